What follows belongs to an exercise in optimizing a design on an open flow for small area, a short achievable clock period and few clock cycles per item; a production flow would make more cautious choices. At most, simulation tests tie the RTL to the original design; equivalence was not proved. The runs stand in the order in which they began. Some may have run side by side, so a run need not build on the results above it, and the first need not be the original design. Not every run is shown, and edits may drop behaviour that the tests do not exercise. No functional check of the RTL was part of runs 4 to 7. Power figures rest on the tool's default switching activity, not on a simulated workload.

==> design.v <==
module fma32_core (
    input  wire [31:0] a,
    input  wire [31:0] b,
    input  wire [31:0] c,
    input  wire        strict,
    input  wire [1:0]  rnd,      
    output reg  [31:0] result,
    output reg  [3:0]  flags
);
    localparam RNE = 2'd0, RTZ = 2'd1, RUP = 2'd2, RDN = 2'd3;
    wire [1:0] rm = strict ? rnd : RNE;
    wire       sa = a[31], sb = b[31], sc = c[31];
    wire [7:0] ea = a[30:23], eb = b[30:23], ec = c[30:23];
    wire [22:0] fa = a[22:0], fb = b[22:0], fc = c[22:0];
    wire a_nan = (ea == 8'hFF) && (fa != 0);
    wire b_nan = (eb == 8'hFF) && (fb != 0);
    wire c_nan = (ec == 8'hFF) && (fc != 0);
    wire a_snan = a_nan && !fa[22];
    wire b_snan = b_nan && !fb[22];
    wire c_snan = c_nan && !fc[22];
    wire a_inf = (ea == 8'hFF) && (fa == 0);
    wire b_inf = (eb == 8'hFF) && (fb == 0);
    wire c_inf = (ec == 8'hFF) && (fc == 0);
    wire a_sub = (ea == 0) && (fa != 0);
    wire b_sub = (eb == 0) && (fb != 0);
    wire c_sub = (ec == 0) && (fc != 0);
    wire flush_a = !strict && a_sub;
    wire flush_b = !strict && b_sub;
    wire flush_c = !strict && c_sub;
    wire in_underflow = flush_a || flush_b || flush_c;
    wire a_zero = (ea == 0) && ((fa == 0) || flush_a);
    wire b_zero = (eb == 0) && ((fb == 0) || flush_b);
    wire c_zero = (ec == 0) && ((fc == 0) || flush_c);
    wire any_nan  = a_nan || b_nan || c_nan;
    wire any_snan = a_snan || b_snan || c_snan;
    reg  [31:0] nan_res;
    always @* begin
        if (!strict)    nan_res = 32'h7FC00000;
        else if (a_nan) nan_res = {sa, 8'hFF, 1'b1, fa[21:0]};
        else if (b_nan) nan_res = {sb, 8'hFF, 1'b1, fb[21:0]};
        else            nan_res = {sc, 8'hFF, 1'b1, fc[21:0]};
    end
    wire sp = sa ^ sb;                         
    wire prod_inf  = a_inf || b_inf;
    wire prod_zero = a_zero || b_zero;
    wire inv_mul   = prod_inf && prod_zero;    
    wire inv_add   = prod_inf && !prod_zero && c_inf && (sp != sc);   
    wire [23:0] ma_raw = {(ea != 0), fa};
    wire [23:0] mb_raw = {(eb != 0), fb};
    wire [23:0] mc     = c_zero ? 24'd0 : {(ec != 0), fc};
    function [4:0] lz24(input [23:0] x);
        integer i;
        begin
            lz24 = 5'd0;
            for (i = 0; i < 24; i = i + 1)
                if (x[i]) lz24 = 5'd23 - i[4:0];
        end
    endfunction
    wire [4:0]  lza = lz24(ma_raw);
    wire [4:0]  lzb = lz24(mb_raw);
    wire [23:0] ma = ma_raw << lza;
    wire [23:0] mb = mb_raw << lzb;
    wire signed [11:0] xa = (ea == 0) ? (12'sd1 - $signed({7'd0, lza})) : $signed({4'd0, ea});
    wire signed [11:0] xb = (eb == 0) ? (12'sd1 - $signed({7'd0, lzb})) : $signed({4'd0, eb});
    wire signed [11:0] xc = (ec == 0) ? 12'sd1 : $signed({4'd0, ec});
    wire [47:0] prod = ma * mb;
    wire signed [11:0] ep = xa + xb - 12'sd300;
    wire signed [11:0] d  = xc - 12'sd150 - ep;
    wire               clamp_hi = (d > 12'sd50);
    wire signed [11:0] ep_eff   = clamp_hi ? (xc - 12'sd200) : ep;
    wire [11:0]        rs       = clamp_hi ? 12'd0 : (12'd50 - d);
    wire [77:0] pw = {27'd0, prod, 3'd0};
    reg  [77:0] cw;
    reg         c_sticky;
    reg  [153:0] ctmp;
    always @* begin
        ctmp = {1'b0, mc, 53'd0, 76'd0} >> rs;    
        if (rs > 12'd100) begin
            cw = 78'd0;
            c_sticky = (mc != 0);
        end else begin
            cw = ctmp[153:76];
            c_sticky = (ctmp[75:0] != 0);
        end
        cw[0] = cw[0] | c_sticky;
    end
    wire        eff_sub = sp ^ sc;
    wire [77:0] sum_add = pw + cw;
    wire [78:0] sum_sub = {1'b0, pw} - {1'b0, cw};
    wire        neg_res = eff_sub && sum_sub[78];
    wire [77:0] mag     = eff_sub ? (neg_res ? (cw - pw) : sum_sub[77:0]) : sum_add;
    wire        rsign   = neg_res ? sc : sp;
    wire        mag_zero = (mag == 0);
    reg [6:0] L;    
    integer k;
    always @* begin
        L = 7'd0;
        for (k = 0; k < 78; k = k + 1)
            if (mag[k]) L = k[6:0];
    end
    wire signed [11:0] E_norm = ep_eff + $signed({5'd0, L}) + 12'sd124;
    wire               is_normal = (E_norm >= 12'sd1);
    wire signed [11:0] rp = is_normal ? ($signed({5'd0, L}) - 12'sd23) : (-12'sd146 - ep_eff);
    wire signed [11:0] ls = 12'sd54 - rp;      
    reg [77:0] mn;
    reg        sh_sticky;
    reg [155:0] rtmp;
    always @* begin
        rtmp = 156'd0;
        sh_sticky = 1'b0;
        if (ls >= 0) begin
            mn = mag << ls[6:0];
        end else if (ls < -12'sd77) begin
            mn = 78'd0;
            sh_sticky = !mag_zero;
        end else begin
            rtmp = {mag, 78'd0} >> (-ls);
            mn = rtmp[155:78];
            sh_sticky = (rtmp[77:0] != 0);
        end
    end
    wire [7:0]  e_field = is_normal ? E_norm[7:0] : 8'd0;
    wire        pre_ovf = is_normal && (E_norm >= 12'sd255);
    wire        lsb     = mn[54];
    wire        rbit    = mn[53];
    wire        sticky  = (mn[52:0] != 0) || sh_sticky;
    wire        inexact = rbit || sticky;
    reg         inc;
    always @* begin
        case (rm)
            RNE: inc = rbit && (sticky || lsb);
            RTZ: inc = 1'b0;
            RUP: inc = !rsign && inexact;
            default: inc = rsign && inexact;
        endcase
    end
    wire [30:0] rounded = {e_field, mn[76:54]} + {30'd0, inc};
    wire        ovf     = pre_ovf || (rounded[30:23] == 8'hFF);
    wire        to_inf  = (rm == RNE) || (rm == RUP && !rsign) || (rm == RDN && rsign);
    wire        res_zero = (rounded == 0);
    wire        res_sub  = (rounded[30:23] == 0);
    always @* begin
        flags  = 4'b0000;
        result = 32'd0;
        if (any_nan) begin
            result = nan_res;
            if (strict && any_snan) flags = 4'b1000;
        end else if (inv_mul || inv_add) begin
            result = 32'h7FC00000;
            flags  = 4'b1000;
        end else if (prod_inf) begin
            result = {sp, 8'hFF, 23'd0};
        end else if (c_inf) begin
            result = {sc, 8'hFF, 23'd0};
        end else if (prod_zero) begin
            if (!c_zero)
                result = c;
            else if (sp == sc)
                result = {sp, 31'd0};
            else
                result = {(rm == RDN), 31'd0};
        end else if (mag_zero) begin
            result = {(rm == RDN), 31'd0};
        end else if (ovf) begin
            if (!strict) begin
                result = {rsign, 31'h7F7FFFFF};
                flags  = 4'b0010;
            end else begin
                result = to_inf ? {rsign, 8'hFF, 23'd0} : {rsign, 31'h7F7FFFFF};
                flags  = 4'b0100;
            end
        end else if (res_zero || (!strict && res_sub)) begin
            result = {rsign, 31'd0};
            flags  = 4'b0001;
        end else begin
            result = {rsign, rounded};
        end
        if (flags == 4'b0000 && in_underflow)
            flags = 4'b0001;
    end
endmodule
module fma32 (
    input  wire        clk,
    input  wire        rst,         
    input  wire        in_valid,
    input  wire [31:0] a,
    input  wire [31:0] b,
    input  wire [31:0] c,
    input  wire        strict,      
    input  wire [1:0]  rnd,         
    output reg         out_valid,
    output reg  [31:0] result,
    output reg  [3:0]  flags        
);
    reg        s1_valid;
    reg [31:0] s1_a, s1_b, s1_c;
    reg        s1_strict;
    reg [1:0]  s1_rnd;
    wire [31:0] core_result;
    wire [3:0]  core_flags;
    fma32_core u_core (
        .a      (s1_a),
        .b      (s1_b),
        .c      (s1_c),
        .strict (s1_strict),
        .rnd    (s1_rnd),
        .result (core_result),
        .flags  (core_flags)
    );
    always @(posedge clk) begin
        if (rst) begin
            s1_valid  <= 1'b0;
            out_valid <= 1'b0;
        end else begin
            s1_valid  <= in_valid;
            out_valid <= s1_valid;
        end
    end
    always @(posedge clk) begin
        s1_a      <= a;
        s1_b      <= b;
        s1_c      <= c;
        s1_strict <= strict;
        s1_rnd    <= rnd;
        result    <= core_result;
        flags     <= core_flags;
    end
endmodule
==> run.sh <==
#!/bin/bash
# synth_recipe.tcl (not shown) runs the flow's synth.tcl, then flattens the netlist and writes it again
# the make line also repeats each setting of config.mk as NAME=value (left out here)
make -C /OpenROAD-flow-scripts/flow DESIGN_CONFIG=/design/flow/config.mk WORK_HOME=/design/flow/orfs CLKGATE_MAP_FILE= SYNTH_SCRIPT=/design/flow/synth_recipe.tcl finish
==> config.mk <==
export PLATFORM = sky130hd
export DESIGN_NAME = fma32
export DESIGN_NICKNAME = fma32
export VERILOG_FILES = /design/flow/design.v
export SDC_FILE = /design/flow/constraint.sdc
export NUM_CORES = 4
export LEC_CHECK = 0
export CAP_MARGIN = 20
export CORE_MARGIN = 2
export CORE_UTILIZATION = 40
export SLEW_MARGIN = 20
==> constraint.sdc <==
create_clock -name core_clock -period 28.0 [get_ports {clk}]
set_input_delay 5.6000 -clock core_clock [delete_from_list [all_inputs] [get_ports {clk}]]
set_output_delay 5.6000 -clock core_clock [all_outputs]
set_load 0.01 [all_outputs]
==> results of run 1 <==
==> flip-flops by register name (all words and copies together) (netlist names) <==
name       count
s1_b          32
result        32
s1_rnd         2
flags          4
s1_c          32
s1_valid       1
out_valid      1
s1_strict      1
s1_a          32
==> worst max-delay path by stage <==
stage	from	to	slack, ps
after floorplan	s1_a[1]$_DFF_P_	result[14]$_DFF_P_	8
after global routing	s1_a[1]$_DFF_P_	result[12]$_DFF_P_	-300
final	s1_b[27]$_DFF_P_	result[12]$_DFF_P_	950
after global placement	s1_a[1]$_DFF_P_	result[12]$_DFF_P_	-1100
after detailed placement	s1_b[1]$_DFF_P_	result[12]$_DFF_P_	-800
after CTS	s1_a[1]$_DFF_P_	result[12]$_DFF_P_	50
==> critical path, delay by kind of cell (launching register included) <==
family	cells	cell delay, ps
DFF	1	340
xor gates and xnor gates	3	520
AOI/OAI and AO/OA	34	9650
buffers and inverters	18	3340
and+or+nand+nor	33	9100
muxes	3	1170
adders and majority gates	10	2670
==> cells in the mapped netlist (115+ instances only) <==
cell         n
xnor2_1    115
nor2_1     823
nand3_1    200
ha_1       404
fa_1       487
nor3_1     232
mux2i_1    243
nand2_1   1038
dfxtp_1    137
a211oi_1   128
clkbuf_1   327
a21oi_1    579
inv_1      788
o21ai_0    439
==> metrics by stage <==
stage	hold WS [ps]	TNS (ps)	worst slack, ps
after floorplan	413.8	0	8.045
after global placement	422.3	-26430	-1103
after CTS	457.3	0	53.83
after global routing	484.1	-5971	-303.0
after detailed placement	438.0	-18920	-800.4
final	453.0	0	946.2
==> layer usage <==
metal | share of wire, % | up-vias | global-route usage, %
met3 | 12 | 1269 | 12.37
met1 | 37 | 36892 | 55.74
met2 | 42 | 5230 | 68.01
met5 | 0.012 | - | 0
li1 | - | 32753 | -
met4 | 8.4 | 6 | 29.98
==> what timing repair did <==
action	in CTS	in global routing
gates cloned	3	5
pin swaps	6	81
endpoints found under the setup margin	34	34
resized for setup	31	218
hold buffers	0	0
setup buffers	6	36
==> kinds of logic after synthesis <==
logic type / count (synthesis)
XOR/XNOR: 174
buffers and inverters: 1289
AND/OR/NAND/NOR: 3093
flip-flops: 137
multiplexers: 354
AO/OA/AOI/OAI: 2381
adder cells (fa/ha/maj): 891
==> final cells by class <==
cell class	instances	area, µm²
timing repair buffer	1970	15760
sequential	137	2743
fill	14641	70260
clock inverter	13	178.9
inverter	794	2983
tap	1930	2415
multi-input combinational	6895	53050
clock buffer	18	439.2
antenna	6	15.01
==> flow_summary.ini, run 1 <==
[yosys]
synth.ff_latch_count = 137
synth_area_mm2 = 0.05962
async_flop_share_pct = 0
post_synth_fa_ha_maj_area_fraction_pct = 24.83
yosysTopAreaCellShare_pct = 16.35
synth_xor_area_share_pct = 2.629
synth_comb_area_leader = compound AO/OA/AOI/OAI gates
syn_nets = 9312
synth_edf_count = 0
synthDistinctLibCells = 146
synth_ff_type = dfxtp_1
netlist_instances = 8319
yosys_warnings = 2
synthSimpleGateAreaFrac_pct = 24.58
synth_compound_area_share_pct = 27.35
synth_area_per_cell_um2 = 7.167
synthMuxAreaShare_pct = 7.460
yosysSeqAreaShare_pct = 4.600
synth_area_leader_cell = fa_1
synth.area.top_cells = fa_1 16%, ha_1 8.5%, nand2_1 6.5%

[setup_path]
r2r_start = s1_b[27]$_DFF_P_
start_kind = flip-flop
endpoint_kind = flip-flop
rrSetupSlack_ps = 950
cp.required_ps = 28370
critical_path.max_stage_delay_ps = 1010
worst-path-max-fanout = 39
r2r_cells = 101
worstReg2RegEnd = result[12]$_DFF_P_
critPathKind = reg -> reg
critPathSlowestCell = o21ai_0
cp.arrival_ps = 27420
crit_top_cell = buf_4

[cts]
path_clk_slew_ps = 110
cts_buffers = 17
h-tree-depth = 4
cts_tree = built
cts_buffer_depth = 2
cts-root-buf = clkbuf_16
cts.sinks = 137
clkLatencyLatePin_ps = 500

[die]
io_pins = 139
num_rows = 141
coreArea_mm2 = 0.1478
chipWidth_um = 390.1
fp.dieArea_mm2 = 0.1522
start_util_pct = 40.33
die_h_um = 390.1

[grt]
grt-ovfl-total = 0
grt_max_degree = 128
grt_pass1_wl_um = 506900
grt_pass1_vias = 73280
grt_antenna_before_repair = 18
grt_usage_pct = 44.96

[min_path]
hold_end = out_valid$_SDFF_PP0_
holdPathStages = 1
hp-class = reg -> reg
worstHoldStart = s1_valid$_SDFF_PP0_

[routing]
ant_nets = 0
first_iter_violations = 10534
firstDrtPassIters = 7
drc = 0
vias_per_cell = 6.474
vias = 76150
wirelength_um = 354900
routedWlPerCell_um = 30.17

[sta]
hold_viol = 0
fmaxAchievable_mhz = 36.96
rsz0062_at_grt = yes
worst_slew_pin_slew_ps = 1272
slew_headroom_pct = 14.47
finalCritPeriodShare_pct = 96.62
finalSetupViolations = 0
fin_crit_ps = 27050
skew_ps = 53.23
drv_slew = 0

[cells_and_area]
postLayoutCoreUtil_pct = 52.47
final_cell_mix = 1,774 x buf_4, 1,033 x nand2_1, 815 x nor2_1
stdcell_area_mm2 = 0.07758
final_cells = 11763
drive_above_1_share_pct = 24.13
area_growth_pct = 30.11
final_nets = 10808
layout_commonest_cell = buf_4

[placement]
gp_congestion = 1.101
dp.final_hpwl_um = 296300
portBuffers = 138
place_area_mm2 = 0.07541
dp_cells = 11676

[flow_run]
cap_violations = 0

[run_status]
outcome = complete, no violations
Testbench counts, summed over its fixed seeds: cycles 12,012, items 12,000.
Power of run 1 is not shown: default switching activity piles up to over one toggle a cycle in this logic, so the estimate is an artifact.
==> inputs of run 2 (changes only) <==
==> design.v (replaced) <==
module fma32_core (
    input  wire        clk,
    input  wire [31:0] a,
    input  wire [31:0] b,
    input  wire [31:0] c,
    input  wire        strict,
    input  wire [1:0]  rnd,      
    output reg  [31:0] result,
    output reg  [3:0]  flags
);
    localparam RNE = 2'd0, RTZ = 2'd1, RUP = 2'd2, RDN = 2'd3;
    wire [1:0] rm = strict ? rnd : RNE;
    wire       sa = a[31], sb = b[31], sc = c[31];
    wire [7:0] ea = a[30:23], eb = b[30:23], ec = c[30:23];
    wire [22:0] fa = a[22:0], fb = b[22:0], fc = c[22:0];
    wire a_e0 = (ea == 8'h00), b_e0 = (eb == 8'h00), c_e0 = (ec == 8'h00);
    wire a_e1 = (ea == 8'hFF), b_e1 = (eb == 8'hFF), c_e1 = (ec == 8'hFF);
    wire a_f0 = (fa == 23'd0), b_f0 = (fb == 23'd0), c_f0 = (fc == 23'd0);
    wire a_nan = a_e1 & ~a_f0, b_nan = b_e1 & ~b_f0, c_nan = c_e1 & ~c_f0;
    wire a_inf = a_e1 &  a_f0, b_inf = b_e1 &  b_f0, c_inf = c_e1 &  c_f0;
    wire a_zero = a_e0 & (a_f0 | ~strict);
    wire b_zero = b_e0 & (b_f0 | ~strict);
    wire c_zero = c_e0 & (c_f0 | ~strict);
    wire in_uf  = ~strict & ((a_e0 & ~a_f0) | (b_e0 & ~b_f0) | (c_e0 & ~c_f0));
    wire sp      = sa ^ sb;
    wire eff_sub = sp ^ sc;
    wire prod_inf  = a_inf | b_inf;
    wire prod_zero = a_zero | b_zero;
    wire any_nan   = a_nan | b_nan | c_nan;
    wire any_snan  = (a_nan & ~fa[22]) | (b_nan & ~fb[22]) | (c_nan & ~fc[22]);
    wire invalid   = prod_inf & (prod_zero | (c_inf & eff_sub));
    wire        spec   = any_nan | prod_inf | c_inf | (prod_zero & c_zero);
    reg         s_sign, s_expff, s_quiet, s_inv;
    reg  [21:0] s_pay;
    always @* begin
        s_sign = 1'b0; s_expff = 1'b1; s_quiet = 1'b1; s_inv = 1'b0; s_pay = 22'd0;
        if (any_nan) begin
            s_inv = strict & any_snan;
            if (strict) begin
                if (a_nan)      begin s_sign = sa; s_pay = fa[21:0]; end
                else if (b_nan) begin s_sign = sb; s_pay = fb[21:0]; end
                else            begin s_sign = sc; s_pay = fc[21:0]; end
            end
        end else if (invalid) begin
            s_inv = 1'b1;
        end else if (prod_inf) begin
            s_sign = sp; s_quiet = 1'b0;
        end else if (c_inf) begin
            s_sign = sc; s_quiet = 1'b0;
        end else begin
            s_sign = (sp == sc) ? sp : (rm == RDN);
            s_expff = 1'b0; s_quiet = 1'b0;
        end
    end
    wire [23:0] ma = {~a_e0, fa & {23{~a_e0 | strict}}};
    wire [23:0] mb = {~b_e0, fb & {23{~b_e0 | strict}}};
    wire [23:0] mc = {~c_e0, fc & {23{~c_e0 | strict}}};
    wire [7:0]  xa = {ea[7:1], ea[0] | a_e0};
    wire [7:0]  xb = {eb[7:1], eb[0] | b_e0};
    wire [7:0]  xc = {ec[7:1], ec[0] | c_e0};
    wire [9:0] xab  = {2'b0, xa} + {2'b0, xb};
    wire signed [10:0] rs_raw = $signed({1'b0, xab}) - $signed({3'b0, xc}) - 11'sd100;
    wire       clamp = rs_raw[10] | prod_zero;    
    wire       big   = ~clamp & (rs_raw[9:0] > 10'd77);
    wire [6:0] rs    = clamp ? 7'd0 : rs_raw[6:0];
    wire signed [10:0] etop = clamp ? $signed({3'b0, xc}) + 11'sd1
                                    : $signed({1'b0, xab}) - 11'sd99;
    wire [101:0] cfull = {1'b0, mc, 77'd0} >> rs;
    wire [77:0]  cw     = big ? 78'd0 : cfull[101:24];
    wire         cstick = big ? (mc != 24'd0) : (cfull[23:0] != 24'd0);
    wire [78:0]  cx     = {1'b0, cw[77:1], cw[0] | cstick} ^ {79{eff_sub}};
    wire [47:0]  prod   = ma * mb;
    wire [78:0]  sum    = {28'd0, prod, 3'd0} + cx + {78'd0, eff_sub};
    reg [78:0] r1_sum;
    reg signed [10:0] r1_etop;
    reg        r1_sp, r1_sc, r1_strict, r1_uf;
    reg [1:0]  r1_rm;
    reg        r1_spec, r1_ssign, r1_sexpff, r1_squiet, r1_sinv;
    reg [21:0] r1_spay;
    always @(posedge clk) begin
        r1_sum <= sum; r1_etop <= etop;
        r1_sp <= sp; r1_sc <= sc; r1_strict <= strict; r1_uf <= in_uf; r1_rm <= rm;
        r1_spec <= spec; r1_ssign <= s_sign; r1_sexpff <= s_expff;
        r1_squiet <= s_quiet; r1_sinv <= s_inv; r1_spay <= s_pay;
    end
    wire        neg   = r1_sum[78];
    wire [77:0] mag   = neg ? (~r1_sum[77:0] + 78'd1) : r1_sum[77:0];
    wire        rsign = neg ? r1_sc : r1_sp;
    wire        mzero = (r1_sum == 79'd0);
    wire signed [10:0] mpos = 11'sd78 - r1_etop;
    wire        tiny  = (mpos > 11'sd101);
    wire [101:0] marker = (mpos[10] | tiny) ? 102'd0 : (102'd1 << mpos[6:0]);
    wire [101:0] ext  = {24'd0, mag};
    wire [127:0] lzin = {ext | marker, 1'b1, 25'd0};
    function [6:0] lzc128(input [127:0] x);
        reg [127:0] y;
        begin
            y = x;
            lzc128[6] = (y[127:64]  == 0); if (lzc128[6]) y = y << 64;
            lzc128[5] = (y[127:96]  == 0); if (lzc128[5]) y = y << 32;
            lzc128[4] = (y[127:112] == 0); if (lzc128[4]) y = y << 16;
            lzc128[3] = (y[127:120] == 0); if (lzc128[3]) y = y << 8;
            lzc128[2] = (y[127:124] == 0); if (lzc128[2]) y = y << 4;
            lzc128[1] = (y[127:126] == 0); if (lzc128[1]) y = y << 2;
            lzc128[0] = (y[127]     == 0);
        end
    endfunction
    function [6:0] tzc78(input [77:0] x);
        reg [127:0] y;
        begin
            y = {50'd1, x};
            tzc78[6] = (y[63:0] == 0); if (tzc78[6]) y = y >> 64;
            tzc78[5] = (y[31:0] == 0); if (tzc78[5]) y = y >> 32;
            tzc78[4] = (y[15:0] == 0); if (tzc78[4]) y = y >> 16;
            tzc78[3] = (y[7:0]  == 0); if (tzc78[3]) y = y >> 8;
            tzc78[2] = (y[3:0]  == 0); if (tzc78[2]) y = y >> 4;
            tzc78[1] = (y[1:0]  == 0); if (tzc78[1]) y = y >> 2;
            tzc78[0] = (y[0]    == 0);
        end
    endfunction
    wire [6:0]   t   = lzc128(lzin);
    wire [101:0] sh  = ext << t;
    wire [6:0]   tz  = tzc78(mag);
    wire [23:0]  mn  = tiny ? 24'd0 : sh[101:78];
    wire         rb  = tiny ? 1'b0  : sh[77];
    wire         stk = tiny | ({1'b0, tz} + {1'b0, t} <= 8'd76);
    wire         normal = mn[23];
    wire signed [10:0] e_norm = r1_etop + 11'sd24 - $signed({4'd0, t});
    wire [7:0]   efld = normal ? e_norm[7:0] : 8'd0;
    wire         povf = normal & (e_norm >= 11'sd255);
    reg [22:0] r2_mn;
    reg [7:0]  r2_efld;
    reg        r2_rb, r2_stk, r2_povf, r2_sign, r2_mzero;
    reg        r2_strict, r2_uf;
    reg [1:0]  r2_rm;
    reg        r2_spec, r2_ssign, r2_sexpff, r2_squiet, r2_sinv;
    reg [21:0] r2_spay;
    always @(posedge clk) begin
        r2_mn <= mn[22:0]; r2_efld <= efld; r2_rb <= rb; r2_stk <= stk;
        r2_povf <= povf; r2_sign <= rsign; r2_mzero <= mzero;
        r2_strict <= r1_strict; r2_uf <= r1_uf; r2_rm <= r1_rm;
        r2_spec <= r1_spec; r2_ssign <= r1_ssign; r2_sexpff <= r1_sexpff;
        r2_squiet <= r1_squiet; r2_sinv <= r1_sinv; r2_spay <= r1_spay;
    end
    wire inexact = r2_rb | r2_stk;
    reg  inc;
    always @* begin
        case (r2_rm)
            RNE:     inc = r2_rb & (r2_stk | r2_mn[0]);
            RTZ:     inc = 1'b0;
            RUP:     inc = ~r2_sign & inexact;
            default: inc =  r2_sign & inexact;
        endcase
    end
    wire [30:0] rounded = {r2_efld, r2_mn} + {30'd0, inc};
    wire ovf      = r2_povf | (rounded[30:23] == 8'hFF);
    wire to_inf   = (r2_rm == RNE) | (r2_rm == RUP & ~r2_sign) | (r2_rm == RDN & r2_sign);
    wire res_zero = (rounded == 31'd0);
    wire res_sub  = (rounded[30:23] == 8'd0);
    reg [31:0] res_n;
    reg [3:0]  flg_n;
    always @* begin
        flg_n = 4'b0000;
        if (r2_spec) begin
            res_n = {r2_ssign, {8{r2_sexpff}}, r2_squiet, r2_spay};
            flg_n = {r2_sinv, 3'b000};
        end else if (r2_mzero) begin
            res_n = {(r2_rm == RDN), 31'd0};
        end else if (ovf) begin
            if (!r2_strict) begin
                res_n = {r2_sign, 31'h7F7FFFFF};
                flg_n = 4'b0010;
            end else begin
                res_n = to_inf ? {r2_sign, 8'hFF, 23'd0} : {r2_sign, 31'h7F7FFFFF};
                flg_n = 4'b0100;
            end
        end else if (res_zero | (~r2_strict & res_sub)) begin
            res_n = {r2_sign, 31'd0};
            flg_n = 4'b0001;
        end else begin
            res_n = {r2_sign, rounded};
        end
        if (flg_n == 4'b0000 && r2_uf)
            flg_n = 4'b0001;
    end
    always @(posedge clk) begin
        result <= res_n;
        flags  <= flg_n;
    end
endmodule
module fma32 (
    input  wire        clk,
    input  wire        rst,         
    input  wire        in_valid,
    input  wire [31:0] a,
    input  wire [31:0] b,
    input  wire [31:0] c,
    input  wire        strict,      
    input  wire [1:0]  rnd,         
    output reg         out_valid,
    output wire [31:0] result,
    output wire [3:0]  flags        
);
    localparam LAT = 2;             
    reg        s0_valid;
    reg [31:0] s0_a, s0_b, s0_c;
    reg        s0_strict;
    reg [1:0]  s0_rnd;
    reg [LAT-1:0] vpipe;
    fma32_core u_core (
        .clk    (clk),
        .a      (s0_a),
        .b      (s0_b),
        .c      (s0_c),
        .strict (s0_strict),
        .rnd    (s0_rnd),
        .result (result),
        .flags  (flags)
    );
    always @(posedge clk) begin
        if (rst) begin
            s0_valid  <= 1'b0;
            vpipe     <= {LAT{1'b0}};
            out_valid <= 1'b0;
        end else begin
            s0_valid  <= in_valid;
            vpipe     <= {vpipe[LAT-2:0], s0_valid};
            out_valid <= vpipe[LAT-1];
        end
    end
    always @(posedge clk) begin
        s0_a      <= a;
        s0_b      <= b;
        s0_c      <= c;
        s0_strict <= strict;
        s0_rnd    <= rnd;
    end
endmodule
==> flow/run.sh (new file) <==
#!/bin/bash
set -e
export SETUP_SLACK_MARGIN=${MARGIN:-19}
bash standard.sh > standard.log 2>&1
==> standard.sh (new file) <==
#!/bin/bash
# synth_recipe.tcl (not shown) runs the flow's synth.tcl, then flattens the netlist and writes it again
# the make line also repeats each setting of config.mk as NAME=value (left out here)
make -C /OpenROAD-flow-scripts/flow DESIGN_CONFIG=/design/flow/config.mk WORK_HOME=/design/flow/orfs CLKGATE_MAP_FILE= SYNTH_SCRIPT=/design/flow/synth_recipe.tcl "${@:-finish}"
removed: run.sh
==> flow_summary.ini, run 2 <==
[cells_and_area]
drive_above_1_share_pct = 18.97
layout_commonest_cell = nand2_1
stdcell_area_mm2 = 0.05733
top_register = u_core.r1_sum
final_cell_mix = 767 x nand2_1, 579 x inv_1, 562 x nor2_1
largest_reg_flops = 79
area_growth_pct = 25.41
final_nets = 7007

[setup_path]
r2r_cells = 41
cp_top_family = adder cells
worstReg2RegEnd = u_core.r1_sum[77]$_DFF_P_
start_kind = flip-flop
critical_path.max_stage_delay_ps = 550
cp.required_ps = 28470
critPathKind = reg -> reg
r2r_start = s0_a[25]$_DFF_P_
worst-path-max-fanout = 7
cp.arrival_ps = 11250
rrSetupSlack_ps = 17220
path_buf_inv = 7
endpoint_kind = flip-flop
critPathSlowestCell = fa_1
crit_top_cell = fa_1

[sta]
fin_crit_ps = 10780
fmaxAchievable_mhz = 92.73
rsz0062_at_grt = yes
finalSetupViolations = 0
finalSetupTns_ps = 0
slew_headroom_pct = 23.57
setup_ws_ps = 17220
finalCritPeriodShare_pct = 38.51
skew_ps = 52.52
hold_viol = 0
worst_slew_pin_slew_ps = 1134
drv_slew = 0

[min_path]
hp-class = reg -> reg
hold_end = u_core.r2_spay[5]$_DFF_P_
holdPathStages = 0
worstHoldStart = u_core.r1_spay[5]$_SDFF_PN0_

[routing]
vias_per_cell = 6.083
wirelength_um = 206900
routedWlPerCell_um = 26.93
firstDrtPassIters = 7
ant_nets = 0
first_iter_violations = 5426
drc = 0
vias = 46733

[placement]
portBuffers = 138
place_area_mm2 = 0.04911
gp_congestion = 1.035
dp.final_hpwl_um = 155100
pre_cts_ws_ps = 15590

[cts]
cts_tree = built
cts_buffer_depth = 3
hold_buffers = 0
h-tree-depth = 2
clkLatencyLatePin_ps = 610
path_clk_slew_ps = 60
cts-root-buf = clkbuf_16
cts.sinks = 329
cts_buffers = 37

[yosys]
async_flop_share_pct = 0
yosysMostFrequentCell = nand2_1
synth_common_cells = 827 x nand2_1, 598 x inv_1, 597 x nor2_1, 486 x fa_1, 329 x dfxtp_1
yosysTopAreaCellShare_pct = 21.28
yosys_warnings = 2
yosysSeqAreaShare_pct = 14.41
synthDistinctLibCells = 101
synth_area_per_cell_um2 = 7.854
synth_area_leader_cell = fa_1
syn_nets = 6694
synth.ff_latch_count = 329
synth.area.top_cells = fa_1 21%, dfxtp_1 14%, ha_1 7.8%
synth_ff_type = dfxtp_1
synth_area_mm2 = 0.04571
synth_edf_count = 0
netlist_instances = 5820

[die]
die_h_um = 342.1
chipWidth_um = 342.1
io_pins = 139
num_rows = 124
coreArea_mm2 = 0.1139
start_util_pct = 40.14
fp.dieArea_mm2 = 0.1170

[grt]
grt_pass1_vias = 45389
grt-ovfl-total = 0
grt_pass1_wl_um = 298800
grt_usage_pct = 34.18
grt_antenna_before_repair = 13
grt_max_degree = 85

[run_status]
outcome = complete, no violations

[flow_run]
cap_violations = 0
run 2: worst max-delay path by stage:
stage	start	cells after the start	end	slack (ps)
final	s0_a[25]$_DFF_P_	41	u_core.r1_sum[77]$_DFF_P_	17220
after global routing	s0_a[25]$_DFF_P_	44	u_core.r1_sum[77]$_DFF_P_	16830
after CTS	s0_a[25]$_DFF_P_	45	u_core.r1_sum[53]$_DFF_P_	17220
after detailed placement	s0_a[26]$_DFF_P_	47	u_core.r1_sum[70]$_DFF_P_	15590
after global placement	s0_b[24]$_DFF_P_	44	u_core.r1_sum[77]$_DFF_P_	15710
after floorplan	s0_a[27]$_DFF_P_	47	u_core.r1_sum[77]$_DFF_P_	17790
run 2: stage by stage:
stage / hold WS (ps) / util, % / std cells
after floorplan: 309.6 / - / 5820
after global placement: 309.6 / 43.13 / 7290
after detailed placement: 312.1 / 43.13 / 7290
after CTS: 323.5 / 48.06 / 7540
after global routing: 329.0 / 50.32 / 7675
final: 323.3 / 50.34 / 7683
run 2: cell type report:
type / count / area (µm²)
repair inverters: 1 / 5.005
inverters: 605 / 2300
multi-input cells: 4580 / 39190
flip-flops and latches: 329 / 6605
diodes: 9 / 22.52
fillers: 10880 / 56550
well taps: 1512 / 1892
clock inverters: 24 / 339.1
clock buffers: 44 / 1023
repair buffers: 579 / 5952
run 2: logic make-up after synthesis:
logic type,count (synthesis),synth area share [%]
fa+ha+maj,772,29.11
flops,329,14.41
compound gates,1166,16.70
mux,234,5.239
xor+xnor,339,6.495
simple gates,2065,20.31
buf+inv,915,7.730
run 2: timing repair:
item,CTS,global route
setup buffers,153,127
setup endpoints to repair,107,94
endpoints found under the hold margin,0,0
pin swaps,187,150
cloned,29,7
resized for setup,527,308
run 2: metal layers:
| metal | vias up | wire length, µm | global-route usage [%] |
|---|---|---|---|
| li1 | 20335 | - | - |
| met1 | 23067 | 86390 | 47.95 |
| met2 | 2799 | 85790 | 50.04 |
| met3 | 528 | 24580 | 8.705 |
| met4 | 4 | 10090 | 13.51 |
| met5 | - | 27 | 0 |
Testbench counts for the RTL of run 2, summed over its fixed seeds: cycles 12,024, items 12,000.
Power of run 2 is left out for the same reason.
==> inputs of run 3 (changes only) <==
==> run.sh (new file) <==
#!/bin/bash
# synth_recipe.tcl (not shown) runs the flow's synth.tcl, then flattens the netlist and writes it again
# the make line also repeats each setting of config.mk as NAME=value (left out here)
make -C /OpenROAD-flow-scripts/flow DESIGN_CONFIG=/design/flow/config.mk WORK_HOME=/design/flow/orfs CLKGATE_MAP_FILE= SYNTH_SCRIPT=/design/flow/synth_recipe.tcl finish
removed: flow/run.sh
removed: standard.sh
==> flow_summary.ini, run 3 <==
[setup_path]
critPathKind = reg -> reg
worstSetupEndpoint = u_core.r1_sum[77]$_DFF_P_
worstReg2RegEnd = u_core.r1_sum[77]$_DFF_P_
critical_path.max_stage_delay_ps = 870
r2r_cells = 45
start_kind = flip-flop
crit_top_cell = fa_1
critPathSlowestCell = and2_1
r2r_start = s0_b[24]$_DFF_P_
worst-path-max-fanout = 54
crit_path_start = s0_b[24]$_DFF_P_
rrSetupSlack_ps = 14270
endpoint_kind = flip-flop
cp.required_ps = 28460
cp.arrival_ps = 14190

[cts]
cts-root-buf = clkbuf_16
clkLatencyLatePin_ps = 580
h-tree-depth = 2
cts.sinks = 329
ctsResizeCount = 0
cts_buffers = 37
post_cts_buffers = 0
cts_tree = built
path_clk_slew_ps = 70
cts_buffer_depth = 3
hold_buffers = 0

[die]
chipWidth_um = 342.1
coreArea_mm2 = 0.1139
num_rows = 124
fp.dieArea_mm2 = 0.1170
die_h_um = 342.1
start_util_pct = 40.14
io_pins = 139

[sta]
hold_viol = 0
finalSetupViolations = 0
fin_crit_ps = 13730
drv_slew = 0
slew_headroom_pct = 21.34
skew_ps = 35.67
finalCritPeriodShare_pct = 49.03
finalSetupTns_ps = 0
rsz0062_at_grt = no
fmaxAchievable_mhz = 72.84
worst_slew_pin_slew_ps = 1180

[yosys]
async_flop_share_pct = 0
netlist_instances = 5820
synth.area.top_cells = fa_1 21%, dfxtp_1 14%, ha_1 7.8%
syn_nets = 6694
yosysTopAreaCellShare_pct = 21.28
post_synth_fa_ha_maj_area_fraction_pct = 29.11
synth.ff_latch_count = 329
synthSimpleGateAreaFrac_pct = 20.31
synth_edf_count = 0
synth_xor_area_share_pct = 6.495
synth_area_leader_cell = fa_1
synth_ff_type = dfxtp_1
synth_common_cells = 827 x nand2_1, 598 x inv_1, 597 x nor2_1, 486 x fa_1, 329 x dfxtp_1
synth_comb_area_leader = adder cells
synthDistinctLibCells = 101
synth_area_mm2 = 0.04571
synth_compound_area_share_pct = 16.70
yosysSeqAreaShare_pct = 14.41
synthMuxAreaShare_pct = 5.239
yosys_warnings = 2
yosysMostFrequentCell = nand2_1
synth_area_per_cell_um2 = 7.854

[flow_run]
cap_violations = 0

[routing]
first_iter_violations = 4731
routedWlPerCell_um = 25.84
ant_nets = 0
vias_per_cell = 5.967
drc = 0
firstDrtPassIters = 7
wirelength_um = 189800
vias = 43828

[grt]
grt_pass1_vias = 42642
grt-ovfl-total = 0
grt_antenna_before_repair = 3
grt_usage_pct = 32.06
grt_max_degree = 80
grt_pass1_wl_um = 281400

[cells_and_area]
final_cell_mix = 827 x nand2_1, 596 x inv_1, 595 x nor2_1
drive_above_1_share_pct = 5.148
largest_reg_flops = 79
top_register = u_core.r1_sum
layout_commonest_cell = nand2_1
area_growth_pct = 9.252
final_nets = 6677

[min_path]
hp-class = reg -> reg

[placement]
portBuffers = 138
gp_congestion = 1.015
dp.final_hpwl_um = 154200

[run_status]
outcome = complete, no violations
run 3: changes by cell type in the layout (fill, tap and decap cells not counted), moves of 28 or more:
| cell | change |
|---|---|
| a21oi_2 | -59 |
| nand2_2 | -34 |
| o21ai_0 | +60 |
| buf_6 | -59 |
| a21oi_1 | +67 |
| xnor2_2 | -28 |
| ha_4 | -29 |
| buf_12 | -32 |
| o21ai_1 | -30 |
| buf_4 | -201 |
| ha_1 | +45 |
| nor2_1 | +33 |
| xnor2_1 | +30 |
| nand2_1 | +60 |
run 3: layout make-up:
cell class,instances,area (µm²)
diodes,5,12.51
flip-flops and latches,329,6589
fillers,11587,63940
clock inverters,17,235.2
repair buffers,254,2252
multi-input cells,4576,35680
clock buffers,47,1003
inverters,605,2273
well taps,1512,1892
run 3: worst min path at each step:
stage                                        startpoint                    endpoint  slack, ps  cells after the start
after CTS                  u_core.r1_spay[7]$_SDFF_PN0_   u_core.r2_spay[7]$_DFF_P_        300                      0
after global placement     u_core.r1_spay[1]$_SDFF_PN0_   u_core.r2_spay[1]$_DFF_P_        310                      0
after global routing       u_core.r1_spay[7]$_SDFF_PN0_   u_core.r2_spay[7]$_DFF_P_        300                      0
after floorplan                 u_core.r1_rm[0]$_DFF_P_     u_core.r2_rm[0]$_DFF_P_        310                      0
after detailed placement  u_core.r1_spay[21]$_SDFF_PN0_  u_core.r2_spay[21]$_DFF_P_        310                      0
final                      u_core.r1_spay[7]$_SDFF_PN0_   u_core.r2_spay[7]$_DFF_P_        300                      0
run 3: cell families after synthesis:
| group | count (synthesis) |
|---|---|
| AOI/OAI and AO/OA | 1166 |
| xor gates and xnor gates | 339 |
| adders and majority gates | 772 |
| buffers and inverters | 915 |
| DFF | 329 |
| muxes | 234 |
| and+or+nand+nor | 2065 |
run 3: worst max-delay path, delay by kind of cell, from the launching register on:
family | cells | cell delay (ps)
AOI/OAI and AO/OA | 19 | 4940
adders and majority gates | 9 | 4040
and+or+nand+nor | 10 | 2700
buffers and inverters | 5 | 970
DFF | 1 | 420
muxes | 1 | 330
xor gates and xnor gates | 1 | 110
run 3: through the flow:
stage / util [%] / area, µm² / hold WS [ps] / cells / worst slack [ps]
finish: 43.85 / 49940 / 299.3 / 7345 / 14270
global route: 43.84 / 49930 / 302.8 / 7340 / 13240
CTS: 43.84 / 49920 / 295.5 / 7340 / 14550
detailed placement: 42.75 / 48680 / 312.1 / 7276 / 14640
global placement: 42.75 / 48680 / 312.8 / 7276 / 14550
floorplan: - / 45710 / 309.6 / 5820 / 16910
run 3: per-layer routing:
layer	wire length, µm	vias up	global-route usage (%)	part of all wire (%)
met5	106	-	0.6536	0.056
met4	8917	2	12.83	4.7
met3	19600	431	8.078	10
met2	79320	2302	47.49	42
met1	81850	21463	44.43	43
li1	-	19630	-	-
Power of run 3 is left out for the same reason.
--- run 4: outline of the changes from run 3 ---
design.v: 238 -> 2990 lines; modules unchanged: 0
  fma32_core: edited, 190 -> 175 lines
  fma_tree: new, 1415 lines, shown in part
  fma_cpa: new, 644 lines, not shown
  fma_lzc: new, 388 lines, not shown
  fma_shift: new, 321 lines
  fma32: edited, 48 -> 47 lines
==> module fma32_core as of run 4 <==
module fma32_core (
    input  wire        clk,
    input  wire [31:0] a,
    input  wire [31:0] b,
    input  wire [31:0] c,
    input  wire        strict,
    input  wire [1:0]  rnd,      
    output reg  [31:0] result,
    output reg  [3:0]  flags
);
    localparam RNE = 2'd0, RTZ = 2'd1, RUP = 2'd2, RDN = 2'd3;
    wire [1:0] rm = strict ? rnd : RNE;
    wire       sa = a[31], sb = b[31], sc = c[31];
    wire [7:0] ea = a[30:23], eb = b[30:23], ec = c[30:23];
    wire [22:0] fa = a[22:0], fb = b[22:0], fc = c[22:0];
    wire a_e0 = (ea == 8'h00), b_e0 = (eb == 8'h00), c_e0 = (ec == 8'h00);
    wire a_e1 = (ea == 8'hFF), b_e1 = (eb == 8'hFF), c_e1 = (ec == 8'hFF);
    wire a_f0 = (fa == 23'd0), b_f0 = (fb == 23'd0), c_f0 = (fc == 23'd0);
    wire a_nan = a_e1 & ~a_f0, b_nan = b_e1 & ~b_f0, c_nan = c_e1 & ~c_f0;
    wire a_inf = a_e1 &  a_f0, b_inf = b_e1 &  b_f0, c_inf = c_e1 &  c_f0;
    wire a_zero = a_e0 & (a_f0 | ~strict);
    wire b_zero = b_e0 & (b_f0 | ~strict);
    wire c_zero = c_e0 & (c_f0 | ~strict);
    wire in_uf  = ~strict & ((a_e0 & ~a_f0) | (b_e0 & ~b_f0) | (c_e0 & ~c_f0));
    wire sp      = sa ^ sb;
    wire eff_sub = sp ^ sc;
    wire prod_inf  = a_inf | b_inf;
    wire prod_zero = a_zero | b_zero;
    wire any_nan   = a_nan | b_nan | c_nan;
    wire any_snan  = (a_nan & ~fa[22]) | (b_nan & ~fb[22]) | (c_nan & ~fc[22]);
    wire invalid   = prod_inf & (prod_zero | (c_inf & eff_sub));
    wire        spec   = any_nan | prod_inf | c_inf | (prod_zero & c_zero);
    reg         s_sign, s_expff, s_quiet, s_inv;
    reg  [21:0] s_pay;
    always @* begin
        s_sign = 1'b0; s_expff = 1'b1; s_quiet = 1'b1; s_inv = 1'b0; s_pay = 22'd0;
        if (any_nan) begin
            s_inv = strict & any_snan;
            if (strict) begin
                if (a_nan)      begin s_sign = sa; s_pay = fa[21:0]; end
                else if (b_nan) begin s_sign = sb; s_pay = fb[21:0]; end
                else            begin s_sign = sc; s_pay = fc[21:0]; end
            end
        end else if (invalid) begin
            s_inv = 1'b1;
        end else if (prod_inf) begin
            s_sign = sp; s_quiet = 1'b0;
        end else if (c_inf) begin
            s_sign = sc; s_quiet = 1'b0;
        end else begin
            s_sign = (sp == sc) ? sp : (rm == RDN);
            s_expff = 1'b0; s_quiet = 1'b0;
        end
    end
    wire [23:0] ma = {~a_e0, fa & {23{~a_e0 | strict}}};
    wire [23:0] mb = {~b_e0, fb & {23{~b_e0 | strict}}};
    wire [23:0] mc = {~c_e0, fc & {23{~c_e0 | strict}}};
    wire [7:0]  xa = {ea[7:1], ea[0] | a_e0};
    wire [7:0]  xb = {eb[7:1], eb[0] | b_e0};
    wire [7:0]  xc = {ec[7:1], ec[0] | c_e0};
    wire [9:0] xab  = {2'b0, xa} + {2'b0, xb};
    wire signed [10:0] rs_raw = {3'b0, xa} + {3'b0, xb} + {3'b111, ~xc} + 11'd1949;
    wire       clamp = rs_raw[10] | prod_zero;
    wire       big   = ~clamp & (rs_raw[9:0] > 10'd77);
    wire [6:0] rs    = clamp ? 7'd0 : rs_raw[6:0];
    wire signed [10:0] etop = clamp ? $signed({3'b0, xc}) + 11'sd1
                                    : $signed({1'b0, xab}) - 11'sd99;
    wire [76:0] cal = {mc, 53'd0} >> rs;
    reg         cst;
    integer     i;
    always @* begin
        cst = 1'b0;
        for (i = 0; i < 24; i = i + 1)
            if (rs > 7'd53 + i[6:0]) cst = cst | mc[i];
    end
    wire        cstick = big ? (mc != 24'd0) : cst;
    wire [76:0] calb   = big ? 77'd0 : cal;
    wire [77:0] cw     = {1'b0, calb[76:1], calb[0] | cstick};
    wire [78:0] cx     = {1'b0, cw} ^ {79{eff_sub}};
    wire [78:0] xr;
    wire [52:0] yr;
    fma_tree u_tree (.x(ma), .y(mb), .cx(cx), .xr(xr), .yr(yr));
    reg [78:0] r1_xr;
    reg [52:0] r1_yr;
    reg signed [10:0] r1_etop;
    reg        r1_sp, r1_sub, r1_strict, r1_uf;
    reg [1:0]  r1_rm;
    reg        r1_spec, r1_ssign, r1_sexpff, r1_squiet, r1_sinv;
    reg [21:0] r1_spay;
    always @(posedge clk) begin
        r1_xr <= xr; r1_yr <= yr; r1_etop <= etop; r1_sp <= sp; r1_sub <= eff_sub;
        r1_strict <= strict; r1_uf <= in_uf; r1_rm <= rm;
        r1_spec <= spec; r1_ssign <= s_sign; r1_sexpff <= s_expff;
        r1_squiet <= s_quiet; r1_sinv <= s_inv; r1_spay <= s_pay;
    end
    wire [77:0] mag;
    wire        neg;
    fma_cpa u_cpa (.xr(r1_xr), .yr(r1_yr), .sub(r1_sub), .mag(mag), .neg(neg));
    wire signed [10:0] mpos = 11'sd78 - r1_etop;
    wire        tiny  = (mpos > 11'sd101);
    wire [101:0] marker = (mpos[10] | tiny) ? 102'd0 : (102'd1 << mpos[6:0]);
    wire [6:0]  t;
    fma_lzc u_lzc (.mag(mag), .marker(marker), .t(t));
    reg [77:0] r2_mag;
    reg [6:0]  r2_t;
    reg signed [10:0] r2_etop;
    reg        r2_tiny, r2_sign, r2_strict, r2_uf;
    reg [1:0]  r2_rm;
    reg        r2_spec, r2_ssign, r2_sexpff, r2_squiet, r2_sinv;
    reg [21:0] r2_spay;
    always @(posedge clk) begin
        r2_mag <= mag; r2_t <= t; r2_etop <= r1_etop; r2_tiny <= tiny;
        r2_sign <= r1_sp ^ neg;
        r2_strict <= r1_strict; r2_uf <= r1_uf; r2_rm <= r1_rm;
        r2_spec <= r1_spec; r2_ssign <= r1_ssign; r2_sexpff <= r1_sexpff;
        r2_squiet <= r1_squiet; r2_sinv <= r1_sinv; r2_spay <= r1_spay;
    end
    wire        r2_mzero = (r2_mag == 78'd0);
    wire [23:0] mnz;
    wire        rbz, stkz;
    fma_shift u_shift (.mag(r2_mag), .t(r2_t), .mn(mnz), .rb(rbz), .stk(stkz));
    wire [23:0] mn  = r2_tiny ? 24'd0 : mnz;
    wire        r2_rb  = ~r2_tiny & rbz;
    wire        r2_stk = r2_tiny | stkz;
    wire        normal = mn[23];
    wire signed [10:0] e_norm = r2_etop + 11'sd24 - $signed({4'd0, r2_t});
    wire [7:0]  r2_efld = normal ? e_norm[7:0] : 8'd0;
    wire        r2_povf = normal & (e_norm >= 11'sd255);
    wire [22:0] r2_mn = mn[22:0];
    wire inexact = r2_rb | r2_stk;
    reg  inc;
    always @* begin
        case (r2_rm)
            RNE:     inc = r2_rb & (r2_stk | r2_mn[0]);
            RTZ:     inc = 1'b0;
            RUP:     inc = ~r2_sign & inexact;
            default: inc =  r2_sign & inexact;
        endcase
    end
    wire [30:0] rounded = {r2_efld, r2_mn} + {30'd0, inc};
    wire ovf      = r2_povf | (rounded[30:23] == 8'hFF);
    wire to_inf   = (r2_rm == RNE) | (r2_rm == RUP & ~r2_sign) | (r2_rm == RDN & r2_sign);
    wire res_zero = (rounded == 31'd0);
    wire res_sub  = (rounded[30:23] == 8'd0);
    reg [31:0] res_n;
    reg [3:0]  flg_n;
    always @* begin
        flg_n = 4'b0000;
        if (r2_spec) begin
            res_n = {r2_ssign, {8{r2_sexpff}}, r2_squiet, r2_spay};
            flg_n = {r2_sinv, 3'b000};
        end else if (r2_mzero) begin
            res_n = {(r2_rm == RDN), 31'd0};
        end else if (ovf) begin
            if (!r2_strict) begin
                res_n = {r2_sign, 31'h7F7FFFFF};
                flg_n = 4'b0010;
            end else begin
                res_n = to_inf ? {r2_sign, 8'hFF, 23'd0} : {r2_sign, 31'h7F7FFFFF};
                flg_n = 4'b0100;
            end
        end else if (res_zero | (~r2_strict & res_sub)) begin
            res_n = {r2_sign, 31'd0};
            flg_n = 4'b0001;
        end else begin
            res_n = {r2_sign, rounded};
        end
        if (flg_n == 4'b0000 && r2_uf)
            flg_n = 4'b0001;
    end
    always @(posedge clk) begin
        result <= res_n;
        flags  <= flg_n;
    end
endmodule
==> module fma_tree as of run 4, first 47 of 1415 lines <==
module fma_tree (
    input  wire [23:0] x,
    input  wire [23:0] y,
    input  wire [78:0] cx,
    output wire [78:0] xr,
    output wire [52:0] yr
);
    wire one0 = y[0] ^ 1'b0;
    wire two0 = (y[1] & ~y[0] & ~1'b0) | (~y[1] & y[0] & 1'b0);
    wire neg0 = y[1];
    wire one1 = y[2] ^ y[1];
    wire two1 = (y[3] & ~y[2] & ~y[1]) | (~y[3] & y[2] & y[1]);
    wire neg1 = y[3];
    wire one2 = y[4] ^ y[3];
    wire two2 = (y[5] & ~y[4] & ~y[3]) | (~y[5] & y[4] & y[3]);
    wire neg2 = y[5];
    wire one3 = y[6] ^ y[5];
    wire two3 = (y[7] & ~y[6] & ~y[5]) | (~y[7] & y[6] & y[5]);
    wire neg3 = y[7];
    wire one4 = y[8] ^ y[7];
    wire two4 = (y[9] & ~y[8] & ~y[7]) | (~y[9] & y[8] & y[7]);
    wire neg4 = y[9];
    wire one5 = y[10] ^ y[9];
    wire two5 = (y[11] & ~y[10] & ~y[9]) | (~y[11] & y[10] & y[9]);
    wire neg5 = y[11];
    wire one6 = y[12] ^ y[11];
    wire two6 = (y[13] & ~y[12] & ~y[11]) | (~y[13] & y[12] & y[11]);
    wire neg6 = y[13];
    wire one7 = y[14] ^ y[13];
    wire two7 = (y[15] & ~y[14] & ~y[13]) | (~y[15] & y[14] & y[13]);
    wire neg7 = y[15];
    wire one8 = y[16] ^ y[15];
    wire two8 = (y[17] & ~y[16] & ~y[15]) | (~y[17] & y[16] & y[15]);
    wire neg8 = y[17];
    wire one9 = y[18] ^ y[17];
    wire two9 = (y[19] & ~y[18] & ~y[17]) | (~y[19] & y[18] & y[17]);
    wire neg9 = y[19];
    wire one10 = y[20] ^ y[19];
    wire two10 = (y[21] & ~y[20] & ~y[19]) | (~y[21] & y[20] & y[19]);
    wire neg10 = y[21];
    wire one11 = y[22] ^ y[21];
    wire two11 = (y[23] & ~y[22] & ~y[21]) | (~y[23] & y[22] & y[21]);
    wire neg11 = y[23];
    wire one12 = 1'b0 ^ y[23];
    wire two12 = (1'b0 & ~1'b0 & ~y[23]) | (~1'b0 & 1'b0 & y[23]);
    wire neg12 = 1'b0;
    wire p1 = ((one0 & x[0]) | (two0 & 1'b0)) ^ neg0;
==> module fma_shift as of run 4 <==
module fma_shift (
    input  wire [77:0]  mag,
    input  wire [6:0]   t,
    output wire [23:0]  mn,
    output wire         rb,
    output wire         stk
);
    wire [101:0] d0 = {24'd0, mag};
    wire [101:14] d1;
    assign d1[14] = t[6] ? 1'b0 : d0[14];
    assign d1[15] = t[6] ? 1'b0 : d0[15];
    assign d1[16] = t[6] ? 1'b0 : d0[16];
    assign d1[17] = t[6] ? 1'b0 : d0[17];
    assign d1[18] = t[6] ? 1'b0 : d0[18];
    assign d1[19] = t[6] ? 1'b0 : d0[19];
    assign d1[20] = t[6] ? 1'b0 : d0[20];
    assign d1[21] = t[6] ? 1'b0 : d0[21];
    assign d1[22] = t[6] ? 1'b0 : d0[22];
    assign d1[23] = t[6] ? 1'b0 : d0[23];
    assign d1[24] = t[6] ? 1'b0 : d0[24];
    assign d1[25] = t[6] ? 1'b0 : d0[25];
    assign d1[26] = t[6] ? 1'b0 : d0[26];
    assign d1[27] = t[6] ? 1'b0 : d0[27];
    assign d1[28] = t[6] ? 1'b0 : d0[28];
    assign d1[29] = t[6] ? 1'b0 : d0[29];
    assign d1[30] = t[6] ? 1'b0 : d0[30];
    assign d1[31] = t[6] ? 1'b0 : d0[31];
    assign d1[32] = t[6] ? 1'b0 : d0[32];
    assign d1[33] = t[6] ? 1'b0 : d0[33];
    assign d1[34] = t[6] ? 1'b0 : d0[34];
    assign d1[35] = t[6] ? 1'b0 : d0[35];
    assign d1[36] = t[6] ? 1'b0 : d0[36];
    assign d1[37] = t[6] ? 1'b0 : d0[37];
    assign d1[38] = t[6] ? 1'b0 : d0[38];
    assign d1[39] = t[6] ? 1'b0 : d0[39];
    assign d1[40] = t[6] ? 1'b0 : d0[40];
    assign d1[41] = t[6] ? 1'b0 : d0[41];
    assign d1[42] = t[6] ? 1'b0 : d0[42];
    assign d1[43] = t[6] ? 1'b0 : d0[43];
    assign d1[44] = t[6] ? 1'b0 : d0[44];
    assign d1[45] = t[6] ? 1'b0 : d0[45];
    assign d1[46] = t[6] ? 1'b0 : d0[46];
    assign d1[47] = t[6] ? 1'b0 : d0[47];
    assign d1[48] = t[6] ? 1'b0 : d0[48];
    assign d1[49] = t[6] ? 1'b0 : d0[49];
    assign d1[50] = t[6] ? 1'b0 : d0[50];
    assign d1[51] = t[6] ? 1'b0 : d0[51];
    assign d1[52] = t[6] ? 1'b0 : d0[52];
    assign d1[53] = t[6] ? 1'b0 : d0[53];
    assign d1[54] = t[6] ? 1'b0 : d0[54];
    assign d1[55] = t[6] ? 1'b0 : d0[55];
    assign d1[56] = t[6] ? 1'b0 : d0[56];
    assign d1[57] = t[6] ? 1'b0 : d0[57];
    assign d1[58] = t[6] ? 1'b0 : d0[58];
    assign d1[59] = t[6] ? 1'b0 : d0[59];
    assign d1[60] = t[6] ? 1'b0 : d0[60];
    assign d1[61] = t[6] ? 1'b0 : d0[61];
    assign d1[62] = t[6] ? 1'b0 : d0[62];
    assign d1[63] = t[6] ? 1'b0 : d0[63];
    assign d1[64] = t[6] ? d0[0] : d0[64];
    assign d1[65] = t[6] ? d0[1] : d0[65];
    assign d1[66] = t[6] ? d0[2] : d0[66];
    assign d1[67] = t[6] ? d0[3] : d0[67];
    assign d1[68] = t[6] ? d0[4] : d0[68];
    assign d1[69] = t[6] ? d0[5] : d0[69];
    assign d1[70] = t[6] ? d0[6] : d0[70];
    assign d1[71] = t[6] ? d0[7] : d0[71];
    assign d1[72] = t[6] ? d0[8] : d0[72];
    assign d1[73] = t[6] ? d0[9] : d0[73];
    assign d1[74] = t[6] ? d0[10] : d0[74];
    assign d1[75] = t[6] ? d0[11] : d0[75];
    assign d1[76] = t[6] ? d0[12] : d0[76];
    assign d1[77] = t[6] ? d0[13] : d0[77];
    assign d1[78] = t[6] ? d0[14] : d0[78];
    assign d1[79] = t[6] ? d0[15] : d0[79];
    assign d1[80] = t[6] ? d0[16] : d0[80];
    assign d1[81] = t[6] ? d0[17] : d0[81];
    assign d1[82] = t[6] ? d0[18] : d0[82];
    assign d1[83] = t[6] ? d0[19] : d0[83];
    assign d1[84] = t[6] ? d0[20] : d0[84];
    assign d1[85] = t[6] ? d0[21] : d0[85];
    assign d1[86] = t[6] ? d0[22] : d0[86];
    assign d1[87] = t[6] ? d0[23] : d0[87];
    assign d1[88] = t[6] ? d0[24] : d0[88];
    assign d1[89] = t[6] ? d0[25] : d0[89];
    assign d1[90] = t[6] ? d0[26] : d0[90];
    assign d1[91] = t[6] ? d0[27] : d0[91];
    assign d1[92] = t[6] ? d0[28] : d0[92];
    assign d1[93] = t[6] ? d0[29] : d0[93];
    assign d1[94] = t[6] ? d0[30] : d0[94];
    assign d1[95] = t[6] ? d0[31] : d0[95];
    assign d1[96] = t[6] ? d0[32] : d0[96];
    assign d1[97] = t[6] ? d0[33] : d0[97];
    assign d1[98] = t[6] ? d0[34] : d0[98];
    assign d1[99] = t[6] ? d0[35] : d0[99];
    assign d1[100] = t[6] ? d0[36] : d0[100];
    assign d1[101] = t[6] ? d0[37] : d0[101];
    wire st6 = ~t[6] & (|d0[13:0]);
    wire [101:46] d2;
    assign d2[46] = t[5] ? d1[14] : d1[46];
    assign d2[47] = t[5] ? d1[15] : d1[47];
    assign d2[48] = t[5] ? d1[16] : d1[48];
    assign d2[49] = t[5] ? d1[17] : d1[49];
    assign d2[50] = t[5] ? d1[18] : d1[50];
    assign d2[51] = t[5] ? d1[19] : d1[51];
    assign d2[52] = t[5] ? d1[20] : d1[52];
    assign d2[53] = t[5] ? d1[21] : d1[53];
    assign d2[54] = t[5] ? d1[22] : d1[54];
    assign d2[55] = t[5] ? d1[23] : d1[55];
    assign d2[56] = t[5] ? d1[24] : d1[56];
    assign d2[57] = t[5] ? d1[25] : d1[57];
    assign d2[58] = t[5] ? d1[26] : d1[58];
    assign d2[59] = t[5] ? d1[27] : d1[59];
    assign d2[60] = t[5] ? d1[28] : d1[60];
    assign d2[61] = t[5] ? d1[29] : d1[61];
    assign d2[62] = t[5] ? d1[30] : d1[62];
    assign d2[63] = t[5] ? d1[31] : d1[63];
    assign d2[64] = t[5] ? d1[32] : d1[64];
    assign d2[65] = t[5] ? d1[33] : d1[65];
    assign d2[66] = t[5] ? d1[34] : d1[66];
    assign d2[67] = t[5] ? d1[35] : d1[67];
    assign d2[68] = t[5] ? d1[36] : d1[68];
    assign d2[69] = t[5] ? d1[37] : d1[69];
    assign d2[70] = t[5] ? d1[38] : d1[70];
    assign d2[71] = t[5] ? d1[39] : d1[71];
    assign d2[72] = t[5] ? d1[40] : d1[72];
    assign d2[73] = t[5] ? d1[41] : d1[73];
    assign d2[74] = t[5] ? d1[42] : d1[74];
    assign d2[75] = t[5] ? d1[43] : d1[75];
    assign d2[76] = t[5] ? d1[44] : d1[76];
    assign d2[77] = t[5] ? d1[45] : d1[77];
    assign d2[78] = t[5] ? d1[46] : d1[78];
    assign d2[79] = t[5] ? d1[47] : d1[79];
    assign d2[80] = t[5] ? d1[48] : d1[80];
    assign d2[81] = t[5] ? d1[49] : d1[81];
    assign d2[82] = t[5] ? d1[50] : d1[82];
    assign d2[83] = t[5] ? d1[51] : d1[83];
    assign d2[84] = t[5] ? d1[52] : d1[84];
    assign d2[85] = t[5] ? d1[53] : d1[85];
    assign d2[86] = t[5] ? d1[54] : d1[86];
    assign d2[87] = t[5] ? d1[55] : d1[87];
    assign d2[88] = t[5] ? d1[56] : d1[88];
    assign d2[89] = t[5] ? d1[57] : d1[89];
    assign d2[90] = t[5] ? d1[58] : d1[90];
    assign d2[91] = t[5] ? d1[59] : d1[91];
    assign d2[92] = t[5] ? d1[60] : d1[92];
    assign d2[93] = t[5] ? d1[61] : d1[93];
    assign d2[94] = t[5] ? d1[62] : d1[94];
    assign d2[95] = t[5] ? d1[63] : d1[95];
    assign d2[96] = t[5] ? d1[64] : d1[96];
    assign d2[97] = t[5] ? d1[65] : d1[97];
    assign d2[98] = t[5] ? d1[66] : d1[98];
    assign d2[99] = t[5] ? d1[67] : d1[99];
    assign d2[100] = t[5] ? d1[68] : d1[100];
    assign d2[101] = t[5] ? d1[69] : d1[101];
    wire st5 = ~t[5] & (|d1[45:14]);
    wire [101:62] d3;
    assign d3[62] = t[4] ? d2[46] : d2[62];
    assign d3[63] = t[4] ? d2[47] : d2[63];
    assign d3[64] = t[4] ? d2[48] : d2[64];
    assign d3[65] = t[4] ? d2[49] : d2[65];
    assign d3[66] = t[4] ? d2[50] : d2[66];
    assign d3[67] = t[4] ? d2[51] : d2[67];
    assign d3[68] = t[4] ? d2[52] : d2[68];
    assign d3[69] = t[4] ? d2[53] : d2[69];
    assign d3[70] = t[4] ? d2[54] : d2[70];
    assign d3[71] = t[4] ? d2[55] : d2[71];
    assign d3[72] = t[4] ? d2[56] : d2[72];
    assign d3[73] = t[4] ? d2[57] : d2[73];
    assign d3[74] = t[4] ? d2[58] : d2[74];
    assign d3[75] = t[4] ? d2[59] : d2[75];
    assign d3[76] = t[4] ? d2[60] : d2[76];
    assign d3[77] = t[4] ? d2[61] : d2[77];
    assign d3[78] = t[4] ? d2[62] : d2[78];
    assign d3[79] = t[4] ? d2[63] : d2[79];
    assign d3[80] = t[4] ? d2[64] : d2[80];
    assign d3[81] = t[4] ? d2[65] : d2[81];
    assign d3[82] = t[4] ? d2[66] : d2[82];
    assign d3[83] = t[4] ? d2[67] : d2[83];
    assign d3[84] = t[4] ? d2[68] : d2[84];
    assign d3[85] = t[4] ? d2[69] : d2[85];
    assign d3[86] = t[4] ? d2[70] : d2[86];
    assign d3[87] = t[4] ? d2[71] : d2[87];
    assign d3[88] = t[4] ? d2[72] : d2[88];
    assign d3[89] = t[4] ? d2[73] : d2[89];
    assign d3[90] = t[4] ? d2[74] : d2[90];
    assign d3[91] = t[4] ? d2[75] : d2[91];
    assign d3[92] = t[4] ? d2[76] : d2[92];
    assign d3[93] = t[4] ? d2[77] : d2[93];
    assign d3[94] = t[4] ? d2[78] : d2[94];
    assign d3[95] = t[4] ? d2[79] : d2[95];
    assign d3[96] = t[4] ? d2[80] : d2[96];
    assign d3[97] = t[4] ? d2[81] : d2[97];
    assign d3[98] = t[4] ? d2[82] : d2[98];
    assign d3[99] = t[4] ? d2[83] : d2[99];
    assign d3[100] = t[4] ? d2[84] : d2[100];
    assign d3[101] = t[4] ? d2[85] : d2[101];
    wire st4 = ~t[4] & (|d2[61:46]);
    wire [101:70] d4;
    assign d4[70] = t[3] ? d3[62] : d3[70];
    assign d4[71] = t[3] ? d3[63] : d3[71];
    assign d4[72] = t[3] ? d3[64] : d3[72];
    assign d4[73] = t[3] ? d3[65] : d3[73];
    assign d4[74] = t[3] ? d3[66] : d3[74];
    assign d4[75] = t[3] ? d3[67] : d3[75];
    assign d4[76] = t[3] ? d3[68] : d3[76];
    assign d4[77] = t[3] ? d3[69] : d3[77];
    assign d4[78] = t[3] ? d3[70] : d3[78];
    assign d4[79] = t[3] ? d3[71] : d3[79];
    assign d4[80] = t[3] ? d3[72] : d3[80];
    assign d4[81] = t[3] ? d3[73] : d3[81];
    assign d4[82] = t[3] ? d3[74] : d3[82];
    assign d4[83] = t[3] ? d3[75] : d3[83];
    assign d4[84] = t[3] ? d3[76] : d3[84];
    assign d4[85] = t[3] ? d3[77] : d3[85];
    assign d4[86] = t[3] ? d3[78] : d3[86];
    assign d4[87] = t[3] ? d3[79] : d3[87];
    assign d4[88] = t[3] ? d3[80] : d3[88];
    assign d4[89] = t[3] ? d3[81] : d3[89];
    assign d4[90] = t[3] ? d3[82] : d3[90];
    assign d4[91] = t[3] ? d3[83] : d3[91];
    assign d4[92] = t[3] ? d3[84] : d3[92];
    assign d4[93] = t[3] ? d3[85] : d3[93];
    assign d4[94] = t[3] ? d3[86] : d3[94];
    assign d4[95] = t[3] ? d3[87] : d3[95];
    assign d4[96] = t[3] ? d3[88] : d3[96];
    assign d4[97] = t[3] ? d3[89] : d3[97];
    assign d4[98] = t[3] ? d3[90] : d3[98];
    assign d4[99] = t[3] ? d3[91] : d3[99];
    assign d4[100] = t[3] ? d3[92] : d3[100];
    assign d4[101] = t[3] ? d3[93] : d3[101];
    wire st3 = ~t[3] & (|d3[69:62]);
    wire [101:74] d5;
    assign d5[74] = t[2] ? d4[70] : d4[74];
    assign d5[75] = t[2] ? d4[71] : d4[75];
    assign d5[76] = t[2] ? d4[72] : d4[76];
    assign d5[77] = t[2] ? d4[73] : d4[77];
    assign d5[78] = t[2] ? d4[74] : d4[78];
    assign d5[79] = t[2] ? d4[75] : d4[79];
    assign d5[80] = t[2] ? d4[76] : d4[80];
    assign d5[81] = t[2] ? d4[77] : d4[81];
    assign d5[82] = t[2] ? d4[78] : d4[82];
    assign d5[83] = t[2] ? d4[79] : d4[83];
    assign d5[84] = t[2] ? d4[80] : d4[84];
    assign d5[85] = t[2] ? d4[81] : d4[85];
    assign d5[86] = t[2] ? d4[82] : d4[86];
    assign d5[87] = t[2] ? d4[83] : d4[87];
    assign d5[88] = t[2] ? d4[84] : d4[88];
    assign d5[89] = t[2] ? d4[85] : d4[89];
    assign d5[90] = t[2] ? d4[86] : d4[90];
    assign d5[91] = t[2] ? d4[87] : d4[91];
    assign d5[92] = t[2] ? d4[88] : d4[92];
    assign d5[93] = t[2] ? d4[89] : d4[93];
    assign d5[94] = t[2] ? d4[90] : d4[94];
    assign d5[95] = t[2] ? d4[91] : d4[95];
    assign d5[96] = t[2] ? d4[92] : d4[96];
    assign d5[97] = t[2] ? d4[93] : d4[97];
    assign d5[98] = t[2] ? d4[94] : d4[98];
    assign d5[99] = t[2] ? d4[95] : d4[99];
    assign d5[100] = t[2] ? d4[96] : d4[100];
    assign d5[101] = t[2] ? d4[97] : d4[101];
    wire st2 = ~t[2] & (|d4[73:70]);
    wire [101:76] d6;
    assign d6[76] = t[1] ? d5[74] : d5[76];
    assign d6[77] = t[1] ? d5[75] : d5[77];
    assign d6[78] = t[1] ? d5[76] : d5[78];
    assign d6[79] = t[1] ? d5[77] : d5[79];
    assign d6[80] = t[1] ? d5[78] : d5[80];
    assign d6[81] = t[1] ? d5[79] : d5[81];
    assign d6[82] = t[1] ? d5[80] : d5[82];
    assign d6[83] = t[1] ? d5[81] : d5[83];
    assign d6[84] = t[1] ? d5[82] : d5[84];
    assign d6[85] = t[1] ? d5[83] : d5[85];
    assign d6[86] = t[1] ? d5[84] : d5[86];
    assign d6[87] = t[1] ? d5[85] : d5[87];
    assign d6[88] = t[1] ? d5[86] : d5[88];
    assign d6[89] = t[1] ? d5[87] : d5[89];
    assign d6[90] = t[1] ? d5[88] : d5[90];
    assign d6[91] = t[1] ? d5[89] : d5[91];
    assign d6[92] = t[1] ? d5[90] : d5[92];
    assign d6[93] = t[1] ? d5[91] : d5[93];
    assign d6[94] = t[1] ? d5[92] : d5[94];
    assign d6[95] = t[1] ? d5[93] : d5[95];
    assign d6[96] = t[1] ? d5[94] : d5[96];
    assign d6[97] = t[1] ? d5[95] : d5[97];
    assign d6[98] = t[1] ? d5[96] : d5[98];
    assign d6[99] = t[1] ? d5[97] : d5[99];
    assign d6[100] = t[1] ? d5[98] : d5[100];
    assign d6[101] = t[1] ? d5[99] : d5[101];
    wire st1 = ~t[1] & (|d5[75:74]);
    wire [101:77] d7;
    assign d7[77] = t[0] ? d6[76] : d6[77];
    assign d7[78] = t[0] ? d6[77] : d6[78];
    assign d7[79] = t[0] ? d6[78] : d6[79];
    assign d7[80] = t[0] ? d6[79] : d6[80];
    assign d7[81] = t[0] ? d6[80] : d6[81];
    assign d7[82] = t[0] ? d6[81] : d6[82];
    assign d7[83] = t[0] ? d6[82] : d6[83];
    assign d7[84] = t[0] ? d6[83] : d6[84];
    assign d7[85] = t[0] ? d6[84] : d6[85];
    assign d7[86] = t[0] ? d6[85] : d6[86];
    assign d7[87] = t[0] ? d6[86] : d6[87];
    assign d7[88] = t[0] ? d6[87] : d6[88];
    assign d7[89] = t[0] ? d6[88] : d6[89];
    assign d7[90] = t[0] ? d6[89] : d6[90];
    assign d7[91] = t[0] ? d6[90] : d6[91];
    assign d7[92] = t[0] ? d6[91] : d6[92];
    assign d7[93] = t[0] ? d6[92] : d6[93];
    assign d7[94] = t[0] ? d6[93] : d6[94];
    assign d7[95] = t[0] ? d6[94] : d6[95];
    assign d7[96] = t[0] ? d6[95] : d6[96];
    assign d7[97] = t[0] ? d6[96] : d6[97];
    assign d7[98] = t[0] ? d6[97] : d6[98];
    assign d7[99] = t[0] ? d6[98] : d6[99];
    assign d7[100] = t[0] ? d6[99] : d6[100];
    assign d7[101] = t[0] ? d6[100] : d6[101];
    wire st0 = ~t[0] & (|d6[76:76]);
    assign mn = d7[101:78];
    assign rb = d7[77];
    assign stk = st6 | st5 | st4 | st3 | st2 | st1 | st0;
endmodule
==> module fma32 as of run 4 <==
module fma32 (
    input  wire        clk,
    input  wire        rst,         
    input  wire        in_valid,
    input  wire [31:0] a,
    input  wire [31:0] b,
    input  wire [31:0] c,
    input  wire        strict,      
    input  wire [1:0]  rnd,         
    output reg         out_valid,
    output wire [31:0] result,
    output wire [3:0]  flags        
);
    reg        s0_valid;
    reg [31:0] s0_a, s0_b, s0_c;
    reg        s0_strict;
    reg [1:0]  s0_rnd;
    reg [1:0]  vpipe;
    fma32_core u_core (
        .clk    (clk),
        .a      (s0_a),
        .b      (s0_b),
        .c      (s0_c),
        .strict (s0_strict),
        .rnd    (s0_rnd),
        .result (result),
        .flags  (flags)
    );
    always @(posedge clk) begin
        if (rst) begin
            s0_valid  <= 1'b0;
            vpipe     <= 2'b00;
            out_valid <= 1'b0;
        end else begin
            s0_valid  <= in_valid;
            vpipe     <= {vpipe[0], s0_valid};
            out_valid <= vpipe[1];
        end
    end
    always @(posedge clk) begin
        s0_a      <= a;
        s0_b      <= b;
        s0_c      <= c;
        s0_strict <= strict;
        s0_rnd    <= rnd;
    end
endmodule
==> flow_summary.ini, run 4 <==
[setup_path]
critPathKind = reg -> reg
crit_path_start = s0_b[24]$_DFF_P_
path_buf_inv = 2
worst-path-max-fanout = 27
r2r_start = s0_b[24]$_DFF_P_
crit_cells = 34
cp.arrival_ps = 9130
start_kind = flip-flop
r2r_cells = 34
rrSetupSlack_ps = 19440
cp_top_family = compound AO/OA/AOI/OAI gates
critical_path.max_stage_delay_ps = 620
critPathSlowestCell = o21ai_0
crit_top_cell = ha_1
endpoint_kind = flip-flop
worstReg2RegEnd = u_core.r1_xr[77]$_DFF_P_
worstSetupEndpoint = u_core.r1_xr[77]$_DFF_P_
cp.required_ps = 28570

[yosys]
synth.area.top_cells = dfxtp_1 18%, fa_1 13%, o21ai_0 7.6%
synthSimpleGateAreaFrac_pct = 16.76
yosysMostFrequentCell = o21ai_0
synth_comb_area_leader = compound AO/OA/AOI/OAI gates
synth_area_mm2 = 0.04787
async_flop_share_pct = 0
syn_nets = 6830
post_synth_fa_ha_maj_area_fraction_pct = 16.61
netlist_instances = 6282
synth_edf_count = 0
yosys_warnings = 2
synthDistinctLibCells = 111
synth_xor_area_share_pct = 4.592
synth_area_leader_cell = dfxtp_1
synth_compound_area_share_pct = 32.73
synth_ff_type = dfxtp_1
yosysTopAreaCellShare_pct = 17.98
yosysSeqAreaShare_pct = 17.98
synth_common_cells = 729 x o21ai_0, 526 x clkbuf_1, 516 x nand2_1, 430 x dfxtp_1, 421 x nor2_1
synth.ff_latch_count = 430
synth_area_per_cell_um2 = 7.621
synthMuxAreaShare_pct = 4.009

[routing]
drc = 0
first_iter_violations = 7455
vias = 50976
firstDrtPassIters = 6
routedWlPerCell_um = 28.60
wirelength_um = 219600
ant_nets = 0
vias_per_cell = 6.639

[placement]
dp.final_hpwl_um = 164400
portBuffers = 138
gp_congestion = 1.085
dp_cells = 7580
pre_cts_ws_ps = 19770

[grt]
grt_util_met3_pct = 7.819
grt_max_degree = 99
grt_pass1_vias = 47531
top_usage_layer = met2
grt_pass1_wl_um = 324200
grt-ovfl-total = 0
grt_antenna_before_repair = 12
use_met2_pct = 54.39
met1_usage_pct = 44.95
grt_usage_pct = 34.97

[cts]
cts_buffer_depth = 3
ctsResizeCount = 0
cts.sinks = 430
clkLatencyLatePin_ps = 710
hold_buffers = 0
cts-root-buf = clkbuf_16
cts_buffers = 52
post_cts_buffers = 0
path_clk_slew_ps = 60
cts_tree = built
h-tree-depth = 2

[cells_and_area]
reg_top3 = u_core.r1_xr (79), u_core.r2_mag (78), u_core.r1_yr (39)
largest_reg_flops = 79
final_cells = 7678
area_growth_pct = 8.816
final_cell_mix = 726 x o21ai_0, 492 x nand2_1, 416 x nor2_1
top_register = u_core.r1_xr
final_nets = 6584
layout_commonest_cell = o21ai_0
drive_above_1_share_pct = 7.240

[sta]
finalSetupTns_ps = 0
fmaxAchievable_mhz = 116.8
drv_slew = 0
skew_ps = 75.86
whs_ps = 274.0
hold_viol = 0
fin_crit_ps = 8560
finalSetupViolations = 0
worst_slew_pin_slew_ps = 1241
slew_headroom_pct = 16.74
finalCritPeriodShare_pct = 30.57
setup_ws_ps = 19440
rsz0062_at_grt = no

[min_path]
hp-class = reg -> reg

[die]
die_h_um = 350.0
coreArea_mm2 = 0.1184
chipWidth_um = 350.0
num_rows = 126
fp.dieArea_mm2 = 0.1225
io_pins = 139
start_util_pct = 40.43

[pwr]
power.density_mw_per_mm2 = 134.4
power_mw = 7.004
ir_drop_mv = 0.08934
leakage_nw = 19.67

[flow_run]
cap_violations = 0

[run_status]
outcome = complete, no violations
run 4: per-layer routing:
metal | vias to the layer above | part of all wire (%)
met3 | 604 | 10
met1 | 24769 | 39
li1 | 22507 | -
met4 | 8 | 6.5
met5 | - | 0.022
met2 | 3088 | 44
run 4: through the flow:
step / utilization [%] / cell area [µm²]
after detailed placement: 42.46 / 50270
after floorplan: - / 47870
final: 44.00 / 52090
after global placement: 42.46 / 50270
after global routing: 44.00 / 52090
after CTS: 43.96 / 52040
run 4: where the power goes:
| part | total [mW] | switching [mW] | leakage, nW | internal [mW] |
|---|---|---|---|---|
| registers | 1.11 | 0.227 | 3.60 | 0.881 |
| logic | 5.18 | 3.31 | 15.2 | 1.88 |
| clock network | 0.715 | 0.314 | 0.844 | 0.401 |
| total | 7.00 | 3.85 | 19.7 | 3.16 |
run 4: layout make-up:
cell class	count	area, µm²
diodes	1	2.502
flip-flops and latches	430	8631
well taps	1600	2002
clock buffers	60	1351
multi-input cells	4955	35940
inverters	294	1104
repair buffers	303	2638
fillers	11969	66300
clock inverters	35	424.2
run 4: cells by family after synthesis:
logic type	after synthesis
xor+xnor	251
buf+inv	897
compound gates	2439
fa+ha+maj	448
simple gates	1657
flops	430
mux	160
run 4: how the worst min path moves through the flow:
stage                                            start                        end  slack [ps]  depth (start not counted)
final                     u_core.r1_spay[7]$_SDFF_PN0_  u_core.r2_spay[7]$_DFF_P_         270                          0
after detailed placement      u_core.r1_strict$_DFF_P_   u_core.r2_strict$_DFF_P_         310                          0
after CTS                 u_core.r1_spay[7]$_SDFF_PN0_  u_core.r2_spay[7]$_DFF_P_         280                          0
after floorplan                u_core.r1_rm[0]$_DFF_P_    u_core.r2_rm[0]$_DFF_P_         310                          0
after global placement    u_core.r1_spay[7]$_SDFF_PN0_  u_core.r2_spay[7]$_DFF_P_         310                          0
after global routing      u_core.r1_spay[7]$_SDFF_PN0_  u_core.r2_spay[7]$_DFF_P_         290                          0
==> inputs of run 5 (changes only) <==
==> flow/run.sh (new file) <==
#!/bin/bash
set -e
export SETUP_SLACK_MARGIN=21
bash standard.sh > standard.log 2>&1
==> standard.sh (new file) <==
#!/bin/bash
# synth_recipe.tcl (not shown) runs the flow's synth.tcl, then flattens the netlist and writes it again
# the make line also repeats each setting of config.mk as NAME=value (left out here)
make -C /OpenROAD-flow-scripts/flow DESIGN_CONFIG=/design/flow/config.mk WORK_HOME=/design/flow/orfs CLKGATE_MAP_FILE= SYNTH_SCRIPT=/design/flow/synth_recipe.tcl "${@:-finish}"
removed: run.sh
==> flow_summary.ini, run 5 <==
[yosys]
synth_common_cells = 729 x o21ai_0, 526 x clkbuf_1, 516 x nand2_1, 430 x dfxtp_1, 421 x nor2_1
yosysMostFrequentCell = o21ai_0
synth.ff_latch_count = 430
yosysSeqAreaShare_pct = 17.98
synth_xor_area_share_pct = 4.592
yosysTopAreaCellShare_pct = 17.98
synth_area_leader_cell = dfxtp_1
netlist_instances = 6282
synth_comb_area_leader = compound AO/OA/AOI/OAI gates
post_synth_fa_ha_maj_area_fraction_pct = 16.61
yosys_warnings = 2
synth.area.top_cells = dfxtp_1 18%, fa_1 13%, o21ai_0 7.6%
syn_nets = 6830
async_flop_share_pct = 0
synthMuxAreaShare_pct = 4.009
synthSimpleGateAreaFrac_pct = 16.76
synth_compound_area_share_pct = 32.73
synth_area_mm2 = 0.04787
synth_area_per_cell_um2 = 7.621
synth_ff_type = dfxtp_1
synth_edf_count = 0
synthDistinctLibCells = 111

[sta]
slew_headroom_pct = 17.25
fin_crit_ps = 6874
worst_slew_pin_slew_ps = 1228
finalSetupViolations = 0
fmaxAchievable_mhz = 145.5
drv_slew = 0
skew_ps = 54.30
finalCritPeriodShare_pct = 24.55
hold_viol = 0
finalSetupTns_ps = 0
rsz0062_at_grt = yes

[grt]
grt_antenna_before_repair = 9
grt-ovfl-total = 0
grt_util_met3_pct = 7.197
grt_pass1_vias = 47365
top_usage_layer = met2
met1_usage_pct = 44.78
grt_pass1_wl_um = 321000
use_met2_pct = 53.55
grt_max_degree = 81
grt_usage_pct = 34.54

[cts]
cts_buffer_depth = 3
clkLatencyLatePin_ps = 690
h-tree-depth = 2
cts_buffers = 52
cts_tree = built
cts-root-buf = clkbuf_16
cts.sinks = 430
path_clk_slew_ps = 60

[min_path]
worstHoldStart = u_core.r1_spay[20]$_SDFF_PN0_
hp-class = reg -> reg

[pwr]
leakage_nw = 20.46
power.density_mw_per_mm2 = 133.0
ir_drop_mv = 0.07725

[cells_and_area]
area_growth_pct = 12.57
final_cell_mix = 713 x o21ai_0, 480 x nand2_1, 407 x dfxtp_1
nFillCells = 11849
layout_commonest_cell = o21ai_0
postLayoutCoreUtil_pct = 45.52
stdcell_area_mm2 = 0.05389
largest_reg_flops = 79
top_register = u_core.r1_xr
final_nets = 6646
drive_above_1_share_pct = 10.45
reg_top3 = u_core.r1_xr (79), u_core.r2_mag (78), u_core.r1_yr (39)

[run_status]
outcome = complete, no violations

[routing]
vias_per_cell = 6.638
ant_nets = 0
wirelength_um = 221000
drc = 0
vias = 51401
first_iter_violations = 6716
routedWlPerCell_um = 28.54
firstDrtPassIters = 7

[die]
die_h_um = 350.0
coreArea_mm2 = 0.1184
chipWidth_um = 350.0
fp.dieArea_mm2 = 0.1225
start_util_pct = 40.43
io_pins = 139
num_rows = 126

[setup_path]
worst-path-max-fanout = 76
cp.required_ps = 28550
critical_path.max_stage_delay_ps = 540
path_cells = clkinv_1 > nand2_4 > buf_6 > buf_6 > nand2_1 > inv_1 > fa_1 > inv_1 > fa_1 > fa_1 > fa_1 > fa_1 > fa_1 > inv_1 > ha_1 > fa_1
cp.arrival_ps = 7420
crit_top_cell = fa_1
critPathSlowestCell = dfxtp_1
crit_path_start = s0_strict$_DFF_P_
endpoint_kind = flip-flop
critPathKind = reg -> reg
start_kind = flip-flop
r2r_start = s0_strict$_DFF_P_

[placement]
dp.final_hpwl_um = 163600
gp_congestion = 1.068
portBuffers = 138
place_area_mm2 = 0.05036

[flow_run]
cap_violations = 0
run 5: routing by layer:
layer | routed length [µm] | part of all wire, %
met1 | 86740 | 39
met5 | 0 | 0
met4 | 15120 | 6.8
met2 | 95820 | 43
met3 | 23340 | 11
run 5: worst max-delay path, delay by kind of cell, from the launching register on:
kind	cells	cell delay, ps
DFF	1	540
adders and majority gates	8	3370
buffers and inverters	6	1860
and+or+nand+nor	2	880
run 5: final timing paths:
path	endpoint	slack, ps	cells after the start
max reg2reg	u_core.r1_xr[24]$_DFF_P_	21130	16
min	u_core.r2_spay[20]$_DFF_P_	320	0
max	u_core.r1_xr[24]$_DFF_P_	21130	16
min reg2reg	u_core.r2_spay[20]$_DFF_P_	320	0
run 5: logic make-up after synthesis:
| logic type | count (synthesis) |
|---|---|
| fa+ha+maj | 448 |
| buf+inv | 897 |
| mux | 160 |
| xor+xnor | 251 |
| compound gates | 2439 |
| simple gates | 1657 |
| flops | 430 |
run 5: layout make-up:
| type | instances | area, µm² | area share, % |
|---|---|---|---|
| diodes | 3 | 7.507 | 0.01393 |
| multi-input cells | 4955 | 36820 | 68.32 |
| clock buffers | 64 | 1418 | 2.631 |
| well taps | 1600 | 2002 | 3.715 |
| repair buffers | 365 | 3467 | 6.434 |
| inverters | 294 | 1106 | 2.052 |
| clock inverters | 33 | 429.2 | 0.7964 |
| flip-flops and latches | 430 | 8642 | 16.04 |
run 5: metrics by stage:
step	power [mW]	hold slack (ps)	worst slack [ps]	instances
2_1_floorplan	4.260	309.6	21020	6282
3_3_place_gp	6.014	311.1	19780	7585
3_5_place_dp	6.081	312.1	19660	7585
4_1_cts	6.890	326.9	20990	7702
5_1_grt	7.644	326.3	20890	7741
6_report	7.170	322.0	21130	7744
run 5: what timing repair did:
| item | in CTS | in global routing |
|---|---|---|
| endpoints found under the hold margin | 0 | 0 |
| endpoints found under the setup margin | 154 | 110 |
| setup buffers | 18 | 30 |
| pin swaps | 15 | 34 |
| gates resized for setup | 142 | 150 |
| hold buffers | 0 | 0 |
| cloned | 2 | 8 |
run 5: report_power, final:
part	leakage, nW	switching [mW]	internal, mW	total, mW
Combinational	16.0	3.35	1.97	5.32
Clock	0.889	0.317	0.416	0.734
Sequential	3.60	0.234	0.881	1.11
Total	20.5	3.90	3.27	7.17
==> inputs of run 6 (changes only) <==
--- a/design.v
+++ b/design.v
@@ -59,7 +59,8 @@
     wire [7:0]  xb = {eb[7:1], eb[0] | b_e0};
     wire [7:0]  xc = {ec[7:1], ec[0] | c_e0};
     wire [9:0] xab  = {2'b0, xa} + {2'b0, xb};
-    wire signed [10:0] rs_raw = {3'b0, xa} + {3'b0, xb} + {3'b111, ~xc} + 11'd1949;
+    wire signed [10:0] rs_raw = {3'b0, ea} + {3'b0, eb} + {3'b111, ~ec}
+                              + {10'd0, a_e0} + {10'd0, b_e0} + {10'd0, ~c_e0} + 11'd1948;
     wire       clamp = rs_raw[10] | prod_zero;
     wire       big   = ~clamp & (rs_raw[9:0] > 10'd77);
     wire [6:0] rs    = clamp ? 7'd0 : rs_raw[6:0];
@@ -555,7 +556,6 @@
     wire p334 = y[23] & x[21];
     wire p335 = y[23] & x[22];
     wire p336 = y[23] & x[23];
-    wire [27:0] cxu = cx[78:51] - 1'b1;
     wire s337;
     wire c338;
     assign {c338, s337} = neg0 + p1;
@@ -1584,8 +1584,8 @@
     assign {c1028, s1027} = s1025 + c1022 + cx[50];
     wire s1029;
     wire c1030;
-    assign {c1030, s1029} = c1026 + c1028;
-    assign xr = {cxu[27], cxu[26], cxu[25], cxu[24], cxu[23], cxu[22], cxu[21], cxu[20], cxu[19], cxu[18], cxu[17], cxu[16], cxu[15], cxu[14], cxu[13], cxu[12], cxu[11], cxu[10], cxu[9], cxu[8], cxu[7], cxu[6], cxu[5], cxu[4], cxu[3], cxu[2], cxu[1], cxu[0], c1024, c1018, c1012, c1004, c996, c986, c976, c964, c952, c938, c924, c908, c892, c874, c856, c836, c816, c794, c772, c748, c724, s723, c672, c648, s647, c600, s599, c556, s555, c516, s515, c480, s479, c448, s447, c420, s419, c396, s395, c376, s375, s367, cx[8], cx[7], cx[6], cx[5], cx[4], cx[3], cx[2], cx[1], cx[0]};
+    assign {c1030, s1029} = c1026 + cx[51];
+    assign xr = {cx[78], cx[77], cx[76], cx[75], cx[74], cx[73], cx[72], cx[71], cx[70], cx[69], cx[68], cx[67], cx[66], cx[65], cx[64], cx[63], cx[62], cx[61], cx[60], cx[59], cx[58], cx[57], cx[56], cx[55], cx[54], cx[53], cx[52], c1028, c1024, c1018, c1012, c1004, c996, c986, c976, c964, c952, c938, c924, c908, c892, c874, c856, c836, c816, c794, c772, c748, c724, s723, c672, c648, s647, c600, s599, c556, s555, c516, s515, c480, s479, c448, s447, c420, s419, c396, s395, c376, s375, s367, cx[8], cx[7], cx[6], cx[5], cx[4], cx[3], cx[2], cx[1], cx[0]};
     assign yr = {c1030, s1029, s1027, s1023, s1017, s1011, s1003, s995, s985, s975, s963, s951, s937, s923, s907, s891, s873, s855, s835, s815, s793, s771, s747, 1'b0, s697, s671, 1'b0, s623, 1'b0, s577, 1'b0, s535, 1'b0, s497, 1'b0, s463, 1'b0, s433, 1'b0, s407, 1'b0, s385, 1'b0, 1'b0, s359, s353, s347, s343, s339, s337, 1'b0, 1'b0, 1'b0};
 endmodule
 module fma_cpa (
@@ -1596,8 +1596,14 @@
     output wire        neg
 );
     wire [78:0] yf = {26'd0, yr};
-    wire [78:0] g0 = xr & yf;
-    wire [78:0] p0 = xr ^ yf;
+    wire [78:51] ua = ~xr[78:51];
+    wire [78:51] ub = {xr[77:51], 1'b0};
+    wire [78:51] us = ua ^ ub ^ yf[78:51];
+    wire [78:51] uc = {(ua[77:51] & ub[77:51]) | (ua[77:51] & yf[77:51]) | (ub[77:51] & yf[77:51]), 1'b0};
+    wire [78:0] xq = {us, xr[50:0]};
+    wire [78:0] yq = {uc, yf[50:0]};
+    wire [78:0] g0 = xq & yq;
+    wire [78:0] p0 = xq ^ yq;
     wire [78:0] gg, pp;
     wire G0_1 = g0[1] | (p0[1] & g0[0]);
     wire P0_1 = p0[1] & p0[0];
==> flow_summary.ini, run 6 <==
[setup_path]
critPathKind = reg -> out
worst-path-max-fanout = 1
start_kind = flip-flop
path_cells = dlygate4sd2_1
r2r_cells = 17
critical_path.max_stage_delay_ps = 370
critPathSlowestCell = dfxtp_1
r2r_start = u_core.r1_yr[4]$_DFF_P_
path_buf_inv = 1
worstSetupEndpoint = result[31]
endpoint_kind = output pin
cp.arrival_ps = 1340
rrSetupSlack_ps = 21140
worstReg2RegEnd = u_core.r2_t[1]$_DFF_P_
cp_top_family = flip-flops
crit_path_start = u_core.result[31]$_DFF_P_
crit_cells = 1
cp.required_ps = 22400

[die]
die_h_um = 348.7
start_util_pct = 40.31
fp.dieArea_mm2 = 0.1216
chipWidth_um = 348.7
num_rows = 126
io_pins = 139
coreArea_mm2 = 0.1179

[sta]
rsz0062_at_grt = yes
finalSetupViolations = 0
fmaxAchievable_mhz = 144.1
slew_headroom_pct = 19.64
finalSetupTns_ps = 0
fin_crit_ps = 6941
worst_slew_pin_slew_ps = 1203
drv_slew = 0
hold_viol = 0
finalCritPeriodShare_pct = 24.79
skew_ps = 71.77

[routing]
drc = 0
firstDrtPassIters = 7
met1_length_um = 84010
ant_nets = 0
wirelength_um = 215900
first_iter_violations = 6622
dr_wl_met3_um = 23670
highest_layer = met5
vias = 49345
routedWlPerCell_um = 29.16
routed-wl-met2_um = 91950
vias_per_cell = 6.663

[cells_and_area]
layout_commonest_cell = o21ai_0
final_cell_mix = 639 x o21ai_0, 454 x nand2_1, 405 x dfxtp_1
area_growth_pct = 10.54
drive_above_1_share_pct = 9.308
final_nets = 6425
reg_top3 = u_core.r1_xr (78), u_core.r2_mag (78), u_core.r1_yr (39)

[yosys]
synth.area.top_cells = dfxtp_1 18%, fa_1 13%, o21ai_0 6.9%
synth_ff_type = dfxtp_1
async_flop_share_pct = 0
synth_edf_count = 0
synth_xor_area_share_pct = 4.459
synthMuxAreaShare_pct = 5.410
syn_nets = 6630
synthDistinctLibCells = 110
synth.ff_latch_count = 428
synth_area_leader_cell = dfxtp_1
post_synth_fa_ha_maj_area_fraction_pct = 19.15
synth_area_mm2 = 0.04753
yosysSeqAreaShare_pct = 18.03
synth_compound_area_share_pct = 30.43
synthSimpleGateAreaFrac_pct = 15.01
netlist_instances = 6029
yosys_warnings = 2
synth_area_per_cell_um2 = 7.883
synth_comb_area_leader = compound AO/OA/AOI/OAI gates
yosysMostFrequentCell = o21ai_0
yosysTopAreaCellShare_pct = 18.03
synth_common_cells = 651 x o21ai_0, 480 x nand2_1, 478 x clkbuf_1, 428 x dfxtp_1, 383 x nor2_1

[flow_run]
cap_violations = 0

[placement]
portBuffers = 138
dp.final_hpwl_um = 162000
gp_congestion = 1.009

[cts]
cts-root-buf = clkbuf_16
cts_tree = built
cts_buffer_depth = 3
h-tree-depth = 2
path_clk_slew_ps = 60
clkLatencyLatePin_ps = 700
cts.sinks = 428
cts_buffers = 51

[grt]
grt_antenna_before_repair = 22
grt_pass1_vias = 45275
grt_max_degree = 87
grt_usage_pct = 34.30
grt_pass1_wl_um = 314600
grt-ovfl-total = 0

[min_path]
hp-class = reg -> reg

[run_status]
outcome = complete, no violations
-- run 6: routing by layer --
metal / vias to the layer above / global-route usage [%]
li1: 21495 / -
met1: 23877 / 44.85
met2: 3255 / 51.99
met3: 692 / 7.260
met4: 26 / 20.39
met5: - / 0
-- run 6: worst min path at each step --
stage	from	end	cells past startpoint
after floorplan	u_core.r1_rm[0]$_DFF_P_	u_core.r2_rm[0]$_DFF_P_	0
after global placement	u_core.r1_spay[12]$_SDFF_PN0_	u_core.r2_spay[12]$_DFF_P_	0
after detailed placement	u_core.r1_spay[12]$_SDFF_PN0_	u_core.r2_spay[12]$_DFF_P_	0
after CTS	u_core.r1_spay[15]$_SDFF_PN0_	u_core.r2_spay[15]$_DFF_P_	0
after global routing	u_core.r1_spay[11]$_SDFF_PN0_	u_core.r2_spay[11]$_DFF_P_	0
final	u_core.r1_spay[12]$_SDFF_PN0_	u_core.r2_spay[12]$_DFF_P_	0
-- run 6: area by class of cell --
type	count	area [µm²]
multi-input cells	4693	36020
well taps	1536	1922
flip-flops and latches	428	8602
inverters	337	1267
fillers	11771	65390
clock buffers	71	1483
clock inverters	24	285.3
diodes	4	10.01
repair buffers	313	2949
-- run 6: repair_timing --
item,CTS,global route
setup buffers,7,8
resized for setup,92,104
gates cloned,3,4
endpoints found under the setup margin,151,79
pin swaps,6,11
hold buffers,0,0
-- run 6: cell families (layout without fill, tap and decap cells) --
group | after synthesis | after routing
buffers and inverters | 908 | 745
adder cells (fa/ha/maj) | 546 | 546
AND/OR/NAND/NOR | 1479 | 1479
XOR/XNOR | 242 | 242
AO/OA/AOI/OAI | 2213 | 2213
flip-flops | 428 | 428
other | 0 | 4
multiplexers | 213 | 213
-- run 6: stage by stage --
step	hold slack, ps	area (µm²)	worst slack, ps	std cells	utilization (%)
after floorplan	309.6	47560	21070	6029	-
after global placement	313.1	49880	19900	7284	42.30
after detailed placement	312.1	49880	19790	7284	42.30
after CTS	327.1	51960	21000	7389	44.06
after global routing	333.8	52530	20930	7402	44.54
final	326.4	52540	21060	7406	44.55
Power of run 6 is not shown: the default activity estimate is doubtful for this run.
==> inputs of run 7 (changes only) <==
--- a/design.v
+++ b/design.v
@@ -83,13 +83,13 @@
     fma_tree u_tree (.x(ma), .y(mb), .cx(cx), .xr(xr), .yr(yr));
     reg [78:0] r1_xr;
     reg [52:0] r1_yr;
-    reg signed [10:0] r1_etop;
+    reg signed [10:0] r1_etop;    
     reg        r1_sp, r1_sub, r1_strict, r1_uf;
     reg [1:0]  r1_rm;
     reg        r1_spec, r1_ssign, r1_sexpff, r1_squiet, r1_sinv;
     reg [21:0] r1_spay;
     always @(posedge clk) begin
-        r1_xr <= xr; r1_yr <= yr; r1_etop <= etop; r1_sp <= sp; r1_sub <= eff_sub;
+        r1_xr <= xr; r1_yr <= yr; r1_etop <= etop + 11'sd24; r1_sp <= sp; r1_sub <= eff_sub;
         r1_strict <= strict; r1_uf <= in_uf; r1_rm <= rm;
         r1_spec <= spec; r1_ssign <= s_sign; r1_sexpff <= s_expff;
         r1_squiet <= s_quiet; r1_sinv <= s_inv; r1_spay <= s_pay;
@@ -97,36 +97,37 @@
     wire [77:0] mag;
     wire        neg;
     fma_cpa u_cpa (.xr(r1_xr), .yr(r1_yr), .sub(r1_sub), .mag(mag), .neg(neg));
-    wire signed [10:0] mpos = 11'sd78 - r1_etop;
+    wire signed [10:0] mpos = 11'sd102 - r1_etop;
     wire        tiny  = (mpos > 11'sd101);
     wire [101:0] marker = (mpos[10] | tiny) ? 102'd0 : (102'd1 << mpos[6:0]);
     wire [6:0]  t;
     fma_lzc u_lzc (.mag(mag), .marker(marker), .t(t));
-    reg [77:0] r2_mag;
-    reg [6:0]  r2_t;
-    reg signed [10:0] r2_etop;
+    wire [23:0] mnz;
+    wire        rbz, stkz;
+    fma_shift u_shift (.mag(mag), .t(t), .mn(mnz), .rb(rbz), .stk(stkz));
+    wire        mzero = (mag == 78'd0);
+    wire signed [10:0] e_norm = r1_etop - $signed({4'd0, t});
+    reg [23:0] r2_mnz;
+    reg [7:0]  r2_e8;
+    reg        r2_ebig, r2_rbz, r2_stkz, r2_mzero;
     reg        r2_tiny, r2_sign, r2_strict, r2_uf;
     reg [1:0]  r2_rm;
     reg        r2_spec, r2_ssign, r2_sexpff, r2_squiet, r2_sinv;
     reg [21:0] r2_spay;
     always @(posedge clk) begin
-        r2_mag <= mag; r2_t <= t; r2_etop <= r1_etop; r2_tiny <= tiny;
+        r2_mnz <= mnz; r2_rbz <= rbz; r2_stkz <= stkz; r2_mzero <= mzero;
+        r2_e8 <= e_norm[7:0]; r2_ebig <= (e_norm >= 11'sd255); r2_tiny <= tiny;
         r2_sign <= r1_sp ^ neg;
         r2_strict <= r1_strict; r2_uf <= r1_uf; r2_rm <= r1_rm;
         r2_spec <= r1_spec; r2_ssign <= r1_ssign; r2_sexpff <= r1_sexpff;
         r2_squiet <= r1_squiet; r2_sinv <= r1_sinv; r2_spay <= r1_spay;
     end
-    wire        r2_mzero = (r2_mag == 78'd0);
-    wire [23:0] mnz;
-    wire        rbz, stkz;
-    fma_shift u_shift (.mag(r2_mag), .t(r2_t), .mn(mnz), .rb(rbz), .stk(stkz));
-    wire [23:0] mn  = r2_tiny ? 24'd0 : mnz;
-    wire        r2_rb  = ~r2_tiny & rbz;
-    wire        r2_stk = r2_tiny | stkz;
+    wire [23:0] mn  = r2_tiny ? 24'd0 : r2_mnz;
+    wire        r2_rb  = ~r2_tiny & r2_rbz;
+    wire        r2_stk = r2_tiny | r2_stkz;
     wire        normal = mn[23];
-    wire signed [10:0] e_norm = r2_etop + 11'sd24 - $signed({4'd0, r2_t});
-    wire [7:0]  r2_efld = normal ? e_norm[7:0] : 8'd0;
-    wire        r2_povf = normal & (e_norm >= 11'sd255);
+    wire [7:0]  r2_efld = normal ? r2_e8 : 8'd0;
+    wire        r2_povf = normal & r2_ebig;
     wire [22:0] r2_mn = mn[22:0];
     wire inexact = r2_rb | r2_stk;
     reg  inc;
--- a/config.mk
+++ b/config.mk
@@ -5,6 +5,7 @@
 export SDC_FILE = /design/flow/constraint.sdc
 export NUM_CORES = 4
 export LEC_CHECK = 0
+export ABC_AREA = 1
 export CAP_MARGIN = 20
 export CORE_MARGIN = 2
 export CORE_UTILIZATION = 40
==> flow_summary.ini, run 7 <==
[sta]
rsz0062_at_grt = yes
slew_headroom_pct = 32.14
drv_slew = 0
fin_crit_ps = 6854
finalSetupTns_ps = 0
hold_viol = 0
setup_ws_ps = 21150
finalSetupViolations = 0
worst_slew_pin_slew_ps = 1009
finalCritPeriodShare_pct = 24.48
fmaxAchievable_mhz = 145.9
skew_ps = 19.65

[cells_and_area]
top_register = u_core.r1_xr
layout_commonest_cell = nand2_1
final_cell_mix = 1,577 x nand2_1, 718 x inv_1, 461 x nand3_1
nFillCells = 10871
final_nets = 6848
postLayoutCoreUtil_pct = 46.05
reg_top3 = u_core.r1_xr (78), u_core.r1_yr (39)
area_growth_pct = 13.80
largest_reg_flops = 78
drive_above_1_share_pct = 8.777
stdcell_area_mm2 = 0.04779

[routing]
firstDrtPassIters = 7
wirelength_um = 185000
routedWlPerCell_um = 24.12
vias_per_cell = 5.698
first_iter_violations = 4753
ant_nets = 0
vias = 43707
drc = 0

[placement]
gp_congestion = 1.066
dp.final_hpwl_um = 141600
pre_cts_ws_ps = 19450
place_area_mm2 = 0.04434
portBuffers = 138

[cts]
hold_buffers = 0
cts.sinks = 368
path_clk_slew_ps = 60
clkLatencyLatePin_ps = 600
cts_buffer_depth = 3
cts_tree = built
h-tree-depth = 2
cts-root-buf = clkbuf_16
cts_buffers = 43

[setup_path]
endpoint_kind = flip-flop
critPathKind = reg -> reg
r2r_start = s0_a[29]$_DFF_P_
start_kind = flip-flop
cp.required_ps = 28440
critPathSlowestCell = fa_1
crit_top_cell = fa_1
worst-path-max-fanout = 19
cp.arrival_ps = 7300
critical_path.max_stage_delay_ps = 580
path_cells = or4_1 > nor2_1 > buf_6 > clkinvlp_4 > buf_4 > nor2_1 > buf_4 > nor2_1 > inv_1 > o21ai_0 > nand2_1 > o21ai_0 > fa_1 > fa_1 > fa_1 > fa_1 > fa_1 > fa_1 > inv_1 > ha_1 > fa_1
crit_path_start = s0_a[29]$_DFF_P_

[yosys]
synth_area_per_cell_um2 = 6.773
yosysMostFrequentCell = nand2_1
synth_edf_count = 0
syn_nets = 6794
synth_area_mm2 = 0.04200
synthDistinctLibCells = 71
netlist_instances = 6201
synth_ff_type = dfxtp_1
synth.ff_latch_count = 368
async_flop_share_pct = 0
synth_common_cells = 1,626 x nand2_1, 742 x inv_1, 473 x nor2_1, 462 x nand3_1, 435 x xor2_1
yosys_warnings = 2
yosysTopAreaCellShare_pct = 17.54
synth.area.top_cells = dfxtp_1 18%, fa_1 15%, nand2_1 15%
yosysSeqAreaShare_pct = 17.54
synth_area_leader_cell = dfxtp_1

[min_path]
hp-class = reg -> reg
worstHoldStart = u_core.r1_squiet$_SDFF_PN1_

[die]
die_h_um = 328.0
io_pins = 139
chipWidth_um = 328.0
num_rows = 118
fp.dieArea_mm2 = 0.1076
start_util_pct = 40.46
coreArea_mm2 = 0.1038

[grt]
grt_max_degree = 76
grt_pass1_wl_um = 267900
grt_usage_pct = 33.13
grt_pass1_vias = 41387
grt-ovfl-total = 0
grt_antenna_before_repair = 8

[flow_run]
cap_violations = 0

[run_status]
outcome = complete, no violations
## run 7: cell types whose count changed in the layout (fill, tap and decap cells not counted), moves of 144 or more
cell      before   now
a22oi_1      253     5
a21boi_0     173     4
inv_1        328   718
nand3_1      107   461
o21ai_0      639   268
xnor2_1      176    32
xor2_1        61   431
a21oi_1      277   118
nand2_1      454  1577
## run 7: cell type report
cell class              instances  area (µm²)  area share (%)
flip-flops and latches        368        7372           15.42
multi-input cells            4759       31340           65.58
repair inverters               17       128.9          0.2696
inverters                     786        3138           6.566
clock buffers                  51        1157           2.422
diodes                          2       5.005         0.01047
well taps                    1380        1727           3.613
repair buffers                280        2654           5.553
clock inverters                28       270.3          0.5655
## run 7: path summary, 6_finish.rpt
path / end / slack (ps) / cells after the start
max: u_core.r1_xr[27]$_DFF_P_ / 21150 / 21
min: u_core.r2_squiet$_DFF_P_ / 320 / 0
min reg2reg: u_core.r2_squiet$_DFF_P_ / 320 / 0
max reg2reg: u_core.r1_xr[27]$_DFF_P_ / 21150 / 21
## run 7: metrics by stage
| stage | hold slack [ps] | instances |
|---|---|---|
| after floorplan | 309.6 | 6201 |
| after global placement | 310.7 | 7489 |
| after detailed placement | 312.1 | 7489 |
| after CTS | 322.7 | 7620 |
| after global routing | 330.4 | 7669 |
| final | 323.9 | 7671 |
## run 7: cell families (layout without fill, tap and decap cells)
family / Yosys count / after routing / share of synthesized area, %
simple gates: 2860 / 2866 / 29.07
buf+inv: 1080 / 1162 / 10.10
compound gates: 925 / 925 / 13.00
fa+ha+maj: 491 / 491 / 20.31
xor+xnor: 469 / 469 / 9.780
flops: 368 / 368 / 17.54
mux: 8 / 8 / 0.1996
other cells: 0 / 2 / 0
## run 7: per-layer routing
metal / track usage, % / wire length, µm
met1: 42.48 / 73930
met2: 52.64 / 82880
met3: 6.280 / 15750
met4: 17.90 / 12450
met5: 0 / 35
## run 7: critical path, delay by kind of cell, from the launching register on
kind,cells,cell delay [ps]
simple gates,5,1120
compound gates,2,290
flops,1,320
buf+inv,6,1310
fa+ha+maj,8,3650
## run 7: repair_timing
action / CTS / global route
setup endpoints to repair: 152 / 98
gates resized for setup: 192 / 182
setup buffers: 34 / 39
gates cloned: 18 / 10
pin swaps: 8 / 35
Power of run 7 is not shown: default switching activity piles up to over one toggle a cycle in this logic, so the estimate is an artifact.
==> inputs of run 8 (changes only) <==
--- a/design.v
+++ b/design.v
@@ -52,9 +52,10 @@
             s_expff = 1'b0; s_quiet = 1'b0;
         end
     end
-    wire [23:0] ma = {~a_e0, fa & {23{~a_e0 | strict}}};
-    wire [23:0] mb = {~b_e0, fb & {23{~b_e0 | strict}}};
-    wire [23:0] mc = {~c_e0, fc & {23{~c_e0 | strict}}};
+    wire        ckill = ~strict & c_e0 & ~c_f0;
+    wire [23:0] ma = {~a_e0, fa};
+    wire [23:0] mb = {~b_e0, fb};
+    wire [23:0] mc = {~c_e0, fc};
     wire [7:0]  xa = {ea[7:1], ea[0] | a_e0};
     wire [7:0]  xb = {eb[7:1], eb[0] | b_e0};
     wire [7:0]  xc = {ec[7:1], ec[0] | c_e0};
@@ -74,8 +75,8 @@
         for (i = 0; i < 24; i = i + 1)
             if (rs > 7'd53 + i[6:0]) cst = cst | mc[i];
     end
-    wire        cstick = big ? (mc != 24'd0) : cst;
-    wire [76:0] calb   = big ? 77'd0 : cal;
+    wire        cstick = ~ckill & (big ? (mc != 24'd0) : cst);
+    wire [76:0] calb   = (big | ckill) ? 77'd0 : cal;
     wire [77:0] cw     = {1'b0, calb[76:1], calb[0] | cstick};
     wire [78:0] cx     = {1'b0, cw} ^ {79{eff_sub}};
     wire [78:0] xr;
@@ -106,17 +107,17 @@
     wire        rbz, stkz;
     fma_shift u_shift (.mag(mag), .t(t), .mn(mnz), .rb(rbz), .stk(stkz));
     wire        mzero = (mag == 78'd0);
-    wire signed [10:0] e_norm = r1_etop - $signed({4'd0, t});
     reg [23:0] r2_mnz;
-    reg [7:0]  r2_e8;
-    reg        r2_ebig, r2_rbz, r2_stkz, r2_mzero;
+    reg signed [10:0] r2_etop;
+    reg [6:0]  r2_t;
+    reg        r2_rbz, r2_stkz, r2_mzero;
     reg        r2_tiny, r2_sign, r2_strict, r2_uf;
     reg [1:0]  r2_rm;
     reg        r2_spec, r2_ssign, r2_sexpff, r2_squiet, r2_sinv;
     reg [21:0] r2_spay;
     always @(posedge clk) begin
         r2_mnz <= mnz; r2_rbz <= rbz; r2_stkz <= stkz; r2_mzero <= mzero;
-        r2_e8 <= e_norm[7:0]; r2_ebig <= (e_norm >= 11'sd255); r2_tiny <= tiny;
+        r2_etop <= r1_etop; r2_t <= t; r2_tiny <= tiny;
         r2_sign <= r1_sp ^ neg;
         r2_strict <= r1_strict; r2_uf <= r1_uf; r2_rm <= r1_rm;
         r2_spec <= r1_spec; r2_ssign <= r1_ssign; r2_sexpff <= r1_sexpff;
@@ -126,8 +127,9 @@
     wire        r2_rb  = ~r2_tiny & r2_rbz;
     wire        r2_stk = r2_tiny | r2_stkz;
     wire        normal = mn[23];
-    wire [7:0]  r2_efld = normal ? r2_e8 : 8'd0;
-    wire        r2_povf = normal & r2_ebig;
+    wire signed [10:0] e_norm = r2_etop - $signed({4'd0, r2_t});
+    wire [7:0]  r2_efld = normal ? e_norm[7:0] : 8'd0;
+    wire        r2_povf = normal & (e_norm >= 11'sd255);
     wire [22:0] r2_mn = mn[22:0];
     wire inexact = r2_rb | r2_stk;
     reg  inc;
==> flow/run.sh (replaced) <==
#!/bin/bash
set -e
export SETUP_SLACK_MARGIN=21.4
bash standard.sh > standard.log 2>&1
==> flow_summary.ini, run 8 <==
[run_status]
outcome = complete, no violations

[cts]
h-tree-depth = 2
cts.sinks = 377
cts_buffers = 46
cts_buffer_depth = 3
clkLatencyLatePin_ps = 640
hold_buffers = 0
cts-root-buf = clkbuf_16
path_clk_slew_ps = 60
cts_tree = built

[yosys]
synth_area_per_cell_um2 = 6.831
yosysTopAreaCellShare_pct = 18.01
synth_area_mm2 = 0.04191
synth_compound_area_share_pct = 13.08
yosys_warnings = 2
synth_comb_area_leader = simple AND/OR/NAND/NOR gates
synth_common_cells = 1,551 x nand2_1, 723 x inv_1, 467 x nor2_1, 450 x xor2_1, 421 x nand3_1
synth.area.top_cells = dfxtp_1 18%, fa_1 15%, nand2_1 14%
synthMuxAreaShare_pct = 0.1433
synth.ff_latch_count = 377
syn_nets = 6729
post_synth_fa_ha_maj_area_fraction_pct = 20.35
synth_edf_count = 0
async_flop_share_pct = 0
yosysMostFrequentCell = nand2_1
yosysSeqAreaShare_pct = 18.01
synth_xor_area_share_pct = 9.968
synthSimpleGateAreaFrac_pct = 28.35
synthDistinctLibCells = 68
synth_ff_type = dfxtp_1
netlist_instances = 6136
synth_area_leader_cell = dfxtp_1

[setup_path]
cp.arrival_ps = 1080
cp.required_ps = 22400
r2r_cells = 29
start_kind = flip-flop
path_cells = buf_6
crit_cells = 1
critical_path.max_stage_delay_ps = 330
endpoint_kind = output pin
critPathKind = reg -> out
worst-path-max-fanout = 1
path_buf_inv = 1
critPathSlowestCell = dfxtp_2
cp_top_family = flip-flops

[cells_and_area]
layout_commonest_cell = nand2_1
largest_reg_flops = 78
drive_above_1_share_pct = 7.964
final_cell_mix = 1,540 x nand2_1, 717 x inv_1, 454 x nor2_1
top_register = u_core.r1_xr
area_growth_pct = 12.30
final_nets = 6759
reg_top3 = u_core.r1_xr (78), u_core.r1_yr (39)

[routing]
firstDrtPassIters = 7
vias = 43077
drc = 0
wirelength_um = 183100
routedWlPerCell_um = 24.15
ant_nets = 0
first_iter_violations = 4607
vias_per_cell = 5.679

[sta]
hold_viol = 0
drv_slew = 0
slew_headroom_pct = 22.18
finalSetupViolations = 0
setup_ws_ps = 21320
fmaxAchievable_mhz = 149.7
skew_ps = 30.86
worst_slew_pin_slew_ps = 1166
whs_ps = 313.7
finalCritPeriodShare_pct = 23.85
finalSetupTns_ps = 0
fin_crit_ps = 6678
rsz0062_at_grt = yes

[grt]
grt_antenna_before_repair = 3
grt_usage_pct = 32.95
grt_pass1_vias = 40331
grt_max_degree = 78
grt-ovfl-total = 0
grt_pass1_wl_um = 266700

[die]
io_pins = 139
coreArea_mm2 = 0.1038
num_rows = 118
die_h_um = 327.7
fp.dieArea_mm2 = 0.1074
start_util_pct = 40.38
chipWidth_um = 327.7

[placement]
pre_cts_ws_ps = 19870
portBuffers = 138
dp.final_hpwl_um = 140700
gp_congestion = 1.010

[min_path]
hp-class = reg -> reg
holdPathStages = 0

[flow_run]
cap_violations = 0
run 8: cells by family after synthesis:
family	count (synthesis)
flip-flops	377
buffers and inverters	1076
multiplexers	6
AO/OA/AOI/OAI	932
AND/OR/NAND/NOR	2777
adder cells (fa/ha/maj)	491
XOR/XNOR	477
run 8: layout make-up:
class                   instances  area (µm²)
diodes                          2       5.005
clock buffers                  63        1306
clock inverters                22       245.2
fillers                     10696       56720
inverters                     768        2940
multi-input cells            4690       30670
flip-flops and latches        377        7582
well taps                    1380        1727
repair buffers                279        2567
repair inverters                4       25.02
run 8: per-stage QoR:
step / instance area, µm² / std cells / util (%)
floorplan: 41910 / 6136 / -
global placement: 44280 / 7424 / 42.66
detailed placement: 44290 / 7424 / 42.67
CTS: 46170 / 7532 / 44.48
global route: 47060 / 7583 / 45.34
finish: 47070 / 7585 / 45.35
run 8: worst paths after layout:
check                                      from                    endpoint  slack [ps]
setup / recovery       u_core.result[0]$_DFF_P_                   result[0]       21320
hold / removal    u_core.r1_spay[21]$_SDFF_PN0_  u_core.r2_spay[21]$_DFF_P_         310
setup reg to reg               s0_b[27]$_DFF_P_    u_core.r1_xr[24]$_DFF_P_       21640
hold reg to reg   u_core.r1_spay[21]$_SDFF_PN0_  u_core.r2_spay[21]$_DFF_P_         310
run 8: what timing repair did:
item | in CTS | in global routing
setup buffers | 15 | 44
gates cloned | 8 | 7
setup endpoints to repair | 161 | 126
gates resized for setup | 251 | 170
pin swaps | 6 | 29
hold endpoints to repair | 0 | 0
run 8: metal layers:
metal  GRT usage, %  routed length (µm)
met1          42.80               74390
met2          52.96               81680
met3          4.807               14390
met4          17.43               12660
met5              0                  31
Testbench counts for the RTL of run 8, summed over its fixed seeds: cycles 12,024, items 12,000.
Power of run 8 is left out for the same reason.
==> inputs of run 9 (changes only) <==
--- a/design.v
+++ b/design.v
@@ -64,9 +64,9 @@
                               + {10'd0, a_e0} + {10'd0, b_e0} + {10'd0, ~c_e0} + 11'd1948;
     wire       clamp = rs_raw[10] | prod_zero;
     wire       big   = ~clamp & (rs_raw[9:0] > 10'd77);
-    wire [6:0] rs    = clamp ? 7'd0 : rs_raw[6:0];
     wire signed [10:0] etop = clamp ? $signed({3'b0, xc}) + 11'sd1
                                     : $signed({1'b0, xab}) - 11'sd99;
+    wire [6:0] rs    = rs_raw[6:0];
     wire [76:0] cal = {mc, 53'd0} >> rs;
     reg         cst;
     integer     i;
@@ -75,10 +75,11 @@
         for (i = 0; i < 24; i = i + 1)
             if (rs > 7'd53 + i[6:0]) cst = cst | mc[i];
     end
-    wire        cstick = ~ckill & (big ? (mc != 24'd0) : cst);
-    wire [76:0] calb   = (big | ckill) ? 77'd0 : cal;
+    wire        cstick = ~ckill & ~clamp & (big ? (mc != 24'd0) : cst);
+    wire [76:0] calb   = (big | ckill) ? 77'd0 : clamp ? {mc, 53'd0} : cal;
     wire [77:0] cw     = {1'b0, calb[76:1], calb[0] | cstick};
-    wire [78:0] cx     = {1'b0, cw} ^ {79{eff_sub}};
+    wire [78:0] cxa    = {1'b0, cw} ^ {79{eff_sub}};
+    wire [78:0] cx     = {cxa[78:77], spec ? s_pay : cxa[76:55], cxa[54:0]};
     wire [78:0] xr;
     wire [52:0] yr;
     fma_tree u_tree (.x(ma), .y(mb), .cx(cx), .xr(xr), .yr(yr));
@@ -88,12 +89,11 @@
     reg        r1_sp, r1_sub, r1_strict, r1_uf;
     reg [1:0]  r1_rm;
     reg        r1_spec, r1_ssign, r1_sexpff, r1_squiet, r1_sinv;
-    reg [21:0] r1_spay;
     always @(posedge clk) begin
         r1_xr <= xr; r1_yr <= yr; r1_etop <= etop + 11'sd24; r1_sp <= sp; r1_sub <= eff_sub;
         r1_strict <= strict; r1_uf <= in_uf; r1_rm <= rm;
         r1_spec <= spec; r1_ssign <= s_sign; r1_sexpff <= s_expff;
-        r1_squiet <= s_quiet; r1_sinv <= s_inv; r1_spay <= s_pay;
+        r1_squiet <= s_quiet; r1_sinv <= s_inv;
     end
     wire [77:0] mag;
     wire        neg;
@@ -114,14 +114,13 @@
     reg        r2_tiny, r2_sign, r2_strict, r2_uf;
     reg [1:0]  r2_rm;
     reg        r2_spec, r2_ssign, r2_sexpff, r2_squiet, r2_sinv;
-    reg [21:0] r2_spay;
     always @(posedge clk) begin
-        r2_mnz <= mnz; r2_rbz <= rbz; r2_stkz <= stkz; r2_mzero <= mzero;
+        r2_mnz <= r1_spec ? {2'b00, r1_xr[76:55]} : mnz; r2_rbz <= rbz; r2_stkz <= stkz; r2_mzero <= mzero;
         r2_etop <= r1_etop; r2_t <= t; r2_tiny <= tiny;
         r2_sign <= r1_sp ^ neg;
         r2_strict <= r1_strict; r2_uf <= r1_uf; r2_rm <= r1_rm;
         r2_spec <= r1_spec; r2_ssign <= r1_ssign; r2_sexpff <= r1_sexpff;
-        r2_squiet <= r1_squiet; r2_sinv <= r1_sinv; r2_spay <= r1_spay;
+        r2_squiet <= r1_squiet; r2_sinv <= r1_sinv;
     end
     wire [23:0] mn  = r2_tiny ? 24'd0 : r2_mnz;
     wire        r2_rb  = ~r2_tiny & r2_rbz;
@@ -151,7 +150,7 @@
     always @* begin
         flg_n = 4'b0000;
         if (r2_spec) begin
-            res_n = {r2_ssign, {8{r2_sexpff}}, r2_squiet, r2_spay};
+            res_n = {r2_ssign, {8{r2_sexpff}}, r2_squiet, r2_mnz[21:0]};
             flg_n = {r2_sinv, 3'b000};
         end else if (r2_mzero) begin
             res_n = {(r2_rm == RDN), 31'd0};
==> flow_summary.ini, run 9 <==
[placement]
dp.final_hpwl_um = 138600
pre_cts_ws_ps = 20020
portBuffers = 138
place_area_mm2 = 0.04415
gp_congestion = 1.046

[die]
chipWidth_um = 327.3
start_util_pct = 40.33
num_rows = 118
fp.dieArea_mm2 = 0.1071
die_h_um = 327.3
coreArea_mm2 = 0.1036
io_pins = 139

[sta]
setup_ws_ps = 21350
drv_slew = 0
finalSetupViolations = 0
slew_headroom_pct = 19.98
hold_viol = 0
skew_ps = 26.90
fmaxAchievable_mhz = 150.4
finalSetupTns_ps = 0
rsz0062_at_grt = yes
worst_slew_pin_slew_ps = 1199
fin_crit_ps = 6649
finalCritPeriodShare_pct = 23.75

[setup_path]
path_buf_inv = 1
path_cells = buf_2
critical_path.max_stage_delay_ps = 310
endpoint_kind = output pin
cp.required_ps = 22400
critPathKind = reg -> out
critPathSlowestCell = dfxtp_1
cp_top_family = flip-flops
worst-path-max-fanout = 1
start_kind = flip-flop
cp.arrival_ps = 1050

[routing]
vias_per_cell = 5.728
ant_nets = 0
vias = 44015
drc = 0
firstDrtPassIters = 6
first_iter_violations = 5754
wirelength_um = 182500
routedWlPerCell_um = 23.75

[grt]
grt_pass1_wl_um = 264900
grt_pass1_vias = 40693
grt_usage_pct = 32.68
grt_antenna_before_repair = 7
grt_max_degree = 69
grt-ovfl-total = 0

[cts]
cts-root-buf = clkbuf_16
cts_buffers = 41
cts_tree = built
h-tree-depth = 2
cts.sinks = 333
clkLatencyLatePin_ps = 620
cts_buffer_depth = 3
path_clk_slew_ps = 60

[yosys]
async_flop_share_pct = 0
yosysSeqAreaShare_pct = 15.95
synth.ff_latch_count = 333
synth_comb_area_leader = simple AND/OR/NAND/NOR gates
post_synth_fa_ha_maj_area_fraction_pct = 20.47
yosys_warnings = 2
synth_xor_area_share_pct = 9.365
synth_edf_count = 0
synthSimpleGateAreaFrac_pct = 29.47
synth_compound_area_share_pct = 13.67
synth_area_mm2 = 0.04180
synth_ff_type = dfxtp_1
syn_nets = 6862
yosysTopAreaCellShare_pct = 15.95
synthDistinctLibCells = 69
yosysMostFrequentCell = nand2_1
synth.area.top_cells = dfxtp_1 16%, fa_1 15%, nand2_1 13%
synthMuxAreaShare_pct = 0.5507
synth_area_leader_cell = dfxtp_1
netlist_instances = 6267
synth_common_cells = 1,478 x nand2_1, 753 x inv_1, 541 x nand3_1, 526 x nor2_1, 423 x xor2_1
synth_area_per_cell_um2 = 6.670

[cells_and_area]
final_cell_mix = 1,453 x nand2_1, 747 x inv_1, 538 x nand3_1
area_growth_pct = 12.01
reg_top3 = u_core.r1_xr (78), u_core.r1_yr (39)
layout_commonest_cell = nand2_1
final_nets = 6864
stdcell_area_mm2 = 0.04682
postLayoutCoreUtil_pct = 45.18
drive_above_1_share_pct = 7.363
largest_reg_flops = 78
top_register = u_core.r1_xr
nFillCells = 10958

[flow_run]
cap_violations = 0

[run_status]
outcome = complete, no violations

[min_path]
hp-class = reg -> reg
-- run 9: cell types whose count changed after synthesis, moves of 11 or more --
cell      change
a31oi_1      -33
nand3_1     +120
mux2i_1      +17
a21oi_1      +41
inv_1        +30
dfxtp_1      -44
nor2_1       +59
o22ai_1      +30
o21ai_1      +11
nand2_1      -73
clkbuf_1     +11
xor2_1       -27
-- run 9: worst paths after layout --
check                                                from                   endpoint  slack, ps  cells after the start
worst min register to register    u_core.r1_rm[0]$_DFF_P_    u_core.r2_rm[0]$_DFF_P_        330                      0
worst min-delay path              u_core.r1_rm[0]$_DFF_P_    u_core.r2_rm[0]$_DFF_P_        330                      0
worst max register to register  u_core.r1_etop[1]$_DFF_P_  u_core.r2_mnz[20]$_DFF_P_      21600                     33
worst max-delay path             u_core.result[6]$_DFF_P_                  result[6]      21350                      1
-- run 9: routing by layer --
metal	track usage (%)	vias up	wire length [µm]
met4	16.06	10	11190
met2	49.36	2548	77340
li1	-	20509	-
met3	6.546	477	18240
met1	44.44	20471	75690
met5	0	-	73
-- run 9: final cells by class --
cell class	instances	area (µm²)	area share, %
repair inverters	2	10.01	0.02138
inverters	803	3058	6.531
flip-flops and latches	333	6690	14.29
multi-input cells	4823	31330	66.90
well taps	1380	1727	3.688
clock inverters	29	374.1	0.7990
repair buffers	265	2554	5.454
diodes	2	5.005	0.01069
clock buffers	47	1079	2.303
-- run 9: cells by family (layout without fill, tap and decap cells) --
kind of cell,count (synthesis),after routing
AOI/OAI and AO/OA,976,979
xor gates and xnor gates,447,447
and+or+nand+nor,2873,2881
adders and majority gates,493,493
buffers and inverters,1122,1146
DFF,333,333
muxes,23,23
other,0,2
-- run 9: stage by stage --
stage | hold WS (ps) | std cells
global route | 336.0 | 7682
finish | 326.4 | 7684
floorplan | 309.6 | 6267
global placement | 311.6 | 7544
CTS | 326.1 | 7648
detailed placement | 312.1 | 7544
-- run 9: timing repair --
item	in CTS	in global routing
pin swaps	9	16
endpoints found under the setup margin	137	111
gates cloned	5	14
resized for setup	211	124
hold buffers	0	0
setup buffers	23	20
Testbench counts for the RTL of run 9, summed over its fixed seeds: cycles 12,024, items 12,000.
Power of run 9 is not shown: the default activity estimate is doubtful for this run.
==> inputs of run 10 (changes only) <==
--- a/config.mk
+++ b/config.mk
@@ -8,5 +8,6 @@
 export ABC_AREA = 1
 export CAP_MARGIN = 20
 export CORE_MARGIN = 2
-export CORE_UTILIZATION = 40
+export CORE_UTILIZATION = 55
+export PLACE_DENSITY = 0.65
 export SLEW_MARGIN = 20
==> flow_summary.ini, run 10 <==
[sta]
finalCritPeriodShare_pct = 23.67
fmaxAchievable_mhz = 150.9
skew_ps = 32.47
fin_crit_ps = 6628
hold_viol = 0
setup_ws_ps = 21370
drv_slew = 0
finalSetupTns_ps = 0
rsz0062_at_grt = yes
finalSetupViolations = 0
worst_slew_pin_slew_ps = 1013
slew_headroom_pct = 32.41

[cts]
cts_buffers = 38
h-tree-depth = 2
cts-root-buf = clkbuf_16
clkLatencyLatePin_ps = 600
path_clk_slew_ps = 60
cts_buffer_depth = 3
cts.sinks = 333
cts_tree = built

[yosys]
netlist_instances = 6267
synthDistinctLibCells = 69
synth.area.top_cells = dfxtp_1 16%, fa_1 15%, nand2_1 13%
synth_common_cells = 1,478 x nand2_1, 753 x inv_1, 541 x nand3_1, 526 x nor2_1, 423 x xor2_1
synth_area_mm2 = 0.04180
synth_ff_type = dfxtp_1
synth_area_per_cell_um2 = 6.670
async_flop_share_pct = 0
synth_area_leader_cell = dfxtp_1
synth.ff_latch_count = 333
yosysTopAreaCellShare_pct = 15.95
yosys_warnings = 2
yosysMostFrequentCell = nand2_1
synth_edf_count = 0
syn_nets = 6862
yosysSeqAreaShare_pct = 15.95

[setup_path]
worst-path-max-fanout = 1
endpoint_kind = output pin
start_kind = flip-flop
cp.required_ps = 22400
cp.arrival_ps = 1030
path_buf_inv = 1
critical_path.max_stage_delay_ps = 330
cp_top_family = flip-flops
critPathSlowestCell = dfxtp_2
path_cells = buf_6
critPathKind = reg -> out

[flow_run]
cap_violations = 0

[cells_and_area]
layout_commonest_cell = nand2_1
regArea_mm2 = 0.006694
area_growth_pct = 10.99
drive_above_1_share_pct = 7.679
stdcell_area_mm2 = 0.04640
final_cells = 7282
top_register = u_core.r1_xr
final_cell_mix = 1,451 x nand2_1, 747 x inv_1, 536 x nand3_1
final_nets = 6868
multiInputGateArea_mm2 = 0.03143
largest_reg_flops = 78
reg_top3 = u_core.r1_xr (78), u_core.r1_yr (39)
nFillCells = 7043

[routing]
vias = 45954
first_iter_violations = 6240
vias_per_cell = 6.311
ant_nets = 0
routedWlPerCell_um = 24.90
wirelength_um = 181300
firstDrtPassIters = 10
drc = 0

[die]
chipWidth_um = 279.7
num_rows = 101
start_util_pct = 55.32
fp.dieArea_mm2 = 0.07823
die_h_um = 279.7
io_pins = 139
coreArea_mm2 = 0.07557

[grt]
grt_pass1_wl_um = 265800
grt_usage_pct = 44.97
grt_max_degree = 72
grt_antenna_before_repair = 6
grt_util_met3_pct = 11.18
grt-ovfl-total = 0
grt_pass1_vias = 42562
met1_usage_pct = 55.56
use_met2_pct = 69.15
top_usage_layer = met2

[placement]
dp.final_hpwl_um = 135600
portBuffers = 138
dp_cells = 7153
gp_congestion = 1.096
pre_cts_ws_ps = 19750
place_area_mm2 = 0.04374

[min_path]
hp-class = reg -> reg

[run_status]
outcome = complete, no violations
[run 10: layer usage]
layer	up-vias	part of all wire [%]	wire, µm
li1	20519	-	-
met1	21199	37	66440
met2	3331	43	77390
met3	895	12	21480
met4	10	8.8	15940
met5	-	0.036	66
[run 10: layout make-up]
type / count / area share (%)
tap: 978 / 2.637
antenna: 1 / 0.005393
multi-input combinational: 4821 / 67.74
timing repair buffer: 274 / 5.596
sequential: 333 / 14.43
timing repair inverter: 2 / 0.02697
clock inverter: 24 / 0.7820
clock buffer: 46 / 2.200
inverter: 803 / 6.585
[run 10: through the flow]
step	hold WS [ps]	utilization, %
detailed placement	312.1	57.88
finish	324.4	61.40
global route	331.5	61.39
CTS	325.8	60.41
global placement	310.1	57.88
floorplan	309.6	-
[run 10: logic make-up after synthesis]
| family | after synthesis | synth area share [%] |
|---|---|---|
| xor gates and xnor gates | 447 | 9.365 |
| muxes | 23 | 0.5507 |
| adders and majority gates | 493 | 20.47 |
| and+or+nand+nor | 2873 | 29.47 |
| buffers and inverters | 1122 | 10.53 |
| AOI/OAI and AO/OA | 976 | 13.67 |
| DFF | 333 | 15.95 |
[run 10: worst paths after layout]
check                               from                        to  slack (ps)  cells after the start
max            u_core.result[11]$_DFF_P_                result[11]       21370                      1
min          u_core.r1_squiet$_SDFF_PP1_  u_core.r2_squiet$_DFF_P_         320                      0
max reg2reg             s0_b[29]$_DFF_P_  u_core.r1_xr[16]$_DFF_P_       21600                     21
min reg2reg  u_core.r1_squiet$_SDFF_PP1_  u_core.r2_squiet$_DFF_P_         320                      0
[run 10: what timing repair did]
action | in CTS | in global routing
resized for setup | 231 | 129
hold buffers | 0 | 0
setup buffers | 19 | 23
gates cloned | 10 | 6
setup endpoints to repair | 133 | 93
pin swaps | 11 | 22
[run 10: worst register-to-register path: stages, from the launching register on]
cell     delay [ps]
dfxtp_1         330
or4_4           560
nor2_4          130
buf_12          110
fa_2            450
fa_2            370
fa_2            860
inv_1           120
buf_4           260
nand2_1         110
o21ai_0         140
mux2i_1         400
nand2_1          90
o21ai_0          80
inv_1            70
o21ai_0         600
nand2_1         220
xor2_1          200
fa_1            430
inv_1            90
ha_1            180
fa_1            440
Power of run 10 is not shown: default switching activity piles up to over one toggle a cycle in this logic, so the estimate is an artifact.
==> inputs of run 11 (changes only) <==
--- a/config.mk
+++ b/config.mk
@@ -8,6 +8,7 @@
 export ABC_AREA = 1
 export CAP_MARGIN = 20
 export CORE_MARGIN = 2
-export CORE_UTILIZATION = 55
-export PLACE_DENSITY = 0.65
+export CORE_UTILIZATION = 40
+export CTS_CLUSTER_DIAMETER = 150
+export CTS_CLUSTER_SIZE = 30
 export SLEW_MARGIN = 20
==> flow_summary.ini, run 11 <==
[run_status]
outcome = complete, no violations

[cells_and_area]
area_growth_pct = 10.06
drive_above_1_share_pct = 6.877
largest_reg_flops = 78
final_nets = 6843
final_cells = 7635
top_register = u_core.r1_xr
final_cell_mix = 1,446 x nand2_1, 746 x inv_1, 538 x nand3_1
layout_commonest_cell = nand2_1
reg_top3 = u_core.r1_xr (78), u_core.r1_yr (39)
postLayoutCoreUtil_pct = 44.39

[setup_path]
path_cells = buf_6
start_kind = flip-flop
critPathSlowestCell = dfxtp_2
r2r_start = s0_b[29]$_DFF_P_
endpoint_kind = output pin
r2r_cells = 20
cp_top_family = flip-flops
cp.required_ps = 22400
critical_path.max_stage_delay_ps = 340
worstReg2RegEnd = u_core.r1_yr[34]$_DFF_P_
critPathKind = reg -> out
crit_path_start = u_core.result[12]$_DFF_P_
rrSetupSlack_ps = 21520
worstSetupEndpoint = result[12]
path_buf_inv = 1
crit_cells = 1
cp.arrival_ps = 1010
worst-path-max-fanout = 1

[die]
io_pins = 139
num_rows = 118
chipWidth_um = 327.3
fp.dieArea_mm2 = 0.1071
start_util_pct = 40.33
coreArea_mm2 = 0.1036
die_h_um = 327.3

[cts]
cts.sinks = 333
path_clk_slew_ps = 110
cts_buffer_depth = 3
cts_buffers = 17
cts_tree = built
clkLatencyLatePin_ps = 580
h-tree-depth = 1
cts-root-buf = clkbuf_16

[sta]
finalSetupTns_ps = 0
finalSetupViolations = 0
fmaxAchievable_mhz = 151.4
skew_ps = 53.56
fin_crit_ps = 6605
setup_ws_ps = 21390
drv_slew = 0
rsz0062_at_grt = yes
slew_headroom_pct = 15.63
hold_viol = 0
worst_slew_pin_slew_ps = 1252
finalCritPeriodShare_pct = 23.59

[yosys]
synth_edf_count = 0
synth_area_mm2 = 0.04180
synth_area_leader_cell = dfxtp_1
synth_common_cells = 1,478 x nand2_1, 753 x inv_1, 541 x nand3_1, 526 x nor2_1, 423 x xor2_1
async_flop_share_pct = 0
yosysSeqAreaShare_pct = 15.95
yosysMostFrequentCell = nand2_1
netlist_instances = 6267
synth.ff_latch_count = 333
yosysTopAreaCellShare_pct = 15.95
synth.area.top_cells = dfxtp_1 16%, fa_1 15%, nand2_1 13%
synthDistinctLibCells = 69
synth_ff_type = dfxtp_1
syn_nets = 6862
yosys_warnings = 2
synth_area_per_cell_um2 = 6.670

[routing]
drc = 0
wirelength_um = 181500
firstDrtPassIters = 8
met1_length_um = 75530
routedWlPerCell_um = 23.77
vias = 43739
highest_layer = met5
dr_wl_met3_um = 17820
first_iter_violations = 5528
vias_per_cell = 5.729
routed-wl-met2_um = 76820
ant_nets = 0

[flow_run]
cap_violations = 0

[grt]
grt_pass1_vias = 40415
grt_max_degree = 69
grt-ovfl-total = 0
grt_pass1_wl_um = 264200
grt_antenna_before_repair = 8
grt_usage_pct = 32.49

[placement]
dp.final_hpwl_um = 138600
portBuffers = 138
dp_cells = 7544
gp_congestion = 1.046
pre_cts_ws_ps = 20020

[min_path]
worstHoldStart = u_core.r1_rm[0]$_DFF_P_
hp-class = reg -> reg
-- run 11: per-layer routing --
metal,vias to the layer above,track usage [%]
met4,12,15.75
met2,2462,49.04
li1,20431,-
met1,20363,44.59
met5,-,0
met3,471,6.049
-- run 11: layout make-up --
cell class              instances  area [µm²]
fillers                     11053       57640
multi-input cells            4822       31320
flip-flops and latches        333        6694
inverters                     803        3057
repair buffers                269        2618
well taps                    1380        1727
clock buffers                  19       442.9
clock inverters                 5       136.4
repair inverters                2       10.01
diodes                          2       5.005
-- run 11: cells by family (layout without fill, tap and decap cells) --
kind of cell / Yosys count / in the layout / synth area share (%)
other: 0 / 2 / 0
XOR/XNOR: 447 / 447 / 9.365
flip-flops: 333 / 333 / 15.95
AO/OA/AOI/OAI: 976 / 979 / 13.67
multiplexers: 23 / 23 / 0.5507
AND/OR/NAND/NOR: 2873 / 2880 / 29.47
adder cells (fa/ha/maj): 493 / 493 / 20.47
buffers and inverters: 1122 / 1098 / 10.53
-- run 11: worst min path at each step --
stage / to / cells after the start / slack, ps
after global routing: u_core.r2_strict$_DFF_P_ / 0 / 350
after floorplan: u_core.r2_rm[0]$_DFF_P_ / 0 / 310
after CTS: u_core.r2_rm[0]$_DFF_P_ / 0 / 340
after global placement: u_core.r2_rm[1]$_DFF_P_ / 0 / 310
after detailed placement: u_core.r2_rm[0]$_DFF_P_ / 0 / 310
final: u_core.r2_rm[0]$_DFF_P_ / 0 / 340
-- run 11: timing repair --
action	4_1_cts	5_1_grt
pin swaps	9	18
gates cloned	7	11
endpoints found under the setup margin	137	96
endpoints found under the hold margin	0	0
hold buffers	0	0
gates resized for setup	221	123
setup buffers	25	22
-- run 11: metrics by stage --
step	area [µm²]	hold slack [ps]
floorplan	41810	309.6
finish	46010	336.1
global placement	44150	311.6
detailed placement	44150	312.1
CTS	45140	337.3
global route	46000	345.9
Power of run 11 is not shown: the default activity estimate is doubtful for this run.
==> inputs of run 12 (changes only) <==
==> flow/run.sh (replaced) <==
#!/bin/bash
set -e
export SETUP_SLACK_MARGIN=21.4
export BUFFER_PORTS_ARGS="-inputs -outputs -buffer_cell sky130_fd_sc_hd__buf_1"
bash standard.sh > standard.log 2>&1
--- a/config.mk
+++ b/config.mk
@@ -9,6 +9,4 @@
 export CAP_MARGIN = 20
 export CORE_MARGIN = 2
 export CORE_UTILIZATION = 40
-export CTS_CLUSTER_DIAMETER = 150
-export CTS_CLUSTER_SIZE = 30
 export SLEW_MARGIN = 20
==> flow_summary.ini, run 12 <==
[cells_and_area]
final_cell_mix = 1,459 x nand2_1, 746 x inv_1, 537 x nand3_1
drive_above_1_share_pct = 7.063
antenna_cells = 0
multiInputGateArea_mm2 = 0.03125
final_nets = 6863
reg_top3 = u_core.r1_xr (78), u_core.r1_yr (39)
area_growth_pct = 10.09
top_register = u_core.r1_xr
largest_reg_flops = 78
nFillCells = 11073
layout_commonest_cell = nand2_1
regArea_mm2 = 0.006683

[grt]
grt_pass1_vias = 41785
grt_pass1_wl_um = 268600
grt_usage_pct = 32.93
grt-ovfl-total = 0
grt_max_degree = 94
grt_antenna_before_repair = 3

[die]
die_h_um = 327.3
coreArea_mm2 = 0.1036
num_rows = 118
chipWidth_um = 327.3
io_pins = 139
fp.dieArea_mm2 = 0.1071
start_util_pct = 40.33

[setup_path]
critPathKind = reg -> out
critical_path.max_stage_delay_ps = 310
worstReg2RegEnd = u_core.r1_xr[24]$_DFF_P_
endpoint_kind = output pin
worst-path-max-fanout = 1
rrSetupSlack_ps = 21590
cp.required_ps = 22400
path_cells = buf_2
r2r_cells = 27
cp_top_family = flip-flops
r2r_start = s0_b[30]$_DFF_P_
critPathSlowestCell = dfxtp_1
start_kind = flip-flop
cp.arrival_ps = 1070
path_buf_inv = 1

[yosys]
yosysMostFrequentCell = nand2_1
yosys_warnings = 2
synth_area_per_cell_um2 = 6.670
synth.area.top_cells = dfxtp_1 16%, fa_1 15%, nand2_1 13%
synth_ff_type = dfxtp_1
synthDistinctLibCells = 69
synth.ff_latch_count = 333
synth_area_mm2 = 0.04180
synth_area_leader_cell = dfxtp_1
yosysSeqAreaShare_pct = 15.95
async_flop_share_pct = 0
synth_common_cells = 1,478 x nand2_1, 753 x inv_1, 541 x nand3_1, 526 x nor2_1, 423 x xor2_1
synth_edf_count = 0
yosysTopAreaCellShare_pct = 15.95
syn_nets = 6862
netlist_instances = 6267

[sta]
hold_viol = 0
drv_slew = 0
finalCritPeriodShare_pct = 23.82
finalSetupViolations = 0
fmaxAchievable_mhz = 150.0
fin_crit_ps = 6669
finalSetupTns_ps = 0
skew_ps = 66.09
slew_headroom_pct = 23.24
worst_slew_pin_slew_ps = 1141
rsz0062_at_grt = yes

[routing]
first_iter_violations = 5133
vias_per_cell = 5.811
wirelength_um = 182400
vias = 44629
firstDrtPassIters = 9
routedWlPerCell_um = 23.75
ant_nets = 0
drc = 0

[placement]
portBuffers = 138
dp.final_hpwl_um = 140000
gp_congestion = 1.098

[min_path]
hold_end = u_core.r2_strict$_DFF_P_
worstHoldStart = u_core.r1_strict$_DFF_P_
holdPathStages = 0
hp-class = reg -> reg

[flow_run]
cap_violations = 0

[cts]
path_clk_slew_ps = 60
cts-root-buf = clkbuf_16
clkLatencyLatePin_ps = 640
h-tree-depth = 2
cts_buffer_depth = 3
cts_buffers = 40
cts.sinks = 333
cts_tree = built
hold_buffers = 0

[run_status]
outcome = complete, no violations
[run 12: cell counts after synthesis]
No cell type changed its count.
[run 12: routing by layer]
| layer | track usage, % | vias up | share of wire (%) |
|---|---|---|---|
| met4 | 19.39 | 6 | 7.2 |
| li1 | - | 20476 | - |
| met2 | 49.26 | 2639 | 42 |
| met1 | 43.92 | 20937 | 41 |
| met5 | 0 | - | 0.021 |
| met3 | 6.661 | 571 | 10 |
[run 12: timing repair]
item | in CTS | in global routing
setup buffers | 14 | 24
pin swaps | 8 | 19
setup endpoints to repair | 149 | 109
gates cloned | 8 | 12
resized for setup | 93 | 97
[run 12: cell type report]
| cell class | instances | share of cell area (%) |
|---|---|---|
| Timing Repair inverter | 3 | 0.03806 |
| Timing Repair Buffer | 263 | 3.942 |
| Multi-Input combinational cell | 4824 | 67.91 |
| Sequential cell | 333 | 14.52 |
| Clock buffer | 47 | 2.363 |
| Inverter | 803 | 6.642 |
| Clock inverter | 27 | 0.8319 |
| Tap cell | 1380 | 3.752 |
[run 12: through the flow]
step | cell area, µm² | hold WS (ps) | utilization [%] | cells | setup slack [ps]
finish | 46020 | 270.7 | 44.40 | 7680 | 21330
global route | 46020 | 292.7 | 44.40 | 7680 | 21300
detailed placement | 43320 | 315.7 | 41.79 | 7548 | 19910
floorplan | 41810 | 309.6 | - | 6267 | 21510
global placement | 43320 | 310.6 | 41.79 | 7548 | 20120
CTS | 45290 | 272.5 | 43.70 | 7644 | 21280
[run 12: worst max path at each step]
stage / start / end / slack, ps / cells after the start
finish: u_core.result[7]$_DFF_P_ / result[7] / 21330 / 1
global route: u_core.result[26]$_DFF_P_ / result[26] / 21300 / 1
CTS: u_core.result[10]$_DFF_P_ / result[10] / 21280 / 1
detailed placement: s0_b[29]$_DFF_P_ / u_core.r1_xr[16]$_DFF_P_ / 19910 / 25
global placement: s0_b[29]$_DFF_P_ / u_core.r1_xr[20]$_DFF_P_ / 20120 / 25
floorplan: s0_b[29]$_DFF_P_ / u_core.r1_xr[29]$_DFF_P_ / 21510 / 28
[run 12: cell families (layout without fill, tap and decap cells)]
family	Yosys count	count (layout)	share of synthesized area [%]
flops	333	333	15.95
xor+xnor	447	447	9.365
mux	23	23	0.5507
buf+inv	1122	1143	10.53
fa+ha+maj	493	493	20.47
simple gates	2873	2882	29.47
compound gates	976	979	13.67
Power of run 12 is not shown: the default activity estimate is doubtful for this run.
==> inputs of run 13 (changes only) <==
--- a/config.mk
+++ b/config.mk
@@ -8,5 +8,8 @@
 export ABC_AREA = 1
 export CAP_MARGIN = 20
 export CORE_MARGIN = 2
-export CORE_UTILIZATION = 40
+export CORE_UTILIZATION = 55
+export CTS_CLUSTER_DIAMETER = 150
+export CTS_CLUSTER_SIZE = 30
+export PLACE_DENSITY = 0.65
 export SLEW_MARGIN = 20
==> flow_summary.ini, run 13 <==
[sta]
slew_headroom_pct = 22.56
finalSetupViolations = 0
drv_slew = 0
finalCritPeriodShare_pct = 23.66
rsz0062_at_grt = yes
hold_viol = 0
skew_ps = 27.28
worst_slew_pin_slew_ps = 1153
fin_crit_ps = 6625
finalSetupTns_ps = 0
fmaxAchievable_mhz = 150.9

[yosys]
synth_edf_count = 0
synth.ff_latch_count = 333
netlist_instances = 6267
yosys_warnings = 2
synth.area.top_cells = dfxtp_1 16%, fa_1 15%, nand2_1 13%
async_flop_share_pct = 0
synth_area_mm2 = 0.04180
yosysMostFrequentCell = nand2_1
synth_area_per_cell_um2 = 6.670
synth_ff_type = dfxtp_1
synth_area_leader_cell = dfxtp_1
synthDistinctLibCells = 69
synth_common_cells = 1,478 x nand2_1, 753 x inv_1, 541 x nand3_1, 526 x nor2_1, 423 x xor2_1
yosysSeqAreaShare_pct = 15.95
syn_nets = 6862
yosysTopAreaCellShare_pct = 15.95

[die]
start_util_pct = 55.32
chipWidth_um = 279.7
coreArea_mm2 = 0.07557
num_rows = 101
die_h_um = 279.7
io_pins = 139
fp.dieArea_mm2 = 0.07823

[cells_and_area]
drive_above_1_share_pct = 6.700
postLayoutCoreUtil_pct = 59.30
reg_top3 = u_core.r1_xr (78), u_core.r1_yr (39)
largest_reg_flops = 78
top_register = u_core.r1_xr
area_growth_pct = 7.196
layout_commonest_cell = nand2_1
final_nets = 6845
final_cell_mix = 1,458 x nand2_1, 747 x inv_1, 536 x nand3_1

[cts]
clkLatencyLatePin_ps = 570
cts_tree = built
cts_buffer_depth = 3
hold_buffers = 0
cts_buffers = 16
cts-root-buf = clkbuf_16
path_clk_slew_ps = 120
h-tree-depth = 1
cts.sinks = 333

[routing]
vias_per_cell = 6.213
routedWlPerCell_um = 24.57
ant_nets = 0
firstDrtPassIters = 7
wirelength_um = 177800
vias = 44949
drc = 0
first_iter_violations = 6320

[grt]
met1_usage_pct = 54.98
grt_pass1_vias = 41389
grt-ovfl-total = 0
top_usage_layer = met2
grt_antenna_before_repair = 2
use_met2_pct = 66.70
grt_util_met3_pct = 9.541
grt_max_degree = 80
grt_pass1_wl_um = 257700
grt_usage_pct = 43.53

[min_path]
hp-class = reg -> reg

[setup_path]
critPathSlowestCell = xnor2_1
critPathKind = reg -> reg
cp.arrival_ps = 7150
start_kind = flip-flop
critical_path.max_stage_delay_ps = 720
worst-path-max-fanout = 43
endpoint_kind = flip-flop
cp.required_ps = 28520
crit_top_cell = a21oi_1

[flow_run]
cap_violations = 0

[run_status]
outcome = complete, no violations

[placement]
gp_congestion = 1.103
dp.final_hpwl_um = 134800
portBuffers = 138
[run 13: cell counts after synthesis]
Identical to the previous run, type by type.
[run 13: logic make-up (layout without fill, tap and decap cells)]
family,Yosys count,count (layout),synth area share (%)
AOI/OAI and AO/OA,976,979,13.67
xor gates and xnor gates,447,447,9.365
adders and majority gates,493,493,20.47
buffers and inverters,1122,1100,10.53
DFF,333,333,15.95
muxes,23,23,0.5507
other,0,3,0
and+or+nand+nor,2873,2879,29.47
[run 13: final timing paths]
kind / start / to / slack (ps) / cells after the start
worst min register to register: u_core.r1_sexpff$_SDFF_PP1_ / u_core.r2_sexpff$_DFF_P_ / 330 / 0
worst max register to register: u_core.r1_xr[73]$_DFF_P_ / u_core.r2_mnz[6]$_DFF_P_ / 21370 / 28
worst min-delay path: u_core.r1_sexpff$_SDFF_PP1_ / u_core.r2_sexpff$_DFF_P_ / 330 / 0
worst max-delay path: u_core.r1_xr[73]$_DFF_P_ / u_core.r2_mnz[6]$_DFF_P_ / 21370 / 28
[run 13: repair_timing]
item,CTS,global route
gates resized for setup,111,116
hold endpoints to repair,0,0
pin swaps,9,26
setup endpoints to repair,146,101
gates cloned,8,9
setup buffers,24,19
[run 13: layout make-up]
cell class / instances / area, µm²
Fill cell: 7340 / 30760
Tap cell: 978 / 1224
Clock buffer: 18 / 429.2
Timing Repair Buffer: 273 / 1977
Inverter: 803 / 3057
Timing Repair inverter: 2 / 12.51
Antenna cell: 3 / 7.507
Clock inverter: 4 / 96.34
Sequential cell: 333 / 6693
Multi-Input combinational cell: 4821 / 31320
[run 13: through the flow]
step	hold WS, ps	instances	setup WS [ps]	instance area (µm²)
global placement	310.3	7150	19540	42840
detailed placement	312.1	7150	19270	42850
finish	333.5	7235	21370	44810
CTS	333.1	7204	21360	44070
global route	340.7	7232	21190	44800
floorplan	309.6	6267	21510	41810
[run 13: critical path, delay by kind of cell, from the launching register on]
family	cells	cell delay (ps)
AO/OA/AOI/OAI	8	1560
AND/OR/NAND/NOR	14	2460
buffers and inverters	3	680
adder cells (fa/ha/maj)	2	690
XOR/XNOR	1	720
flip-flops	1	450
[run 13: metal layers]
metal	vias up	wire length [µm]	part of all wire (%)
met5	-	23	0.013
met4	4	15770	8.9
met3	765	20590	12
met2	3057	75000	42
met1	20705	66380	37
li1	20418	-	-
Power of run 13 is left out: the tool's default activity adds up to more than one toggle a clock period on the data nets, which glitch-free logic cannot reach.
==> inputs of run 14 (changes only) <==
--- a/config.mk
+++ b/config.mk
@@ -8,8 +8,7 @@
 export ABC_AREA = 1
 export CAP_MARGIN = 20
 export CORE_MARGIN = 2
-export CORE_UTILIZATION = 55
+export CORE_UTILIZATION = 40
 export CTS_CLUSTER_DIAMETER = 150
 export CTS_CLUSTER_SIZE = 30
-export PLACE_DENSITY = 0.65
 export SLEW_MARGIN = 20
==> flow_summary.ini, run 14 <==
[run_status]
outcome = complete, no violations

[cts]
h-tree-depth = 1
cts_buffer_depth = 3
cts_buffers = 17
cts_tree = built
clkLatencyLatePin_ps = 600
cts-root-buf = clkbuf_16
hold_buffers = 0
path_clk_slew_ps = 110
cts.sinks = 333

[die]
die_h_um = 327.3
coreArea_mm2 = 0.1036
io_pins = 139
fp.dieArea_mm2 = 0.1071
num_rows = 118
chipWidth_um = 327.3
start_util_pct = 40.33

[cells_and_area]
final_nets = 6842
drive_above_1_share_pct = 6.462
layout_commonest_cell = nand2_1
reg_top3 = u_core.r1_xr (78), u_core.r1_yr (39)
nFillCells = 11139
final_cell_mix = 1,460 x nand2_1, 746 x inv_1, 537 x nand3_1
stdcell_area_mm2 = 0.04510
top_register = u_core.r1_xr
multiInputGateArea_mm2 = 0.03127
area_growth_pct = 7.893
largest_reg_flops = 78
regArea_mm2 = 0.006685

[routing]
drc = 0
first_iter_violations = 5250
firstDrtPassIters = 9
routedWlPerCell_um = 23.84
vias = 44426
vias_per_cell = 5.819
ant_nets = 0
wirelength_um = 182000

[sta]
slew_headroom_pct = 24.11
skew_ps = 42.01
finalSetupTns_ps = 0
rsz0062_at_grt = yes
finalCritPeriodShare_pct = 23.66
drv_slew = 0
hold_viol = 0
finalSetupViolations = 0
worst_slew_pin_slew_ps = 1137
setup_ws_ps = 21380
fmaxAchievable_mhz = 151.0
fin_crit_ps = 6625

[setup_path]
cp.required_ps = 22400
r2r_cells = 19
start_kind = flip-flop
critPathSlowestCell = dfxtp_2
worst-path-max-fanout = 1
critical_path.max_stage_delay_ps = 340
path_buf_inv = 1
critPathKind = reg -> out
endpoint_kind = output pin
cp_top_family = flip-flops
cp.arrival_ps = 1020
crit_cells = 1
path_cells = buf_6

[yosys]
synth_area_mm2 = 0.04180
synth.ff_latch_count = 333
netlist_instances = 6267
yosys_warnings = 2
yosysSeqAreaShare_pct = 15.95
synth_ff_type = dfxtp_1
yosysMostFrequentCell = nand2_1
yosysTopAreaCellShare_pct = 15.95
synth.area.top_cells = dfxtp_1 16%, fa_1 15%, nand2_1 13%
syn_nets = 6862
synthDistinctLibCells = 69
synth_edf_count = 0
synth_common_cells = 1,478 x nand2_1, 753 x inv_1, 541 x nand3_1, 526 x nor2_1, 423 x xor2_1
async_flop_share_pct = 0
synth_area_per_cell_um2 = 6.670
synth_area_leader_cell = dfxtp_1

[grt]
grt_usage_pct = 32.72
grt_max_degree = 94
grt_pass1_wl_um = 267500
grt_antenna_before_repair = 2
grt_pass1_vias = 41466
grt-ovfl-total = 0

[min_path]
holdPathStages = 0
hp-class = reg -> reg

[placement]
place_area_mm2 = 0.04332
gp_congestion = 1.098
pre_cts_ws_ps = 19910
dp.final_hpwl_um = 140000
portBuffers = 138

[flow_run]
cap_violations = 0
==> run 14: cell counts after synthesis <==
No cell type changed its count.
==> run 14: cell type report <==
type	instances	area share [%]
multi-input cells	4824	69.34
clock inverters	6	0.2358
repair inverters	3	0.03884
inverters	803	6.772
flip-flops and latches	333	14.82
repair buffers	265	3.998
clock buffers	18	0.9515
diodes	3	0.01664
well taps	1380	3.828
==> run 14: per-layer routing <==
layer	wire length, µm	up-vias	global-route usage (%)
li1	-	20417	-
met1	74970	20872	44.09
met2	76710	2570	49.32
met3	17820	565	6.074
met4	12480	2	18.16
met5	13	-	0
==> run 14: worst paths after layout <==
check / start / endpoint / slack, ps
worst max-delay path: u_core.result[15]$_DFF_P_ / result[15] / 21380
worst min-delay path: u_core.r1_strict$_DFF_P_ / u_core.r2_strict$_DFF_P_ / 340
worst max register to register: s0_b[29]$_DFF_P_ / u_core.r1_yr[36]$_DFF_P_ / 21560
worst min register to register: u_core.r1_strict$_DFF_P_ / u_core.r2_strict$_DFF_P_ / 340
==> run 14: cells by family after synthesis <==
| family | synth area share, % |
|---|---|
| xor+xnor | 9.365 |
| buf+inv | 10.53 |
| flops | 15.95 |
| fa+ha+maj | 20.47 |
| compound gates | 13.67 |
| mux | 0.5507 |
| simple gates | 29.47 |
==> run 14: through the flow <==
| stage | cells | utilization (%) | hold WS (ps) |
|---|---|---|---|
| 2_1_floorplan | 6267 | - | 309.6 |
| 3_3_place_gp | 7548 | 41.79 | 310.6 |
| 6_report | 7635 | 43.52 | 341.7 |
| 5_1_grt | 7632 | 43.51 | 348.8 |
| 3_5_place_dp | 7548 | 41.79 | 315.7 |
| 4_1_cts | 7595 | 42.81 | 340.8 |
==> run 14: what timing repair did <==
| action | CTS | global route |
|---|---|---|
| setup buffers | 15 | 26 |
| gates cloned | 8 | 11 |
| resized for setup | 97 | 99 |
| pin swaps | 7 | 15 |
| setup endpoints to repair | 149 | 114 |
Power of run 14 is not shown: the default activity estimate is doubtful for this run.
==> inputs of run 15 (changes only) <==
--- a/config.mk
+++ b/config.mk
@@ -6,9 +6,9 @@
 export NUM_CORES = 4
 export LEC_CHECK = 0
 export ABC_AREA = 1
-export CAP_MARGIN = 20
+export CAP_MARGIN = 10
 export CORE_MARGIN = 2
 export CORE_UTILIZATION = 40
 export CTS_CLUSTER_DIAMETER = 150
 export CTS_CLUSTER_SIZE = 30
-export SLEW_MARGIN = 20
+export SLEW_MARGIN = 10
==> flow_summary.ini, run 15 <==
[setup_path]
cp.arrival_ps = 1020
cp_top_family = flip-flops
start_kind = flip-flop
critical_path.max_stage_delay_ps = 340
worst-path-max-fanout = 1
path_cells = buf_6
critPathKind = reg -> out
cp.required_ps = 22400
endpoint_kind = output pin
path_buf_inv = 1
critPathSlowestCell = dfxtp_2

[routing]
ant_nets = 0
wirelength_um = 182000
drc = 0
vias_per_cell = 5.819
routedWlPerCell_um = 23.84
first_iter_violations = 5250
vias = 44426
firstDrtPassIters = 9

[cells_and_area]
final_nets = 6842
drive_above_1_share_pct = 6.462
nFillCells = 11139
multiInputGateArea_mm2 = 0.03127
top_register = u_core.r1_xr
layout_commonest_cell = nand2_1
final_cell_mix = 1,460 x nand2_1, 746 x inv_1, 537 x nand3_1
final_cells = 7635
regArea_mm2 = 0.006685
area_growth_pct = 7.893
reg_top3 = u_core.r1_xr (78), u_core.r1_yr (39)
stdcell_area_mm2 = 0.04510
largest_reg_flops = 78

[cts]
cts_buffers = 17
cts-root-buf = clkbuf_16
h-tree-depth = 1
cts_tree = built
cts.sinks = 333
hold_buffers = 0
clkLatencyLatePin_ps = 600
path_clk_slew_ps = 110
cts_buffer_depth = 3

[yosys]
synth_common_cells = 1,478 x nand2_1, 753 x inv_1, 541 x nand3_1, 526 x nor2_1, 423 x xor2_1
synth.area.top_cells = dfxtp_1 16%, fa_1 15%, nand2_1 13%
synth.ff_latch_count = 333
yosysMostFrequentCell = nand2_1
synth_edf_count = 0
yosysTopAreaCellShare_pct = 15.95
synth_ff_type = dfxtp_1
yosysSeqAreaShare_pct = 15.95
synth_area_leader_cell = dfxtp_1
synth_area_per_cell_um2 = 6.670
synth_area_mm2 = 0.04180
syn_nets = 6862
synthDistinctLibCells = 69
async_flop_share_pct = 0
yosys_warnings = 2
netlist_instances = 6267

[grt]
grt_pass1_wl_um = 267500
grt_antenna_before_repair = 2
grt_usage_pct = 32.72
grt-ovfl-total = 0
grt_max_degree = 94
grt_pass1_vias = 41466

[placement]
place_area_mm2 = 0.04332
gp_congestion = 1.098
portBuffers = 138
dp.final_hpwl_um = 140000
dp_cells = 7548

[sta]
drv_slew = 0
worst_slew_pin_slew_ps = 1137
hold_viol = 0
finalSetupViolations = 0
rsz0062_at_grt = yes
finalCritPeriodShare_pct = 23.66
skew_ps = 42.01
finalSetupTns_ps = 0
fin_crit_ps = 6625
slew_headroom_pct = 24.11
fmaxAchievable_mhz = 151.0

[die]
io_pins = 139
start_util_pct = 40.33
die_h_um = 327.3
num_rows = 118
fp.dieArea_mm2 = 0.1071
coreArea_mm2 = 0.1036
chipWidth_um = 327.3

[flow_run]
cap_violations = 0

[run_status]
outcome = complete, no violations

[min_path]
hp-class = reg -> reg
## run 15: cell counts after synthesis
Identical to the previous run, type by type.
## run 15: kinds of logic after synthesis
kind of cell | share of synthesized area [%]
and+or+nand+nor | 29.47
DFF | 15.95
xor gates and xnor gates | 9.365
muxes | 0.5507
adders and majority gates | 20.47
buffers and inverters | 10.53
AOI/OAI and AO/OA | 13.67
## run 15: metal layers
metal	wire, µm	vias up	track usage [%]
li1	-	20417	-
met5	13	-	0
met3	17820	565	6.074
met4	12480	2	18.16
met2	76710	2570	49.32
met1	74970	20872	44.09
## run 15: through the flow
| stage | setup slack, ps | utilization, % | hold slack (ps) |
|---|---|---|---|
| final | 21380 | 43.52 | 341.7 |
| after floorplan | 21510 | - | 309.6 |
| after global placement | 20120 | 41.79 | 310.6 |
| after detailed placement | 19910 | 41.79 | 315.7 |
| after global routing | 21340 | 43.51 | 348.8 |
| after CTS | 21330 | 42.81 | 340.8 |
## run 15: area by class of cell
cell class / count / share of cell area [%]
flip-flops and latches: 333 / 14.82
inverters: 803 / 6.772
clock inverters: 6 / 0.2358
repair inverters: 3 / 0.03884
clock buffers: 18 / 0.9515
multi-input cells: 4824 / 69.34
diodes: 3 / 0.01664
well taps: 1380 / 3.828
repair buffers: 265 / 3.998
## run 15: worst paths after layout
check                                  end  depth (start not counted)                       from  slack [ps]
setup / recovery                result[15]                          1  u_core.result[15]$_DFF_P_       21380
setup reg to reg  u_core.r1_yr[36]$_DFF_P_                         19           s0_b[29]$_DFF_P_       21560
hold / removal    u_core.r2_strict$_DFF_P_                          0   u_core.r1_strict$_DFF_P_         340
hold reg to reg   u_core.r2_strict$_DFF_P_                          0   u_core.r1_strict$_DFF_P_         340
## run 15: repair_timing
action | CTS | global route
cloned | 8 | 11
setup endpoints to repair | 149 | 114
setup buffers | 15 | 26
resized for setup | 97 | 99
pin swaps | 7 | 15
Power of run 15 is not shown: the default activity estimate is doubtful for this run.
==> inputs of run 16 (changes only) <==
--- a/config.mk
+++ b/config.mk
@@ -6,9 +6,9 @@
 export NUM_CORES = 4
 export LEC_CHECK = 0
 export ABC_AREA = 1
-export CAP_MARGIN = 10
+export CAP_MARGIN = 0
 export CORE_MARGIN = 2
 export CORE_UTILIZATION = 40
 export CTS_CLUSTER_DIAMETER = 150
 export CTS_CLUSTER_SIZE = 30
-export SLEW_MARGIN = 10
+export SLEW_MARGIN = 0
==> flow_summary.ini, run 16 <==
[yosys]
synth_comb_area_leader = simple AND/OR/NAND/NOR gates
synth_xor_area_share_pct = 9.365
yosys_warnings = 2
syn_nets = 6862
yosysTopAreaCellShare_pct = 15.95
async_flop_share_pct = 0
synth_area_per_cell_um2 = 6.670
synth_compound_area_share_pct = 13.67
synthSimpleGateAreaFrac_pct = 29.47
yosysMostFrequentCell = nand2_1
netlist_instances = 6267
synth.ff_latch_count = 333
synthDistinctLibCells = 69
yosysSeqAreaShare_pct = 15.95
synth_common_cells = 1,478 x nand2_1, 753 x inv_1, 541 x nand3_1, 526 x nor2_1, 423 x xor2_1
post_synth_fa_ha_maj_area_fraction_pct = 20.47
synth.area.top_cells = dfxtp_1 16%, fa_1 15%, nand2_1 13%
synth_ff_type = dfxtp_1
synth_edf_count = 0
synth_area_leader_cell = dfxtp_1
synth_area_mm2 = 0.04180
synthMuxAreaShare_pct = 0.5507

[cells_and_area]
postLayoutCoreUtil_pct = 43.52
final_cell_mix = 1,460 x nand2_1, 746 x inv_1, 537 x nand3_1
top_register = u_core.r1_xr
final_nets = 6842
drive_above_1_share_pct = 6.462
final_cells = 7635
layout_commonest_cell = nand2_1
largest_reg_flops = 78
nFillCells = 11139
area_growth_pct = 7.893
reg_top3 = u_core.r1_xr (78), u_core.r1_yr (39)

[sta]
drv_slew = 0
hold_viol = 0
worst_slew_pin_slew_ps = 1137
skew_ps = 42.01
setup_ws_ps = 21380
fmaxAchievable_mhz = 151.0
slew_headroom_pct = 24.11
rsz0062_at_grt = yes
finalSetupTns_ps = 0
finalCritPeriodShare_pct = 23.66
fin_crit_ps = 6625
finalSetupViolations = 0

[setup_path]
cp.required_ps = 22400
cp_top_family = flip-flops
start_kind = flip-flop
endpoint_kind = output pin
critPathSlowestCell = dfxtp_2
worst-path-max-fanout = 1
path_buf_inv = 1
critPathKind = reg -> out
path_cells = buf_6
critical_path.max_stage_delay_ps = 340
cp.arrival_ps = 1020

[die]
num_rows = 118
chipWidth_um = 327.3
fp.dieArea_mm2 = 0.1071
coreArea_mm2 = 0.1036
start_util_pct = 40.33
die_h_um = 327.3
io_pins = 139

[routing]
met1_length_um = 74970
routedWlPerCell_um = 23.84
routed-wl-met2_um = 76710
wirelength_um = 182000
dr_wl_met3_um = 17820
drc = 0
vias = 44426
vias_per_cell = 5.819
firstDrtPassIters = 9
first_iter_violations = 5250
highest_layer = met5
ant_nets = 0

[cts]
cts-root-buf = clkbuf_16
hold_buffers = 0
cts_buffers = 17
cts.sinks = 333
cts_buffer_depth = 3
h-tree-depth = 1
path_clk_slew_ps = 110
cts_tree = built
clkLatencyLatePin_ps = 600

[grt]
grt_pass1_wl_um = 267500
grt_antenna_before_repair = 2
grt_usage_pct = 32.72
grt-ovfl-total = 0
grt_pass1_vias = 41466
grt_max_degree = 94

[run_status]
outcome = complete, no violations

[placement]
portBuffers = 138
pre_cts_ws_ps = 19910
gp_congestion = 1.098
dp_cells = 7548
dp.final_hpwl_um = 140000

[min_path]
hp-class = reg -> reg

[flow_run]
cap_violations = 0
[run 16: timing repair]
item,CTS,global route
cloned,8,11
endpoints found under the setup margin,149,114
pin swaps,7,15
endpoints found under the hold margin,0,0
setup buffers,15,26
gates resized for setup,97,99
[run 16: final cells by class]
type	count	area (µm²)	area share, %
timing repair buffer	265	1803	3.998
timing repair inverter	3	17.52	0.03884
clock inverter	6	106.4	0.2358
clock buffer	18	429.2	0.9515
tap	1380	1727	3.828
antenna	3	7.507	0.01664
inverter	803	3054	6.772
sequential	333	6685	14.82
multi-input combinational	4824	31270	69.34
[run 16: per-layer routing]
metal	global-route usage (%)	vias up
met2	49.32	2570
met3	6.074	565
li1	-	20417
met5	0	-
met4	18.16	2
met1	44.09	20872
[run 16: metrics by stage]
| stage | hold WS, ps | area [µm²] |
|---|---|---|
| final | 341.7 | 45100 |
| after global routing | 348.8 | 45090 |
| after CTS | 340.8 | 44370 |
| after detailed placement | 315.7 | 43320 |
| after global placement | 310.6 | 43320 |
| after floorplan | 309.6 | 41810 |
[run 16: path summary, 6_finish.rpt]
kind,depth (start not counted),from,slack (ps),to
worst min register to register,0,u_core.r1_strict$_DFF_P_,340,u_core.r2_strict$_DFF_P_
worst min-delay path,0,u_core.r1_strict$_DFF_P_,340,u_core.r2_strict$_DFF_P_
worst max-delay path,1,u_core.result[15]$_DFF_P_,21380,result[15]
worst max register to register,19,s0_b[29]$_DFF_P_,21560,u_core.r1_yr[36]$_DFF_P_
[run 16: cell families after synthesis]
kind of cell / after synthesis
AOI/OAI and AO/OA: 976
xor gates and xnor gates: 447
adders and majority gates: 493
buffers and inverters: 1122
DFF: 333
muxes: 23
and+or+nand+nor: 2873
Power of run 16 is not shown: the default activity estimate is doubtful for this run.

-- port drivers added, routing unchanged --
No port has a modelled driver above. Below, the same layouts with a new extraction and two added sets of constraints. Step 1, drivers: a clkbuf_16 drives clk and a buf_2 each remaining input, both assumed. Step 2 moves the port delays by t, midway between the first and last clock arrival at a register: inputs arrive t later, outputs are due t later. That takes back most of the time a late clock gives input paths. Slacks: no drivers / after step 1 / after step 2; pairs: no drivers / after step 1.
run	shift t [ns]	slack for setup (ns)	pins driven straight from the clock port
run 1	0.539	0.946 / 0.946 / 0.946	1
run 2	0.643	17.216 / 17.216 / 17.216	1
run 3	0.616	14.271 / 14.271 / 14.271	1
run 4	0.749	19.440 / 19.440 / 19.440	1
run 5	0.726	21.126 / 21.065 / 21.126	1
run 6	0.746	21.060 / 20.981 / 21.143	1
run 7	0.661	21.146 / 21.114 / 21.146	1
run 8	0.688	21.322 / 21.257 / 21.639	1
run 9	0.678	21.351 / 21.279 / 21.596	1
run 10	0.657	21.372 / 21.299 / 21.601	1
run 11	0.632	21.395 / 21.322 / 21.516	1
run 12	0.675	21.332 / 21.259 / 21.585	1
run 13	0.629	21.374 / 21.305 / 21.374	1
run 14	0.650	21.375 / 21.301 / 21.561	1
run 15	0.650	21.375 / 21.301 / 21.561	1
run 16	0.650	21.375 / 21.301 / 21.561	1
After both steps setup and hold are still met in every run listed.
